Source: an optimization exercise on an open RTL-to-GDS flow (aim: small area, a short achievable clock period and few clock cycles). Production flows keep margins and buffers that such runs may drop. Where RTL was checked, it was by simulation tests only, not by an equivalence proof against the original. The runs stand in the order in which they began. Some may have run side by side, so a run need not build on the results above it, and the first need not be the original design. Some runs may be left out. An edit can pass the tests and still lose a function that they never use. For runs 2, 7, 8 and 12, only the layout was checked, not whether the RTL still works.

### run.sh
#!/bin/bash
# synth_recipe.tcl (not shown) runs the flow's synth.tcl, then flattens the netlist and writes it again
# the make line also repeats each setting of config.mk as NAME=value (left out here)
make -C /OpenROAD-flow-scripts/flow DESIGN_CONFIG=/design/flow/config.mk WORK_HOME=/design/flow/orfs CLKGATE_MAP_FILE= SYNTH_SCRIPT=/design/flow/synth_recipe.tcl finish
### design.v
module sha256_engine (
    input  wire         clk,
    input  wire         rst,           
    input  wire         blk_valid,
    output wire         blk_ready,
    input  wire         blk_first,     
    input  wire [511:0] blk_data,      
    output reg          dig_valid,
    output wire [255:0] digest         
);
    wire [5:0] k_idx;
    reg [31:0] k_t;
    always @(*) begin
        case (k_idx)
             0: k_t = 32'h428A2F98;   1: k_t = 32'h71374491;   2: k_t = 32'hB5C0FBCF;   3: k_t = 32'hE9B5DBA5;
             4: k_t = 32'h3956C25B;   5: k_t = 32'h59F111F1;   6: k_t = 32'h923F82A4;   7: k_t = 32'hAB1C5ED5;
             8: k_t = 32'hD807AA98;   9: k_t = 32'h12835B01;  10: k_t = 32'h243185BE;  11: k_t = 32'h550C7DC3;
            12: k_t = 32'h72BE5D74;  13: k_t = 32'h80DEB1FE;  14: k_t = 32'h9BDC06A7;  15: k_t = 32'hC19BF174;
            16: k_t = 32'hE49B69C1;  17: k_t = 32'hEFBE4786;  18: k_t = 32'h0FC19DC6;  19: k_t = 32'h240CA1CC;
            20: k_t = 32'h2DE92C6F;  21: k_t = 32'h4A7484AA;  22: k_t = 32'h5CB0A9DC;  23: k_t = 32'h76F988DA;
            24: k_t = 32'h983E5152;  25: k_t = 32'hA831C66D;  26: k_t = 32'hB00327C8;  27: k_t = 32'hBF597FC7;
            28: k_t = 32'hC6E00BF3;  29: k_t = 32'hD5A79147;  30: k_t = 32'h06CA6351;  31: k_t = 32'h14292967;
            32: k_t = 32'h27B70A85;  33: k_t = 32'h2E1B2138;  34: k_t = 32'h4D2C6DFC;  35: k_t = 32'h53380D13;
            36: k_t = 32'h650A7354;  37: k_t = 32'h766A0ABB;  38: k_t = 32'h81C2C92E;  39: k_t = 32'h92722C85;
            40: k_t = 32'hA2BFE8A1;  41: k_t = 32'hA81A664B;  42: k_t = 32'hC24B8B70;  43: k_t = 32'hC76C51A3;
            44: k_t = 32'hD192E819;  45: k_t = 32'hD6990624;  46: k_t = 32'hF40E3585;  47: k_t = 32'h106AA070;
            48: k_t = 32'h19A4C116;  49: k_t = 32'h1E376C08;  50: k_t = 32'h2748774C;  51: k_t = 32'h34B0BCB5;
            52: k_t = 32'h391C0CB3;  53: k_t = 32'h4ED8AA4A;  54: k_t = 32'h5B9CCA4F;  55: k_t = 32'h682E6FF3;
            56: k_t = 32'h748F82EE;  57: k_t = 32'h78A5636F;  58: k_t = 32'h84C87814;  59: k_t = 32'h8CC70208;
            60: k_t = 32'h90BEFFFA;  61: k_t = 32'hA4506CEB;  62: k_t = 32'hBEF9A3F7;  63: k_t = 32'hC67178F2;
            default: k_t = 32'h00000000;
        endcase
    end
    localparam [255:0] IV = {32'h6A09E667, 32'hBB67AE85, 32'h3C6EF372, 32'hA54FF53A,
                             32'h510E527F, 32'h9B05688C, 32'h1F83D9AB, 32'h5BE0CD19};
    function [31:0] rotr(input [31:0] x, input integer n);
        rotr = (x >> n) | (x << (32 - n));
    endfunction
    function [31:0] big_sigma0(input [31:0] x);
        big_sigma0 = rotr(x, 2) ^ rotr(x, 13) ^ rotr(x, 22);
    endfunction
    function [31:0] big_sigma1(input [31:0] x);
        big_sigma1 = rotr(x, 6) ^ rotr(x, 11) ^ rotr(x, 25);
    endfunction
    function [31:0] small_sigma0(input [31:0] x);
        small_sigma0 = rotr(x, 7) ^ rotr(x, 18) ^ (x >> 3);
    endfunction
    function [31:0] small_sigma1(input [31:0] x);
        small_sigma1 = rotr(x, 17) ^ rotr(x, 19) ^ (x >> 10);
    endfunction
    reg         busy;
    reg  [5:0]  round;
    reg  [31:0] h_reg [0:7];           
    reg  [31:0] a, b, c, d, e, f, g, h;
    reg  [31:0] w [0:15];              
    assign blk_ready = !busy;
    assign k_idx = round;
    wire accept = blk_valid && blk_ready;
    genvar gi;
    generate
        for (gi = 0; gi < 8; gi = gi + 1) begin : g_dig
            assign digest[255 - 32*gi -: 32] = h_reg[gi];
        end
    endgenerate
    wire [31:0] ch    = (e & f) ^ (~e & g);
    wire [31:0] maj   = (a & b) ^ (a & c) ^ (b & c);
    wire [31:0] t1    = h + big_sigma1(e) + ch + k_t + w[0];
    wire [31:0] t2    = big_sigma0(a) + maj;
    wire [31:0] a_nxt = t1 + t2;
    wire [31:0] e_nxt = d + t1;
    wire [31:0] w_new = small_sigma1(w[14]) + w[9] + small_sigma0(w[1]) + w[0];
    integer i;
    always @(posedge clk) begin
        if (rst) begin
            busy      <= 1'b0;
            round     <= 6'd0;
            dig_valid <= 1'b0;
            for (i = 0; i < 8; i = i + 1)
                h_reg[i] <= IV[255 - 32*i -: 32];
        end else begin
            dig_valid <= 1'b0;
            if (accept) begin
                busy  <= 1'b1;
                round <= 6'd0;
                if (blk_first) begin
                    for (i = 0; i < 8; i = i + 1)
                        h_reg[i] <= IV[255 - 32*i -: 32];
                    {a, b, c, d, e, f, g, h} <= IV;
                end else begin
                    {a, b, c, d, e, f, g, h} <= {h_reg[0], h_reg[1], h_reg[2], h_reg[3],
                                                 h_reg[4], h_reg[5], h_reg[6], h_reg[7]};
                end
                for (i = 0; i < 16; i = i + 1)
                    w[i] <= blk_data[511 - 32*i -: 32];
            end else if (busy) begin
                {a, b, c, d, e, f, g, h} <= {a_nxt, a, b, c, e_nxt, e, f, g};
                for (i = 0; i < 15; i = i + 1)
                    w[i] <= w[i + 1];
                w[15] <= w_new;
                round <= round + 6'd1;
                if (round == 6'd63) begin
                    busy      <= 1'b0;
                    dig_valid <= 1'b1;
                    h_reg[0]  <= h_reg[0] + a_nxt;
                    h_reg[1]  <= h_reg[1] + a;
                    h_reg[2]  <= h_reg[2] + b;
                    h_reg[3]  <= h_reg[3] + c;
                    h_reg[4]  <= h_reg[4] + e_nxt;
                    h_reg[5]  <= h_reg[5] + e;
                    h_reg[6]  <= h_reg[6] + f;
                    h_reg[7]  <= h_reg[7] + g;
                end
            end
        end
    end
endmodule
### constraint.sdc
create_clock -name core_clock -period 11.0 [get_ports {clk}]
set_input_delay 2.2000 -clock core_clock [delete_from_list [all_inputs] [get_ports {clk}]]
set_output_delay 2.2000 -clock core_clock [all_outputs]
set_load 0.01 [all_outputs]
### config.mk
export PLATFORM = sky130hd
export DESIGN_NAME = sha256_engine
export DESIGN_NICKNAME = sha256_engine
export VERILOG_FILES = /design/flow/design.v
export SDC_FILE = /design/flow/constraint.sdc
export NUM_CORES = 4
export LEC_CHECK = 0
export CAP_MARGIN = 20
export CORE_MARGIN = 2
export CORE_UTILIZATION = 40
export PLACE_DENSITY = 0.6
export SLEW_MARGIN = 20
==> key figures, run 1 <==
Clock network
  • Total CTS buffers: 133
  • CTS root buf: clkbuf_16
  • Number of sinks on the clock net: 1064
  • Clock Tree Buf Depth: 3
  • Hold Buf Count CTS: 0
  • Clk slew on worst S/H paths: 60 ps
  • H-tree Lvls: 4
  • PostCTS Resize Cnt: 0
  • Clock Latency Late Sink: 820 ps
  • Setup bufs post-CTS: 0
  • TritonCTS clock tree: done

Placement
  • Placed Area: 80300 um2
  • HPWL after detailed placement: 221000 um
  • Number of port buffers: 773
  • Final Wtd Congestion: 0.961
  • Setup WS pre-CTS: 1540 ps

Layout
  • Fin util: 48.1%
  • Share of cells above drive strength 1: 3.94%
  • Area growth syn-to-layout: 19.6%
  • Cell area after layout: 84500 um2
  • Max FFs per register: 512
  • Nets: 9655
  • Multi-input logic area: 38600 um2
  • Seq. cell area: 29000 um2
  • Most frequent cells in the layout: nand2_1 (2035), clkdlybuf4s50_1 (771), edfxtp_1 (768)
  • Fill cells: 16900
  • Commonest non-fill, non-tap cell in the layout: nand2_1

GRT
  • GRT Overall Usage: 31.6%
  • Initial antenna violation count: 39
  • Largest net degree at the start of global routing: 220
  • Number of global-route vias before repair: 58500
  • First-pass GRT wire length: 414000 um
  • Congestion Overflow GR: 0

Logic synthesis
  • Syn avg cell area: 8.80 um2
  • Post-synthesis register bit count: 1064
  • Async set-reset flop share out of synthesis: 0%
  • Distinct cell type count after synthesis: 100
  • Post-synth top area share: 32.6%
  • Post-synth top area cell: edfxtp_1
  • Dominant cells by area after synthesis: edfxtp_1 (33%), nand2_1 (11%), dfxtp_1 (8.4%), ha_1 (7.0%), fa_1 (5.5%)
  • Mapped Cells: 8027
  • Post-synth EDFFs: 768
  • Yosys warnings: 3
  • Sequential-to-total area share from yosys stat: 41.0%
  • Prevailing post-synth register cell: edfxtp_1
  • Post-Syn Area: 70700 um2

Routing
  • Initial drt markers: 5962
  • DRC: 0
  • Total number of vias: 61000
  • Post-route ant nets: 0
  • DRT Pass-1 Iters: 6
  • Drt total wl: 292000 um
  • Wire per inst: 26.5 um
  • Vias per inst: 5.54

Worst setup path
  • Critical Path End Type: register
  • CP delay by family, top: compound AO/OA/AOI/OAI gates
  • Worst Path Max Fanout: 6
  • Setup CP Type: register to register
  • Arr. time, crit path: 10150 ps
  • Crit path buffers/inverters: 6
  • CP max-delay cell: edfxtp_1
  • Worst EP required: 11640 ps
  • Slowest stage delay, CP: 520 ps
  • Crit path launch type: register
  • Crit path top cell by count: inv_1

Timing
  • Final hold violations: 0
  • Max-Slew Margin vs Limit: 20.6%
  • Unrepaired setup endpoints after global routing: no
  • Final worst slack: 1490 ps
  • Slew Viols, Final: 0
  • Fmax: 105 MHz
  • # setup viols final: 0
  • Setup tns final: 0 ps
  • Measured slew at the worst slew-check pin: 1190 ps
  • Clock Skew: 35.1 ps
  • Fin crit period: 9510 ps
  • Tcrit/Tclk final: 86.4%

Floorplan
  • DIE HEIGHT: 424 um
  • Die width: 424 um
  • Core Region: 176000 um2
  • Std cell rows: 154
  • Starting Density: 40.2%
  • DIE AREA: 180000 um2
  • Top Ports: 774

Hold path
  • HP Class: register to register

Job
  • Maxcap violations: 0

Outcome
  • Status: finished clean
[synthesized netlist by cell type (45+ instances only)]
library cell  count
o21a_1           61
o21ai_1         102
nand2_1        2038
o21bai_1         52
nor2_1          509
nand3b_1        118
xor2_1          204
inv_1           392
or2_2            46
ha_1            394
edfxtp_1        768
o211ai_1         52
dfxtp_1         296
a31oi_1          45
nand2b_1         61
a21oi_1         642
o21ai_0         214
fa_1            195
clkbuf_1        416
nor2b_1          50
a21o_1          192
xnor2_1         383
nor3_1          145
nand3_1         147
[per-stage QoR]
| step | instances | hold slack, ps |
|---|---|---|
| floorplan | 8027 | 491 |
| finish | 11000 | 496 |
| global route | 11000 | 526 |
| CTS | 11000 | 491 |
| global placement | 10800 | 476 |
| detailed placement | 10800 | 484 |
[cell type report]
cell class              instances  area share [%]
clock buffers                 183            4.39
flip-flops and latches       1064            34.3
well taps                    2340            3.46
diodes                         16          0.0474
multi-input cells            6125            45.7
repair buffers                831            9.82
clock inverters                55           0.588
inverters                     395            1.75
[metal layers]
metal	wire length, um	vias up	global-route usage (%)
met3	20600	476	5.45
met5	213	-	0
met4	15100	34	14.9
met1	118000	29500	40.4
li1	-	28500	-
met2	138000	2511	51.8
[worst min-delay path: stages, from the launching register on]
cell and delay [ps]:
dfxtp_1 340, nand2_1 70, o21ai_1 50
[kinds of logic (layout without fill, tap and decap cells)]
| family | count (synthesis) | after routing | share of synthesized area [%] |
|---|---|---|---|
| other | 0 | 16 | 0 |
| DFF | 1064 | 1064 | 41.0 |
| muxes | 40 | 40 | 0.590 |
| AOI/OAI and AO/OA | 1609 | 1609 | 14.1 |
| xor gates and xnor gates | 588 | 588 | 7.30 |
| and+or+nand+nor | 3294 | 3294 | 20.0 |
| buffers and inverters | 838 | 1464 | 4.46 |
| adders and majority gates | 594 | 594 | 12.6 |
[path summary, 6_finish.rpt]
kind | from | endpoint | slack (ps) | cells after the start
worst max-delay path | e[2] | h_reg[0][29] | 1490 | 41
worst min-delay path | h_reg[6][31] | h_reg[6][31] | 500 | 2
worst max register to register | e[2] | h_reg[0][29] | 1490 | 41
worst min register to register | h_reg[6][31] | h_reg[6][31] | 500 | 2
Testbench counts, summed over its fixed seeds: cycles 12,488.
Power of run 1 is not shown: default switching activity piles up to over one toggle a cycle in this logic, so the estimate is an artifact.
==> run 2, diff against run 1 <==
==> design.v (replaced) <==
module sha256_engine (
    input  wire         clk,
    input  wire         rst,           
    input  wire         blk_valid,
    output wire         blk_ready,
    input  wire         blk_first,     
    input  wire [511:0] blk_data,      
    output reg          dig_valid,
    output wire [255:0] digest         
);
    localparam [31:0] IV0 = 32'h6A09E667, IV1 = 32'hBB67AE85, IV2 = 32'h3C6EF372, IV3 = 32'hA54FF53A,
                      IV4 = 32'h510E527F, IV5 = 32'h9B05688C, IV6 = 32'h1F83D9AB, IV7 = 32'h5BE0CD19;
    reg  [5:0]  t;
    reg  [31:0] k_nx;
    always @(*) begin
        case (t)
             0: k_nx = 32'h71374491;   1: k_nx = 32'hB5C0FBCF;   2: k_nx = 32'hE9B5DBA5;   3: k_nx = 32'h3956C25B;
             4: k_nx = 32'h59F111F1;   5: k_nx = 32'h923F82A4;   6: k_nx = 32'hAB1C5ED5;   7: k_nx = 32'hD807AA98;
             8: k_nx = 32'h12835B01;   9: k_nx = 32'h243185BE;  10: k_nx = 32'h550C7DC3;  11: k_nx = 32'h72BE5D74;
            12: k_nx = 32'h80DEB1FE;  13: k_nx = 32'h9BDC06A7;  14: k_nx = 32'hC19BF174;  15: k_nx = 32'hE49B69C1;
            16: k_nx = 32'hEFBE4786;  17: k_nx = 32'h0FC19DC6;  18: k_nx = 32'h240CA1CC;  19: k_nx = 32'h2DE92C6F;
            20: k_nx = 32'h4A7484AA;  21: k_nx = 32'h5CB0A9DC;  22: k_nx = 32'h76F988DA;  23: k_nx = 32'h983E5152;
            24: k_nx = 32'hA831C66D;  25: k_nx = 32'hB00327C8;  26: k_nx = 32'hBF597FC7;  27: k_nx = 32'hC6E00BF3;
            28: k_nx = 32'hD5A79147;  29: k_nx = 32'h06CA6351;  30: k_nx = 32'h14292967;  31: k_nx = 32'h27B70A85;
            32: k_nx = 32'h2E1B2138;  33: k_nx = 32'h4D2C6DFC;  34: k_nx = 32'h53380D13;  35: k_nx = 32'h650A7354;
            36: k_nx = 32'h766A0ABB;  37: k_nx = 32'h81C2C92E;  38: k_nx = 32'h92722C85;  39: k_nx = 32'hA2BFE8A1;
            40: k_nx = 32'hA81A664B;  41: k_nx = 32'hC24B8B70;  42: k_nx = 32'hC76C51A3;  43: k_nx = 32'hD192E819;
            44: k_nx = 32'hD6990624;  45: k_nx = 32'hF40E3585;  46: k_nx = 32'h106AA070;  47: k_nx = 32'h19A4C116;
            48: k_nx = 32'h1E376C08;  49: k_nx = 32'h2748774C;  50: k_nx = 32'h34B0BCB5;  51: k_nx = 32'h391C0CB3;
            52: k_nx = 32'h4ED8AA4A;  53: k_nx = 32'h5B9CCA4F;  54: k_nx = 32'h682E6FF3;  55: k_nx = 32'h748F82EE;
            56: k_nx = 32'h78A5636F;  57: k_nx = 32'h84C87814;  58: k_nx = 32'h8CC70208;  59: k_nx = 32'h90BEFFFA;
            60: k_nx = 32'hA4506CEB;  61: k_nx = 32'hBEF9A3F7;  62: k_nx = 32'hC67178F2;  63: k_nx = 32'h428A2F98;
            default: k_nx = 32'h00000000;
        endcase
    end
    function [31:0] rotr(input [31:0] x, input integer n);
        rotr = (x >> n) | (x << (32 - n));
    endfunction
    function [31:0] big_sigma0(input [31:0] x);
        big_sigma0 = rotr(x, 2) ^ rotr(x, 13) ^ rotr(x, 22);
    endfunction
    function [31:0] big_sigma1(input [31:0] x);
        big_sigma1 = rotr(x, 6) ^ rotr(x, 11) ^ rotr(x, 25);
    endfunction
    function [31:0] small_sigma0(input [31:0] x);
        small_sigma0 = rotr(x, 7) ^ rotr(x, 18) ^ (x >> 3);
    endfunction
    function [31:0] small_sigma1(input [31:0] x);
        small_sigma1 = rotr(x, 17) ^ rotr(x, 19) ^ (x >> 10);
    endfunction
    function [31:0] csa_s(input [31:0] x, input [31:0] y, input [31:0] z);
        csa_s = x ^ y ^ z;
    endfunction
    function [31:0] csa_c(input [31:0] x, input [31:0] y, input [31:0] z);
        csa_c = {((x[30:0] & y[30:0]) | (x[30:0] & z[30:0]) | (y[30:0] & z[30:0])), 1'b0};
    endfunction
    reg  idle, pre0, pre1, pre2, ld, run;
    reg  fin;         
    reg  go;          
    reg  init_iv;     
    reg  first_cur;   
    reg  h_iv;        
    reg  rot;         
    reg  ffg;         
    reg  use_sch;     
    reg  rdy;
    reg  [3:0] wsel;  
    reg  n_idle, n_pre0, n_pre1, n_pre2, n_ld, n_run, n_fin, n_go;
    reg  [5:0] n_t;
    always @(*) begin
        n_idle = 1'b0; n_pre0 = 1'b0; n_pre1 = 1'b0; n_pre2 = 1'b0; n_ld = 1'b0; n_run = 1'b0;
        n_fin = fin; n_go = go; n_t = t;
        if (idle) begin
            if (blk_valid) n_pre0 = 1'b1; else n_idle = 1'b1;
        end
        if (pre0) n_pre1 = 1'b1;
        if (pre1) n_pre2 = 1'b1;
        if (pre2) begin n_ld = 1'b1; n_fin = 1'b0; n_go = 1'b1; end
        if (ld) begin
            if (go) begin n_run = 1'b1; n_t = 6'd0; end
            else n_idle = 1'b1;
        end
        if (run) begin
            if (t == 6'd63) begin n_ld = 1'b1; n_fin = 1'b1; n_go = blk_valid; end
            else begin n_run = 1'b1; n_t = t + 6'd1; end
        end
    end
    wire n_fetch0 = n_pre2 || (n_run && n_t == 6'd63);
    assign blk_ready = rdy;
    reg  [31:0] a, b, c, d, e, f, g, x;
    reg  [31:0] w [0:15];
    reg  [31:0] hc [0:7];    
    genvar gi;
    generate
        for (gi = 0; gi < 8; gi = gi + 1) begin : g_dig
            assign digest[255 - 32*gi -: 32] = hc[gi];
        end
    endgenerate
    wire [31:0] s1  = big_sigma1(e);
    wire [31:0] ch  = (e & f) ^ (~e & g);
    wire [31:0] s0  = big_sigma0(a);
    wire [31:0] maj = (a & b) | (a & c) | (b & c);
    wire [31:0] a1s = csa_s(x, ch, maj),   a1c = csa_c(x, ch, maj);
    wire [31:0] a2s = csa_s(s0, s1, a1s),  a2c = csa_c(s0, s1, a1s);
    wire [31:0] a3s = csa_s(a2s, a2c, a1c), a3c = csa_c(a2s, a2c, a1c);
    wire [31:0] a_nxt = a3s + a3c;
    wire [31:0] e1s = csa_s(x, ch, d),     e1c = csa_c(x, ch, d);
    wire [31:0] e2s = csa_s(e1s, e1c, s1), e2c = csa_c(e1s, e1c, s1);
    wire [31:0] e_nxt = e2s + e2c;
    reg [31:0] iv_a, iv_e;
    always @(*) begin
        if (ld) begin
            iv_a = IV0; iv_e = IV4;
        end else begin
            case (t[1:0])
                2'd1:    begin iv_a = IV3; iv_e = IV7; end
                2'd2:    begin iv_a = IV2; iv_e = IV6; end
                default: begin iv_a = IV1; iv_e = IV5; end
            endcase
        end
    end
    wire        base_iv = first_cur && ffg;
    wire [31:0] base_a = base_iv ? iv_a : hc[3];
    wire [31:0] base_e = base_iv ? iv_e : hc[7];
    wire [31:0] sum_a  = base_a + (ffg ? a : 32'd0);
    wire [31:0] sum_e  = base_e + (ffg ? e : 32'd0);
    wire [31:0] w_blk = blk_data[511 - 32*wsel -: 32];
    wire [31:0] ws1s = csa_s(small_sigma1(w[14]), w[9], small_sigma0(w[1]));
    wire [31:0] ws1c = csa_c(small_sigma1(w[14]), w[9], small_sigma0(w[1]));
    wire [31:0] ws2s = csa_s(ws1s, ws1c, w[0]), ws2c = csa_c(ws1s, ws1c, w[0]);
    wire [31:0] w_sch = ws2s + ws2c;
    wire [31:0] w_in = use_sch ? w_sch : w_blk;
    wire [31:0] h_init = init_iv ? IV7 : hc[6];
    wire [31:0] x_h    = ld ? h_init : g;
    wire [31:0] x1s = csa_s(x_h, k_nx, w[15]), x1c = csa_c(x_h, k_nx, w[15]);
    wire [31:0] x_nxt = x1s + x1c;
    integer i;
    always @(posedge clk) begin
        x <= x_nxt;
        if (ld) begin
            a <= init_iv ? IV0 : sum_a;
            b <= init_iv ? IV1 : hc[0];
            c <= init_iv ? IV2 : hc[1];
            d <= init_iv ? IV3 : hc[2];
            e <= init_iv ? IV4 : sum_e;
            f <= init_iv ? IV5 : hc[4];
            g <= init_iv ? IV6 : hc[5];
        end else begin
            a <= a_nxt; b <= a; c <= b; d <= c;
            e <= e_nxt; f <= e; g <= f;
        end
        for (i = 0; i < 15; i = i + 1)
            w[i] <= w[i + 1];
        w[15] <= w_in;
        if (rot) begin
            hc[0] <= sum_a; hc[1] <= hc[0]; hc[2] <= hc[1]; hc[3] <= hc[2];
            hc[4] <= sum_e; hc[5] <= hc[4]; hc[6] <= hc[5]; hc[7] <= hc[6];
        end
        if (rst) begin
            idle <= 1'b1; pre0 <= 1'b0; pre1 <= 1'b0; pre2 <= 1'b0; ld <= 1'b0; run <= 1'b0;
            t         <= 6'd63;
            fin       <= 1'b0;
            go        <= 1'b0;
            h_iv      <= 1'b1;
            rot       <= 1'b0;
            rdy       <= 1'b0;
            dig_valid <= 1'b0;
        end else begin
            idle <= n_idle; pre0 <= n_pre0; pre1 <= n_pre1; pre2 <= n_pre2; ld <= n_ld; run <= n_run;
            t <= n_t; fin <= n_fin; go <= n_go;
            rot <= n_pre0 || n_pre1 || n_pre2 || n_ld
                   || (n_run && (n_t == 6'd61 || n_t == 6'd62 || n_t == 6'd63));
            rdy <= n_run && (n_t == 6'd13);
            dig_valid <= ld && fin;
            if (ld && fin) h_iv <= 1'b0;
        end
        ffg     <= n_run || (n_ld && n_fin);
        use_sch <= n_run && (n_t >= 6'd14) && (n_t != 6'd63);
        wsel    <= n_fetch0 ? 4'd0 : n_ld ? 4'd1 : n_t[3:0] + 4'd2;
        if (pre2 || (run && t == 6'd63)) init_iv <= blk_first || (h_iv && pre2);
        if (ld && go) first_cur <= init_iv;
    end
endmodule
--- a/config.mk
+++ b/config.mk
@@ -9,4 +9,5 @@
 export CORE_MARGIN = 2
 export CORE_UTILIZATION = 40
 export PLACE_DENSITY = 0.6
+export SETUP_SLACK_MARGIN = 5
 export SLEW_MARGIN = 20
==> key figures, run 2 <==
Timing
  • Max-Slew Margin vs Limit: 23.7% (was 20.6%)
  • Unrepaired setup endpoints after global routing: no (unchanged)
  • # setup viols final: 0 (unchanged)
  • Measured slew at the worst slew-check pin: 1140 ps (was 1190 ps)
  • Tcrit/Tclk final: 51.0% (was 86.4%)
  • Fin crit period: 5610 ps (was 9510 ps)
  • Clock Skew: 70.2 ps (was 35.1 ps)
  • Setup tns final: 0 ps (unchanged)
  • Final hold violations: 0 (unchanged)
  • Slew Viols, Final: 0 (unchanged)
  • Fmax: 178 MHz (was 105 MHz)

Placement
  • HPWL after detailed placement: 183000 um (was 221000 um)
  • Final Wtd Congestion: 1.05 (was 0.961)
  • Number of port buffers: 773 (unchanged)

Routing
  • Initial drt markers: 5422 (was 5962)
  • DRT Pass-1 Iters: 6 (unchanged)
  • Drt total wl: 229000 um (was 292000 um)
  • Total number of vias: 42600 (was 61000)
  • Post-route ant nets: 0 (unchanged)
  • DRC: 0 (unchanged)
  • Wire per inst: 30.6 um (was 26.5 um)
  • Vias per inst: 5.69 (was 5.54)

Clock network
  • Setup bufs post-CTS: 0 (unchanged)
  • Number of sinks on the clock net: 1082 (was 1064)
  • Hold Buf Count CTS: 0 (unchanged)
  • H-tree Lvls: 3 (was 4)
  • Clock Tree Buf Depth: 3 (unchanged)
  • Clock Latency Late Sink: 780 ps (was 820 ps)
  • Clk slew on worst S/H paths: 70 ps (was 60 ps)
  • Total CTS buffers: 107 (was 133)
  • TritonCTS clock tree: done (unchanged)
  • CTS root buf: clkbuf_16 (unchanged)

Worst setup path
  • Slack of the worst reg-to-reg path: 5390 ps (was 1490 ps)
  • R2R depth: 16 (was 41)
  • CP Capture Point: x[28] (was h_reg[0][29])
  • Worst Path Max Fanout: 59 (was 6)
  • RR Endpoint: x[28] (was h_reg[0][29])
  • Arr. time, crit path: 6260 ps (was 10150 ps)
  • CP startpoint: ld (was e[2])
  • Crit path launch type: register (unchanged)
  • Worst EP required: 11660 ps (was 11640 ps)
  • Critical Path End Type: register (unchanged)
  • Setup CP Type: register to register (unchanged)
  • Reg2reg start: ld (was e[2])

Layout
  • Max FFs per register: 512 (unchanged)
  • Seq. cell area: 24300 um2 (was 29000 um2)
  • Multi-input logic area: 27200 um2 (was 38600 um2)
  • Nets: 6582 (was 9655)
  • Biggest register: w
  • Fill cells: 12000 (was 16900)
  • Share of cells above drive strength 1: 6.88% (was 3.94%)
  • Area growth syn-to-layout: 24.7% (was 19.6%)
  • Commonest non-fill, non-tap cell in the layout: dfxtp_1 (was nand2_1)
  • Most frequent cells in the layout: dfxtp_1 (819), clkdlybuf4s50_1 (773), inv_1 (401) (was nand2_1 (2035), clkdlybuf4s50_1 (771), edfxtp_1 (768))

Logic synthesis
  • Prevailing post-synth register cell: dfxtp_1 (was edfxtp_1)
  • Yosys warnings: 3 (unchanged)
  • Post-synthesis register bit count: 1082 (was 1064)
  • Count leader, synth: dfxtp_1 (was nand2_1)
  • Distinct cell type count after synthesis: 92 (was 100)
  • Async set-reset flop share out of synthesis: 0% (unchanged)
  • Syn avg cell area: 10.9 um2 (was 8.80 um2)
  • Post-synth top area cell: dfxtp_1 (was edfxtp_1)
  • Sequential-to-total area share from yosys stat: 45.0% (was 41.0%)
  • Post-synth top area share: 30.6% (was 32.6%)
  • Post-Syn Area: 53900 um2 (was 70700 um2)
  • Post-synth top cells: dfxtp_1 (824), inv_1 (404), xnor2_1 (304), nand2_1 (266), a21oi_1 (265) (was nand2_1 (2038), edfxtp_1 (768), a21oi_1 (642), nor2_1 (509), clkbuf_1 (416))
  • Post-synth EDFFs: 258 (was 768)
  • Mapped Cells: 4938 (was 8027)
  • Dominant cells by area after synthesis: dfxtp_1 (31%), edfxtp_1 (14%), fa_1 (9.3%), xnor2_1 (4.9%), ha_1 (4.8%) (was edfxtp_1 (33%), nand2_1 (11%), dfxtp_1 (8.4%), ha_1 (7.0%), fa_1 (5.5%))

Outcome
  • Status: finished clean (unchanged)

GRT
  • Congestion Overflow GR: 0 (unchanged)
  • Number of global-route vias before repair: 41100 (was 58500)
  • Largest net degree at the start of global routing: 155 (was 220)
  • GRT Overall Usage: 32.7% (was 31.6%)
  • Initial antenna violation count: 39 (unchanged)
  • First-pass GRT wire length: 317000 um (was 414000 um)

Floorplan
  • DIE HEIGHT: 371 um (was 424 um)
  • Std cell rows: 134 (was 154)
  • Starting Density: 40.4% (was 40.2%)
  • Die width: 371 um (was 424 um)
  • Core Region: 134000 um2 (was 176000 um2)
  • DIE AREA: 138000 um2 (was 180000 um2)
  • Top Ports: 774 (unchanged)

Hold path
  • HP Class: register to register (unchanged)

Job
  • Maxcap violations: 0 (unchanged)
[run 2: area by class of cell]
type	instances	area share, %
Antenna cell	10	0.0372
Clock buffer	135	4.47
Clock inverter	69	1.20
Inverter	407	2.28
Multi-Input combinational cell	3173	40.4
Sequential cell	1082	36.1
Tap cell	1768	3.29
Timing Repair Buffer	835	12.2
[run 2: critical path: stages (launching register included)]
cell	delay (ps)
dfxtp_4	530
buf_6	400
inv_4	360
nor2_4	220
buf_6	460
a22oi_1	180
fa_1	530
inv_1	40
ha_1	380
a2111oi_0	450
o21ai_0	260
nand4_1	170
a31oi_1	170
o31a_1	340
a221o_1	370
o41ai_1	320
xnor2_1	160
[run 2: logic make-up (layout without fill, tap and decap cells)]
kind of cell | Yosys count | after routing | synth area share, %
AO/OA/AOI/OAI | 1277 | 1277 | 16.3
XOR/XNOR | 413 | 413 | 6.71
adder cells (fa/ha/maj) | 461 | 461 | 14.2
buffers and inverters | 683 | 1446 | 4.83
flip-flops | 1082 | 1082 | 45.0
multiplexers | 199 | 199 | 5.93
other | 0 | 10 | 0
AND/OR/NAND/NOR | 823 | 823 | 7.14
[run 2: worst min-delay path by stage]
stage                     startpoint         to  cells past startpoint
final                      w[11][17]  w[10][17]                      0
after global routing        w[8][13]   w[7][13]                      0
after CTS                  w[11][17]  w[10][17]                      0
after detailed placement   w[12][19]  w[11][19]                      0
after global placement     w[11][30]  w[10][30]                      0
after floorplan             w[11][0]   w[10][0]                      0
[run 2: through the flow]
stage / cell area [um2] / util [%] / setup WS (ps) / hold WS [ps] / cells
floorplan: 53900 / - / 6170 / 310 / 4938
global placement: 63400 / 47.4 / 4870 / 310 / 7264
detailed placement: 63400 / 47.4 / 4920 / 312 / 7264
CTS: 67200 / 50.3 / 5100 / 301 / 7468
global route: 67200 / 50.3 / 5050 / 312 / 7471
finish: 67300 / 50.3 / 5390 / 305 / 7479
[run 2: per-layer routing]
metal / part of all wire, % / vias up / GRT usage, %
met1: 46 / 21500 / 49.1
met3: 11 / 257 / 9.19
met5: 0.029 / - / 0
li1: - / 18800 / -
met4: 2.2 / 10 / 6.92
met2: 41 / 2065 / 46.3
[run 2: what timing repair did]
action                     4_1_cts  5_1_grt
setup endpoints to repair        2        7
pin swaps                        0        0
gates resized for setup          1        2
Power of run 2 is left out for the same reason.
==> run 3, diff against run 2 <==
--- a/design.v
+++ b/design.v
@@ -130,9 +130,9 @@
     wire [31:0] ws2s = csa_s(ws1s, ws1c, w[0]), ws2c = csa_c(ws1s, ws1c, w[0]);
     wire [31:0] w_sch = ws2s + ws2c;
     wire [31:0] w_in = use_sch ? w_sch : w_blk;
-    wire [31:0] h_init = init_iv ? IV7 : hc[6];
-    wire [31:0] x_h    = ld ? h_init : g;
-    wire [31:0] x1s = csa_s(x_h, k_nx, w[15]), x1c = csa_c(x_h, k_nx, w[15]);
+    wire        fetch0  = pre2 || (run && t == 6'd63);
+    wire        init_nx = blk_first || (h_iv && pre2);
+    wire [31:0] x1s = csa_s(g, k_nx, w[15]), x1c = csa_c(g, k_nx, w[15]);
     wire [31:0] x_nxt = x1s + x1c;
     integer i;
     always @(posedge clk) begin
@@ -147,7 +147,8 @@
             g <= init_iv ? IV6 : hc[5];
         end else begin
             a <= a_nxt; b <= a; c <= b; d <= c;
-            e <= e_nxt; f <= e; g <= f;
+            e <= e_nxt; f <= e;
+            g <= fetch0 ? (init_nx ? IV7 : hc[5]) : f;
         end
         for (i = 0; i < 15; i = i + 1)
             w[i] <= w[i + 1];
@@ -177,7 +178,7 @@
         ffg     <= n_run || (n_ld && n_fin);
         use_sch <= n_run && (n_t >= 6'd14) && (n_t != 6'd63);
         wsel    <= n_fetch0 ? 4'd0 : n_ld ? 4'd1 : n_t[3:0] + 4'd2;
-        if (pre2 || (run && t == 6'd63)) init_iv <= blk_first || (h_iv && pre2);
+        if (fetch0) init_iv <= init_nx;
         if (ld && go) first_cur <= init_iv;
     end
 endmodule
==> flow/run.sh (new file) <==
#!/bin/bash
set -euo pipefail
export SETUP_SLACK_MARGIN=7
bash standard.sh > standard_flow.log 2>&1
==> standard.sh (new file) <==
#!/bin/bash
# synth_recipe.tcl (not shown) runs the flow's synth.tcl, then flattens the netlist and writes it again
# the make line also repeats each setting of config.mk as NAME=value (left out here)
make -C /OpenROAD-flow-scripts/flow DESIGN_CONFIG=/design/flow/config.mk WORK_HOME=/design/flow/orfs CLKGATE_MAP_FILE= SYNTH_SCRIPT=/design/flow/synth_recipe.tcl "${@:-finish}"
--- a/config.mk
+++ b/config.mk
@@ -9,5 +9,4 @@
 export CORE_MARGIN = 2
 export CORE_UTILIZATION = 40
 export PLACE_DENSITY = 0.6
-export SETUP_SLACK_MARGIN = 5
 export SLEW_MARGIN = 20
removed: run.sh
==> key figures, run 3 <==
Logic synthesis
  • Distinct cell type count after synthesis: 94 (was 92)
  • Prevailing post-synth register cell: dfxtp_1 (unchanged)
  • Post-synth top area share: 31.2% (was 30.6%)
  • Post-synth EDFFs: 258 (unchanged)
  • Async set-reset flop share out of synthesis: 0% (unchanged)
  • Syn avg cell area: 11.4 um2 (was 10.9 um2)
  • Dominant cells by area after synthesis: dfxtp_1 (31%), edfxtp_1 (15%), fa_1 (9.5%), mux4_2 (5.5%), xnor2_1 (5.4%) (was dfxtp_1 (31%), edfxtp_1 (14%), fa_1 (9.3%), xnor2_1 (4.9%), ha_1 (4.8%))
  • Count leader, synth: dfxtp_1 (unchanged)
  • Sequential-to-total area share from yosys stat: 45.8% (was 45.0%)
  • Post-Syn Area: 52900 um2 (was 53900 um2)
  • Post-synth top cells: dfxtp_1 (824), xnor2_1 (326), inv_1 (299), a21oi_1 (272), nand2_1 (259) (was dfxtp_1 (824), inv_1 (404), xnor2_1 (304), nand2_1 (266), a21oi_1 (265))
  • Post-synthesis register bit count: 1082 (unchanged)
  • Post-synth top area cell: dfxtp_1 (unchanged)
  • Mapped Cells: 4647 (was 4938)
  • Yosys warnings: 3 (unchanged)

Layout
  • Share of cells above drive strength 1: 18.7% (was 6.88%)
  • Most frequent cells in the layout: dfxtp_1 (717), clkdlybuf4s50_1 (697), inv_1 (282) (was dfxtp_1 (819), clkdlybuf4s50_1 (773), inv_1 (401))
  • Max FFs per register: 512 (unchanged)
  • Commonest non-fill, non-tap cell in the layout: dfxtp_1 (unchanged)
  • Nets: 6521 (was 6582)
  • Cell area after layout: 70700 um2 (was 67300 um2)
  • Biggest register: w (unchanged)
  • Area growth syn-to-layout: 33.6% (was 24.7%)
  • Fin util: 53.8% (was 50.3%)
  • Non-filler cells, final: 7403 (was 7479)

Routing
  • Wire per inst: 32.2 um (was 30.6 um)
  • DRC: 0 (unchanged)
  • Initial drt markers: 4564 (was 5422)
  • Drt total wl: 238000 um (was 229000 um)
  • DRT Pass-1 Iters: 5 (was 6)
  • Vias per inst: 5.67 (was 5.69)
  • Post-route ant nets: 0 (unchanged)
  • Total number of vias: 42000 (was 42600)

Worst setup path
  • Critical Path End Type: register (unchanged)
  • RR Endpoint: a[25] (was x[28])
  • Arr. time, crit path: 5370 ps (was 6260 ps)
  • Slack of the worst reg-to-reg path: 6220 ps (was 5390 ps)
  • Crit path launch type: register (unchanged)
  • Reg2reg start: a[21] (was ld)
  • Setup CP Type: register to register (unchanged)
  • Worst Path Max Fanout: 7 (was 59)
  • R2R depth: 17 (was 16)
  • Worst EP required: 11600 ps (was 11660 ps)

Floorplan
  • Top Ports: 774 (unchanged)
  • Die width: 368 um (was 371 um)
  • Starting Density: 40.2% (was 40.4%)
  • DIE HEIGHT: 368 um (was 371 um)
  • Core Region: 131000 um2 (was 134000 um2)
  • Std cell rows: 133 (was 134)
  • DIE AREA: 135000 um2 (was 138000 um2)

Clock network
  • Clk slew on worst S/H paths: 60 ps (was 70 ps)
  • Total CTS buffers: 106 (was 107)
  • Clock Tree Buf Depth: 3 (unchanged)
  • H-tree Lvls: 3 (unchanged)
  • CTS root buf: clkbuf_16 (unchanged)
  • TritonCTS clock tree: done (unchanged)
  • Number of sinks on the clock net: 1082 (unchanged)
  • Clock Latency Late Sink: 790 ps (was 780 ps)

Placement
  • Final Wtd Congestion: 0.948 (was 1.05)
  • Placed Area: 62600 um2 (was 63400 um2)
  • HPWL after detailed placement: 182000 um (was 183000 um)
  • Number of port buffers: 773 (unchanged)
  • Placed cells: 6977 (was 7264)

Timing
  • Fin crit period: 4780 ps (was 5610 ps)
  • Tcrit/Tclk final: 43.4% (was 51.0%)
  • # setup viols final: 0 (unchanged)
  • Max-Slew Margin vs Limit: 25.1% (was 23.7%)
  • Measured slew at the worst slew-check pin: 1120 ps (was 1140 ps)
  • Fmax: 209 MHz (was 178 MHz)
  • Unrepaired setup endpoints after global routing: yes (was no)
  • Setup tns final: 0 ps (unchanged)
  • Clock Skew: 90.5 ps (was 70.2 ps)
  • Slew Viols, Final: 0 (unchanged)
  • Final hold violations: 0 (unchanged)

Hold path
  • Hold endpoint: w[9][0] (was w[10][17])
  • HP Class: register to register (unchanged)
  • Hold Crit Start: w[10][0] (was w[11][17])
  • Hold Path Depth: 0 (unchanged)

GRT
  • First-pass GRT wire length: 325000 um (was 317000 um)
  • Initial antenna violation count: 31 (was 39)
  • GRT Overall Usage: 34.2% (was 32.7%)
  • Number of global-route vias before repair: 40600 (was 41100)
  • Congestion Overflow GR: 0 (unchanged)
  • Largest net degree at the start of global routing: 73 (was 155)

Job
  • Maxcap violations: 0 (unchanged)

Outcome
  • Status: finished clean (unchanged)
## run 3: cell count changes in the layout (fill, tap and decap cells not counted), moves of 63 or more
cell             previous run  this run
buf_4                      58       228
inv_1                     401       282
dfxtp_1                   819       717
clkdlybuf4s50_1           773       697
o211ai_1                   93        22
dlygate4sd2_1               0        63
## run 3: layout make-up
type | count | area [um2]
Tap cell | 1755 | 2200
Sequential cell | 1082 | 24500
Inverter | 303 | 1160
Multi-Input combinational cell | 3004 | 28900
Timing Repair Buffer | 1048 | 10200
Antenna cell | 10 | 25.0
Clock buffer | 143 | 3110
Clock inverter | 58 | 627
Fill cell | 11400 | 60800
## run 3: cells by family (layout without fill, tap and decap cells)
group,count (synthesis),after routing,share of synthesized area [%]
other,0,10,0
buffers and inverters,561,1552,4.10
XOR/XNOR,428,428,7.08
AO/OA/AOI/OAI,1189,1189,15.3
adder cells (fa/ha/maj),461,461,14.5
flip-flops,1082,1082,45.8
AND/OR/NAND/NOR,726,726,6.42
multiplexers,200,200,6.84
## run 3: worst max-delay path: stages (launching register included)
cell	delay, ps
dfxtp_1	470
xnor2_1	640
xnor2_1	240
fa_1	480
fa_1	550
ha_4	240
a21oi_4	180
o211ai_1	210
nand2_1	180
a2bb2oi_4	280
buf_6	150
buf_6	90
o211ai_1	100
a21o_1	220
a21o_1	190
a21oi_2	140
xor2_1	170
a21oi_1	80
## run 3: routing by layer
metal  vias to the layer above  global-route usage [%]  share of wire, %
met5                         -                       0             0.019
met4                         6                    5.86               1.7
met3                       238                    7.01               9.1
met2                      1947                    48.6                42
met1                     21600                    53.7                47
li1                      18300                       -                 -
## run 3: through the flow
stage               hold slack, ps  setup WS [ps]
finish                         262           6220
global route                   262           6090
CTS                            256           6330
detailed placement             312           4440
global placement               310           4460
floorplan                      310           6820
## run 3: how the worst max path moves through the flow
stage               startpoint       to  slack [ps]  cells past startpoint
floorplan                 e[2]    a[24]        6820                     17
global placement           rst  k_nx[3]        4460                     10
detailed placement         rst  k_nx[3]        4440                     10
CTS                       e[3]    a[29]        6330                     19
global route              e[3]    a[25]        6090                     21
finish                   a[21]    a[25]        6220                     17
## run 3: timing repair
action                                  CTS  global route
pin swaps                               117           113
hold endpoints to repair                  0             0
setup buffers                           155            53
endpoints found under the setup margin  265           110
cloned                                    3             4
hold buffers                              0             0
resized for setup                       474           212
Testbench counts for the RTL of run 3, summed over its fixed seeds: cycles 12,528.
Power of run 3 is left out for the same reason.
==> run 4, diff against run 3 <==
==> flow/run.sh (replaced) <==
#!/bin/bash
set -euo pipefail
export SETUP_SLACK_MARGIN=6
bash standard.sh > standard_flow.log 2>&1
--- a/config.mk
+++ b/config.mk
@@ -7,6 +7,7 @@
 export LEC_CHECK = 0
 export CAP_MARGIN = 20
 export CORE_MARGIN = 2
-export CORE_UTILIZATION = 40
-export PLACE_DENSITY = 0.6
+export CORE_UTILIZATION = 60
+export CTS_BUF_LIST = sky130_fd_sc_hd__clkbuf_8
+export PLACE_DENSITY = 0.72
 export SLEW_MARGIN = 20
==> key figures, run 4 <==
Clock network
  • Total CTS buffers: 166 (was 106)
  • H-tree Lvls: 4 (was 3)
  • Hold Buf Count CTS: 0 (unchanged)
  • TritonCTS clock tree: done (unchanged)
  • Number of sinks on the clock net: 1082 (unchanged)
  • Clock Tree Buf Depth: 3 (unchanged)
  • Clock Latency Late Sink: 880 ps (was 790 ps)
  • CTS root buf: clkbuf_8 (was clkbuf_16)
  • Clk slew on worst S/H paths: 60 ps (about the same)

Timing
  • Slew Viols, Final: 0 (unchanged)
  • Measured slew at the worst slew-check pin: 1360 ps (was 1120 ps)
  • Fmax: 200 MHz (was 209 MHz)
  • Final worst slack: 6010 ps (was 6220 ps)
  • Max-Slew Margin vs Limit: 8.20% (was 25.1%)
  • Fin crit period: 4990 ps (was 4780 ps)
  • Clock Skew: 77.3 ps (was 90.5 ps)
  • Setup tns final: 0 ps (unchanged)
  • Unrepaired setup endpoints after global routing: no (was yes)
  • # setup viols final: 0 (unchanged)
  • Tcrit/Tclk final: 45.4% (was 43.4%)
  • Final hold violations: 0 (unchanged)

GRT
  • Largest net degree at the start of global routing: 76 (was 73)
  • Congestion Overflow GR: 0 (unchanged)
  • GRT Overall Usage: 48.4% (was 34.2%)
  • First-pass GRT wire length: 308000 um (was 325000 um)
  • Number of global-route vias before repair: 42900 (was 40600)
  • Initial antenna violation count: 47 (was 31)

Hold path
  • Hold Crit Start: w[4][11] (was w[10][0])
  • HP Class: register to register (unchanged)

Worst setup path
  • Critical Path End Type: register (unchanged)
  • CP max-delay cell: ha_2 (was xnor2_1)
  • CP delay by family, top: buffers and inverters (was compound AO/OA/AOI/OAI gates)
  • Worst Path Max Fanout: 41 (was 7)
  • CP startpoint: rst (was a[21])
  • Reg2reg start: e[27] (was a[21])
  • Worst EP required: 11750 ps (was 11600 ps)
  • Crit path launch type: primary input (was register)
  • Slowest stage delay, CP: 580 ps (was 640 ps)
  • CP Cell Sequence: clkdlybuf4s50_1, buf_6, clkinvlp_4, buf_4, nand2_2, inv_1, ha_2, nand2_1, a21oi_1, a211o_1, o311ai_0, a31oi_1 (was xnor2_1, xnor2_1, fa_1, fa_1, ha_4, a21oi_4, o211ai_1, nand2_1, a2bb2oi_4, buf_6, buf_6, o211ai_1, a21o_1, a21o_1, a21oi_2, xor2_1, a21oi_1)
  • Setup CP Type: primary input to register (was register to register)
  • Crit path buffers/inverters: 5 (was 2)
  • Arr. time, crit path: 5740 ps (was 5370 ps)

Floorplan
  • DIE AREA: 90600 um2 (was 135000 um2)
  • Die width: 301 um (was 368 um)
  • DIE HEIGHT: 301 um (was 368 um)
  • Top Ports: 774 (unchanged)
  • Core Region: 87000 um2 (was 131000 um2)
  • Std cell rows: 108 (was 133)
  • Starting Density: 60.8% (was 40.2%)

Logic synthesis
  • Count leader, synth: dfxtp_1 (unchanged)
  • Post-synth top cells: dfxtp_1 (824), xnor2_1 (326), inv_1 (299), a21oi_1 (272), nand2_1 (259) (unchanged)
  • Post-synth top area cell: dfxtp_1 (unchanged)
  • Mapped Cells: 4647 (unchanged)
  • Syn avg cell area: 11.4 um2 (unchanged)
  • Sequential-to-total area share from yosys stat: 45.8% (unchanged)
  • Post-Syn Area: 52900 um2 (unchanged)
  • Dominant cells by area after synthesis: dfxtp_1 (31%), edfxtp_1 (15%), fa_1 (9.5%), mux4_2 (5.5%), xnor2_1 (5.4%) (unchanged)
  • Prevailing post-synth register cell: dfxtp_1 (unchanged)
  • Async set-reset flop share out of synthesis: 0% (unchanged)
  • Distinct cell type count after synthesis: 94 (unchanged)
  • Post-synth top area share: 31.2% (unchanged)
  • Post-synthesis register bit count: 1082 (unchanged)
  • Post-synth EDFFs: 258 (unchanged)
  • Yosys warnings: 3 (unchanged)

Routing
  • DRC: 0 (unchanged)
  • Wire per inst: 33.0 um (was 32.2 um)
  • Total number of vias: 43700 (was 42000)
  • Initial drt markers: 6608 (was 4564)
  • Drt total wl: 222000 um (was 238000 um)
  • Vias per inst: 6.49 (was 5.67)
  • Post-route ant nets: 0 (unchanged)
  • DRT Pass-1 Iters: 8 (was 5)

Layout
  • Max FFs per register: 512 (unchanged)
  • Nets: 6373 (was 6521)
  • Share of cells above drive strength 1: 10.9% (was 18.7%)
  • Fin util: 75.5% (was 53.8%)
  • Cell area after layout: 65700 um2 (was 70700 um2)
  • Area growth syn-to-layout: 24.2% (was 33.6%)
  • Most frequent cells in the layout: dfxtp_1 (783), clkdlybuf4s50_1 (773), inv_1 (329) (was dfxtp_1 (717), clkdlybuf4s50_1 (697), inv_1 (282))
  • Biggest register: w (unchanged)
  • Commonest non-fill, non-tap cell in the layout: dfxtp_1 (unchanged)

Job
  • Maxcap violations: 0 (unchanged)

Placement
  • Placed Area: 61600 um2 (was 62600 um2)
  • Setup WS pre-CTS: 4400 ps (was 4440 ps)
  • HPWL after detailed placement: 169000 um (was 182000 um)
  • Number of port buffers: 773 (unchanged)
  • Final Wtd Congestion: 1.06 (was 0.948)

Outcome
  • Status: finished clean (unchanged)
run 4: cell counts after synthesis:
No cell type changed its count.
run 4: logic make-up (layout without fill, tap and decap cells):
logic type	count (synthesis)	count (layout)	share of synthesized area, %
AND/OR/NAND/NOR	726	726	6.42
adder cells (fa/ha/maj)	461	461	14.5
other	0	42	0
XOR/XNOR	428	428	7.08
buffers and inverters	561	1446	4.10
AO/OA/AOI/OAI	1189	1189	15.3
multiplexers	200	200	6.84
flip-flops	1082	1082	45.8
run 4: final timing paths:
check        slack (ps)  cells after the start       end
min                 250                      0  w[3][11]
max reg2reg        6010                     16     a[30]
min reg2reg         250                      0  w[3][11]
max                6010                     12  k_nx[13]
run 4: stage by stage:
stage	hold WS, ps	cells
floorplan	310	4647
global placement	310	6370
detailed placement	312	6371
CTS	257	6685
global route	268	6714
finish	254	6729
run 4: per-layer routing:
| metal | GRT usage, % | part of all wire (%) | routed length [um] | up-vias |
|---|---|---|---|---|
| li1 | - | - | - | 18000 |
| met4 | 31.7 | 7.9 | 17600 | 22 |
| met3 | 20.5 | 15 | 34000 | 750 |
| met5 | 1.43 | 0.18 | 402 | - |
| met2 | 68.2 | 41 | 91800 | 3580 |
| met1 | 60.8 | 35 | 78100 | 21300 |
run 4: cell type report:
type / instances / area, um2
Sequential cell: 1082 / 24300
Clock buffer: 207 / 2850
Inverter: 303 / 1150
Antenna cell: 42 / 105
Multi-Input combinational cell: 3004 / 26800
Timing Repair Buffer: 840 / 8260
Clock inverter: 96 / 782
Fill cell: 5636 / 21300
Tap cell: 1155 / 1450
run 4: timing repair:
action	4_1_cts	5_1_grt
setup buffers	11	2
pin swaps	3	12
endpoints found under the setup margin	65	55
gates resized for setup	45	62
endpoints found under the hold margin	0	0
Power of run 4 is left out for the same reason.
==> run 5, diff against run 4 <==
--- a/config.mk
+++ b/config.mk
@@ -8,6 +8,5 @@
 export CAP_MARGIN = 20
 export CORE_MARGIN = 2
 export CORE_UTILIZATION = 60
-export CTS_BUF_LIST = sky130_fd_sc_hd__clkbuf_8
 export PLACE_DENSITY = 0.72
 export SLEW_MARGIN = 20
==> key figures, run 5 <==
Placement
  • Final Wtd Congestion: 1.06 (unchanged)
  • Placed cells: 6371 (unchanged)
  • HPWL after detailed placement: 169000 um (unchanged)
  • Number of port buffers: 773 (unchanged)
  • Setup WS pre-CTS: 4400 ps (unchanged)

Hold path
  • HP Class: register to register (unchanged)

Timing
  • Measured slew at the worst slew-check pin: 1370 ps (was 1360 ps)
  • Unrepaired setup endpoints after global routing: yes (was no)
  • Fmax: 195 MHz (was 200 MHz)
  • # setup viols final: 0 (unchanged)
  • Setup tns final: 0 ps (unchanged)
  • Clock Skew: 67.4 ps (was 77.3 ps)
  • Fin crit period: 5120 ps (was 4990 ps)
  • Max-Slew Margin vs Limit: 7.48% (was 8.20%)
  • Slew Viols, Final: 0 (unchanged)
  • Final worst slack: 5880 ps (was 6010 ps)
  • Tcrit/Tclk final: 46.5% (was 45.4%)
  • Final hold violations: 0 (unchanged)

Logic synthesis
  • Distinct cell type count after synthesis: 94 (unchanged)
  • Async set-reset flop share out of synthesis: 0% (unchanged)
  • Prevailing post-synth register cell: dfxtp_1 (unchanged)
  • Post-synth top area share: 31.2% (unchanged)
  • Count leader, synth: dfxtp_1 (unchanged)
  • Post-synthesis register bit count: 1082 (unchanged)
  • Post-synth top area cell: dfxtp_1 (unchanged)
  • Post-Syn Area: 52900 um2 (unchanged)
  • Dominant cells by area after synthesis: dfxtp_1 (31%), edfxtp_1 (15%), fa_1 (9.5%), mux4_2 (5.5%), xnor2_1 (5.4%) (unchanged)
  • Post-synth top cells: dfxtp_1 (824), xnor2_1 (326), inv_1 (299), a21oi_1 (272), nand2_1 (259) (unchanged)
  • Syn avg cell area: 11.4 um2 (unchanged)
  • Yosys warnings: 3 (unchanged)
  • Sequential-to-total area share from yosys stat: 45.8% (unchanged)
  • Mapped Cells: 4647 (unchanged)
  • Post-synth EDFFs: 258 (unchanged)

Layout
  • Fill cells: 5529 (was 5636)
  • Commonest non-fill, non-tap cell in the layout: dfxtp_1 (unchanged)
  • Most frequent cells in the layout: dfxtp_1 (774), clkdlybuf4s50_1 (773), xnor2_1 (318) (was dfxtp_1 (783), clkdlybuf4s50_1 (773), inv_1 (329))
  • Non-filler cells, final: 6628 (was 6729)
  • Nets: 6322 (was 6373)
  • Max FFs per register: 512 (unchanged)
  • Biggest register: w (unchanged)
  • Area growth syn-to-layout: 25.0% (was 24.2%)
  • Share of cells above drive strength 1: 10.3% (was 10.9%)

Clock network
  • CTS root buf: clkbuf_16 (was clkbuf_8)
  • Clock Latency Late Sink: 730 ps (was 880 ps)
  • Total CTS buffers: 103 (was 166)
  • H-tree Lvls: 3 (was 4)
  • Clk slew on worst S/H paths: 70 ps (was 60 ps)
  • TritonCTS clock tree: done (unchanged)
  • Clock Tree Buf Depth: 3 (unchanged)
  • Number of sinks on the clock net: 1082 (unchanged)

Worst setup path
  • Setup CP Type: register to register (was primary input to register)
  • CP max-delay cell: dfxtp_1 (was ha_2)
  • Crit path launch type: register (was primary input)
  • Crit path top cell by count: fa_1
  • Slowest stage delay, CP: 650 ps (was 580 ps)
  • Worst EP required: 11520 ps (was 11750 ps)
  • Critical Path End Type: register (unchanged)
  • Worst Path Max Fanout: 4 (was 41)
  • Arr. time, crit path: 5630 ps (was 5740 ps)
  • CP Cell Sequence: xnor2_1, fa_1, fa_1, ha_1, inv_1, fa_1, nand2b_2, a21oi_4, o21bai_2, a21oi_2, nor4_4, o31ai_2, buf_4, a32oi_1, o211ai_1, xnor2_1, mux2i_1 (was clkdlybuf4s50_1, buf_6, clkinvlp_4, buf_4, nand2_2, inv_1, ha_2, nand2_1, a21oi_1, a211o_1, o311ai_0, a31oi_1)
  • Crit path buffers/inverters: 2 (was 5)
  • CP delay by family, top: adder cells (was buffers and inverters)

Routing
  • Total number of vias: 44100 (was 43700)
  • Wire per inst: 34.2 um (was 33.0 um)
  • Vias per inst: 6.66 (was 6.49)
  • Post-route ant nets: 0 (unchanged)
  • DRT Pass-1 Iters: 8 (unchanged)
  • Drt total wl: 227000 um (was 222000 um)
  • DRC: 0 (unchanged)
  • Initial drt markers: 7046 (was 6608)

GRT
  • Number of global-route vias before repair: 42800 (was 42900)
  • First-pass GRT wire length: 312000 um (was 308000 um)
  • Congestion Overflow GR: 0 (unchanged)
  • Initial antenna violation count: 52 (was 47)
  • GRT Overall Usage: 48.9% (was 48.4%)
  • Largest net degree at the start of global routing: 76 (unchanged)

Job
  • Maxcap violations: 0 (unchanged)

Floorplan
  • Starting Density: 60.8% (unchanged)
  • Core Region: 87000 um2 (unchanged)
  • Std cell rows: 108 (unchanged)
  • Top Ports: 774 (unchanged)
  • DIE HEIGHT: 301 um (unchanged)
  • DIE AREA: 90600 um2 (unchanged)
  • Die width: 301 um (unchanged)

Outcome
  • Status: finished clean (unchanged)
[run 5: cell counts after synthesis]
No cell type changed its count.
[run 5: final cells by class]
cell class | instances | area (um2) | share of cell area (%)
diodes | 37 | 92.6 | 0.140
clock buffers | 150 | 3150 | 4.77
clock inverters | 45 | 651 | 0.983
inverters | 303 | 1150 | 1.75
multi-input cells | 3004 | 27000 | 40.7
flip-flops and latches | 1082 | 24300 | 36.8
well taps | 1155 | 1450 | 2.18
repair buffers | 852 | 8370 | 12.6
[run 5: repair_timing]
item	in CTS	in global routing
pin swaps	7	20
setup buffers	10	12
endpoints found under the setup margin	65	53
gates cloned	0	0
resized for setup	51	99
hold buffers	0	0
[run 5: through the flow]
step	hold slack, ps	utilization (%)	instance area (um2)
detailed placement	312	70.7	61600
floorplan	310	-	52900
global placement	310	70.7	61600
global route	304	76.0	66100
CTS	285	75.4	65600
finish	295	76.0	66200
[run 5: kinds of logic after synthesis]
kind of cell	synth area share, %
AOI/OAI and AO/OA	15.3
xor gates and xnor gates	7.08
adders and majority gates	14.5
buffers and inverters	4.10
DFF	45.8
muxes	6.84
and+or+nand+nor	6.42
[run 5: layer usage]
metal | wire length, um | GRT usage, % | vias to the layer above
met4 | 20300 | 33.7 | 30
met1 | 78100 | 61.0 | 21500
li1 | - | - | 17900
met2 | 92800 | 68.5 | 3808
met5 | 198 | 0 | -
met3 | 35500 | 20.9 | 918
[run 5: worst paths after layout]
kind | startpoint | depth (start not counted) | endpoint | slack (ps)
max reg2reg | w[1][3] | 17 | w[15][31] | 5880
min | w[4][11] | 0 | w[3][11] | 290
min reg2reg | w[4][11] | 0 | w[3][11] | 290
max | w[1][3] | 17 | w[15][31] | 5880
Power of run 5 is left out for the same reason.
==> run 6, diff against run 5 <==
--- a/config.mk
+++ b/config.mk
@@ -7,6 +7,6 @@
 export LEC_CHECK = 0
 export CAP_MARGIN = 20
 export CORE_MARGIN = 2
-export CORE_UTILIZATION = 60
-export PLACE_DENSITY = 0.72
+export CORE_UTILIZATION = 40
+export PLACE_DENSITY = 0.6
 export SLEW_MARGIN = 20
==> key figures, run 6 <==
Layout
  • Commonest non-fill, non-tap cell in the layout: dfxtp_1 (unchanged)
  • Cell area after layout: 66500 um2 (was 66200 um2)
  • Max FFs per register: 512 (unchanged)
  • Area growth syn-to-layout: 25.6% (was 25.0%)
  • Most frequent cells in the layout: dfxtp_1 (793), clkdlybuf4s50_1 (773), xnor2_1 (319) (was dfxtp_1 (774), clkdlybuf4s50_1 (773), xnor2_1 (318))
  • Share of cells above drive strength 1: 9.35% (was 10.3%)
  • Biggest register: w (unchanged)
  • Nets: 6318 (was 6322)

Timing
  • Slew Viols, Final: 0 (unchanged)
  • Unrepaired setup endpoints after global routing: yes (unchanged)
  • Worst hold slack: 312 ps (was 295 ps)
  • Final hold violations: 0 (unchanged)
  • Clock Skew: 46.7 ps (was 67.4 ps)
  • Fin crit period: 4970 ps (was 5120 ps)
  • Max-Slew Margin vs Limit: 24.6% (was 7.48%)
  • Fmax: 201 MHz (was 195 MHz)
  • Final worst slack: 6030 ps (was 5880 ps)
  • Setup tns final: 0 ps (unchanged)
  • Measured slew at the worst slew-check pin: 1120 ps (was 1370 ps)
  • # setup viols final: 0 (unchanged)
  • Tcrit/Tclk final: 45.2% (was 46.5%)

GRT
  • Largest net degree at the start of global routing: 144 (was 76)
  • First-pass GRT wire length: 308000 um (was 312000 um)
  • GRT Overall Usage: 32.2% (was 48.9%)
  • Number of global-route vias before repair: 38900 (was 42800)
  • Congestion Overflow GR: 0 (unchanged)
  • Initial antenna violation count: 30 (was 52)

Worst setup path
  • Arr. time, crit path: 5570 ps (was 5630 ps)
  • Worst EP required: 11600 ps (was 11520 ps)
  • Crit path launch type: register (unchanged)
  • Setup CP Type: register to register (unchanged)
  • RR Endpoint: a[31] (was w[15][31])
  • Slack of the worst reg-to-reg path: 6030 ps (was 5880 ps)
  • Worst Path Max Fanout: 6 (was 4)
  • Critical Path End Type: register (unchanged)
  • CP startpoint: a[18] (was w[1][3])
  • CP Capture Point: a[31] (was w[15][31])
  • R2R depth: 17 (unchanged)
  • Reg2reg start: a[18] (was w[1][3])

Logic synthesis
  • Yosys warnings: 3 (unchanged)
  • Count leader, synth: dfxtp_1 (unchanged)
  • Syn avg cell area: 11.4 um2 (unchanged)
  • Post-synth top area cell: dfxtp_1 (unchanged)
  • Sequential-to-total area share from yosys stat: 45.8% (unchanged)
  • Post-synth EDFFs: 258 (unchanged)
  • Distinct cell type count after synthesis: 94 (unchanged)
  • Dominant cells by area after synthesis: dfxtp_1 (31%), edfxtp_1 (15%), fa_1 (9.5%), mux4_2 (5.5%), xnor2_1 (5.4%) (unchanged)
  • Post-Syn Area: 52900 um2 (unchanged)
  • Post-synthesis register bit count: 1082 (unchanged)
  • Mapped Cells: 4647 (unchanged)
  • Async set-reset flop share out of synthesis: 0% (unchanged)
  • Post-synth top area share: 31.2% (unchanged)
  • Prevailing post-synth register cell: dfxtp_1 (unchanged)
  • Post-synth top cells: dfxtp_1 (824), xnor2_1 (326), inv_1 (299), a21oi_1 (272), nand2_1 (259) (unchanged)

Job
  • Maxcap violations: 0 (unchanged)

Routing
  • Post-route ant nets: 0 (unchanged)
  • Initial drt markers: 4217 (was 7046)
  • Total number of vias: 40400 (was 44100)
  • DRT Pass-1 Iters: 5 (was 8)
  • Vias per inst: 5.62 (was 6.66)
  • Drt total wl: 222000 um (was 227000 um)
  • Wire per inst: 30.8 um (was 34.2 um)
  • DRC: 0 (unchanged)

Clock network
  • Clock Tree Buf Depth: 3 (unchanged)
  • Clk slew on worst S/H paths: 60 ps (was 70 ps)
  • CTS root buf: clkbuf_16 (unchanged)
  • H-tree Lvls: 3 (unchanged)
  • TritonCTS clock tree: done (unchanged)
  • Clock Latency Late Sink: 740 ps (was 730 ps)
  • Total CTS buffers: 105 (was 103)
  • Number of sinks on the clock net: 1082 (unchanged)
  • Hold Buf Count CTS: 0 (unchanged)

Floorplan
  • DIE HEIGHT: 368 um (was 301 um)
  • DIE AREA: 135000 um2 (was 90600 um2)
  • Top Ports: 774 (unchanged)
  • Die width: 368 um (was 301 um)
  • Std cell rows: 133 (was 108)
  • Starting Density: 40.2% (was 60.8%)
  • Core Region: 131000 um2 (was 87000 um2)

Outcome
  • Status: finished clean (unchanged)

Hold path
  • HP Class: register to register (unchanged)

Placement
  • Placed Area: 62400 um2 (was 61600 um2)
  • Number of port buffers: 773 (unchanged)
  • Final Wtd Congestion: 0.945 (was 1.06)
  • HPWL after detailed placement: 177000 um (was 169000 um)
  • Setup WS pre-CTS: 4650 ps (was 4400 ps)
==> run 6: changes by cell type in the layout (fill, tap and decap cells not counted), moves of 4 or more <==
cell,before,now
dfxtp_1,774,793
ha_1,200,205
clkinv_1,0,8
o21ai_0,222,226
clkinvlp_4,7,15
clkbuf_8,25,9
clkbuf_1,16,20
dfxtp_4,16,6
dfxtp_2,34,25
diode_2,37,7
==> run 6: stage by stage <==
step                      std cells  utilization, %
final                          7193            50.6
after global routing           7186            50.5
after CTS                      7179            50.4
after detailed placement       6979            47.5
after global placement         6979            47.5
after floorplan                4647               -
==> run 6: worst max-delay path, stage by stage (launching register included) <==
cell and delay [ps]:
dfxtp_1 520, a21o_1 120, o21ai_0 210, fa_1 570
inv_1 50, fa_1 550, fa_1 410, ha_1 380
a21o_1 190, a21o_1 180, a21o_1 180, o21ai_0 270
o21ai_2 140, a311o_1 340, a211oi_2 280, nor2_1 90
a311oi_1 280, o2bb2ai_1 100
==> run 6: cells by family (layout without fill, tap and decap cells) <==
| group | Yosys count | after routing | synth area share [%] |
|---|---|---|---|
| adder cells (fa/ha/maj) | 461 | 461 | 14.5 |
| XOR/XNOR | 428 | 428 | 7.08 |
| buffers and inverters | 561 | 1345 | 4.10 |
| AND/OR/NAND/NOR | 726 | 726 | 6.42 |
| multiplexers | 200 | 200 | 6.84 |
| AO/OA/AOI/OAI | 1189 | 1189 | 15.3 |
| other | 0 | 7 | 0 |
| flip-flops | 1082 | 1082 | 45.8 |
==> run 6: metal layers <==
layer / wire length [um] / global-route usage (%) / vias up / share of wire, %
li1: - / - / 17800 / -
met1: 105000 / 49.8 / 20500 / 47
met2: 92600 / 46.2 / 1835 / 42
met3: 21100 / 7.63 / 208 / 9.5
met4: 3450 / 4.90 / 12 / 1.6
met5: 88 / 0 / - / 0.040
==> run 6: layout make-up <==
class | instances | area (um2)
inverters | 303 | 1150
repair buffers | 846 | 8310
clock inverters | 59 | 742
clock buffers | 137 | 2900
well taps | 1755 | 2200
flip-flops and latches | 1082 | 24300
diodes | 7 | 17.5
multi-input cells | 3004 | 26800
fillers | 11700 | 65000
==> run 6: worst min path at each step <==
stage	from	endpoint	depth (start not counted)
after global routing	w[8][10]	w[7][10]	0
after detailed placement	w[11][26]	w[10][26]	0
after floorplan	w[11][0]	w[10][0]	0
after global placement	w[10][1]	w[9][1]	0
final	w[5][12]	w[4][12]	0
after CTS	w[10][8]	w[9][8]	0
==> run 6: repair_timing <==
| action | in CTS | in global routing |
|---|---|---|
| pin swaps | 1 | 7 |
| setup endpoints to repair | 57 | 41 |
| setup buffers | 4 | 7 |
| resized for setup | 40 | 49 |
| hold endpoints to repair | 0 | 0 |
Power of run 6 is left out for the same reason.
==> run 7, diff against run 6 <==
--- a/design.v
+++ b/design.v
@@ -10,29 +10,30 @@
 );
     localparam [31:0] IV0 = 32'h6A09E667, IV1 = 32'hBB67AE85, IV2 = 32'h3C6EF372, IV3 = 32'hA54FF53A,
                       IV4 = 32'h510E527F, IV5 = 32'h9B05688C, IV6 = 32'h1F83D9AB, IV7 = 32'h5BE0CD19;
-    reg  [5:0]  t;
-    reg  [31:0] k_nx;
+    reg  [5:0]  kaddr;
+    reg  [31:0] k_rom, k_q;
     always @(*) begin
-        case (t)
-             0: k_nx = 32'h71374491;   1: k_nx = 32'hB5C0FBCF;   2: k_nx = 32'hE9B5DBA5;   3: k_nx = 32'h3956C25B;
-             4: k_nx = 32'h59F111F1;   5: k_nx = 32'h923F82A4;   6: k_nx = 32'hAB1C5ED5;   7: k_nx = 32'hD807AA98;
-             8: k_nx = 32'h12835B01;   9: k_nx = 32'h243185BE;  10: k_nx = 32'h550C7DC3;  11: k_nx = 32'h72BE5D74;
-            12: k_nx = 32'h80DEB1FE;  13: k_nx = 32'h9BDC06A7;  14: k_nx = 32'hC19BF174;  15: k_nx = 32'hE49B69C1;
-            16: k_nx = 32'hEFBE4786;  17: k_nx = 32'h0FC19DC6;  18: k_nx = 32'h240CA1CC;  19: k_nx = 32'h2DE92C6F;
-            20: k_nx = 32'h4A7484AA;  21: k_nx = 32'h5CB0A9DC;  22: k_nx = 32'h76F988DA;  23: k_nx = 32'h983E5152;
-            24: k_nx = 32'hA831C66D;  25: k_nx = 32'hB00327C8;  26: k_nx = 32'hBF597FC7;  27: k_nx = 32'hC6E00BF3;
-            28: k_nx = 32'hD5A79147;  29: k_nx = 32'h06CA6351;  30: k_nx = 32'h14292967;  31: k_nx = 32'h27B70A85;
-            32: k_nx = 32'h2E1B2138;  33: k_nx = 32'h4D2C6DFC;  34: k_nx = 32'h53380D13;  35: k_nx = 32'h650A7354;
-            36: k_nx = 32'h766A0ABB;  37: k_nx = 32'h81C2C92E;  38: k_nx = 32'h92722C85;  39: k_nx = 32'hA2BFE8A1;
-            40: k_nx = 32'hA81A664B;  41: k_nx = 32'hC24B8B70;  42: k_nx = 32'hC76C51A3;  43: k_nx = 32'hD192E819;
-            44: k_nx = 32'hD6990624;  45: k_nx = 32'hF40E3585;  46: k_nx = 32'h106AA070;  47: k_nx = 32'h19A4C116;
-            48: k_nx = 32'h1E376C08;  49: k_nx = 32'h2748774C;  50: k_nx = 32'h34B0BCB5;  51: k_nx = 32'h391C0CB3;
-            52: k_nx = 32'h4ED8AA4A;  53: k_nx = 32'h5B9CCA4F;  54: k_nx = 32'h682E6FF3;  55: k_nx = 32'h748F82EE;
-            56: k_nx = 32'h78A5636F;  57: k_nx = 32'h84C87814;  58: k_nx = 32'h8CC70208;  59: k_nx = 32'h90BEFFFA;
-            60: k_nx = 32'hA4506CEB;  61: k_nx = 32'hBEF9A3F7;  62: k_nx = 32'hC67178F2;  63: k_nx = 32'h428A2F98;
-            default: k_nx = 32'h00000000;
+        case (kaddr)
+             0: k_rom = 32'h428A2F98;   1: k_rom = 32'h71374491;   2: k_rom = 32'hB5C0FBCF;   3: k_rom = 32'hE9B5DBA5;
+             4: k_rom = 32'h3956C25B;   5: k_rom = 32'h59F111F1;   6: k_rom = 32'h923F82A4;   7: k_rom = 32'hAB1C5ED5;
+             8: k_rom = 32'hD807AA98;   9: k_rom = 32'h12835B01;  10: k_rom = 32'h243185BE;  11: k_rom = 32'h550C7DC3;
+            12: k_rom = 32'h72BE5D74;  13: k_rom = 32'h80DEB1FE;  14: k_rom = 32'h9BDC06A7;  15: k_rom = 32'hC19BF174;
+            16: k_rom = 32'hE49B69C1;  17: k_rom = 32'hEFBE4786;  18: k_rom = 32'h0FC19DC6;  19: k_rom = 32'h240CA1CC;
+            20: k_rom = 32'h2DE92C6F;  21: k_rom = 32'h4A7484AA;  22: k_rom = 32'h5CB0A9DC;  23: k_rom = 32'h76F988DA;
+            24: k_rom = 32'h983E5152;  25: k_rom = 32'hA831C66D;  26: k_rom = 32'hB00327C8;  27: k_rom = 32'hBF597FC7;
+            28: k_rom = 32'hC6E00BF3;  29: k_rom = 32'hD5A79147;  30: k_rom = 32'h06CA6351;  31: k_rom = 32'h14292967;
+            32: k_rom = 32'h27B70A85;  33: k_rom = 32'h2E1B2138;  34: k_rom = 32'h4D2C6DFC;  35: k_rom = 32'h53380D13;
+            36: k_rom = 32'h650A7354;  37: k_rom = 32'h766A0ABB;  38: k_rom = 32'h81C2C92E;  39: k_rom = 32'h92722C85;
+            40: k_rom = 32'hA2BFE8A1;  41: k_rom = 32'hA81A664B;  42: k_rom = 32'hC24B8B70;  43: k_rom = 32'hC76C51A3;
+            44: k_rom = 32'hD192E819;  45: k_rom = 32'hD6990624;  46: k_rom = 32'hF40E3585;  47: k_rom = 32'h106AA070;
+            48: k_rom = 32'h19A4C116;  49: k_rom = 32'h1E376C08;  50: k_rom = 32'h2748774C;  51: k_rom = 32'h34B0BCB5;
+            52: k_rom = 32'h391C0CB3;  53: k_rom = 32'h4ED8AA4A;  54: k_rom = 32'h5B9CCA4F;  55: k_rom = 32'h682E6FF3;
+            56: k_rom = 32'h748F82EE;  57: k_rom = 32'h78A5636F;  58: k_rom = 32'h84C87814;  59: k_rom = 32'h8CC70208;
+            60: k_rom = 32'h90BEFFFA;  61: k_rom = 32'hA4506CEB;  62: k_rom = 32'hBEF9A3F7;  63: k_rom = 32'hC67178F2;
+            default: k_rom = 32'h00000000;
         endcase
     end
+    reg  [5:0]  t;
     function [31:0] rotr(input [31:0] x, input integer n);
         rotr = (x >> n) | (x << (32 - n));
     endfunction
@@ -103,10 +104,12 @@
     wire [31:0] a1s = csa_s(x, ch, maj),   a1c = csa_c(x, ch, maj);
     wire [31:0] a2s = csa_s(s0, s1, a1s),  a2c = csa_c(s0, s1, a1s);
     wire [31:0] a3s = csa_s(a2s, a2c, a1c), a3c = csa_c(a2s, a2c, a1c);
-    wire [31:0] a_nxt = a3s + a3c;
+    wire [31:0] a_nxt;
+    sha256_cpa32 u_cpa_a (.x(a3s), .y(a3c), .s(a_nxt));
     wire [31:0] e1s = csa_s(x, ch, d),     e1c = csa_c(x, ch, d);
     wire [31:0] e2s = csa_s(e1s, e1c, s1), e2c = csa_c(e1s, e1c, s1);
-    wire [31:0] e_nxt = e2s + e2c;
+    wire [31:0] e_nxt;
+    sha256_cpa32 u_cpa_e (.x(e2s), .y(e2c), .s(e_nxt));
     reg [31:0] iv_a, iv_e;
     always @(*) begin
         if (ld) begin
@@ -132,7 +135,7 @@
     wire [31:0] w_in = use_sch ? w_sch : w_blk;
     wire        fetch0  = pre2 || (run && t == 6'd63);
     wire        init_nx = blk_first || (h_iv && pre2);
-    wire [31:0] x1s = csa_s(g, k_nx, w[15]), x1c = csa_c(g, k_nx, w[15]);
+    wire [31:0] x1s = csa_s(g, k_q, w[15]), x1c = csa_c(g, k_q, w[15]);
     wire [31:0] x_nxt = x1s + x1c;
     integer i;
     always @(posedge clk) begin
@@ -178,7 +181,179 @@
         ffg     <= n_run || (n_ld && n_fin);
         use_sch <= n_run && (n_t >= 6'd14) && (n_t != 6'd63);
         wsel    <= n_fetch0 ? 4'd0 : n_ld ? 4'd1 : n_t[3:0] + 4'd2;
+        kaddr   <= n_fetch0 ? 6'd0 : n_ld ? 6'd1 : n_t + 6'd2;
+        k_q     <= k_rom;
         if (fetch0) init_iv <= init_nx;
         if (ld && go) first_cur <= init_iv;
     end
 endmodule
+module sha256_cpa32 (
+    input  wire [31:0] x,
+    input  wire [31:0] y,
+    output wire [31:0] s
+);
+    wire [31:0] g0 = x & y;
+    wire [31:0] p0 = x ^ y;
+    wire g1 = g0[1] | (p0[1] & g0[0]);
+    wire p1 = p0[1] & p0[0];
+    wire g2 = g0[3] | (p0[3] & g0[2]);
+    wire p2 = p0[3] & p0[2];
+    wire g3 = g0[5] | (p0[5] & g0[4]);
+    wire p3 = p0[5] & p0[4];
+    wire g4 = g0[7] | (p0[7] & g0[6]);
+    wire p4 = p0[7] & p0[6];
+    wire g5 = g0[9] | (p0[9] & g0[8]);
+    wire p5 = p0[9] & p0[8];
+    wire g6 = g0[11] | (p0[11] & g0[10]);
+    wire p6 = p0[11] & p0[10];
+    wire g7 = g0[13] | (p0[13] & g0[12]);
+    wire p7 = p0[13] & p0[12];
+    wire g8 = g0[15] | (p0[15] & g0[14]);
+    wire p8 = p0[15] & p0[14];
+    wire g9 = g0[17] | (p0[17] & g0[16]);
+    wire p9 = p0[17] & p0[16];
+    wire g10 = g0[19] | (p0[19] & g0[18]);
+    wire p10 = p0[19] & p0[18];
+    wire g11 = g0[21] | (p0[21] & g0[20]);
+    wire p11 = p0[21] & p0[20];
+    wire g12 = g0[23] | (p0[23] & g0[22]);
+    wire p12 = p0[23] & p0[22];
+    wire g13 = g0[25] | (p0[25] & g0[24]);
+    wire p13 = p0[25] & p0[24];
+    wire g14 = g0[27] | (p0[27] & g0[26]);
+    wire p14 = p0[27] & p0[26];
+    wire g15 = g0[29] | (p0[29] & g0[28]);
+    wire p15 = p0[29] & p0[28];
+    wire g16 = g0[31] | (p0[31] & g0[30]);
+    wire p16 = p0[31] & p0[30];
+    wire g17 = g0[2] | (p0[2] & g1);
+    wire p17 = p0[2] & p1;
+    wire g18 = g2 | (p2 & g1);
+    wire p18 = p2 & p1;
+    wire g19 = g0[6] | (p0[6] & g3);
+    wire p19 = p0[6] & p3;
+    wire g20 = g4 | (p4 & g3);
+    wire p20 = p4 & p3;
+    wire g21 = g0[10] | (p0[10] & g5);
+    wire p21 = p0[10] & p5;
+    wire g22 = g6 | (p6 & g5);
+    wire p22 = p6 & p5;
+    wire g23 = g0[14] | (p0[14] & g7);
+    wire p23 = p0[14] & p7;
+    wire g24 = g8 | (p8 & g7);
+    wire p24 = p8 & p7;
+    wire g25 = g0[18] | (p0[18] & g9);
+    wire p25 = p0[18] & p9;
+    wire g26 = g10 | (p10 & g9);
+    wire p26 = p10 & p9;
+    wire g27 = g0[22] | (p0[22] & g11);
+    wire p27 = p0[22] & p11;
+    wire g28 = g12 | (p12 & g11);
+    wire p28 = p12 & p11;
+    wire g29 = g0[26] | (p0[26] & g13);
+    wire p29 = p0[26] & p13;
+    wire g30 = g14 | (p14 & g13);
+    wire p30 = p14 & p13;
+    wire g31 = g0[30] | (p0[30] & g15);
+    wire p31 = p0[30] & p15;
+    wire g32 = g16 | (p16 & g15);
+    wire p32 = p16 & p15;
+    wire g33 = g0[4] | (p0[4] & g18);
+    wire p33 = p0[4] & p18;
+    wire g34 = g3 | (p3 & g18);
+    wire p34 = p3 & p18;
+    wire g35 = g19 | (p19 & g18);
+    wire p35 = p19 & p18;
+    wire g36 = g20 | (p20 & g18);
+    wire p36 = p20 & p18;
+    wire g37 = g0[12] | (p0[12] & g22);
+    wire p37 = p0[12] & p22;
+    wire g38 = g7 | (p7 & g22);
+    wire p38 = p7 & p22;
+    wire g39 = g23 | (p23 & g22);
+    wire p39 = p23 & p22;
+    wire g40 = g24 | (p24 & g22);
+    wire p40 = p24 & p22;
+    wire g41 = g0[20] | (p0[20] & g26);
+    wire p41 = p0[20] & p26;
+    wire g42 = g11 | (p11 & g26);
+    wire p42 = p11 & p26;
+    wire g43 = g27 | (p27 & g26);
+    wire p43 = p27 & p26;
+    wire g44 = g28 | (p28 & g26);
+    wire p44 = p28 & p26;
+    wire g45 = g0[28] | (p0[28] & g30);
+    wire p45 = p0[28] & p30;
+    wire g46 = g15 | (p15 & g30);
+    wire p46 = p15 & p30;
+    wire g47 = g31 | (p31 & g30);
+    wire p47 = p31 & p30;
+    wire g48 = g32 | (p32 & g30);
+    wire p48 = p32 & p30;
+    wire g49 = g0[8] | (p0[8] & g36);
+    wire p49 = p0[8] & p36;
+    wire g50 = g5 | (p5 & g36);
+    wire p50 = p5 & p36;
+    wire g51 = g21 | (p21 & g36);
+    wire p51 = p21 & p36;
+    wire g52 = g22 | (p22 & g36);
+    wire p52 = p22 & p36;
+    wire g53 = g37 | (p37 & g36);
+    wire p53 = p37 & p36;
+    wire g54 = g38 | (p38 & g36);
+    wire p54 = p38 & p36;
+    wire g55 = g39 | (p39 & g36);
+    wire p55 = p39 & p36;
+    wire g56 = g40 | (p40 & g36);
+    wire p56 = p40 & p36;
+    wire g57 = g0[24] | (p0[24] & g44);
+    wire p57 = p0[24] & p44;
+    wire g58 = g13 | (p13 & g44);
+    wire p58 = p13 & p44;
+    wire g59 = g29 | (p29 & g44);
+    wire p59 = p29 & p44;
+    wire g60 = g30 | (p30 & g44);
+    wire p60 = p30 & p44;
+    wire g61 = g45 | (p45 & g44);
+    wire p61 = p45 & p44;
+    wire g62 = g46 | (p46 & g44);
+    wire p62 = p46 & p44;
+    wire g63 = g47 | (p47 & g44);
+    wire p63 = p47 & p44;
+    wire g64 = g48 | (p48 & g44);
+    wire p64 = p48 & p44;
+    wire g65 = g0[16] | (p0[16] & g56);
+    wire p65 = p0[16] & p56;
+    wire g66 = g9 | (p9 & g56);
+    wire p66 = p9 & p56;
+    wire g67 = g25 | (p25 & g56);
+    wire p67 = p25 & p56;
+    wire g68 = g26 | (p26 & g56);
+    wire p68 = p26 & p56;
+    wire g69 = g41 | (p41 & g56);
+    wire p69 = p41 & p56;
+    wire g70 = g42 | (p42 & g56);
+    wire p70 = p42 & p56;
+    wire g71 = g43 | (p43 & g56);
+    wire p71 = p43 & p56;
+    wire g72 = g44 | (p44 & g56);
+    wire p72 = p44 & p56;
+    wire g73 = g57 | (p57 & g56);
+    wire p73 = p57 & p56;
+    wire g74 = g58 | (p58 & g56);
+    wire p74 = p58 & p56;
+    wire g75 = g59 | (p59 & g56);
+    wire p75 = p59 & p56;
+    wire g76 = g60 | (p60 & g56);
+    wire p76 = p60 & p56;
+    wire g77 = g61 | (p61 & g56);
+    wire p77 = p61 & p56;
+    wire g78 = g62 | (p62 & g56);
+    wire p78 = p62 & p56;
+    wire g79 = g63 | (p63 & g56);
+    wire p79 = p63 & p56;
+    wire g80 = g64 | (p64 & g56);
+    wire p80 = p64 & p56;
+    wire [31:0] cy = {g79, g78, g77, g76, g75, g74, g73, g72, g71, g70, g69, g68, g67, g66, g65, g56, g55, g54, g53, g52, g51, g50, g49, g36, g35, g34, g33, g18, g17, g1, g0[0], 1'b0};
+    assign s = p0 ^ cy;
+endmodule
--- a/config.mk
+++ b/config.mk
@@ -10,3 +10,5 @@
 export CORE_UTILIZATION = 40
 export PLACE_DENSITY = 0.6
 export SLEW_MARGIN = 20
+export SYNTH_HIERARCHICAL = 1
+export SYNTH_MINIMUM_KEEP_SIZE = 0
==> key figures, run 7 <==
Worst setup path
  • Crit path launch type: register (unchanged)
  • Crit path buffers/inverters: 3 (was 1)
  • Setup CP Type: register to register (unchanged)
  • Crit. path cell count: 11 (was 17)
  • CP max-delay cell: dfxtp_4 (was fa_1)
  • Arr. time, crit path: 5500 ps (was 5570 ps)
  • CP delay by family, top: compound AO/OA/AOI/OAI gates (unchanged)
  • Slowest stage delay, CP: 690 ps (was 570 ps)
  • Critical Path End Type: register (unchanged)
  • Worst EP required: 11540 ps (was 11600 ps)
  • R2R depth: 11 (was 17)
  • Worst Path Max Fanout: 40 (was 6)
  • CP startpoint: wsel[0] (was a[18])
  • CP Capture Point: w[15][1] (was a[31])
  • Slack of the worst reg-to-reg path: 6040 ps (was 6030 ps)
  • RR Endpoint: w[15][1] (was a[31])
  • CP Cell Sequence: inv_2, clkbuf_8, ha_4, buf_4, mux4_2, nor2_1, a211oi_1, a21oi_1, nor2_1, a21oi_1, o21ai_0 (was a21o_1, o21ai_0, fa_1, inv_1, fa_1, fa_1, ha_1, a21o_1, a21o_1, a21o_1, o21ai_0, o21ai_2, a311o_1, a211oi_2, nor2_1, a311oi_1, o2bb2ai_1)
  • Reg2reg start: wsel[0] (was a[18])

Timing
  • Slew Viols, Final: 0 (unchanged)
  • Unrepaired setup endpoints after global routing: no (was yes)
  • Clock Skew: 76.4 ps (was 46.7 ps)
  • Max-Slew Margin vs Limit: 15.2% (was 24.6%)
  • Fin crit period: 4960 ps (was 4970 ps)
  • Tcrit/Tclk final: 45.1% (was 45.2%)
  • Final hold violations: 0 (unchanged)
  • Setup tns final: 0 ps (unchanged)
  • Fmax: 202 MHz (was 201 MHz)
  • # setup viols final: 0 (unchanged)
  • Measured slew at the worst slew-check pin: 1270 ps (was 1120 ps)
  • Worst hold slack: 290 ps (was 312 ps)

Layout
  • Nets: 6601 (was 6318)
  • Biggest register: w (unchanged)
  • Area growth syn-to-layout: 24.9% (was 25.6%)
  • Non-filler cells, final: 7491 (was 7193)
  • Max FFs per register: 512 (unchanged)
  • Share of cells above drive strength 1: 7.81% (was 9.35%)
  • Cell area after layout: 67500 um2 (was 66500 um2)
  • Commonest non-fill, non-tap cell in the layout: dfxtp_1 (unchanged)
  • Most frequent cells in the layout: dfxtp_1 (812), clkdlybuf4s50_1 (773), inv_1 (384) (was dfxtp_1 (793), clkdlybuf4s50_1 (773), xnor2_1 (319))

Routing
  • DRT Pass-1 Iters: 6 (was 5)
  • Total number of vias: 42700 (was 40400)
  • Drt total wl: 243000 um (was 222000 um)
  • Initial drt markers: 4766 (was 4217)
  • Wire per inst: 32.4 um (was 30.8 um)
  • Post-route ant nets: 0 (unchanged)
  • DRC: 0 (unchanged)
  • Vias per inst: 5.70 (was 5.62)

Placement
  • Placed cells: 7275 (was 6979)
  • Number of port buffers: 773 (unchanged)
  • HPWL after detailed placement: 197000 um (was 177000 um)
  • Placed Area: 63500 um2 (was 62400 um2)
  • Final Wtd Congestion: 0.998 (was 0.945)

Outcome
  • Status: finished clean (unchanged)

Clock network
  • Number of sinks on the clock net: 1084 (was 1082)
  • TritonCTS clock tree: done (unchanged)
  • Clk slew on worst S/H paths: 70 ps (was 60 ps)
  • CTS root buf: clkbuf_16 (unchanged)
  • Clock Latency Late Sink: 750 ps (was 740 ps)
  • Hold Buf Count CTS: 0 (unchanged)
  • Total CTS buffers: 103 (was 105)
  • H-tree Lvls: 3 (unchanged)
  • Clock Tree Buf Depth: 3 (unchanged)

Logic synthesis
  • Async set-reset flop share out of synthesis: 0% (unchanged)
  • Post-synth EDFFs: 258 (unchanged)
  • Dominant cells by area after synthesis: dfxtp_1 (31%), edfxtp_1 (14%), fa_1 (9.6%), xnor2_1 (5.0%), ha_1 (4.8%) (was dfxtp_1 (31%), edfxtp_1 (15%), fa_1 (9.5%), mux4_2 (5.5%), xnor2_1 (5.4%))
  • Post-synth top area cell: dfxtp_1 (unchanged)
  • Post-Syn Area: 54000 um2 (was 52900 um2)
  • Prevailing post-synth register cell: dfxtp_1 (unchanged)
  • Count leader, synth: dfxtp_1 (unchanged)
  • Distinct cell type count after synthesis: 93 (was 94)
  • Sequential-to-total area share from yosys stat: 44.9% (was 45.8%)
  • Post-synthesis register bit count: 1084 (was 1082)
  • Post-synth top area share: 30.6% (was 31.2%)
  • Yosys warnings: 9 (was 3)
  • Mapped Cells: 4943 (was 4647)
  • Syn avg cell area: 10.9 um2 (was 11.4 um2)
  • Post-synth top cells: dfxtp_1 (826), inv_1 (384), nand2_1 (313), xnor2_1 (310), a21oi_1 (302) (was dfxtp_1 (824), xnor2_1 (326), inv_1 (299), a21oi_1 (272), nand2_1 (259))

Floorplan
  • Top Ports: 774 (unchanged)
  • Core Region: 134000 um2 (was 131000 um2)
  • DIE HEIGHT: 372 um (was 368 um)
  • Starting Density: 40.4% (was 40.2%)
  • Std cell rows: 134 (was 133)
  • DIE AREA: 138000 um2 (was 135000 um2)
  • Die width: 372 um (was 368 um)

GRT
  • Initial antenna violation count: 44 (was 30)
  • Congestion Overflow GR: 0 (unchanged)
  • First-pass GRT wire length: 329000 um (was 308000 um)
  • Number of global-route vias before repair: 40900 (was 38900)
  • GRT Overall Usage: 34.5% (was 32.2%)
  • Largest net degree at the start of global routing: 147 (was 144)

Hold path
  • HP Class: register to register (unchanged)

Job
  • Maxcap violations: 0 (unchanged)
[run 7: per-stage QoR]
stage | setup slack, ps | util, %
6_report | 6040 | 50.4
2_1_floorplan | 6850 | -
5_1_grt | 6000 | 50.4
4_1_cts | 5980 | 50.3
3_3_place_gp | 5140 | 47.4
3_5_place_dp | 5060 | 47.5
[run 7: worst min path at each step]
| stage | start | end | depth (start not counted) |
|---|---|---|---|
| 2_1_floorplan | w[11][0] | w[10][0] | 0 |
| 3_3_place_gp | w[4][15] | w[3][15] | 0 |
| 3_5_place_dp | w[11][0] | w[10][0] | 0 |
| 4_1_cts | w[10][13] | w[9][13] | 0 |
| 5_1_grt | w[10][13] | w[9][13] | 0 |
| 6_report | w[10][13] | w[9][13] | 0 |
[run 7: repair_timing]
action | CTS | global route
setup endpoints to repair | 29 | 32
gates resized for setup | 6 | 13
setup buffers | 2 | 4
endpoints found under the hold margin | 0 | 0
pin swaps | 1 | 2
gates cloned | 0 | 0
[run 7: worst reg2reg max path, stage by stage (launching register included)]
cell      delay [ps]
dfxtp_4          690
inv_2             60
clkbuf_8         300
ha_4             570
buf_4            580
mux4_2           380
nor2_1            60
a211oi_1         670
a21oi_1          270
nor2_1           440
a21oi_1          190
o21ai_0          540
[run 7: cell type report]
cell class              count  area [um2]
well taps                1768        2210
repair buffers            832        8270
inverters                 391        1470
multi-input cells        3207       27400
clock buffers             145        3060
fillers                 12000       66300
flip-flops and latches   1084       24300
clock inverters            51         708
diodes                     13        32.5
[run 7: kinds of logic (layout without fill, tap and decap cells)]
family | after synthesis | count (layout) | share of synthesized area [%]
xor+xnor | 417 | 417 | 6.76
buf+inv | 654 | 1419 | 4.59
fa+ha+maj | 470 | 470 | 14.5
flops | 1084 | 1084 | 44.9
simple gates | 903 | 903 | 7.81
compound gates | 1204 | 1204 | 15.1
mux | 210 | 210 | 6.35
other cells | 1 | 16 | 0.00694
[run 7: Yosys stat by module, one instance, submodules excluded]
module | area, um2 | cells inside | copies in the design | flip-flops and latches
sha256_cpa32 | 1440 | 185 | 2 | 0
sha256_engine | 51100 | 4573 | 1 | 1084
[run 7: routing by layer]
| metal | global-route usage [%] | up-vias | wire length [um] |
|---|---|---|---|
| li1 | - | 18700 | - |
| met1 | 50.5 | 21600 | 110000 |
| met2 | 51.3 | 2139 | 104000 |
| met3 | 9.45 | 278 | 23600 |
| met4 | 6.24 | 16 | 5150 |
| met5 | 0 | - | 103 |
Power of run 7 is left out for the same reason.
==> run 8, diff against run 7 <==
--- a/design.v
+++ b/design.v
@@ -10,29 +10,26 @@
 );
     localparam [31:0] IV0 = 32'h6A09E667, IV1 = 32'hBB67AE85, IV2 = 32'h3C6EF372, IV3 = 32'hA54FF53A,
                       IV4 = 32'h510E527F, IV5 = 32'h9B05688C, IV6 = 32'h1F83D9AB, IV7 = 32'h5BE0CD19;
+    localparam [2047:0] K_TAB = {
+        32'hC67178F2, 32'hBEF9A3F7, 32'hA4506CEB, 32'h90BEFFFA,
+        32'h8CC70208, 32'h84C87814, 32'h78A5636F, 32'h748F82EE,
+        32'h682E6FF3, 32'h5B9CCA4F, 32'h4ED8AA4A, 32'h391C0CB3,
+        32'h34B0BCB5, 32'h2748774C, 32'h1E376C08, 32'h19A4C116,
+        32'h106AA070, 32'hF40E3585, 32'hD6990624, 32'hD192E819,
+        32'hC76C51A3, 32'hC24B8B70, 32'hA81A664B, 32'hA2BFE8A1,
+        32'h92722C85, 32'h81C2C92E, 32'h766A0ABB, 32'h650A7354,
+        32'h53380D13, 32'h4D2C6DFC, 32'h2E1B2138, 32'h27B70A85,
+        32'h14292967, 32'h06CA6351, 32'hD5A79147, 32'hC6E00BF3,
+        32'hBF597FC7, 32'hB00327C8, 32'hA831C66D, 32'h983E5152,
+        32'h76F988DA, 32'h5CB0A9DC, 32'h4A7484AA, 32'h2DE92C6F,
+        32'h240CA1CC, 32'h0FC19DC6, 32'hEFBE4786, 32'hE49B69C1,
+        32'hC19BF174, 32'h9BDC06A7, 32'h80DEB1FE, 32'h72BE5D74,
+        32'h550C7DC3, 32'h243185BE, 32'h12835B01, 32'hD807AA98,
+        32'hAB1C5ED5, 32'h923F82A4, 32'h59F111F1, 32'h3956C25B,
+        32'hE9B5DBA5, 32'hB5C0FBCF, 32'h71374491, 32'h428A2F98
+    };
     reg  [5:0]  kaddr;
-    reg  [31:0] k_rom, k_q;
-    always @(*) begin
-        case (kaddr)
-             0: k_rom = 32'h428A2F98;   1: k_rom = 32'h71374491;   2: k_rom = 32'hB5C0FBCF;   3: k_rom = 32'hE9B5DBA5;
-             4: k_rom = 32'h3956C25B;   5: k_rom = 32'h59F111F1;   6: k_rom = 32'h923F82A4;   7: k_rom = 32'hAB1C5ED5;
-             8: k_rom = 32'hD807AA98;   9: k_rom = 32'h12835B01;  10: k_rom = 32'h243185BE;  11: k_rom = 32'h550C7DC3;
-            12: k_rom = 32'h72BE5D74;  13: k_rom = 32'h80DEB1FE;  14: k_rom = 32'h9BDC06A7;  15: k_rom = 32'hC19BF174;
-            16: k_rom = 32'hE49B69C1;  17: k_rom = 32'hEFBE4786;  18: k_rom = 32'h0FC19DC6;  19: k_rom = 32'h240CA1CC;
-            20: k_rom = 32'h2DE92C6F;  21: k_rom = 32'h4A7484AA;  22: k_rom = 32'h5CB0A9DC;  23: k_rom = 32'h76F988DA;
-            24: k_rom = 32'h983E5152;  25: k_rom = 32'hA831C66D;  26: k_rom = 32'hB00327C8;  27: k_rom = 32'hBF597FC7;
-            28: k_rom = 32'hC6E00BF3;  29: k_rom = 32'hD5A79147;  30: k_rom = 32'h06CA6351;  31: k_rom = 32'h14292967;
-            32: k_rom = 32'h27B70A85;  33: k_rom = 32'h2E1B2138;  34: k_rom = 32'h4D2C6DFC;  35: k_rom = 32'h53380D13;
-            36: k_rom = 32'h650A7354;  37: k_rom = 32'h766A0ABB;  38: k_rom = 32'h81C2C92E;  39: k_rom = 32'h92722C85;
-            40: k_rom = 32'hA2BFE8A1;  41: k_rom = 32'hA81A664B;  42: k_rom = 32'hC24B8B70;  43: k_rom = 32'hC76C51A3;
-            44: k_rom = 32'hD192E819;  45: k_rom = 32'hD6990624;  46: k_rom = 32'hF40E3585;  47: k_rom = 32'h106AA070;
-            48: k_rom = 32'h19A4C116;  49: k_rom = 32'h1E376C08;  50: k_rom = 32'h2748774C;  51: k_rom = 32'h34B0BCB5;
-            52: k_rom = 32'h391C0CB3;  53: k_rom = 32'h4ED8AA4A;  54: k_rom = 32'h5B9CCA4F;  55: k_rom = 32'h682E6FF3;
-            56: k_rom = 32'h748F82EE;  57: k_rom = 32'h78A5636F;  58: k_rom = 32'h84C87814;  59: k_rom = 32'h8CC70208;
-            60: k_rom = 32'h90BEFFFA;  61: k_rom = 32'hA4506CEB;  62: k_rom = 32'hBEF9A3F7;  63: k_rom = 32'hC67178F2;
-            default: k_rom = 32'h00000000;
-        endcase
-    end
+    wire [31:0] k_cur = K_TAB[32*kaddr +: 32];
     reg  [5:0]  t;
     function [31:0] rotr(input [31:0] x, input integer n);
         rotr = (x >> n) | (x << (32 - n));
@@ -55,7 +52,8 @@
     function [31:0] csa_c(input [31:0] x, input [31:0] y, input [31:0] z);
         csa_c = {((x[30:0] & y[30:0]) | (x[30:0] & z[30:0]) | (y[30:0] & z[30:0])), 1'b0};
     endfunction
-    reg  idle, pre0, pre1, pre2, ld, run;
+    reg  idle, ld, run;
+    reg  [2:0] post;
     reg  fin;         
     reg  go;          
     reg  init_iv;     
@@ -66,27 +64,33 @@
     reg  use_sch;     
     reg  rdy;
     reg  [3:0] wsel;  
-    reg  n_idle, n_pre0, n_pre1, n_pre2, n_ld, n_run, n_fin, n_go;
+    reg  n_idle, n_ld, n_run, n_fin, n_go;
+    reg  [2:0] n_post;
     reg  [5:0] n_t;
     always @(*) begin
-        n_idle = 1'b0; n_pre0 = 1'b0; n_pre1 = 1'b0; n_pre2 = 1'b0; n_ld = 1'b0; n_run = 1'b0;
+        n_idle = 1'b0; n_ld = 1'b0; n_run = 1'b0; n_post = 3'd0;
         n_fin = fin; n_go = go; n_t = t;
         if (idle) begin
-            if (blk_valid) n_pre0 = 1'b1; else n_idle = 1'b1;
+            if (blk_valid) begin n_ld = 1'b1; n_fin = 1'b0; n_go = 1'b1; end
+            else n_idle = 1'b1;
         end
-        if (pre0) n_pre1 = 1'b1;
-        if (pre1) n_pre2 = 1'b1;
-        if (pre2) begin n_ld = 1'b1; n_fin = 1'b0; n_go = 1'b1; end
         if (ld) begin
             if (go) begin n_run = 1'b1; n_t = 6'd0; end
-            else n_idle = 1'b1;
+            else n_post = 3'b001;
         end
+        if (post[0]) n_post = 3'b010;
+        if (post[1]) n_post = 3'b100;
+        if (post[2]) n_idle = 1'b1;
         if (run) begin
             if (t == 6'd63) begin n_ld = 1'b1; n_fin = 1'b1; n_go = blk_valid; end
             else begin n_run = 1'b1; n_t = t + 6'd1; end
         end
+        if (rst) begin
+            n_idle = 1'b1; n_ld = 1'b0; n_run = 1'b0; n_post = 3'd0;
+            n_t = 6'd0; n_fin = 1'b0; n_go = 1'b0;
+        end
     end
-    wire n_fetch0 = n_pre2 || (n_run && n_t == 6'd63);
+    wire n_fetch0 = n_idle || (n_run && n_t == 6'd63);
     assign blk_ready = rdy;
     reg  [31:0] a, b, c, d, e, f, g, x;
     reg  [31:0] w [0:15];
@@ -133,9 +137,9 @@
     wire [31:0] ws2s = csa_s(ws1s, ws1c, w[0]), ws2c = csa_c(ws1s, ws1c, w[0]);
     wire [31:0] w_sch = ws2s + ws2c;
     wire [31:0] w_in = use_sch ? w_sch : w_blk;
-    wire        fetch0  = pre2 || (run && t == 6'd63);
-    wire        init_nx = blk_first || (h_iv && pre2);
-    wire [31:0] x1s = csa_s(g, k_q, w[15]), x1c = csa_c(g, k_q, w[15]);
+    wire        fetch0  = idle || (run && t == 6'd63);
+    wire        init_nx = blk_first || (h_iv && idle);
+    wire [31:0] x1s = csa_s(g, k_cur, w[15]), x1c = csa_c(g, k_cur, w[15]);
     wire [31:0] x_nxt = x1s + x1c;
     integer i;
     always @(posedge clk) begin
@@ -151,7 +155,7 @@
         end else begin
             a <= a_nxt; b <= a; c <= b; d <= c;
             e <= e_nxt; f <= e;
-            g <= fetch0 ? (init_nx ? IV7 : hc[5]) : f;
+            g <= fetch0 ? (init_nx ? IV7 : idle ? hc[6] : hc[5]) : f;
         end
         for (i = 0; i < 15; i = i + 1)
             w[i] <= w[i + 1];
@@ -161,8 +165,8 @@
             hc[4] <= sum_e; hc[5] <= hc[4]; hc[6] <= hc[5]; hc[7] <= hc[6];
         end
         if (rst) begin
-            idle <= 1'b1; pre0 <= 1'b0; pre1 <= 1'b0; pre2 <= 1'b0; ld <= 1'b0; run <= 1'b0;
-            t         <= 6'd63;
+            idle <= 1'b1; ld <= 1'b0; run <= 1'b0; post <= 3'd0;
+            t         <= 6'd0;
             fin       <= 1'b0;
             go        <= 1'b0;
             h_iv      <= 1'b1;
@@ -170,9 +174,9 @@
             rdy       <= 1'b0;
             dig_valid <= 1'b0;
         end else begin
-            idle <= n_idle; pre0 <= n_pre0; pre1 <= n_pre1; pre2 <= n_pre2; ld <= n_ld; run <= n_run;
+            idle <= n_idle; ld <= n_ld; run <= n_run; post <= n_post;
             t <= n_t; fin <= n_fin; go <= n_go;
-            rot <= n_pre0 || n_pre1 || n_pre2 || n_ld
+            rot <= (n_post != 3'd0) || n_ld
                    || (n_run && (n_t == 6'd61 || n_t == 6'd62 || n_t == 6'd63));
             rdy <= n_run && (n_t == 6'd13);
             dig_valid <= ld && fin;
@@ -181,8 +185,7 @@
         ffg     <= n_run || (n_ld && n_fin);
         use_sch <= n_run && (n_t >= 6'd14) && (n_t != 6'd63);
         wsel    <= n_fetch0 ? 4'd0 : n_ld ? 4'd1 : n_t[3:0] + 4'd2;
-        kaddr   <= n_fetch0 ? 6'd0 : n_ld ? 6'd1 : n_t + 6'd2;
-        k_q     <= k_rom;
+        kaddr   <= n_ld ? 6'd0 : n_t + 6'd1;
         if (fetch0) init_iv <= init_nx;
         if (ld && go) first_cur <= init_iv;
     end
==> flow/run.sh (replaced) <==
#!/bin/bash
# The standard layout (standard.sh), with timing repair asked to
# overfix setup by SETUP_SLACK_MARGIN ns; the clock and constraints are
# the design's. The make output goes to standard_flow.log, each ORFS step's
# log to orfs/logs.
set -euo pipefail
export SETUP_SLACK_MARGIN=7
# every port still gets a buffer, of the smallest buffer cell
export BUFFER_PORTS_ARGS="-buffer_cell sky130_fd_sc_hd__buf_1"
bash standard.sh > standard_flow.log 2>&1
==> key figures, run 8 <==
Outcome
  • Status: finished clean (unchanged)

Clock network
  • H-tree Lvls: 3 (unchanged)
  • Total CTS buffers: 105 (was 103)
  • Number of sinks on the clock net: 1056 (was 1084)
  • Clock Latency Late Sink: 760 ps (was 750 ps)
  • CTS root buf: clkbuf_16 (unchanged)
  • Clk slew on worst S/H paths: 70 ps (about the same)
  • Clock Tree Buf Depth: 3 (unchanged)
  • TritonCTS clock tree: done (unchanged)

Routing
  • Vias per inst: 5.73 (was 5.70)
  • Total number of vias: 44200 (was 42700)
  • Post-route ant nets: 0 (unchanged)
  • Initial drt markers: 4384 (was 4766)
  • Drt total wl: 242000 um (was 243000 um)
  • Routed wl met3: 18600 um (was 23600 um)
  • DRC: 0 (unchanged)
  • Met2 WL post-DR: 110000 um (was 104000 um)
  • DRT Pass-1 Iters: 6 (unchanged)
  • Top sig layer: met5 (unchanged)
  • Wire per inst: 31.4 um (was 32.4 um)
  • Met1 WL: 98900 um (was 110000 um)

Layout
  • Commonest non-fill, non-tap cell in the layout: buf_1 (was dfxtp_1)
  • Biggest register: w (unchanged)
  • Max FFs per register: 512 (unchanged)
  • Most frequent cells in the layout: buf_1 (772), dfxtp_1 (661), inv_1 (422) (was dfxtp_1 (812), clkdlybuf4s50_1 (773), inv_1 (384))
  • Nets: 6818 (was 6601)
  • Area growth syn-to-layout: 25.6% (was 24.9%)
  • Share of cells above drive strength 1: 19.6% (was 7.81%)
  • Cell area after layout: 67700 um2 (was 67500 um2)

Logic synthesis
  • Prevailing post-synth register cell: dfxtp_1 (unchanged)
  • Post-synth top area share: 29.7% (was 30.6%)
  • Post-Syn Area: 53900 um2 (was 54000 um2)
  • Sequential-to-total area share from yosys stat: 44.0% (was 44.9%)
  • Post-synth EDFFs: 258 (unchanged)
  • Async set-reset flop share out of synthesis: 0% (unchanged)
  • Post-synth top area cell: dfxtp_1 (unchanged)
  • Mapped Cells: 4978 (was 4943)
  • Post-synth top cells: dfxtp_1 (798), inv_1 (436), a21oi_1 (342), xnor2_1 (325), nand2_1 (262) (was dfxtp_1 (826), inv_1 (384), nand2_1 (313), xnor2_1 (310), a21oi_1 (302))
  • Count leader, synth: dfxtp_1 (unchanged)
  • Post-synthesis register bit count: 1056 (was 1084)
  • Dominant cells by area after synthesis: dfxtp_1 (30%), edfxtp_1 (14%), fa_1 (9.6%), xnor2_1 (5.3%), mux4_2 (4.9%) (was dfxtp_1 (31%), edfxtp_1 (14%), fa_1 (9.6%), xnor2_1 (5.0%), ha_1 (4.8%))
  • Syn avg cell area: 10.8 um2 (was 10.9 um2)
  • Distinct cell type count after synthesis: 90 (was 93)
  • Yosys warnings: 9 (unchanged)

GRT
  • GRT Overall Usage: 34.4% (was 34.5%)
  • First-pass GRT wire length: 331000 um (was 329000 um)
  • Largest net degree at the start of global routing: 81 (was 147)
  • Congestion Overflow GR: 0 (unchanged)
  • Initial antenna violation count: 48 (was 44)
  • Number of global-route vias before repair: 43300 (was 40900)

Worst setup path
  • Arr. time, crit path: 5360 ps (was 5500 ps)
  • Worst EP required: 11670 ps (was 11540 ps)
  • Setup CP Type: register to register (unchanged)
  • Worst Path Max Fanout: 5 (was 40)
  • Critical Path End Type: register (unchanged)
  • Slowest stage delay, CP: 540 ps (was 690 ps)
  • CP Cell Sequence: buf_12, clkinvlp_4, buf_6, buf_4, nor2_2, a21oi_1, o311ai_1, o21ai_2, fa_1, inv_1, ha_1, nand2_2, nand2b_1, a21o_1, a21oi_2, a2111oi_4, o31a_1, o21ai_2, a211oi_2, o2111a_1, a211oi_2 (was inv_2, clkbuf_8, ha_4, buf_4, mux4_2, nor2_1, a211oi_1, a21oi_1, nor2_1, a21oi_1, o21ai_0)
  • Crit path launch type: register (unchanged)
  • CP max-delay cell: o311ai_1 (was dfxtp_4)
  • R2R depth: 21 (was 11)

Floorplan
  • Std cell rows: 134 (unchanged)
  • DIE HEIGHT: 371 um (was 372 um)
  • Starting Density: 40.3% (was 40.4%)
  • DIE AREA: 138000 um2 (about the same)
  • Top Ports: 774 (unchanged)
  • Core Region: 134000 um2 (about the same)
  • Die width: 371 um (was 372 um)

Timing
  • # setup viols final: 0 (unchanged)
  • Max-Slew Margin vs Limit: 20.3% (was 15.2%)
  • Unrepaired setup endpoints after global routing: yes (was no)
  • Fmax: 213 MHz (was 202 MHz)
  • Tcrit/Tclk final: 42.6% (was 45.1%)
  • Measured slew at the worst slew-check pin: 1180 ps (was 1270 ps)
  • Setup tns final: 0 ps (unchanged)
  • Final worst slack: 6310 ps (was 6040 ps)
  • Final hold violations: 0 (unchanged)
  • Slew Viols, Final: 0 (unchanged)
  • Clock Skew: 56.7 ps (was 76.4 ps)
  • Fin crit period: 4690 ps (was 4960 ps)

Placement
  • Final Wtd Congestion: 1.06 (was 0.998)
  • Placed Area: 58600 um2 (was 63500 um2)
  • Setup WS pre-CTS: 5090 ps (was 5060 ps)
  • Number of port buffers: 773 (unchanged)
  • HPWL after detailed placement: 188000 um (was 197000 um)

Hold path
  • HP Class: register to register (unchanged)
  • Hold Path Depth: 0 (unchanged)

Job
  • Maxcap violations: 0 (unchanged)
==> run 8: cell count changes in the layout (fill, tap and decap cells not counted), sizes merged, moves of 16 or more <==
| cell | previous run | this run |
|---|---|---|
| a211oi | 34 | 54 |
| a21oi | 304 | 346 |
| and3 | 29 | 13 |
| buf | 58 | 1011 |
| clkdlybuf4s50 | 773 | 0 |
| dfxtp | 826 | 798 |
| inv | 393 | 445 |
| mux2 | 30 | 1 |
| nand2 | 313 | 262 |
| nor2 | 215 | 257 |
==> run 8: worst paths after layout <==
kind | startpoint | end | slack, ps
min reg2reg | w[2][31] | w[1][31] | 310
max | kaddr[3] | x[31] | 6310
max reg2reg | kaddr[3] | x[31] | 6310
min | w[2][31] | w[1][31] | 310
==> run 8: logic make-up (layout without fill, tap and decap cells) <==
group | count (synthesis) | after routing | share of synthesized area [%]
simple gates | 867 | 867 | 7.52
other cells | 1 | 21 | 0.00696
xor+xnor | 425 | 425 | 6.91
fa+ha+maj | 471 | 471 | 14.5
mux | 206 | 206 | 6.57
flops | 1056 | 1056 | 44.0
compound gates | 1236 | 1236 | 15.4
buf+inv | 716 | 1661 | 5.01
==> run 8: per-stage QoR <==
stage	cells	util, %	hold slack [ps]
2_1_floorplan	4980	-	310
3_3_place_gp	7295	43.9	310
3_5_place_dp	7296	43.9	312
4_1_cts	7646	49.4	304
5_1_grt	7705	50.6	308
6_report	7711	50.6	306
==> run 8: routing by layer <==
layer	global-route usage (%)	vias up
met2	54.1	2178
li1	-	19200
met4	17.4	22
met5	0	-
met3	6.95	474
met1	44.9	22400
==> run 8: repair_timing <==
| item | 4_1_cts | 5_1_grt |
|---|---|---|
| setup buffers | 142 | 47 |
| gates cloned | 11 | 0 |
| endpoints found under the setup margin | 201 | 99 |
| hold buffers | 0 | 0 |
| resized for setup | 582 | 274 |
| pin swaps | 128 | 130 |
==> run 8: modules after synthesis, one instance, submodules excluded <==
module | times used | flip-flops and latches
sha256_cpa32 | 2 | 0
sha256_engine | 1 | 1056
==> run 8: cell type report <==
type,instances,area [um2]
repair buffers,1022,5440
multi-input cells,3208,30500
flip-flops and latches,1056,24100
fillers,12100,66000
diodes,18,45.0
clock inverters,55,719
clock buffers,142,2930
well taps,1768,2210
repair inverters,1,5.00
inverters,441,1710
==> run 8: critical path, delay by kind of cell (launching register included) <==
family | cells | cell delay, ps
AO/OA/AOI/OAI | 11 | 2460
adder cells (fa/ha/maj) | 2 | 770
buffers and inverters | 5 | 620
AND/OR/NAND/NOR | 3 | 370
flip-flops | 1 | 360
Power of run 8 is left out for the same reason.
==> run 9, diff against run 8 <==
--- a/design.v
+++ b/design.v
@@ -108,12 +108,10 @@
     wire [31:0] a1s = csa_s(x, ch, maj),   a1c = csa_c(x, ch, maj);
     wire [31:0] a2s = csa_s(s0, s1, a1s),  a2c = csa_c(s0, s1, a1s);
     wire [31:0] a3s = csa_s(a2s, a2c, a1c), a3c = csa_c(a2s, a2c, a1c);
-    wire [31:0] a_nxt;
-    sha256_cpa32 u_cpa_a (.x(a3s), .y(a3c), .s(a_nxt));
+    wire [31:0] a_nxt = a3s + a3c;
     wire [31:0] e1s = csa_s(x, ch, d),     e1c = csa_c(x, ch, d);
     wire [31:0] e2s = csa_s(e1s, e1c, s1), e2c = csa_c(e1s, e1c, s1);
-    wire [31:0] e_nxt;
-    sha256_cpa32 u_cpa_e (.x(e2s), .y(e2c), .s(e_nxt));
+    wire [31:0] e_nxt = e2s + e2c;
     reg [31:0] iv_a, iv_e;
     always @(*) begin
         if (ld) begin
@@ -190,173 +188,3 @@
         if (ld && go) first_cur <= init_iv;
     end
 endmodule
-module sha256_cpa32 (
-    input  wire [31:0] x,
-    input  wire [31:0] y,
-    output wire [31:0] s
-);
-    wire [31:0] g0 = x & y;
-    wire [31:0] p0 = x ^ y;
-    wire g1 = g0[1] | (p0[1] & g0[0]);
-    wire p1 = p0[1] & p0[0];
-    wire g2 = g0[3] | (p0[3] & g0[2]);
-    wire p2 = p0[3] & p0[2];
-    wire g3 = g0[5] | (p0[5] & g0[4]);
-    wire p3 = p0[5] & p0[4];
-    wire g4 = g0[7] | (p0[7] & g0[6]);
-    wire p4 = p0[7] & p0[6];
-    wire g5 = g0[9] | (p0[9] & g0[8]);
-    wire p5 = p0[9] & p0[8];
-    wire g6 = g0[11] | (p0[11] & g0[10]);
-    wire p6 = p0[11] & p0[10];
-    wire g7 = g0[13] | (p0[13] & g0[12]);
-    wire p7 = p0[13] & p0[12];
-    wire g8 = g0[15] | (p0[15] & g0[14]);
-    wire p8 = p0[15] & p0[14];
-    wire g9 = g0[17] | (p0[17] & g0[16]);
-    wire p9 = p0[17] & p0[16];
-    wire g10 = g0[19] | (p0[19] & g0[18]);
-    wire p10 = p0[19] & p0[18];
-    wire g11 = g0[21] | (p0[21] & g0[20]);
-    wire p11 = p0[21] & p0[20];
-    wire g12 = g0[23] | (p0[23] & g0[22]);
-    wire p12 = p0[23] & p0[22];
-    wire g13 = g0[25] | (p0[25] & g0[24]);
-    wire p13 = p0[25] & p0[24];
-    wire g14 = g0[27] | (p0[27] & g0[26]);
-    wire p14 = p0[27] & p0[26];
-    wire g15 = g0[29] | (p0[29] & g0[28]);
-    wire p15 = p0[29] & p0[28];
-    wire g16 = g0[31] | (p0[31] & g0[30]);
-    wire p16 = p0[31] & p0[30];
-    wire g17 = g0[2] | (p0[2] & g1);
-    wire p17 = p0[2] & p1;
-    wire g18 = g2 | (p2 & g1);
-    wire p18 = p2 & p1;
-    wire g19 = g0[6] | (p0[6] & g3);
-    wire p19 = p0[6] & p3;
-    wire g20 = g4 | (p4 & g3);
-    wire p20 = p4 & p3;
-    wire g21 = g0[10] | (p0[10] & g5);
-    wire p21 = p0[10] & p5;
-    wire g22 = g6 | (p6 & g5);
-    wire p22 = p6 & p5;
-    wire g23 = g0[14] | (p0[14] & g7);
-    wire p23 = p0[14] & p7;
-    wire g24 = g8 | (p8 & g7);
-    wire p24 = p8 & p7;
-    wire g25 = g0[18] | (p0[18] & g9);
-    wire p25 = p0[18] & p9;
-    wire g26 = g10 | (p10 & g9);
-    wire p26 = p10 & p9;
-    wire g27 = g0[22] | (p0[22] & g11);
-    wire p27 = p0[22] & p11;
-    wire g28 = g12 | (p12 & g11);
-    wire p28 = p12 & p11;
-    wire g29 = g0[26] | (p0[26] & g13);
-    wire p29 = p0[26] & p13;
-    wire g30 = g14 | (p14 & g13);
-    wire p30 = p14 & p13;
-    wire g31 = g0[30] | (p0[30] & g15);
-    wire p31 = p0[30] & p15;
-    wire g32 = g16 | (p16 & g15);
-    wire p32 = p16 & p15;
-    wire g33 = g0[4] | (p0[4] & g18);
-    wire p33 = p0[4] & p18;
-    wire g34 = g3 | (p3 & g18);
-    wire p34 = p3 & p18;
-    wire g35 = g19 | (p19 & g18);
-    wire p35 = p19 & p18;
-    wire g36 = g20 | (p20 & g18);
-    wire p36 = p20 & p18;
-    wire g37 = g0[12] | (p0[12] & g22);
-    wire p37 = p0[12] & p22;
-    wire g38 = g7 | (p7 & g22);
-    wire p38 = p7 & p22;
-    wire g39 = g23 | (p23 & g22);
-    wire p39 = p23 & p22;
-    wire g40 = g24 | (p24 & g22);
-    wire p40 = p24 & p22;
-    wire g41 = g0[20] | (p0[20] & g26);
-    wire p41 = p0[20] & p26;
-    wire g42 = g11 | (p11 & g26);
-    wire p42 = p11 & p26;
-    wire g43 = g27 | (p27 & g26);
-    wire p43 = p27 & p26;
-    wire g44 = g28 | (p28 & g26);
-    wire p44 = p28 & p26;
-    wire g45 = g0[28] | (p0[28] & g30);
-    wire p45 = p0[28] & p30;
-    wire g46 = g15 | (p15 & g30);
-    wire p46 = p15 & p30;
-    wire g47 = g31 | (p31 & g30);
-    wire p47 = p31 & p30;
-    wire g48 = g32 | (p32 & g30);
-    wire p48 = p32 & p30;
-    wire g49 = g0[8] | (p0[8] & g36);
-    wire p49 = p0[8] & p36;
-    wire g50 = g5 | (p5 & g36);
-    wire p50 = p5 & p36;
-    wire g51 = g21 | (p21 & g36);
-    wire p51 = p21 & p36;
-    wire g52 = g22 | (p22 & g36);
-    wire p52 = p22 & p36;
-    wire g53 = g37 | (p37 & g36);
-    wire p53 = p37 & p36;
-    wire g54 = g38 | (p38 & g36);
-    wire p54 = p38 & p36;
-    wire g55 = g39 | (p39 & g36);
-    wire p55 = p39 & p36;
-    wire g56 = g40 | (p40 & g36);
-    wire p56 = p40 & p36;
-    wire g57 = g0[24] | (p0[24] & g44);
-    wire p57 = p0[24] & p44;
-    wire g58 = g13 | (p13 & g44);
-    wire p58 = p13 & p44;
-    wire g59 = g29 | (p29 & g44);
-    wire p59 = p29 & p44;
-    wire g60 = g30 | (p30 & g44);
-    wire p60 = p30 & p44;
-    wire g61 = g45 | (p45 & g44);
-    wire p61 = p45 & p44;
-    wire g62 = g46 | (p46 & g44);
-    wire p62 = p46 & p44;
-    wire g63 = g47 | (p47 & g44);
-    wire p63 = p47 & p44;
-    wire g64 = g48 | (p48 & g44);
-    wire p64 = p48 & p44;
-    wire g65 = g0[16] | (p0[16] & g56);
-    wire p65 = p0[16] & p56;
-    wire g66 = g9 | (p9 & g56);
-    wire p66 = p9 & p56;
-    wire g67 = g25 | (p25 & g56);
-    wire p67 = p25 & p56;
-    wire g68 = g26 | (p26 & g56);
-    wire p68 = p26 & p56;
-    wire g69 = g41 | (p41 & g56);
-    wire p69 = p41 & p56;
-    wire g70 = g42 | (p42 & g56);
-    wire p70 = p42 & p56;
-    wire g71 = g43 | (p43 & g56);
-    wire p71 = p43 & p56;
-    wire g72 = g44 | (p44 & g56);
-    wire p72 = p44 & p56;
-    wire g73 = g57 | (p57 & g56);
-    wire p73 = p57 & p56;
-    wire g74 = g58 | (p58 & g56);
-    wire p74 = p58 & p56;
-    wire g75 = g59 | (p59 & g56);
-    wire p75 = p59 & p56;
-    wire g76 = g60 | (p60 & g56);
-    wire p76 = p60 & p56;
-    wire g77 = g61 | (p61 & g56);
-    wire p77 = p61 & p56;
-    wire g78 = g62 | (p62 & g56);
-    wire p78 = p62 & p56;
-    wire g79 = g63 | (p63 & g56);
-    wire p79 = p63 & p56;
-    wire g80 = g64 | (p64 & g56);
-    wire p80 = p64 & p56;
-    wire [31:0] cy = {g79, g78, g77, g76, g75, g74, g73, g72, g71, g70, g69, g68, g67, g66, g65, g56, g55, g54, g53, g52, g51, g50, g49, g36, g35, g34, g33, g18, g17, g1, g0[0], 1'b0};
-    assign s = p0 ^ cy;
-endmodule
--- a/flow/run.sh
+++ b/flow/run.sh
@@ -4,7 +4,7 @@
 # the design's. The make output goes to standard_flow.log, each ORFS step's
 # log to orfs/logs.
 set -euo pipefail
-export SETUP_SLACK_MARGIN=7
+export SETUP_SLACK_MARGIN=6
 # every port still gets a buffer, of the smallest buffer cell
 export BUFFER_PORTS_ARGS="-buffer_cell sky130_fd_sc_hd__buf_1"
 bash standard.sh > standard_flow.log 2>&1
--- a/config.mk
+++ b/config.mk
@@ -10,5 +10,3 @@
 export CORE_UTILIZATION = 40
 export PLACE_DENSITY = 0.6
 export SLEW_MARGIN = 20
-export SYNTH_HIERARCHICAL = 1
-export SYNTH_MINIMUM_KEEP_SIZE = 0
==> key figures, run 9 <==
Outcome
  • Status: finished clean (unchanged)

Logic synthesis
  • Post-synth EDFFs: 258 (unchanged)
  • Distinct cell type count after synthesis: 89 (was 90)
  • Async set-reset flop share out of synthesis: 0% (unchanged)
  • Prevailing post-synth register cell: dfxtp_1 (unchanged)
  • Dominant cells by area after synthesis: dfxtp_1 (30%), edfxtp_1 (15%), fa_1 (9.5%), xnor2_1 (5.2%), ha_1 (5.0%) (was dfxtp_1 (30%), edfxtp_1 (14%), fa_1 (9.6%), xnor2_1 (5.3%), mux4_2 (4.9%))
  • Count leader, synth: dfxtp_1 (unchanged)
  • Yosys warnings: 3 (was 9)
  • Sequential-to-total area share from yosys stat: 44.8% (was 44.0%)
  • Post-Syn Area: 53000 um2 (was 53900 um2)
  • Post-synthesis register bit count: 1056 (unchanged)
  • Post-synth top cells: dfxtp_1 (798), inv_1 (380), xnor2_1 (315), a21oi_1 (292), nand2_1 (281) (was dfxtp_1 (798), inv_1 (436), a21oi_1 (342), xnor2_1 (325), nand2_1 (262))
  • Mapped Cells: 4874 (was 4978)
  • Post-synth top area cell: dfxtp_1 (unchanged)
  • Post-synth top area share: 30.1% (was 29.7%)
  • Syn avg cell area: 10.9 um2 (was 10.8 um2)

Timing
  • Unrepaired setup endpoints after global routing: yes (unchanged)
  • Final worst slack: 6100 ps (was 6310 ps)
  • Fin crit period: 4900 ps (was 4690 ps)
  • Final hold violations: 0 (unchanged)
  • Clock Skew: 52.1 ps (was 56.7 ps)
  • Slew Viols, Final: 0 (unchanged)
  • Setup tns final: 0 ps (unchanged)
  • Max-Slew Margin vs Limit: 15.5% (was 20.3%)
  • # setup viols final: 0 (unchanged)
  • Measured slew at the worst slew-check pin: 1250 ps (was 1180 ps)
  • Fmax: 204 MHz (was 213 MHz)
  • Tcrit/Tclk final: 44.5% (was 42.6%)

Floorplan
  • Core Region: 131000 um2 (was 134000 um2)
  • Starting Density: 40.3% (about the same)
  • Std cell rows: 133 (was 134)
  • DIE AREA: 135000 um2 (was 138000 um2)
  • Top Ports: 774 (unchanged)
  • Die width: 368 um (was 371 um)
  • DIE HEIGHT: 368 um (was 371 um)

Layout
  • Most frequent cells in the layout: buf_1 (773), dfxtp_1 (748), inv_1 (376) (was buf_1 (772), dfxtp_1 (661), inv_1 (422))
  • Max FFs per register: 512 (unchanged)
  • Multi-input logic area: 27700 um2 (was 30500 um2)
  • Non-filler cells, final: 7453 (was 7711)
  • Share of cells above drive strength 1: 10.7% (was 19.6%)
  • Fill cells: 12300 (was 12100)
  • Nets: 6573 (was 6818)
  • Cell area after layout: 62900 um2 (was 67700 um2)
  • Biggest register: w (unchanged)
  • Area growth syn-to-layout: 18.7% (was 25.6%)
  • Commonest non-fill, non-tap cell in the layout: buf_1 (unchanged)
  • Seq. cell area: 23800 um2 (was 24100 um2)

GRT
  • Largest net degree at the start of global routing: 77 (was 81)
  • First-pass GRT wire length: 307000 um (was 331000 um)
  • Initial antenna violation count: 14 (was 48)
  • Number of global-route vias before repair: 40200 (was 43300)
  • GRT Overall Usage: 32.1% (was 34.4%)
  • Congestion Overflow GR: 0 (unchanged)

Routing
  • Wire per inst: 30.1 um (was 31.4 um)
  • Drt total wl: 224000 um (was 242000 um)
  • Initial drt markers: 4660 (was 4384)
  • Post-route ant nets: 0 (unchanged)
  • DRT Pass-1 Iters: 6 (unchanged)
  • Vias per inst: 5.62 (was 5.73)
  • DRC: 0 (unchanged)
  • Total number of vias: 41900 (was 44200)

Worst setup path
  • Reg2reg start: w[1][16] (was kaddr[3])
  • Crit path top cell by count: xnor2_1
  • Worst Path Max Fanout: 6 (was 5)
  • Crit path buffers/inverters: 0 (was 5)
  • Worst EP required: 11570 ps (was 11670 ps)
  • CP max-delay cell: dfxtp_1 (was o311ai_1)
  • CP delay by family, top: compound AO/OA/AOI/OAI gates (unchanged)
  • Critical Path End Type: register (unchanged)
  • Setup CP Type: register to register (unchanged)
  • Arr. time, crit path: 5470 ps (was 5360 ps)
  • Slack of the worst reg-to-reg path: 6100 ps (was 6310 ps)
  • Slowest stage delay, CP: 640 ps (was 540 ps)
  • CP Cell Sequence: xnor2_1, xnor2_1, fa_1, fa_1, ha_1, and3_1, and4_1, and3_1, a31o_2, or2_1, o21ai_2, o311ai_1, a31oi_1, xnor2_1, a21oi_2 (was buf_12, clkinvlp_4, buf_6, buf_4, nor2_2, a21oi_1, o311ai_1, o21ai_2, fa_1, inv_1, ha_1, nand2_2, nand2b_1, a21o_1, a21oi_2, a2111oi_4, o31a_1, o21ai_2, a211oi_2, o2111a_1, a211oi_2)
  • Crit path launch type: register (unchanged)
  • CP startpoint: w[1][16] (was kaddr[3])

Placement
  • Placed cells: 7191 (was 7296)
  • Final Wtd Congestion: 1.02 (was 1.06)
  • Placed Area: 57600 um2 (was 58600 um2)
  • Number of port buffers: 773 (unchanged)
  • Setup WS pre-CTS: 3910 ps (was 5090 ps)
  • HPWL after detailed placement: 177000 um (was 188000 um)

Clock network
  • Clk slew on worst S/H paths: 70 ps (about the same)
  • TritonCTS clock tree: done (unchanged)
  • Clock Tree Buf Depth: 3 (unchanged)
  • Number of sinks on the clock net: 1056 (unchanged)
  • Clock Latency Late Sink: 750 ps (was 760 ps)
  • Hold Buf Count CTS: 0 (unchanged)
  • CTS root buf: clkbuf_16 (unchanged)
  • Total CTS buffers: 107 (was 105)
  • H-tree Lvls: 3 (unchanged)

Job
  • Maxcap violations: 0 (unchanged)

Hold path
  • Hold Crit Start: w[13][14] (was w[2][31])
  • HP Class: register to register (unchanged)
## run 9: kinds of logic after synthesis
logic type,count (synthesis),synth area share [%]
flip-flops,1056,44.8
adder cells (fa/ha/maj),462,14.5
buffers and inverters,651,4.65
AND/OR/NAND/NOR,831,7.20
multiplexers,179,5.74
AO/OA/AOI/OAI,1268,16.1
XOR/XNOR,427,7.07
## run 9: final timing paths
check	cells after the start	endpoint
setup reg to reg	15	w[15][31]
hold reg to reg	0	w[12][14]
setup / recovery	15	w[15][31]
hold / removal	0	w[12][14]
## run 9: metal layers
metal / vias up / global-route usage (%) / part of all wire (%)
met1: 20800 / 43.3 / 42
met4: 6 / 14.0 / 5.3
met2: 2051 / 49.8 / 45
li1: 18600 / - / -
met5: - / 0 / 0.011
met3: 395 / 6.83 / 8.3
## run 9: layout make-up
class	instances	area share (%)
Clock buffer	138	4.72
Inverter	383	2.33
Antenna cell	10	0.0398
Tap cell	1755	3.49
Multi-Input combinational cell	3167	44.0
Timing Repair Buffer	881	6.26
Sequential cell	1056	37.9
Clock inverter	63	1.30
## run 9: metrics by stage
| stage | hold slack (ps) | util [%] |
|---|---|---|
| detailed placement | 312 | 43.8 |
| global placement | 310 | 43.8 |
| CTS | 296 | 47.4 |
| floorplan | 310 | - |
| finish | 296 | 47.9 |
| global route | 315 | 47.8 |
## run 9: repair_timing
action,in CTS,in global routing
gates cloned,5,0
setup buffers,27,19
resized for setup,150,107
pin swaps,23,46
endpoints found under the setup margin,55,29
Testbench counts for the RTL of run 9, summed over its fixed seeds: cycles 12,504.
Power of run 9 is left out for the same reason.
==> run 10, diff against run 9 <==
--- a/config.mk
+++ b/config.mk
@@ -8,5 +8,7 @@
 export CAP_MARGIN = 20
 export CORE_MARGIN = 2
 export CORE_UTILIZATION = 40
+export CTS_CLUSTER_DIAMETER = 120
+export CTS_CLUSTER_SIZE = 24
 export PLACE_DENSITY = 0.6
 export SLEW_MARGIN = 20
==> key figures, run 10 <==
GRT
  • Initial antenna violation count: 13 (was 14)
  • GRT Overall Usage: 31.8% (was 32.1%)
  • First-pass GRT wire length: 304000 um (was 307000 um)
  • Number of global-route vias before repair: 39500 (was 40200)
  • Congestion Overflow GR: 0 (unchanged)
  • Largest net degree at the start of global routing: 77 (unchanged)

Worst setup path
  • Setup CP Type: register to register (unchanged)
  • Worst EP required: 11620 ps (was 11570 ps)
  • Slack of the worst reg-to-reg path: 6130 ps (was 6100 ps)
  • Slowest stage delay, CP: 480 ps (was 640 ps)
  • CP max-delay cell: fa_1 (was dfxtp_1)
  • CP Cell Sequence: mux2i_4, inv_1, fa_1, fa_1, ha_1, fa_1, a21o_1, a21oi_2, o21a_2, o31a_1, a211oi_2, nand2b_1, a2111o_1, a31oi_1, xnor2_1, a22o_1 (was xnor2_1, xnor2_1, fa_1, fa_1, ha_1, and3_1, and4_1, and3_1, a31o_2, or2_1, o21ai_2, o311ai_1, a31oi_1, xnor2_1, a21oi_2)
  • CP delay by family, top: compound AO/OA/AOI/OAI gates (unchanged)
  • Crit path top cell by count: fa_1 (was xnor2_1)
  • Arr. time, crit path: 5490 ps (was 5470 ps)
  • Worst Path Max Fanout: 6 (unchanged)
  • Critical Path End Type: register (unchanged)
  • Crit path launch type: register (unchanged)
  • Crit path buffers/inverters: 1 (was 0)

Routing
  • Vias per inst: 5.64 (was 5.62)
  • Total number of vias: 41400 (was 41900)
  • Initial drt markers: 4453 (was 4660)
  • Wire per inst: 30.3 um (was 30.1 um)
  • DRT Pass-1 Iters: 5 (was 6)
  • Drt total wl: 222000 um (was 224000 um)
  • Post-route ant nets: 0 (unchanged)
  • DRC: 0 (unchanged)

Timing
  • Max-Slew Margin vs Limit: 21.4% (was 15.5%)
  • Clock Skew: 55.2 ps (was 52.1 ps)
  • Setup tns final: 0 ps (unchanged)
  • Fmax: 205 MHz (was 204 MHz)
  • Measured slew at the worst slew-check pin: 1170 ps (was 1250 ps)
  • Fin crit period: 4870 ps (was 4900 ps)
  • Slew Viols, Final: 0 (unchanged)
  • Final hold violations: 0 (unchanged)
  • Unrepaired setup endpoints after global routing: yes (unchanged)
  • Tcrit/Tclk final: 44.3% (was 44.5%)
  • # setup viols final: 0 (unchanged)

Clock network
  • Clock Latency Late Sink: 710 ps (was 750 ps)
  • H-tree Lvls: 2 (was 3)
  • Number of sinks on the clock net: 1056 (unchanged)
  • Total CTS buffers: 51 (was 107)
  • Clk slew on worst S/H paths: 110 ps (was 70 ps)
  • Hold Buf Count CTS: 0 (unchanged)
  • CTS root buf: clkbuf_16 (unchanged)
  • Clock Tree Buf Depth: 3 (unchanged)
  • TritonCTS clock tree: done (unchanged)

Logic synthesis
  • Prevailing post-synth register cell: dfxtp_1 (unchanged)
  • Post-synth top area share: 30.1% (unchanged)
  • Post-synth EDFFs: 258 (unchanged)
  • Async set-reset flop share out of synthesis: 0% (unchanged)
  • Count leader, synth: dfxtp_1 (unchanged)
  • Dominant cells by area after synthesis: dfxtp_1 (30%), edfxtp_1 (15%), fa_1 (9.5%), xnor2_1 (5.2%), ha_1 (5.0%) (unchanged)
  • Post-synth top cells: dfxtp_1 (798), inv_1 (380), xnor2_1 (315), a21oi_1 (292), nand2_1 (281) (unchanged)
  • Post-synthesis register bit count: 1056 (unchanged)
  • Yosys warnings: 3 (unchanged)
  • Syn avg cell area: 10.9 um2 (unchanged)
  • Sequential-to-total area share from yosys stat: 44.8% (unchanged)
  • Mapped Cells: 4874 (unchanged)
  • Post-synth top area cell: dfxtp_1 (unchanged)
  • Distinct cell type count after synthesis: 89 (unchanged)
  • Post-Syn Area: 53000 um2 (unchanged)

Layout
  • Nets: 6518 (was 6573)
  • Max FFs per register: 512 (unchanged)
  • Biggest register: w (unchanged)
  • Share of cells above drive strength 1: 8.69% (was 10.7%)
  • Commonest non-fill, non-tap cell in the layout: buf_1 (unchanged)
  • Fill cells: 12500 (was 12300)
  • Area growth syn-to-layout: 14.4% (was 18.7%)
  • Most frequent cells in the layout: buf_1 (773), dfxtp_1 (750), inv_1 (376) (was buf_1 (773), dfxtp_1 (748), inv_1 (376))

Placement
  • Number of port buffers: 773 (unchanged)
  • HPWL after detailed placement: 177000 um (unchanged)
  • Final Wtd Congestion: 1.02 (unchanged)

Floorplan
  • Die width: 368 um (unchanged)
  • Top Ports: 774 (unchanged)
  • DIE AREA: 135000 um2 (unchanged)
  • DIE HEIGHT: 368 um (unchanged)
  • Std cell rows: 133 (unchanged)
  • Starting Density: 40.3% (unchanged)
  • Core Region: 131000 um2 (unchanged)

Hold path
  • HP Class: register to register (unchanged)

Job
  • Maxcap violations: 0 (unchanged)

Outcome
  • Status: finished clean (unchanged)
[run 10: per-stage QoR]
| step | hold slack (ps) | setup WS (ps) | cells | instance area (um2) | util [%] |
|---|---|---|---|---|---|
| finish | 320 | 6130 | 7331 | 60600 | 46.1 |
| global route | 325 | 5960 | 7328 | 60600 | 46.1 |
| CTS | 326 | 5950 | 7305 | 60000 | 45.6 |
| detailed placement | 312 | 3910 | 7191 | 57600 | 43.8 |
| global placement | 310 | 3760 | 7191 | 57600 | 43.8 |
| floorplan | 310 | 6000 | 4874 | 53000 | - |
[run 10: repair_timing]
item                       4_1_cts  5_1_grt
setup buffers                   26       21
setup endpoints to repair       57       31
gates resized for setup        148      102
gates cloned                     5        0
pin swaps                       22       40
[run 10: worst paths after layout]
kind	start	endpoint	cells past startpoint
setup / recovery	e[0]	e[29]	16
hold / removal	w[5][3]	w[4][3]	0
setup reg to reg	e[0]	e[29]	16
hold reg to reg	w[5][3]	w[4][3]	0
[run 10: logic make-up (layout without fill, tap and decap cells)]
logic type | count (synthesis) | in the layout | share of synthesized area (%)
DFF | 1056 | 1056 | 44.8
and+or+nand+nor | 831 | 831 | 7.20
xor gates and xnor gates | 427 | 427 | 7.07
other | 0 | 5 | 0
adders and majority gates | 462 | 462 | 14.5
muxes | 179 | 179 | 5.74
AOI/OAI and AO/OA | 1268 | 1268 | 16.1
buffers and inverters | 651 | 1348 | 4.65
[run 10: cell type report]
cell class	count	area [um2]	share of cell area, %
tap	1755	2200	3.62
timing repair buffer	882	3960	6.53
clock buffer	78	1410	2.32
inverter	383	1460	2.41
multi-input combinational	3167	27700	45.6
clock inverter	5	98.8	0.163
sequential	1056	23800	39.3
antenna	5	12.5	0.0206
[run 10: per-layer routing]
| layer | global-route usage, % | part of all wire [%] |
|---|---|---|
| met5 | 0 | 0.027 |
| met2 | 48.9 | 44 |
| met4 | 15.2 | 5.8 |
| met1 | 43.3 | 42 |
| met3 | 5.60 | 8.2 |
Power of run 10 is left out for the same reason.
==> run 11, diff against run 10 <==
--- a/design.v
+++ b/design.v
@@ -108,10 +108,12 @@
     wire [31:0] a1s = csa_s(x, ch, maj),   a1c = csa_c(x, ch, maj);
     wire [31:0] a2s = csa_s(s0, s1, a1s),  a2c = csa_c(s0, s1, a1s);
     wire [31:0] a3s = csa_s(a2s, a2c, a1c), a3c = csa_c(a2s, a2c, a1c);
-    wire [31:0] a_nxt = a3s + a3c;
+    wire [31:0] a_nxt;
+    sha256_cpa32 u_cpa_a (.x(a3s), .y(a3c), .s(a_nxt));
     wire [31:0] e1s = csa_s(x, ch, d),     e1c = csa_c(x, ch, d);
     wire [31:0] e2s = csa_s(e1s, e1c, s1), e2c = csa_c(e1s, e1c, s1);
-    wire [31:0] e_nxt = e2s + e2c;
+    wire [31:0] e_nxt;
+    sha256_cpa32 u_cpa_e (.x(e2s), .y(e2c), .s(e_nxt));
     reg [31:0] iv_a, iv_e;
     always @(*) begin
         if (ld) begin
@@ -127,18 +129,21 @@
     wire        base_iv = first_cur && ffg;
     wire [31:0] base_a = base_iv ? iv_a : hc[3];
     wire [31:0] base_e = base_iv ? iv_e : hc[7];
-    wire [31:0] sum_a  = base_a + (ffg ? a : 32'd0);
-    wire [31:0] sum_e  = base_e + (ffg ? e : 32'd0);
+    wire [31:0] sum_a, sum_e;
+    sha256_cpa32 u_cpa_fa (.x(base_a), .y(ffg ? a : 32'd0), .s(sum_a));
+    sha256_cpa32 u_cpa_fe (.x(base_e), .y(ffg ? e : 32'd0), .s(sum_e));
     wire [31:0] w_blk = blk_data[511 - 32*wsel -: 32];
     wire [31:0] ws1s = csa_s(small_sigma1(w[14]), w[9], small_sigma0(w[1]));
     wire [31:0] ws1c = csa_c(small_sigma1(w[14]), w[9], small_sigma0(w[1]));
     wire [31:0] ws2s = csa_s(ws1s, ws1c, w[0]), ws2c = csa_c(ws1s, ws1c, w[0]);
-    wire [31:0] w_sch = ws2s + ws2c;
+    wire [31:0] w_sch;
+    sha256_cpa32 u_cpa_w (.x(ws2s), .y(ws2c), .s(w_sch));
     wire [31:0] w_in = use_sch ? w_sch : w_blk;
     wire        fetch0  = idle || (run && t == 6'd63);
     wire        init_nx = blk_first || (h_iv && idle);
     wire [31:0] x1s = csa_s(g, k_cur, w[15]), x1c = csa_c(g, k_cur, w[15]);
-    wire [31:0] x_nxt = x1s + x1c;
+    wire [31:0] x_nxt;
+    sha256_cpa32 u_cpa_x (.x(x1s), .y(x1c), .s(x_nxt));
     integer i;
     always @(posedge clk) begin
         x <= x_nxt;
@@ -188,3 +193,173 @@
         if (ld && go) first_cur <= init_iv;
     end
 endmodule
+module sha256_cpa32 (
+    input  wire [31:0] x,
+    input  wire [31:0] y,
+    output wire [31:0] s
+);
+    wire [31:0] g0 = x & y;
+    wire [31:0] p0 = x ^ y;
+    wire g1 = g0[1] | (p0[1] & g0[0]);
+    wire p1 = p0[1] & p0[0];
+    wire g2 = g0[3] | (p0[3] & g0[2]);
+    wire p2 = p0[3] & p0[2];
+    wire g3 = g0[5] | (p0[5] & g0[4]);
+    wire p3 = p0[5] & p0[4];
+    wire g4 = g0[7] | (p0[7] & g0[6]);
+    wire p4 = p0[7] & p0[6];
+    wire g5 = g0[9] | (p0[9] & g0[8]);
+    wire p5 = p0[9] & p0[8];
+    wire g6 = g0[11] | (p0[11] & g0[10]);
+    wire p6 = p0[11] & p0[10];
+    wire g7 = g0[13] | (p0[13] & g0[12]);
+    wire p7 = p0[13] & p0[12];
+    wire g8 = g0[15] | (p0[15] & g0[14]);
+    wire p8 = p0[15] & p0[14];
+    wire g9 = g0[17] | (p0[17] & g0[16]);
+    wire p9 = p0[17] & p0[16];
+    wire g10 = g0[19] | (p0[19] & g0[18]);
+    wire p10 = p0[19] & p0[18];
+    wire g11 = g0[21] | (p0[21] & g0[20]);
+    wire p11 = p0[21] & p0[20];
+    wire g12 = g0[23] | (p0[23] & g0[22]);
+    wire p12 = p0[23] & p0[22];
+    wire g13 = g0[25] | (p0[25] & g0[24]);
+    wire p13 = p0[25] & p0[24];
+    wire g14 = g0[27] | (p0[27] & g0[26]);
+    wire p14 = p0[27] & p0[26];
+    wire g15 = g0[29] | (p0[29] & g0[28]);
+    wire p15 = p0[29] & p0[28];
+    wire g16 = g0[31] | (p0[31] & g0[30]);
+    wire p16 = p0[31] & p0[30];
+    wire g17 = g0[2] | (p0[2] & g1);
+    wire p17 = p0[2] & p1;
+    wire g18 = g2 | (p2 & g1);
+    wire p18 = p2 & p1;
+    wire g19 = g0[6] | (p0[6] & g3);
+    wire p19 = p0[6] & p3;
+    wire g20 = g4 | (p4 & g3);
+    wire p20 = p4 & p3;
+    wire g21 = g0[10] | (p0[10] & g5);
+    wire p21 = p0[10] & p5;
+    wire g22 = g6 | (p6 & g5);
+    wire p22 = p6 & p5;
+    wire g23 = g0[14] | (p0[14] & g7);
+    wire p23 = p0[14] & p7;
+    wire g24 = g8 | (p8 & g7);
+    wire p24 = p8 & p7;
+    wire g25 = g0[18] | (p0[18] & g9);
+    wire p25 = p0[18] & p9;
+    wire g26 = g10 | (p10 & g9);
+    wire p26 = p10 & p9;
+    wire g27 = g0[22] | (p0[22] & g11);
+    wire p27 = p0[22] & p11;
+    wire g28 = g12 | (p12 & g11);
+    wire p28 = p12 & p11;
+    wire g29 = g0[26] | (p0[26] & g13);
+    wire p29 = p0[26] & p13;
+    wire g30 = g14 | (p14 & g13);
+    wire p30 = p14 & p13;
+    wire g31 = g0[30] | (p0[30] & g15);
+    wire p31 = p0[30] & p15;
+    wire g32 = g16 | (p16 & g15);
+    wire p32 = p16 & p15;
+    wire g33 = g0[4] | (p0[4] & g18);
+    wire p33 = p0[4] & p18;
+    wire g34 = g3 | (p3 & g18);
+    wire p34 = p3 & p18;
+    wire g35 = g19 | (p19 & g18);
+    wire p35 = p19 & p18;
+    wire g36 = g20 | (p20 & g18);
+    wire p36 = p20 & p18;
+    wire g37 = g0[12] | (p0[12] & g22);
+    wire p37 = p0[12] & p22;
+    wire g38 = g7 | (p7 & g22);
+    wire p38 = p7 & p22;
+    wire g39 = g23 | (p23 & g22);
+    wire p39 = p23 & p22;
+    wire g40 = g24 | (p24 & g22);
+    wire p40 = p24 & p22;
+    wire g41 = g0[20] | (p0[20] & g26);
+    wire p41 = p0[20] & p26;
+    wire g42 = g11 | (p11 & g26);
+    wire p42 = p11 & p26;
+    wire g43 = g27 | (p27 & g26);
+    wire p43 = p27 & p26;
+    wire g44 = g28 | (p28 & g26);
+    wire p44 = p28 & p26;
+    wire g45 = g0[28] | (p0[28] & g30);
+    wire p45 = p0[28] & p30;
+    wire g46 = g15 | (p15 & g30);
+    wire p46 = p15 & p30;
+    wire g47 = g31 | (p31 & g30);
+    wire p47 = p31 & p30;
+    wire g48 = g32 | (p32 & g30);
+    wire p48 = p32 & p30;
+    wire g49 = g0[8] | (p0[8] & g36);
+    wire p49 = p0[8] & p36;
+    wire g50 = g5 | (p5 & g36);
+    wire p50 = p5 & p36;
+    wire g51 = g21 | (p21 & g36);
+    wire p51 = p21 & p36;
+    wire g52 = g22 | (p22 & g36);
+    wire p52 = p22 & p36;
+    wire g53 = g37 | (p37 & g36);
+    wire p53 = p37 & p36;
+    wire g54 = g38 | (p38 & g36);
+    wire p54 = p38 & p36;
+    wire g55 = g39 | (p39 & g36);
+    wire p55 = p39 & p36;
+    wire g56 = g40 | (p40 & g36);
+    wire p56 = p40 & p36;
+    wire g57 = g0[24] | (p0[24] & g44);
+    wire p57 = p0[24] & p44;
+    wire g58 = g13 | (p13 & g44);
+    wire p58 = p13 & p44;
+    wire g59 = g29 | (p29 & g44);
+    wire p59 = p29 & p44;
+    wire g60 = g30 | (p30 & g44);
+    wire p60 = p30 & p44;
+    wire g61 = g45 | (p45 & g44);
+    wire p61 = p45 & p44;
+    wire g62 = g46 | (p46 & g44);
+    wire p62 = p46 & p44;
+    wire g63 = g47 | (p47 & g44);
+    wire p63 = p47 & p44;
+    wire g64 = g48 | (p48 & g44);
+    wire p64 = p48 & p44;
+    wire g65 = g0[16] | (p0[16] & g56);
+    wire p65 = p0[16] & p56;
+    wire g66 = g9 | (p9 & g56);
+    wire p66 = p9 & p56;
+    wire g67 = g25 | (p25 & g56);
+    wire p67 = p25 & p56;
+    wire g68 = g26 | (p26 & g56);
+    wire p68 = p26 & p56;
+    wire g69 = g41 | (p41 & g56);
+    wire p69 = p41 & p56;
+    wire g70 = g42 | (p42 & g56);
+    wire p70 = p42 & p56;
+    wire g71 = g43 | (p43 & g56);
+    wire p71 = p43 & p56;
+    wire g72 = g44 | (p44 & g56);
+    wire p72 = p44 & p56;
+    wire g73 = g57 | (p57 & g56);
+    wire p73 = p57 & p56;
+    wire g74 = g58 | (p58 & g56);
+    wire p74 = p58 & p56;
+    wire g75 = g59 | (p59 & g56);
+    wire p75 = p59 & p56;
+    wire g76 = g60 | (p60 & g56);
+    wire p76 = p60 & p56;
+    wire g77 = g61 | (p61 & g56);
+    wire p77 = p61 & p56;
+    wire g78 = g62 | (p62 & g56);
+    wire p78 = p62 & p56;
+    wire g79 = g63 | (p63 & g56);
+    wire p79 = p63 & p56;
+    wire g80 = g64 | (p64 & g56);
+    wire p80 = p64 & p56;
+    wire [31:0] cy = {g79, g78, g77, g76, g75, g74, g73, g72, g71, g70, g69, g68, g67, g66, g65, g56, g55, g54, g53, g52, g51, g50, g49, g36, g35, g34, g33, g18, g17, g1, g0[0], 1'b0};
+    assign s = p0 ^ cy;
+endmodule
--- a/flow/run.sh
+++ b/flow/run.sh
@@ -4,7 +4,7 @@
 # the design's. The make output goes to standard_flow.log, each ORFS step's
 # log to orfs/logs.
 set -euo pipefail
-export SETUP_SLACK_MARGIN=6
+export SETUP_SLACK_MARGIN=6.5
 # every port still gets a buffer, of the smallest buffer cell
 export BUFFER_PORTS_ARGS="-buffer_cell sky130_fd_sc_hd__buf_1"
 bash standard.sh > standard_flow.log 2>&1
--- a/config.mk
+++ b/config.mk
@@ -12,3 +12,5 @@
 export CTS_CLUSTER_SIZE = 24
 export PLACE_DENSITY = 0.6
 export SLEW_MARGIN = 20
+export SYNTH_HIERARCHICAL = 1
+export SYNTH_MINIMUM_KEEP_SIZE = 0
==> key figures, run 11 <==
Worst setup path
  • R2R depth: 17 (was 16)
  • Setup CP Type: register to register (unchanged)
  • Worst EP required: 11620 ps (about the same)
  • Crit path launch type: register (unchanged)
  • CP delay by family, top: compound AO/OA/AOI/OAI gates (unchanged)
  • CP startpoint: kaddr[1] (was e[0])
  • Reg2reg start: kaddr[1] (was e[0])
  • Arr. time, crit path: 5080 ps (was 5490 ps)
  • Crit. path cell count: 17 (was 16)
  • Slowest stage delay, CP: 560 ps (was 480 ps)
  • CP max-delay cell: fa_1 (unchanged)
  • Crit path buffers/inverters: 4 (was 1)
  • Worst Path Max Fanout: 17 (was 6)
  • Critical Path End Type: register (unchanged)
  • CP Cell Sequence: buf_4, ha_1, buf_6, nand2b_1, nand2_2, a21oi_1, mux4_2, fa_1, inv_1, ha_4, a211oi_4, o211ai_1, buf_4, a211oi_4, a21oi_2, a221o_2, xor2_1 (was mux2i_4, inv_1, fa_1, fa_1, ha_1, fa_1, a21o_1, a21oi_2, o21a_2, o31a_1, a211oi_2, nand2b_1, a2111o_1, a31oi_1, xnor2_1, a22o_1)

Logic synthesis
  • Post-synth top area cell: dfxtp_1 (unchanged)
  • Post-synth EDFFs: 258 (unchanged)
  • Xor-xnor portion of the synthesized cell area: 6.59% (was 7.07%)
  • Syn avg cell area: 10.9 um2 (about the same)
  • Sequential-to-total area share from yosys stat: 43.6% (was 44.8%)
  • Mapped Cells: 5001 (was 4874)
  • Post-synthesis adder-cell area fraction: 14.9% (was 14.5%)
  • Prevailing post-synth register cell: dfxtp_1 (unchanged)
  • Yosys warnings: 9 (was 3)
  • Post-synth top area share: 29.4% (was 30.1%)
  • Simple-Gate Fraction of Synth Area: 8.02% (was 7.20%)
  • Post-synthesis register bit count: 1056 (unchanged)
  • Compound-Gate Fraction of Synth Area: 14.6% (was 16.1%)
  • Dominant cells by area after synthesis: dfxtp_1 (29%), edfxtp_1 (14%), fa_1 (10%), xnor2_1 (5.6%), ha_1 (4.7%) (was dfxtp_1 (30%), edfxtp_1 (15%), fa_1 (9.5%), xnor2_1 (5.2%), ha_1 (5.0%))
  • Distinct cell type count after synthesis: 94 (was 89)
  • Main combinational cell family by area after synthesis: adder cells (was compound AO/OA/AOI/OAI gates)
  • Post-synth top cells: dfxtp_1 (798), inv_1 (526), nand2_1 (352), xnor2_1 (348), fa_1 (275) (was dfxtp_1 (798), inv_1 (380), xnor2_1 (315), a21oi_1 (292), nand2_1 (281))
  • Post-Syn Area: 54300 um2 (was 53000 um2)
  • Multiplexer area fraction after synthesis: 6.33% (was 5.74%)
  • Async set-reset flop share out of synthesis: 0% (unchanged)
  • Count leader, synth: dfxtp_1 (unchanged)

Routing
  • Vias per inst: 5.66 (was 5.64)
  • DRT Pass-1 Iters: 6 (was 5)
  • Drt total wl: 220000 um (was 222000 um)
  • Wire per inst: 29.4 um (was 30.3 um)
  • Initial drt markers: 5226 (was 4453)
  • DRC: 0 (unchanged)
  • Post-route ant nets: 0 (unchanged)
  • Total number of vias: 42300 (was 41400)

Layout
  • Biggest register: w (unchanged)
  • Area growth syn-to-layout: 13.7% (was 14.4%)
  • Non-filler cells, final: 7480 (was 7331)
  • Max FFs per register: 512 (unchanged)
  • Nets: 6657 (was 6518)
  • Most frequent cells in the layout: buf_1 (773), dfxtp_1 (741), inv_1 (522) (was buf_1 (773), dfxtp_1 (750), inv_1 (376))
  • Share of cells above drive strength 1: 10.1% (was 8.69%)
  • Commonest non-fill, non-tap cell in the layout: buf_1 (unchanged)

GRT
  • Number of global-route vias before repair: 39900 (was 39500)
  • Congestion Overflow GR: 0 (unchanged)
  • Initial antenna violation count: 23 (was 13)
  • First-pass GRT wire length: 303000 um (was 304000 um)
  • GRT Overall Usage: 30.6% (was 31.8%)
  • Largest net degree at the start of global routing: 78 (was 77)

Placement
  • Final Wtd Congestion: 1.00 (was 1.02)
  • HPWL after detailed placement: 178000 um (was 177000 um)
  • Number of port buffers: 773 (unchanged)
  • Placed cells: 7340 (was 7191)

Clock network
  • CTS root buf: clkbuf_16 (unchanged)
  • Clk slew on worst S/H paths: 110 ps (about the same)
  • TritonCTS clock tree: done (unchanged)
  • Clock Latency Late Sink: 720 ps (was 710 ps)
  • Number of sinks on the clock net: 1056 (unchanged)
  • H-tree Lvls: 2 (unchanged)
  • Hold Buf Count CTS: 0 (unchanged)
  • Clock Tree Buf Depth: 3 (unchanged)
  • Total CTS buffers: 52 (was 51)

Floorplan
  • DIE AREA: 139000 um2 (was 135000 um2)
  • DIE HEIGHT: 373 um (was 368 um)
  • Starting Density: 40.2% (was 40.3%)
  • Die width: 373 um (was 368 um)
  • Top Ports: 774 (unchanged)
  • Std cell rows: 135 (was 133)
  • Core Region: 135000 um2 (was 131000 um2)

Timing
  • Setup tns final: 0 ps (unchanged)
  • Slew Viols, Final: 0 (unchanged)
  • Fin crit period: 4460 ps (was 4870 ps)
  • Measured slew at the worst slew-check pin: 1130 ps (was 1170 ps)
  • Unrepaired setup endpoints after global routing: yes (unchanged)
  • Fmax: 224 MHz (was 205 MHz)
  • # setup viols final: 0 (unchanged)
  • Max-Slew Margin vs Limit: 25.0% (was 21.4%)
  • Final hold violations: 0 (unchanged)
  • Tcrit/Tclk final: 40.6% (was 44.3%)
  • Clock Skew: 67.6 ps (was 55.2 ps)

Outcome
  • Status: finished clean (unchanged)

Job
  • Maxcap violations: 0 (unchanged)

Hold path
  • Hold Crit Start: w[4][25] (was w[5][3])
  • Hold Path Depth: 0 (unchanged)
  • HP Class: register to register (unchanged)
==> run 11: cell count changes in the layout (fill, tap and decap cells not counted), moves of 33 or more <==
cell and delta:
xor2_1 -51, nor2_1 -67, mux2i_1 -38, xnor2_1 +33
inv_1 +146, o211ai_1 -62, a21o_1 -80, mux2_2 +33
nand2_1 +79, a22o_1 -38, o22a_1 +40
==> run 11: area by class of cell <==
class,count,area [um2]
fill,12900,73300
multi-input combinational,3151,28300
sequential,1056,23900
timing repair buffer,871,3830
tap,1781,2230
inverter,529,2000
clock buffer,72,1380
clock inverter,9,168
antenna,11,27.5
==> run 11: routing by layer <==
metal / part of all wire [%] / GRT usage, % / routed length [um]
met3: 10 / 7.71 / 22500
met1: 47 / 47.2 / 103000
met5: 0.015 / 0 / 34
met4: 2.6 / 6.78 / 5670
met2: 40 / 42.5 / 88900
==> run 11: cells by family (layout without fill, tap and decap cells) <==
family	count (synthesis)	count (layout)
AND/OR/NAND/NOR	906	906
flip-flops	1056	1056
XOR/XNOR	408	408
other	1	16
adder cells (fa/ha/maj)	484	484
AO/OA/AOI/OAI	1145	1145
buffers and inverters	798	1481
multiplexers	203	203
==> run 11: stage by stage <==
step / hold slack [ps] / setup slack [ps] / util (%) / instance area, um2
after detailed placement: 312 / 5440 / 43.5 / 58800
after global placement: 310 / 5090 / 43.5 / 58800
after floorplan: 310 / 6520 / - / 54400
final: 295 / 6540 / 45.7 / 61800
after CTS: 276 / 6480 / 45.2 / 61000
after global routing: 299 / 6420 / 45.7 / 61800
==> run 11: path summary, 6_finish.rpt <==
path                            endpoint  slack (ps)
worst max-delay path               x[29]        6540
worst min-delay path            w[3][25]         290
worst max register to register     x[29]        6540
worst min register to register  w[3][25]         290
==> run 11: Yosys stat by module, one instance, submodules excluded <==
module | flip-flops and latches | area [um2] | times used | cells inside
sha256_engine | 1056 | 45700 | 1 | 3891
sha256_cpa32 | 0 | 1440 | 6 | 185
==> run 11: what timing repair did <==
action,4_1_cts,5_1_grt
pin swaps,15,21
resized for setup,145,118
setup endpoints to repair,91,44
gates cloned,2,1
setup buffers,23,22
Testbench counts for the RTL of run 11, summed over its fixed seeds: cycles 12,504.
Power of run 11 is left out for the same reason.
==> run 12, diff against run 11 <==
--- a/design.v
+++ b/design.v
@@ -114,21 +114,12 @@
     wire [31:0] e2s = csa_s(e1s, e1c, s1), e2c = csa_c(e1s, e1c, s1);
     wire [31:0] e_nxt;
     sha256_cpa32 u_cpa_e (.x(e2s), .y(e2c), .s(e_nxt));
-    reg [31:0] iv_a, iv_e;
-    always @(*) begin
-        if (ld) begin
-            iv_a = IV0; iv_e = IV4;
-        end else begin
-            case (t[1:0])
-                2'd1:    begin iv_a = IV3; iv_e = IV7; end
-                2'd2:    begin iv_a = IV2; iv_e = IV6; end
-                default: begin iv_a = IV1; iv_e = IV5; end
-            endcase
-        end
-    end
-    wire        base_iv = first_cur && ffg;
-    wire [31:0] base_a = base_iv ? iv_a : hc[3];
-    wire [31:0] base_e = base_iv ? iv_e : hc[7];
+    reg  [3:0]  ivs;
+    reg         biv;
+    wire [31:0] iv_a = ({32{ivs[0]}} & IV3) | ({32{ivs[1]}} & IV2) | ({32{ivs[2]}} & IV1) | ({32{ivs[3]}} & IV0);
+    wire [31:0] iv_e = ({32{ivs[0]}} & IV7) | ({32{ivs[1]}} & IV6) | ({32{ivs[2]}} & IV5) | ({32{ivs[3]}} & IV4);
+    wire [31:0] base_a = biv ? iv_a : hc[3];
+    wire [31:0] base_e = biv ? iv_e : hc[7];
     wire [31:0] sum_a, sum_e;
     sha256_cpa32 u_cpa_fa (.x(base_a), .y(ffg ? a : 32'd0), .s(sum_a));
     sha256_cpa32 u_cpa_fe (.x(base_e), .y(ffg ? e : 32'd0), .s(sum_e));
@@ -186,6 +177,8 @@
             if (ld && fin) h_iv <= 1'b0;
         end
         ffg     <= n_run || (n_ld && n_fin);
+        biv     <= (n_run || (n_ld && n_fin)) && ((ld && go) ? init_iv : first_cur);
+        ivs     <= {n_ld, n_run && n_t == 6'd63, n_run && n_t == 6'd62, n_run && n_t == 6'd61};
         use_sch <= n_run && (n_t >= 6'd14) && (n_t != 6'd63);
         wsel    <= n_fetch0 ? 4'd0 : n_ld ? 4'd1 : n_t[3:0] + 4'd2;
         kaddr   <= n_ld ? 6'd0 : n_t + 6'd1;
--- a/flow/run.sh
+++ b/flow/run.sh
@@ -4,7 +4,7 @@
 # the design's. The make output goes to standard_flow.log, each ORFS step's
 # log to orfs/logs.
 set -euo pipefail
-export SETUP_SLACK_MARGIN=6.5
+export SETUP_SLACK_MARGIN=7
 # every port still gets a buffer, of the smallest buffer cell
 export BUFFER_PORTS_ARGS="-buffer_cell sky130_fd_sc_hd__buf_1"
 bash standard.sh > standard_flow.log 2>&1
==> key figures, run 12 <==
Clock network
  • CTS root buf: clkbuf_16 (unchanged)
  • Clk slew on worst S/H paths: 100 ps (was 110 ps)
  • Number of sinks on the clock net: 1061 (was 1056)
  • Clock Latency Late Sink: 710 ps (was 720 ps)
  • Hold Buf Count CTS: 0 (unchanged)
  • H-tree Lvls: 2 (unchanged)
  • Clock Tree Buf Depth: 3 (unchanged)
  • Total CTS buffers: 53 (was 52)
  • TritonCTS clock tree: done (unchanged)

Floorplan
  • DIE HEIGHT: 372 um (was 373 um)
  • Die width: 372 um (was 373 um)
  • Top Ports: 774 (unchanged)
  • Std cell rows: 135 (unchanged)
  • Starting Density: 40.2% (about the same)
  • Core Region: 135000 um2 (unchanged)
  • DIE AREA: 139000 um2 (about the same)

GRT
  • Largest net degree at the start of global routing: 144 (was 78)
  • GRT Overall Usage: 33.1% (was 30.6%)
  • Initial antenna violation count: 52 (was 23)
  • Congestion Overflow GR: 0 (unchanged)
  • First-pass GRT wire length: 321000 um (was 303000 um)
  • Number of global-route vias before repair: 41900 (was 39900)

Timing
  • Final hold violations: 0 (unchanged)
  • Setup tns final: 0 ps (unchanged)
  • Clock Skew: 57.7 ps (was 67.6 ps)
  • Tcrit/Tclk final: 39.0% (was 40.6%)
  • Fin crit period: 4290 ps (was 4460 ps)
  • Measured slew at the worst slew-check pin: 1100 ps (was 1130 ps)
  • Slew Viols, Final: 0 (unchanged)
  • Fmax: 233 MHz (was 224 MHz)
  • Max-Slew Margin vs Limit: 26.8% (was 25.0%)
  • # setup viols final: 0 (unchanged)
  • Unrepaired setup endpoints after global routing: yes (unchanged)

Worst setup path
  • RR Endpoint: x[31] (was x[29])
  • Crit. path cell count: 16 (was 17)
  • CP max-delay cell: mux4_2 (was fa_1)
  • CP Capture Point: x[31] (was x[29])
  • Slowest stage delay, CP: 490 ps (was 560 ps)
  • Arr. time, crit path: 4880 ps (was 5080 ps)
  • CP delay by family, top: compound AO/OA/AOI/OAI gates (unchanged)
  • R2R depth: 16 (was 17)
  • Worst Path Max Fanout: 6 (was 17)
  • Reg2reg start: kaddr[1] (unchanged)
  • CP startpoint: kaddr[1] (unchanged)
  • CP Cell Sequence: clkinvlp_4, ha_4, nor3b_4, buf_6, nor2_4, mux4_2, a21oi_4, fa_1, inv_2, ha_4, a211oi_4, o211ai_1, a211oi_2, a21oi_4, a221o_2, mux2i_1 (was buf_4, ha_1, buf_6, nand2b_1, nand2_2, a21oi_1, mux4_2, fa_1, inv_1, ha_4, a211oi_4, o211ai_1, buf_4, a211oi_4, a21oi_2, a221o_2, xor2_1)
  • Slack of the worst reg-to-reg path: 6710 ps (was 6540 ps)
  • Crit path buffers/inverters: 3 (was 4)
  • Crit path launch type: register (unchanged)
  • Setup CP Type: register to register (unchanged)
  • Worst EP required: 11590 ps (was 11620 ps)
  • Critical Path End Type: register (unchanged)

Routing
  • Initial drt markers: 4982 (was 5226)
  • Post-route ant nets: 0 (unchanged)
  • DRC: 0 (unchanged)
  • DRT Pass-1 Iters: 6 (unchanged)
  • Vias per inst: 5.74 (was 5.66)
  • Total number of vias: 44300 (was 42300)
  • Drt total wl: 239000 um (was 220000 um)
  • Wire per inst: 30.9 um (was 29.4 um)

Logic synthesis
  • Sequential-to-total area share from yosys stat: 43.8% (was 43.6%)
  • Yosys warnings: 9 (unchanged)
  • Syn avg cell area: 10.7 um2 (was 10.9 um2)
  • Prevailing post-synth register cell: dfxtp_1 (unchanged)
  • Async set-reset flop share out of synthesis: 0% (unchanged)
  • Dominant cells by area after synthesis: dfxtp_1 (30%), edfxtp_1 (14%), fa_1 (10%), xnor2_1 (5.6%), ha_1 (4.7%) (was dfxtp_1 (29%), edfxtp_1 (14%), fa_1 (10%), xnor2_1 (5.6%), ha_1 (4.7%))
  • Post-synth EDFFs: 257 (was 258)
  • Count leader, synth: dfxtp_1 (unchanged)
  • Post-synth top area share: 29.6% (was 29.4%)
  • Post-synthesis register bit count: 1061 (was 1056)
  • Post-Syn Area: 54300 um2 (about the same)
  • Mapped Cells: 5075 (was 5001)
  • Distinct cell type count after synthesis: 89 (was 94)
  • Post-synth top cells: dfxtp_1 (804), inv_1 (556), xnor2_1 (347), nand2_1 (307), a21oi_1 (293) (was dfxtp_1 (798), inv_1 (526), nand2_1 (352), xnor2_1 (348), fa_1 (275))
  • Post-synth top area cell: dfxtp_1 (unchanged)

Layout
  • Biggest register: w (unchanged)
  • Commonest non-fill, non-tap cell in the layout: buf_1 (unchanged)
  • Multi-input logic area: 30000 um2 (was 28300 um2)
  • Fill cells: 12700 (was 12900)
  • Most frequent cells in the layout: buf_1 (772), dfxtp_1 (645), inv_1 (541) (was buf_1 (773), dfxtp_1 (741), inv_1 (522))
  • Nets: 6890 (was 6657)
  • Seq. cell area: 24200 um2 (was 23900 um2)
  • Max FFs per register: 512 (unchanged)
  • Share of cells above drive strength 1: 17.7% (was 10.1%)
  • Area growth syn-to-layout: 20.4% (was 13.7%)

Outcome
  • Status: finished clean (unchanged)

Hold path
  • HP Class: register to register (unchanged)
  • Hold Path Depth: 0 (unchanged)

Placement
  • Final Wtd Congestion: 1.01 (was 1.00)
  • Number of port buffers: 773 (unchanged)
  • HPWL after detailed placement: 185000 um (was 178000 um)

Job
  • Maxcap violations: 0 (unchanged)
## run 12: final cells by class
class | count | share of cell area, %
Antenna cell | 21 | 0.0804
Clock buffer | 76 | 2.27
Clock inverter | 7 | 0.170
Inverter | 558 | 3.24
Multi-Input combinational cell | 3195 | 45.9
Sequential cell | 1061 | 37.0
Tap cell | 1781 | 3.41
Timing Repair Buffer | 1026 | 7.90
Timing Repair inverter | 1 | 0.0115
## run 12: layer usage
| layer | vias up | track usage (%) | share of wire [%] |
|---|---|---|---|
| met5 | - | 1.57 | 0.25 |
| met4 | 44 | 14.8 | 5.1 |
| met3 | 500 | 10.9 | 11 |
| li1 | 19100 | - | - |
| met1 | 22300 | 43.2 | 40 |
| met2 | 2433 | 49.7 | 44 |
## run 12: per-stage QoR
step	cell area [um2]	instances	setup slack (ps)	hold WS [ps]	utilization, %
finish	65400	7726	6710	307	48.4
global route	65400	7722	6600	310	48.4
CTS	63500	7628	6770	308	47.0
detailed placement	59000	7404	5350	312	43.7
global placement	59000	7404	5310	310	43.7
floorplan	54700	5079	6900	310	-
## run 12: what timing repair did
item,in CTS,in global routing
pin swaps,115,136
endpoints found under the setup margin,178,86
gates cloned,4,0
setup buffers,137,77
resized for setup,474,262
## run 12: logic make-up (layout without fill, tap and decap cells)
kind of cell	count (synthesis)	in the layout	synth area share (%)
AO/OA/AOI/OAI	1103	1103	13.7
AND/OR/NAND/NOR	969	970	8.48
multiplexers	227	227	6.75
adder cells (fa/ha/maj)	483	483	14.9
buffers and inverters	824	1668	5.79
flip-flops	1061	1061	43.8
other	1	26	0.00690
XOR/XNOR	407	407	6.56
## run 12: worst min-delay path by stage
stage / start / endpoint / slack, ps
global placement: w[7][2] / w[6][2] / 310
detailed placement: w[13][14] / w[12][14] / 310
global route: w[2][7] / w[1][7] / 310
finish: w[2][9] / w[1][9] / 310
floorplan: w[11][0] / w[10][0] / 310
CTS: w[10][25] / w[9][25] / 310
## run 12: Yosys stat by module (local to each module, per instance)
module,cells,flops+latches,area [um2],times used
sha256_engine,3965,1061,45700,1
sha256_cpa32,185,0,1440,6
Power of run 12 is left out for the same reason.
==> run 13, diff against run 12 <==
--- a/design.v
+++ b/design.v
@@ -29,7 +29,8 @@
         32'hE9B5DBA5, 32'hB5C0FBCF, 32'h71374491, 32'h428A2F98
     };
     reg  [5:0]  kaddr;
-    wire [31:0] k_cur = K_TAB[32*kaddr +: 32];
+    wire [31:0] k_rom = K_TAB[32*kaddr +: 32];
+    reg  [31:0] k_cur;
     reg  [5:0]  t;
     function [31:0] rotr(input [31:0] x, input integer n);
         rotr = (x >> n) | (x << (32 - n));
@@ -181,7 +182,8 @@
         ivs     <= {n_ld, n_run && n_t == 6'd63, n_run && n_t == 6'd62, n_run && n_t == 6'd61};
         use_sch <= n_run && (n_t >= 6'd14) && (n_t != 6'd63);
         wsel    <= n_fetch0 ? 4'd0 : n_ld ? 4'd1 : n_t[3:0] + 4'd2;
-        kaddr   <= n_ld ? 6'd0 : n_t + 6'd1;
+        kaddr   <= n_fetch0 ? 6'd0 : n_ld ? 6'd1 : n_t + 6'd2;
+        k_cur   <= k_rom;
         if (fetch0) init_iv <= init_nx;
         if (ld && go) first_cur <= init_iv;
     end
--- a/flow/run.sh
+++ b/flow/run.sh
@@ -4,7 +4,7 @@
 # the design's. The make output goes to standard_flow.log, each ORFS step's
 # log to orfs/logs.
 set -euo pipefail
-export SETUP_SLACK_MARGIN=7
+export SETUP_SLACK_MARGIN=6.5
 # every port still gets a buffer, of the smallest buffer cell
 export BUFFER_PORTS_ARGS="-buffer_cell sky130_fd_sc_hd__buf_1"
 bash standard.sh > standard_flow.log 2>&1
--- a/config.mk
+++ b/config.mk
@@ -7,10 +7,10 @@
 export LEC_CHECK = 0
 export CAP_MARGIN = 20
 export CORE_MARGIN = 2
-export CORE_UTILIZATION = 40
+export CORE_UTILIZATION = 48
 export CTS_CLUSTER_DIAMETER = 120
 export CTS_CLUSTER_SIZE = 24
-export PLACE_DENSITY = 0.6
+export PLACE_DENSITY = 0.65
 export SLEW_MARGIN = 20
 export SYNTH_HIERARCHICAL = 1
 export SYNTH_MINIMUM_KEEP_SIZE = 0
==> key figures, run 13 <==
GRT
  • Largest net degree at the start of global routing: 86 (was 144)
  • Number of global-route vias before repair: 39700 (was 41900)
  • Congestion Overflow GR: 0 (unchanged)
  • Initial antenna violation count: 49 (was 52)
  • First-pass GRT wire length: 310000 um (was 321000 um)
  • GRT Overall Usage: 38.2% (was 33.1%)

Worst setup path
  • Worst Path Max Fanout: 83 (was 6)
  • R2R depth: 10 (was 16)
  • Crit path launch type: register (unchanged)
  • Worst EP required: 11550 ps (was 11590 ps)
  • Slack of the worst reg-to-reg path: 6530 ps (was 6710 ps)
  • Arr. time, crit path: 5020 ps (was 4880 ps)
  • Critical Path End Type: register (unchanged)
  • Setup CP Type: register to register (unchanged)

Logic synthesis
  • Distinct cell type count after synthesis: 87 (was 89)
  • Post-synth EDFFs: 257 (unchanged)
  • Yosys warnings: 9 (unchanged)
  • Post-synth top area cell: dfxtp_1 (unchanged)
  • Syn avg cell area: 10.9 um2 (was 10.7 um2)
  • Post-synthesis register bit count: 1089 (was 1061)
  • Post-synth top cells: dfxtp_1 (832), inv_1 (427), xnor2_1 (346), o21ai_0 (324), nand2_1 (309) (was dfxtp_1 (804), inv_1 (556), xnor2_1 (347), nand2_1 (307), a21oi_1 (293))
  • Sequential-to-total area share from yosys stat: 45.0% (was 43.8%)
  • Mapped Cells: 4992 (was 5075)
  • Async set-reset flop share out of synthesis: 0% (unchanged)
  • Count leader, synth: dfxtp_1 (unchanged)
  • Dominant cells by area after synthesis: dfxtp_1 (31%), edfxtp_1 (14%), fa_1 (10%), xnor2_1 (5.6%), ha_1 (4.8%) (was dfxtp_1 (30%), edfxtp_1 (14%), fa_1 (10%), xnor2_1 (5.6%), ha_1 (4.7%))
  • Prevailing post-synth register cell: dfxtp_1 (unchanged)
  • Post-Syn Area: 54200 um2 (was 54300 um2)
  • Post-synth top area share: 30.7% (was 29.6%)

Clock network
  • TritonCTS clock tree: done (unchanged)
  • CTS root buf: clkbuf_16 (unchanged)
  • H-tree Lvls: 2 (unchanged)
  • Clock Latency Late Sink: 690 ps (was 710 ps)
  • Clock Tree Buf Depth: 3 (unchanged)
  • Hold Buf Count CTS: 0 (unchanged)
  • Clk slew on worst S/H paths: 100 ps (about the same)
  • Total CTS buffers: 51 (was 53)
  • Number of sinks on the clock net: 1089 (was 1061)

Timing
  • Clock Skew: 33.5 ps (was 57.7 ps)
  • # setup viols final: 0 (unchanged)
  • Max-Slew Margin vs Limit: 26.2% (was 26.8%)
  • Final hold violations: 0 (unchanged)
  • Fin crit period: 4470 ps (was 4290 ps)
  • Measured slew at the worst slew-check pin: 1110 ps (was 1100 ps)
  • Tcrit/Tclk final: 40.6% (was 39.0%)
  • Fmax: 224 MHz (was 233 MHz)
  • Unrepaired setup endpoints after global routing: yes (unchanged)
  • Setup tns final: 0 ps (unchanged)
  • Slew Viols, Final: 0 (unchanged)

Hold path
  • HP Class: register to register (unchanged)
  • Hold Path Depth: 0 (unchanged)

Layout
  • Area growth syn-to-layout: 11.8% (was 20.4%)
  • Max FFs per register: 512 (unchanged)
  • Fill cells: 9974 (was 12700)
  • Biggest register: w (unchanged)
  • Share of cells above drive strength 1: 7.88% (was 17.7%)
  • Multi-input logic area: 27600 um2 (was 30000 um2)
  • Commonest non-fill, non-tap cell in the layout: buf_1 (unchanged)
  • Nets: 6614 (was 6890)
  • Most frequent cells in the layout: buf_1 (773), dfxtp_1 (764), inv_1 (427) (was buf_1 (772), dfxtp_1 (645), inv_1 (541))
  • Seq. cell area: 24500 um2 (was 24200 um2)

Routing
  • Total number of vias: 42900 (was 44300)
  • Wire per inst: 31.7 um (was 30.9 um)
  • Met2 WL post-DR: 92300 um (was 105000 um)
  • Routed wl met3: 28000 um (was 25900 um)
  • Drt total wl: 227000 um (was 239000 um)
  • Top sig layer: met5 (unchanged)
  • Post-route ant nets: 0 (unchanged)
  • DRT Pass-1 Iters: 6 (unchanged)
  • Initial drt markers: 5779 (was 4982)
  • DRC: 0 (unchanged)
  • Vias per inst: 5.99 (was 5.74)
  • Met1 WL: 102000 um (was 95300 um)

Placement
  • Final Wtd Congestion: 1.12 (was 1.01)
  • HPWL after detailed placement: 185000 um (about the same)
  • Number of port buffers: 773 (unchanged)

Floorplan
  • DIE HEIGHT: 340 um (was 372 um)
  • DIE AREA: 116000 um2 (was 139000 um2)
  • Std cell rows: 123 (was 135)
  • Core Region: 112000 um2 (was 135000 um2)
  • Top Ports: 774 (unchanged)
  • Starting Density: 48.3% (was 40.2%)
  • Die width: 340 um (was 372 um)

Job
  • Maxcap violations: 0 (unchanged)

Outcome
  • Status: finished clean (unchanged)
run 13: cell families after synthesis:
group / after synthesis / synth area share (%)
simple gates: 947 / 8.10
buf+inv: 699 / 4.99
flops: 1089 / 45.0
fa+ha+maj: 485 / 15.0
other cells: 1 / 0.00692
compound gates: 1137 / 13.7
xor+xnor: 407 / 6.59
mux: 227 / 6.60
run 13: worst paths after layout:
kind                               start         to
worst max-delay path            kaddr[1]  w[15][25]
worst min-delay path            w[7][23]   w[6][23]
worst max register to register  kaddr[1]  w[15][25]
worst min register to register  w[7][23]   w[6][23]
run 13: per-layer routing:
metal  vias up  GRT usage [%]
met5         -              0
met4        12           6.94
met3       254           9.31
met2      2678           53.1
met1     21400           60.2
li1      18500              -
run 13: worst max-delay path: stages (launching register included):
cell and delay [ps]:
dfxtp_1 320, buf_4 320, inv_1 360, ha_4 780, buf_12 470, mux2i_1 330, nor2_1 80, a21oi_2 530
o21ai_0 160, a21oi_1 630, o21ai_0 160
run 13: through the flow:
step	hold slack [ps]	instances	instance area [um2]	setup WS, ps	utilization [%]
2_1_floorplan	310	4996	54200	6820	-
3_3_place_gp	310	7049	58400	6040	52.0
3_5_place_dp	312	7049	58400	6030	52.0
4_1_cts	321	7133	60000	6390	53.5
5_1_grt	328	7148	60500	6460	53.9
6_report	320	7161	60600	6530	54.0
run 13: area by class of cell:
cell class	count	share of cell area (%)
multi-input combinational	3209	45.5
sequential	1089	40.5
timing repair buffer	837	5.71
tap	1500	3.10
inverter	429	2.66
clock buffer	78	2.33
clock inverter	3	0.110
antenna	16	0.0661
run 13: repair_timing:
action | in CTS | in global routing
pin swaps | 5 | 10
setup buffers | 3 | 10
cloned | 0 | 1
endpoints found under the setup margin | 25 | 78
gates resized for setup | 57 | 102
hold endpoints to repair | 0 | 0
run 13: modules after synthesis, one instance, submodules excluded:
module,flip-flops and latches,area [um2],cells inside,copies in the design
sha256_cpa32,0,1440,185,6
sha256_engine,1089,45500,3882,1
Testbench counts for the RTL of run 13, summed over its fixed seeds: cycles 12,504.
Power of run 13 is left out for the same reason.
==> run 14, diff against run 13 <==
--- a/config.mk
+++ b/config.mk
@@ -7,10 +7,10 @@
 export LEC_CHECK = 0
 export CAP_MARGIN = 20
 export CORE_MARGIN = 2
-export CORE_UTILIZATION = 48
+export CORE_UTILIZATION = 40
 export CTS_CLUSTER_DIAMETER = 120
 export CTS_CLUSTER_SIZE = 24
-export PLACE_DENSITY = 0.65
+export PLACE_DENSITY = 0.6
 export SLEW_MARGIN = 20
 export SYNTH_HIERARCHICAL = 1
 export SYNTH_MINIMUM_KEEP_SIZE = 0
==> key figures, run 14 <==
Logic synthesis
  • Sequential-to-total area share from yosys stat: 45.0% (unchanged)
  • Prevailing post-synth register cell: dfxtp_1 (unchanged)
  • Yosys warnings: 9 (unchanged)
  • Post-synthesis register bit count: 1089 (unchanged)
  • Syn avg cell area: 10.9 um2 (unchanged)
  • Count leader, synth: dfxtp_1 (unchanged)
  • Dominant cells by area after synthesis: dfxtp_1 (31%), edfxtp_1 (14%), fa_1 (10%), xnor2_1 (5.6%), ha_1 (4.8%) (unchanged)
  • Post-synth top cells: dfxtp_1 (832), inv_1 (427), xnor2_1 (346), o21ai_0 (324), nand2_1 (309) (unchanged)
  • Post-Syn Area: 54200 um2 (unchanged)
  • Post-synth top area cell: dfxtp_1 (unchanged)
  • Async set-reset flop share out of synthesis: 0% (unchanged)
  • Post-synth top area share: 30.7% (unchanged)
  • Post-synth EDFFs: 257 (unchanged)
  • Mapped Cells: 4992 (unchanged)
  • Distinct cell type count after synthesis: 87 (unchanged)

GRT
  • GRT Overall Usage: 31.7% (was 38.2%)
  • First-pass GRT wire length: 307000 um (was 310000 um)
  • Number of global-route vias before repair: 39500 (was 39700)
  • Initial antenna violation count: 35 (was 49)
  • Congestion Overflow GR: 0 (unchanged)
  • Largest net degree at the start of global routing: 148 (was 86)

Outcome
  • Status: finished clean (unchanged)

Clock network
  • Clock Latency Late Sink: 700 ps (was 690 ps)
  • H-tree Lvls: 2 (unchanged)
  • Total CTS buffers: 51 (unchanged)
  • Clk slew on worst S/H paths: 100 ps (about the same)
  • Number of sinks on the clock net: 1089 (unchanged)
  • CTS root buf: clkbuf_16 (unchanged)
  • TritonCTS clock tree: done (unchanged)
  • Clock Tree Buf Depth: 3 (unchanged)

Routing
  • Vias per inst: 5.62 (was 5.99)
  • Total number of vias: 41700 (was 42900)
  • Drt total wl: 225000 um (was 227000 um)
  • Post-route ant nets: 0 (unchanged)
  • DRC: 0 (unchanged)
  • Wire per inst: 30.3 um (was 31.7 um)
  • DRT Pass-1 Iters: 6 (unchanged)
  • Initial drt markers: 4837 (was 5779)

Layout
  • Share of cells above drive strength 1: 7.56% (was 7.88%)
  • Nets: 6606 (was 6614)
  • Max FFs per register: 512 (unchanged)
  • Non-filler cells, final: 7431 (was 7161)
  • Most frequent cells in the layout: buf_1 (773), dfxtp_1 (770), inv_1 (427) (was buf_1 (773), dfxtp_1 (764), inv_1 (427))
  • Biggest register: w (unchanged)
  • Area growth syn-to-layout: 12.2% (was 11.8%)
  • Commonest non-fill, non-tap cell in the layout: buf_1 (unchanged)
  • Fill cells: 12900 (was 9974)

Floorplan
  • Top Ports: 774 (unchanged)
  • Std cell rows: 135 (was 123)
  • Die width: 372 um (was 340 um)
  • Starting Density: 40.1% (was 48.3%)
  • Core Region: 135000 um2 (was 112000 um2)
  • DIE AREA: 138000 um2 (was 116000 um2)
  • DIE HEIGHT: 372 um (was 340 um)

Timing
  • Slew Viols, Final: 0 (unchanged)
  • Fin crit period: 4410 ps (was 4470 ps)
  • Final worst slack: 6590 ps (was 6530 ps)
  • Tcrit/Tclk final: 40.1% (was 40.6%)
  • Max-Slew Margin vs Limit: 24.9% (was 26.2%)
  • Clock Skew: 60.6 ps (was 33.5 ps)
  • Fmax: 227 MHz (was 224 MHz)
  • Unrepaired setup endpoints after global routing: yes (unchanged)
  • # setup viols final: 0 (unchanged)
  • Final hold violations: 0 (unchanged)
  • Setup tns final: 0 ps (unchanged)
  • Measured slew at the worst slew-check pin: 1130 ps (was 1110 ps)

Worst setup path
  • Arr. time, crit path: 4950 ps (was 5020 ps)
  • Crit path launch type: register (unchanged)
  • Setup CP Type: register to register (unchanged)
  • Critical Path End Type: register (unchanged)
  • Worst EP required: 11540 ps (was 11550 ps)
  • R2R depth: 13 (was 10)
  • Worst Path Max Fanout: 5 (was 83)

Hold path
  • Hold Path Depth: 0 (unchanged)
  • HP Class: register to register (unchanged)

Placement
  • Placed cells: 7323 (was 7049)
  • Final Wtd Congestion: 1.01 (was 1.12)
  • Number of port buffers: 773 (unchanged)
  • Setup WS pre-CTS: 6030 ps (about the same)
  • HPWL after detailed placement: 182000 um (was 185000 um)

Job
  • Maxcap violations: 0 (unchanged)
-- run 14: cell counts after synthesis --
No cell type changed its count.
-- run 14: cell families after synthesis --
kind of cell    Yosys count  share of synthesized area [%]
simple gates            947                           8.10
flops                  1089                           45.0
buf+inv                 699                           4.99
mux                     227                           6.60
xor+xnor                407                           6.59
fa+ha+maj               485                           15.0
compound gates         1137                           13.7
other cells               1                        0.00692
-- run 14: metrics by stage --
stage          utilization (%)  cell area [um2]  hold slack (ps)
2_1_floorplan                -            54200              310
3_3_place_gp              43.5            58700              310
3_5_place_dp              43.5            58700              312
4_1_cts                   44.7            60400              321
5_1_grt                   45.0            60800              336
6_report                  45.1            60800              324
-- run 14: timing repair --
item	CTS	global route
setup buffers	3	10
pin swaps	2	5
endpoints found under the setup margin	54	47
gates resized for setup	74	86
hold buffers	0	0
gates cloned	1	0
-- run 14: Yosys stat by module, one instance, submodules excluded --
module	cells	cell area, um2	copies in the design
sha256_engine	3882	45500	1
sha256_cpa32	185	1440	6
-- run 14: path summary, 6_finish.rpt --
path / endpoint / startpoint / slack [ps]
worst max-delay path: w[15][29] / w[1][26] / 6590
worst min-delay path: w[5][9] / w[6][9] / 320
worst max register to register: w[15][29] / w[1][26] / 6590
worst min register to register: w[5][9] / w[6][9] / 320
-- run 14: metal layers --
metal | GRT usage, % | up-vias | wire (um)
met5 | 0 | - | 104
met4 | 5.21 | 18 | 3950
met3 | 7.03 | 203 | 22500
met2 | 46.5 | 1938 | 95800
met1 | 48.2 | 21100 | 103000
li1 | - | 18400 | -
-- run 14: layout make-up --
class	instances	area, um2	share of cell area [%]
Tap cell	1781	2230	3.67
Sequential cell	1089	24500	40.3
Multi-Input combinational cell	3209	27600	45.3
Clock buffer	76	1370	2.25
Antenna cell	14	35.0	0.0576
Timing Repair Buffer	829	3390	5.57
Inverter	429	1610	2.65
Clock inverter	4	82.6	0.136
-- run 14: critical path, cell delays in order, from the launching register on --
cell	delay (ps)
dfxtp_1	560
xnor2_1	170
xnor2_1	290
fa_1	510
fa_1	470
ha_1	400
a21oi_2	280
o21ai_1	200
a211oi_2	340
a21oi_2	150
a221o_2	420
xor2_1	150
a22oi_1	230
o21ai_0	110
Power of run 14 is left out for the same reason.
==> run 15, diff against run 14 <==
--- a/flow/run.sh
+++ b/flow/run.sh
@@ -4,7 +4,7 @@
 # the design's. The make output goes to standard_flow.log, each ORFS step's
 # log to orfs/logs.
 set -euo pipefail
-export SETUP_SLACK_MARGIN=6.5
+export SETUP_SLACK_MARGIN=7.5
 # every port still gets a buffer, of the smallest buffer cell
 export BUFFER_PORTS_ARGS="-buffer_cell sky130_fd_sc_hd__buf_1"
 bash standard.sh > standard_flow.log 2>&1
==> key figures, run 15 <==
Worst setup path
  • CP max-delay cell: fa_1 (was dfxtp_1)
  • Worst EP required: 11590 ps (was 11540 ps)
  • CP Capture Point: a[29] (was w[15][29])
  • Crit. path cell count: 14 (was 13)
  • CP delay by family, top: adder cells (was compound AO/OA/AOI/OAI gates)
  • Worst Path Max Fanout: 4 (was 5)
  • Slack of the worst reg-to-reg path: 6730 ps (was 6590 ps)
  • Critical Path End Type: register (unchanged)
  • CP Cell Sequence: mux2i_4, fa_1, inv_1, fa_1, fa_1, ha_4, o211ai_1, o211ai_1, buf_4, a211oi_4, a21oi_2, a221o_2, xor2_1, o22a_1 (was xnor2_1, xnor2_1, fa_1, fa_1, ha_1, a21oi_2, o21ai_1, a211oi_2, a21oi_2, a221o_2, xor2_1, a22oi_1, o21ai_0)
  • Setup CP Type: register to register (unchanged)
  • Arr. time, crit path: 4860 ps (was 4950 ps)
  • Crit path buffers/inverters: 2 (was 0)
  • Slowest stage delay, CP: 570 ps (was 560 ps)
  • Crit path launch type: register (unchanged)
  • CP startpoint: e[3] (was w[1][26])
  • R2R depth: 14 (was 13)
  • Reg2reg start: e[3] (was w[1][26])
  • RR Endpoint: a[29] (was w[15][29])
  • Crit path top cell by count: fa_1

Layout
  • Max FFs per register: 512 (unchanged)
  • Area growth syn-to-layout: 23.0% (was 12.2%)
  • Commonest non-fill, non-tap cell in the layout: dfxtp_1 (was buf_1)
  • Nets: 7030 (was 6606)
  • Fill cells: 12400 (was 12900)
  • Cell area after layout: 66600 um2 (was 60800 um2)
  • Share of cells above drive strength 1: 21.3% (was 7.56%)
  • Most frequent cells in the layout: dfxtp_1 (700), buf_1 (647), inv_1 (420) (was buf_1 (773), dfxtp_1 (770), inv_1 (427))
  • Biggest register: w (unchanged)

Floorplan
  • Core Region: 135000 um2 (unchanged)
  • Starting Density: 40.1% (unchanged)
  • DIE HEIGHT: 372 um (unchanged)
  • Std cell rows: 135 (unchanged)
  • Top Ports: 774 (unchanged)
  • Die width: 372 um (unchanged)
  • DIE AREA: 138000 um2 (unchanged)

Logic synthesis
  • Yosys warnings: 9 (unchanged)
  • Post-synth top area share: 30.7% (unchanged)
  • Post-synth top cells: dfxtp_1 (832), inv_1 (427), xnor2_1 (346), o21ai_0 (324), nand2_1 (309) (unchanged)
  • Syn avg cell area: 10.9 um2 (unchanged)
  • Post-synth EDFFs: 257 (unchanged)
  • Prevailing post-synth register cell: dfxtp_1 (unchanged)
  • Post-Syn Area: 54200 um2 (unchanged)
  • Mapped Cells: 4992 (unchanged)
  • Post-synth top area cell: dfxtp_1 (unchanged)
  • Distinct cell type count after synthesis: 87 (unchanged)
  • Dominant cells by area after synthesis: dfxtp_1 (31%), edfxtp_1 (14%), fa_1 (10%), xnor2_1 (5.6%), ha_1 (4.8%) (unchanged)
  • Sequential-to-total area share from yosys stat: 45.0% (unchanged)
  • Post-synthesis register bit count: 1089 (unchanged)
  • Count leader, synth: dfxtp_1 (unchanged)
  • Async set-reset flop share out of synthesis: 0% (unchanged)

GRT
  • Initial antenna violation count: 59 (was 35)
  • Largest net degree at the start of global routing: 137 (was 148)
  • First-pass GRT wire length: 318000 um (was 307000 um)
  • GRT Overall Usage: 32.8% (was 31.7%)
  • Number of global-route vias before repair: 41600 (was 39500)
  • Congestion Overflow GR: 0 (unchanged)

Timing
  • Clock Skew: 56.2 ps (was 60.6 ps)
  • Max-Slew Margin vs Limit: 22.7% (was 24.9%)
  • Setup tns final: 0 ps (unchanged)
  • # setup viols final: 0 (unchanged)
  • Final worst slack: 6730 ps (was 6590 ps)
  • Final hold violations: 0 (unchanged)
  • Measured slew at the worst slew-check pin: 1150 ps (was 1130 ps)
  • Fin crit period: 4270 ps (was 4410 ps)
  • Slew Viols, Final: 0 (unchanged)
  • Tcrit/Tclk final: 38.8% (was 40.1%)
  • Unrepaired setup endpoints after global routing: yes (unchanged)
  • Fmax: 234 MHz (was 227 MHz)

Hold path
  • HP Class: register to register (unchanged)

Clock network
  • Clock Latency Late Sink: 720 ps (was 700 ps)
  • Clock Tree Buf Depth: 3 (unchanged)
  • Total CTS buffers: 52 (was 51)
  • Clk slew on worst S/H paths: 100 ps (about the same)
  • CTS root buf: clkbuf_16 (unchanged)
  • TritonCTS clock tree: done (unchanged)
  • H-tree Lvls: 2 (unchanged)
  • Number of sinks on the clock net: 1089 (unchanged)

Routing
  • Initial drt markers: 5170 (was 4837)
  • DRT Pass-1 Iters: 6 (unchanged)
  • DRC: 0 (unchanged)
  • Vias per inst: 5.67 (was 5.62)
  • Drt total wl: 234000 um (was 225000 um)
  • Total number of vias: 44500 (was 41700)
  • Post-route ant nets: 0 (unchanged)
  • Wire per inst: 29.8 um (was 30.3 um)

Placement
  • HPWL after detailed placement: 182000 um (about the same)
  • Setup WS pre-CTS: 6260 ps (was 6030 ps)
  • Final Wtd Congestion: 1.10 (was 1.01)
  • Number of port buffers: 773 (unchanged)
  • Placed Area: 59000 um2 (was 58700 um2)

Job
  • Maxcap violations: 0 (unchanged)

Outcome
  • Status: finished clean (unchanged)
## run 15: worst min path at each step
stage / startpoint / slack (ps) / cells after the start / end
floorplan: w[2][19] / 310 / 0 / w[1][19]
global placement: w[5][5] / 310 / 0 / w[4][5]
detailed placement: w[11][0] / 310 / 0 / w[10][0]
CTS: w[4][13] / 310 / 0 / w[3][13]
global route: w[4][13] / 310 / 0 / w[3][13]
finish: w[4][13] / 300 / 0 / w[3][13]
## run 15: logic make-up (layout without fill, tap and decap cells)
kind of cell | after synthesis | in the layout | share of synthesized area (%)
multiplexers | 227 | 227 | 6.60
flip-flops | 1089 | 1089 | 45.0
XOR/XNOR | 407 | 408 | 6.59
adder cells (fa/ha/maj) | 485 | 485 | 15.0
AND/OR/NAND/NOR | 947 | 949 | 8.10
AO/OA/AOI/OAI | 1137 | 1137 | 13.7
other | 1 | 16 | 0.00692
buffers and inverters | 699 | 1765 | 4.99
## run 15: modules after synthesis (local to each module, per instance)
module         cells inside  times used
sha256_engine          3882           1
sha256_cpa32            185           6
## run 15: worst reg2reg max path: stages, from the launching register on
cell,delay [ps]
dfxtp_4,380
mux2i_4,270
fa_1,450
inv_1,80
fa_1,430
fa_1,570
ha_4,220
o211ai_1,240
o211ai_1,110
buf_4,190
a211oi_4,350
a21oi_2,140
a221o_2,410
xor2_1,160
o22a_1,190
## run 15: area by class of cell
type / instances / area, um2 / area share [%]
antenna: 11 / 27.5 / 0.0413
clock buffer: 79 / 1400 / 2.11
sequential: 1089 / 24700 / 37.1
clock inverter: 7 / 114 / 0.171
inverter: 429 / 1620 / 2.43
timing repair buffer: 1250 / 7200 / 10.8
multi-input combinational: 3211 / 29300 / 44.0
tap: 1781 / 2230 / 3.34
## run 15: per-stage QoR
step / utilization, % / instances / hold WS [ps]
global route: 49.4 / 7850 / 312
CTS: 48.0 / 7741 / 308
global placement: 43.7 / 7319 / 310
floorplan: - / 4996 / 309
detailed placement: 43.7 / 7319 / 312
finish: 49.4 / 7857 / 301
## run 15: routing by layer
metal  up-vias  GRT usage, %  wire [um]
li1      19300             -          -
met1     22700          50.9     108000
met2      2294          47.2      98900
met3       218          6.41      23600
met4        22          5.83       4160
met5         -             0        126
## run 15: repair_timing
item                       4_1_cts  5_1_grt
gates resized for setup        448      327
pin swaps                       93       98
setup endpoints to repair      387      300
hold buffers                     0        0
cloned                           4        0
setup buffers                  332      105
Power of run 15 is left out for the same reason.
==> run 16, diff against run 15 <==
--- a/flow/run.sh
+++ b/flow/run.sh
@@ -4,7 +4,7 @@
 # the design's. The make output goes to standard_flow.log, each ORFS step's
 # log to orfs/logs.
 set -euo pipefail
-export SETUP_SLACK_MARGIN=7.5
+export SETUP_SLACK_MARGIN=7
 # every port still gets a buffer, of the smallest buffer cell
 export BUFFER_PORTS_ARGS="-buffer_cell sky130_fd_sc_hd__buf_1"
 bash standard.sh > standard_flow.log 2>&1
==> key figures, run 16 <==
Layout
  • Commonest non-fill, non-tap cell in the layout: buf_1 (was dfxtp_1)
  • Nets: 6696 (was 7030)
  • Biggest register: w (unchanged)
  • Cell area after layout: 63000 um2 (was 66600 um2)
  • Share of cells above drive strength 1: 13.0% (was 21.3%)
  • Area growth syn-to-layout: 16.2% (was 23.0%)
  • Most frequent cells in the layout: buf_1 (773), dfxtp_1 (692), inv_1 (422) (was dfxtp_1 (700), buf_1 (647), inv_1 (420))
  • Max FFs per register: 512 (unchanged)
  • Non-filler cells, final: 7523 (was 7857)

Worst setup path
  • Crit. path cell count: 14 (unchanged)
  • CP delay by family, top: compound AO/OA/AOI/OAI gates (was adder cells)
  • Crit path launch type: register (unchanged)
  • CP startpoint: a[4] (was e[3])
  • RR Endpoint: a[29] (unchanged)
  • CP max-delay cell: fa_2 (was fa_1)
  • Crit path buffers/inverters: 2 (unchanged)
  • Worst Path Max Fanout: 4 (unchanged)
  • Arr. time, crit path: 4760 ps (was 4860 ps)
  • Slowest stage delay, CP: 520 ps (was 570 ps)
  • Critical Path End Type: register (unchanged)
  • CP Cell Sequence: buf_4, xnor2_1, xnor2_1, fa_2, fa_2, ha_4, a211oi_4, o211ai_1, buf_4, a211oi_4, a21oi_4, a221o_2, xor2_1, o22a_1 (was mux2i_4, fa_1, inv_1, fa_1, fa_1, ha_4, o211ai_1, o211ai_1, buf_4, a211oi_4, a21oi_2, a221o_2, xor2_1, o22a_1)
  • R2R depth: 14 (unchanged)
  • Worst EP required: 11600 ps (was 11590 ps)
  • CP Capture Point: a[29] (unchanged)
  • Slack of the worst reg-to-reg path: 6840 ps (was 6730 ps)
  • Reg2reg start: a[4] (was e[3])
  • Setup CP Type: register to register (unchanged)

Logic synthesis
  • Post-synth top area cell: dfxtp_1 (unchanged)
  • Async set-reset flop share out of synthesis: 0% (unchanged)
  • Count leader, synth: dfxtp_1 (unchanged)
  • Syn avg cell area: 10.9 um2 (unchanged)
  • Post-Syn Area: 54200 um2 (unchanged)
  • Prevailing post-synth register cell: dfxtp_1 (unchanged)
  • Post-synth EDFFs: 257 (unchanged)
  • Post-synth top cells: dfxtp_1 (832), inv_1 (427), xnor2_1 (346), o21ai_0 (324), nand2_1 (309) (unchanged)
  • Yosys warnings: 9 (unchanged)
  • Distinct cell type count after synthesis: 87 (unchanged)
  • Sequential-to-total area share from yosys stat: 45.0% (unchanged)
  • Dominant cells by area after synthesis: dfxtp_1 (31%), edfxtp_1 (14%), fa_1 (10%), xnor2_1 (5.6%), ha_1 (4.8%) (unchanged)
  • Mapped Cells: 4992 (unchanged)
  • Post-synthesis register bit count: 1089 (unchanged)
  • Post-synth top area share: 30.7% (unchanged)

Clock network
  • H-tree Lvls: 2 (unchanged)
  • CTS root buf: clkbuf_16 (unchanged)
  • Number of sinks on the clock net: 1089 (unchanged)
  • Total CTS buffers: 52 (unchanged)
  • Clock Tree Buf Depth: 3 (unchanged)
  • Clk slew on worst S/H paths: 110 ps (was 100 ps)
  • TritonCTS clock tree: done (unchanged)
  • Clock Latency Late Sink: 710 ps (was 720 ps)

Floorplan
  • Std cell rows: 135 (unchanged)
  • Starting Density: 40.1% (unchanged)
  • Core Region: 135000 um2 (unchanged)
  • Top Ports: 774 (unchanged)
  • DIE AREA: 138000 um2 (unchanged)
  • DIE HEIGHT: 372 um (unchanged)
  • Die width: 372 um (unchanged)

GRT
  • First-pass GRT wire length: 311000 um (was 318000 um)
  • Congestion Overflow GR: 0 (unchanged)
  • Largest net degree at the start of global routing: 134 (was 137)
  • GRT Overall Usage: 32.2% (was 32.8%)
  • Initial antenna violation count: 38 (was 59)
  • Number of global-route vias before repair: 40200 (was 41600)

Routing
  • DRC: 0 (unchanged)
  • Total number of vias: 42300 (was 44500)
  • Wire per inst: 30.4 um (was 29.8 um)
  • Drt total wl: 229000 um (was 234000 um)
  • DRT Pass-1 Iters: 6 (unchanged)
  • Initial drt markers: 4725 (was 5170)
  • Vias per inst: 5.62 (was 5.67)
  • Post-route ant nets: 0 (unchanged)

Timing
  • Measured slew at the worst slew-check pin: 1060 ps (was 1150 ps)
  • Fmax: 240 MHz (was 234 MHz)
  • Unrepaired setup endpoints after global routing: yes (unchanged)
  • Final worst slack: 6840 ps (was 6730 ps)
  • Slew Viols, Final: 0 (unchanged)
  • Fin crit period: 4160 ps (was 4270 ps)
  • # setup viols final: 0 (unchanged)
  • Clock Skew: 37.8 ps (was 56.2 ps)
  • Setup tns final: 0 ps (unchanged)
  • Tcrit/Tclk final: 37.8% (was 38.8%)
  • Final hold violations: 0 (unchanged)
  • Max-Slew Margin vs Limit: 28.9% (was 22.7%)

Placement
  • Final Wtd Congestion: 1.03 (was 1.10)
  • Number of port buffers: 773 (unchanged)
  • HPWL after detailed placement: 185000 um (was 182000 um)
  • Placed cells: 7325 (was 7319)
  • Placed Area: 58800 um2 (was 59000 um2)
  • Setup WS pre-CTS: 6020 ps (was 6260 ps)

Outcome
  • Status: finished clean (unchanged)

Hold path
  • HP Class: register to register (unchanged)
  • Hold Path Depth: 0 (unchanged)

Job
  • Maxcap violations: 0 (unchanged)
[run 16: worst min path at each step]
stage,startpoint,to,slack (ps)
floorplan,w[11][0],w[10][0],310
global placement,w[10][18],w[9][18],310
detailed placement,w[11][10],w[10][10],310
CTS,w[11][26],w[10][26],320
finish,w[10][25],w[9][25],310
global route,w[11][26],w[10][26],320
[run 16: cells by family after synthesis]
family / count (synthesis) / synth area share, %
other: 1 / 0.00692
multiplexers: 227 / 6.60
buffers and inverters: 699 / 4.99
AO/OA/AOI/OAI: 1137 / 13.7
flip-flops: 1089 / 45.0
AND/OR/NAND/NOR: 947 / 8.10
XOR/XNOR: 407 / 6.59
adder cells (fa/ha/maj): 485 / 15.0
[run 16: routing by layer]
layer	part of all wire (%)	vias up	track usage (%)
li1	-	18600	-
met1	46	21500	48.2
met2	42	1965	46.9
met3	9.9	212	8.33
met4	2.0	6	5.91
met5	0.014	-	0
[run 16: layout make-up]
cell class	count	area [um2]
Timing Repair Buffer	918	4110
Tap cell	1781	2230
Sequential cell	1089	24700
Timing Repair inverter	1	5.00
Inverter	429	1610
Clock buffer	73	1380
Multi-Input combinational cell	3208	28700
Antenna cell	17	42.5
Clock inverter	7	130
Fill cell	12700	72000
[run 16: through the flow]
step,hold WS (ps),utilization (%)
4_1_cts,323,45.7
3_3_place_gp,309,43.5
5_1_grt,322,46.6
3_5_place_dp,312,43.6
2_1_floorplan,310,-
6_report,306,46.6
[run 16: what timing repair did]
item,CTS,global route
endpoints found under the setup margin,107,83
hold endpoints to repair,0,0
gates resized for setup,288,207
gates cloned,1,0
pin swaps,50,93
setup buffers,52,48
hold buffers,0,0
[run 16: per-module statistics from Yosys, one instance, submodules excluded]
| module | cell area [um2] | cells | flip-flops and latches | copies in the design |
|---|---|---|---|---|
| sha256_engine | 45500 | 3882 | 1089 | 1 |
| sha256_cpa32 | 1440 | 185 | 0 | 6 |
Power of run 16 is left out for the same reason.
==> run 17, diff against run 16 <==
--- a/config.mk
+++ b/config.mk
@@ -10,7 +10,7 @@
 export CORE_UTILIZATION = 40
 export CTS_CLUSTER_DIAMETER = 120
 export CTS_CLUSTER_SIZE = 24
-export PLACE_DENSITY = 0.6
+export PLACE_DENSITY = 0.7
 export SLEW_MARGIN = 20
 export SYNTH_HIERARCHICAL = 1
 export SYNTH_MINIMUM_KEEP_SIZE = 0
==> key figures, run 17 <==
Timing
  • Final worst slack: 6800 ps (was 6840 ps)
  • Clock Skew: 42.2 ps (was 37.8 ps)
  • # setup viols final: 0 (unchanged)
  • Final hold violations: 0 (unchanged)
  • Max-Slew Margin vs Limit: 23.4% (was 28.9%)
  • Slew Viols, Final: 0 (unchanged)
  • Fmax: 238 MHz (was 240 MHz)
  • Measured slew at the worst slew-check pin: 1140 ps (was 1060 ps)
  • Unrepaired setup endpoints after global routing: yes (unchanged)
  • Setup tns final: 0 ps (unchanged)
  • Tcrit/Tclk final: 38.2% (was 37.8%)
  • Fin crit period: 4200 ps (was 4160 ps)

Job
  • Maxcap violations: 0 (unchanged)

Placement
  • Final Wtd Congestion: 1.04 (was 1.03)
  • Number of port buffers: 773 (unchanged)
  • Setup WS pre-CTS: 5810 ps (was 6020 ps)
  • HPWL after detailed placement: 182000 um (was 185000 um)

Layout
  • Nets: 6676 (was 6696)
  • Biggest register: w (unchanged)
  • Max FFs per register: 512 (unchanged)
  • Share of cells above drive strength 1: 12.4% (was 13.0%)
  • Fin util: 46.5% (was 46.6%)
  • Commonest non-fill, non-tap cell in the layout: buf_1 (unchanged)
  • Most frequent cells in the layout: buf_1 (773), dfxtp_1 (707), inv_1 (426) (was buf_1 (773), dfxtp_1 (692), inv_1 (422))
  • Area growth syn-to-layout: 15.9% (was 16.2%)

Logic synthesis
  • Prevailing post-synth register cell: dfxtp_1 (unchanged)
  • Mapped Cells: 4992 (unchanged)
  • Post-synth top area cell: dfxtp_1 (unchanged)
  • Syn avg cell area: 10.9 um2 (unchanged)
  • Post-synth top area share: 30.7% (unchanged)
  • Count leader, synth: dfxtp_1 (unchanged)
  • Dominant cells by area after synthesis: dfxtp_1 (31%), edfxtp_1 (14%), fa_1 (10%), xnor2_1 (5.6%), ha_1 (4.8%) (unchanged)
  • Post-synth top cells: dfxtp_1 (832), inv_1 (427), xnor2_1 (346), o21ai_0 (324), nand2_1 (309) (unchanged)
  • Post-synth EDFFs: 257 (unchanged)
  • Async set-reset flop share out of synthesis: 0% (unchanged)
  • Sequential-to-total area share from yosys stat: 45.0% (unchanged)
  • Distinct cell type count after synthesis: 87 (unchanged)
  • Yosys warnings: 9 (unchanged)
  • Post-Syn Area: 54200 um2 (unchanged)
  • Post-synthesis register bit count: 1089 (unchanged)

Hold path
  • HP Class: register to register (unchanged)
  • Hold Crit Start: w[11][3] (was w[10][25])

Worst setup path
  • Slowest stage delay, CP: 640 ps (was 520 ps)
  • Reg2reg start: e[24] (was a[4])
  • Worst EP required: 11600 ps (about the same)
  • CP max-delay cell: dfxtp_1 (was fa_2)
  • Crit path top cell by count: fa_1
  • Slack of the worst reg-to-reg path: 6800 ps (was 6840 ps)
  • Arr. time, crit path: 4800 ps (was 4760 ps)
  • CP startpoint: e[24] (was a[4])
  • Worst Path Max Fanout: 6 (was 4)
  • Crit path launch type: register (unchanged)
  • Critical Path End Type: register (unchanged)
  • Setup CP Type: register to register (unchanged)
  • CP Cell Sequence: mux2i_2, fa_1, inv_1, fa_1, fa_1, ha_1, a21oi_1, o21bai_2, a21o_1, a221o_2, xor2_1, o22a_1 (was buf_4, xnor2_1, xnor2_1, fa_2, fa_2, ha_4, a211oi_4, o211ai_1, buf_4, a211oi_4, a21oi_4, a221o_2, xor2_1, o22a_1)

Floorplan
  • Starting Density: 40.1% (unchanged)
  • Std cell rows: 135 (unchanged)
  • Die width: 372 um (unchanged)
  • Core Region: 135000 um2 (unchanged)
  • Top Ports: 774 (unchanged)
  • DIE AREA: 138000 um2 (unchanged)
  • DIE HEIGHT: 372 um (unchanged)

Routing
  • DRC: 0 (unchanged)
  • Initial drt markers: 5243 (was 4725)
  • Total number of vias: 42500 (was 42300)
  • Post-route ant nets: 0 (unchanged)
  • Wire per inst: 30.1 um (was 30.4 um)
  • DRT Pass-1 Iters: 6 (unchanged)
  • Vias per inst: 5.66 (was 5.62)
  • Drt total wl: 226000 um (was 229000 um)

Clock network
  • TritonCTS clock tree: done (unchanged)
  • Hold Buf Count CTS: 0 (unchanged)
  • CTS root buf: clkbuf_16 (unchanged)
  • H-tree Lvls: 2 (unchanged)
  • Clk slew on worst S/H paths: 100 ps (was 110 ps)
  • Clock Latency Late Sink: 700 ps (was 710 ps)
  • Total CTS buffers: 52 (unchanged)
  • Clock Tree Buf Depth: 3 (unchanged)
  • Number of sinks on the clock net: 1089 (unchanged)

GRT
  • Largest net degree at the start of global routing: 123 (was 134)
  • Number of global-route vias before repair: 40400 (was 40200)
  • First-pass GRT wire length: 308000 um (was 311000 um)
  • Initial antenna violation count: 42 (was 38)
  • GRT Overall Usage: 31.7% (was 32.2%)
  • Congestion Overflow GR: 0 (unchanged)

Outcome
  • Status: finished clean (unchanged)
-- run 17: cell counts after synthesis --
No cell type changed its count.
-- run 17: stage by stage --
step	instances	cell area [um2]	hold WS, ps
after floorplan	4996	54400	310
after global placement	7316	58700	309
after detailed placement	7317	58700	312
after CTS	7459	61800	323
after global routing	7490	62800	329
final	7510	62800	319
-- run 17: kinds of logic after synthesis --
logic type,share of synthesized area [%]
AOI/OAI and AO/OA,13.7
DFF,45.0
and+or+nand+nor,8.10
buffers and inverters,4.99
adders and majority gates,15.0
xor gates and xnor gates,6.59
muxes,6.60
other,0.00692
-- run 17: final cells by class --
type	instances	area (um2)
fill	12400	72200
multi-input combinational	3209	28700
sequential	1089	24700
timing repair buffer	898	3970
tap	1781	2230
inverter	429	1620
clock buffer	77	1400
clock inverter	5	105
antenna	22	55.1
-- run 17: repair_timing --
action,4_1_cts,5_1_grt
pin swaps,33,84
setup endpoints to repair,129,84
cloned,1,0
resized for setup,303,173
setup buffers,59,29
-- run 17: modules after synthesis (local to each module, per instance) --
module         times used  cells
sha256_engine           1   3882
sha256_cpa32            6    185
-- run 17: routing by layer --
metal	up-vias	track usage (%)	wire length, um
met3	224	7.41	23800
li1	18600	-	-
met2	2199	45.3	94400
met5	-	0	73
met1	21400	48.3	103000
met4	10	6.23	4700
-- run 17: critical path, delay by kind of cell (launching register included) --
kind | cells | cell delay [ps]
DFF | 1 | 640
muxes | 1 | 450
adders and majority gates | 4 | 1670
xor gates and xnor gates | 1 | 150
AOI/OAI and AO/OA | 5 | 1090
buffers and inverters | 1 | 90
-- run 17: worst paths after layout --
path | to | cells past startpoint
worst max register to register | a[29] | 12
worst min register to register | w[10][3] | 0
worst min-delay path | w[10][3] | 0
worst max-delay path | a[29] | 12
Power of run 17 is left out for the same reason.
==> run 18, diff against run 17 <==
--- a/flow/run.sh
+++ b/flow/run.sh
@@ -4,7 +4,7 @@
 # the design's. The make output goes to standard_flow.log, each ORFS step's
 # log to orfs/logs.
 set -euo pipefail
-export SETUP_SLACK_MARGIN=7
+export SETUP_SLACK_MARGIN=6.75
 # every port still gets a buffer, of the smallest buffer cell
 export BUFFER_PORTS_ARGS="-buffer_cell sky130_fd_sc_hd__buf_1"
 bash standard.sh > standard_flow.log 2>&1
--- a/config.mk
+++ b/config.mk
@@ -10,7 +10,7 @@
 export CORE_UTILIZATION = 40
 export CTS_CLUSTER_DIAMETER = 120
 export CTS_CLUSTER_SIZE = 24
-export PLACE_DENSITY = 0.7
+export PLACE_DENSITY = 0.6
 export SLEW_MARGIN = 20
 export SYNTH_HIERARCHICAL = 1
 export SYNTH_MINIMUM_KEEP_SIZE = 0
==> key figures, run 18 <==
Outcome
  • Status: finished clean (unchanged)

Logic synthesis
  • Post-synth top area share: 30.7% (unchanged)
  • Distinct cell type count after synthesis: 87 (unchanged)
  • Syn avg cell area: 10.9 um2 (unchanged)
  • Post-synth top area cell: dfxtp_1 (unchanged)
  • Post-synth EDFFs: 257 (unchanged)
  • Post-Syn Area: 54200 um2 (unchanged)
  • Count leader, synth: dfxtp_1 (unchanged)
  • Yosys warnings: 9 (unchanged)
  • Post-synth top cells: dfxtp_1 (832), inv_1 (427), xnor2_1 (346), o21ai_0 (324), nand2_1 (309) (unchanged)
  • Sequential-to-total area share from yosys stat: 45.0% (unchanged)
  • Prevailing post-synth register cell: dfxtp_1 (unchanged)
  • Async set-reset flop share out of synthesis: 0% (unchanged)
  • Post-synthesis register bit count: 1089 (unchanged)
  • Mapped Cells: 4992 (unchanged)
  • Dominant cells by area after synthesis: dfxtp_1 (31%), edfxtp_1 (14%), fa_1 (10%), xnor2_1 (5.6%), ha_1 (4.8%) (unchanged)

Timing
  • Slew Viols, Final: 0 (unchanged)
  • Final hold violations: 0 (unchanged)
  • Worst hold slack: 322 ps (was 319 ps)
  • Max-Slew Margin vs Limit: 24.0% (was 23.4%)
  • Unrepaired setup endpoints after global routing: yes (unchanged)
  • # setup viols final: 0 (unchanged)
  • Setup tns final: 0 ps (unchanged)
  • Fmax: 235 MHz (was 238 MHz)
  • Fin crit period: 4250 ps (was 4200 ps)
  • Clock Skew: 66.4 ps (was 42.2 ps)
  • Measured slew at the worst slew-check pin: 1140 ps (about the same)
  • Tcrit/Tclk final: 38.6% (was 38.2%)

Floorplan
  • Core Region: 135000 um2 (unchanged)
  • Top Ports: 774 (unchanged)
  • DIE HEIGHT: 372 um (unchanged)
  • Starting Density: 40.1% (unchanged)
  • Die width: 372 um (unchanged)
  • Std cell rows: 135 (unchanged)
  • DIE AREA: 138000 um2 (unchanged)

Worst setup path
  • CP startpoint: w[14][24] (was e[24])
  • Crit path launch type: register (unchanged)
  • CP Capture Point: w[15][21] (was a[29])
  • RR Endpoint: w[15][21] (was a[29])
  • Worst Path Max Fanout: 4 (was 6)
  • Critical Path End Type: register (unchanged)
  • R2R depth: 12 (unchanged)
  • Reg2reg start: w[14][24] (was e[24])
  • Worst EP required: 11500 ps (was 11600 ps)
  • Arr. time, crit path: 4750 ps (was 4800 ps)
  • Slack of the worst reg-to-reg path: 6750 ps (was 6800 ps)
  • Setup CP Type: register to register (unchanged)

Routing
  • DRC: 0 (unchanged)
  • Wire per inst: 30.2 um (was 30.1 um)
  • DRT Pass-1 Iters: 6 (unchanged)
  • Total number of vias: 41800 (was 42500)
  • Vias per inst: 5.59 (was 5.66)
  • Drt total wl: 226000 um (about the same)
  • Initial drt markers: 4535 (was 5243)
  • Post-route ant nets: 0 (unchanged)

Clock network
  • CTS root buf: clkbuf_16 (unchanged)
  • TritonCTS clock tree: done (unchanged)
  • Clock Latency Late Sink: 710 ps (was 700 ps)
  • Hold Buf Count CTS: 0 (unchanged)
  • Clk slew on worst S/H paths: 100 ps (about the same)
  • H-tree Lvls: 2 (unchanged)
  • Total CTS buffers: 51 (was 52)
  • Clock Tree Buf Depth: 3 (unchanged)
  • Number of sinks on the clock net: 1089 (unchanged)

GRT
  • First-pass GRT wire length: 308000 um (about the same)
  • Busiest grt layer: met1 (unchanged)
  • Met1 Use GR: 48.1% (was 48.3%)
  • Largest net degree at the start of global routing: 148 (was 123)
  • Initial antenna violation count: 41 (was 42)
  • GR met3 Demand/Resource: 7.38% (was 7.41%)
  • GRT Overall Usage: 31.9% (was 31.7%)
  • Number of global-route vias before repair: 39800 (was 40400)
  • GR met2 Demand/Resource: 46.9% (was 45.3%)
  • Congestion Overflow GR: 0 (unchanged)

Layout
  • Non-filler cells, final: 7487 (was 7510)
  • Share of cells above drive strength 1: 10.1% (was 12.4%)
  • Multi-input logic area: 28000 um2 (was 28700 um2)
  • Biggest register: w (unchanged)
  • Fin util: 45.8% (was 46.5%)
  • Fill cells: 12800 (was 12400)
  • Area growth syn-to-layout: 14.1% (was 15.9%)
  • Commonest non-fill, non-tap cell in the layout: buf_1 (unchanged)
  • Seq. cell area: 24600 um2 (was 24700 um2)
  • Nets: 6660 (was 6676)
  • Max FFs per register: 512 (unchanged)
  • Most frequent cells in the layout: buf_1 (773), dfxtp_1 (720), inv_1 (427) (was buf_1 (773), dfxtp_1 (707), inv_1 (426))

Job
  • Maxcap violations: 0 (unchanged)

Placement
  • Number of port buffers: 773 (unchanged)
  • Final Wtd Congestion: 1.01 (was 1.04)
  • Placed cells: 7323 (was 7317)
  • HPWL after detailed placement: 182000 um (about the same)

Hold path
  • HP Class: register to register (unchanged)
-- run 18: logic make-up (layout without fill, tap and decap cells) --
family / Yosys count / in the layout / share of synthesized area (%)
flops: 1089 / 1089 / 45.0
other cells: 1 / 21 / 0.00692
fa+ha+maj: 485 / 485 / 15.0
buf+inv: 699 / 1392 / 4.99
simple gates: 947 / 948 / 8.10
compound gates: 1137 / 1137 / 13.7
mux: 227 / 227 / 6.60
xor+xnor: 407 / 407 / 6.59
-- run 18: layout make-up --
class / instances / area share, %
multi-input combinational: 3209 / 45.3
sequential: 1089 / 39.9
timing repair buffer: 883 / 6.19
tap: 1781 / 3.61
inverter: 429 / 2.61
clock buffer: 76 / 2.22
clock inverter: 4 / 0.134
antenna: 16 / 0.0648
-- run 18: repair_timing --
| item | CTS | global route |
|---|---|---|
| resized for setup | 201 | 114 |
| pin swaps | 11 | 24 |
| setup buffers | 32 | 35 |
| cloned | 1 | 0 |
| hold endpoints to repair | 0 | 0 |
| endpoints found under the setup margin | 95 | 58 |
-- run 18: how the worst min path moves through the flow --
stage,from,end,slack (ps),cells past startpoint
2_1_floorplan,w[11][0],w[10][0],310,0
3_3_place_gp,w[3][19],w[2][19],310,0
3_5_place_dp,w[2][10],w[1][10],310,0
4_1_cts,w[6][9],w[5][9],320,0
5_1_grt,w[2][21],w[1][21],330,0
6_report,w[5][2],w[4][2],320,0
-- run 18: critical path, stage by stage (launching register included) --
cell and delay, ps:
dfxtp_2 450, xnor2_1 100, xnor2_1 330, fa_1 490, fa_1 460, ha_1 360
o21ai_1 130, a2111oi_4 470, nand2_1 220, a31oi_2 270, xor2_1 100, a22oi_1 370
o21ai_0 290
-- run 18: per-layer routing --
metal,vias to the layer above,routed length (um)
met5,-,109
met4,16,4090
met3,208,21800
li1,18600,-
met1,21200,104000
met2,1897,96300
-- run 18: Yosys stat by module, one instance, submodules excluded --
module / area (um2) / copies in the design
sha256_cpa32: 1440 / 6
sha256_engine: 45500 / 1
-- run 18: stage by stage --
stage          instance area [um2]  setup WS, ps
6_report                     61800          6750
5_1_grt                      61800          6630
4_1_cts                      61000          6750
3_5_place_dp                 58700          6030
3_3_place_gp                 58700          5950
2_1_floorplan                54200          6820
Power of run 18 is left out for the same reason.

==> re-timing with driven ports <==
Ports are ideal in the flow. The routed layouts listed here were re-timed in OpenROAD.
Step 1 sets driving cells, clkbuf_16 on the clock port and buf_2 on the other inputs (assumed; they add their load-dependent delay and slew).
Step 2 times the ports against the registers' clock, not the clock port: input delays grow and output delays shrink by t, the midpoint of the rising clock arrivals with the driver on.
Three values: no drivers, after step 1, after step 2; two values: the first two.
| run | t (ns) | slack for setup (ns) | worst hold slack (ns) |
|---|---|---|---|
| run 1 | 0.891 | 1.492 / 1.492 / 1.492 | 0.496 / 0.496 / 0.496 |
| run 2 | 0.820 | 5.393 / 5.393 / 4.784 | 0.305 / 0.305 / 0.305 |
| run 3 | 0.826 | 6.224 / 6.224 / 6.224 | 0.262 / 0.262 / 0.262 |
| run 4 | 0.916 | 6.011 / 6.013 / 5.146 | 0.254 / 0.254 / 0.254 |
| run 5 | 0.770 | 5.885 / 5.885 / 5.300 | 0.295 / 0.295 / 0.295 |
| run 6 | 0.790 | 6.029 / 6.029 / 5.500 | 0.312 / 0.312 / 0.312 |
| run 7 | 0.789 | 6.040 / 6.040 / 5.618 | 0.290 / 0.290 / 0.290 |
| run 8 | 0.811 | 6.315 / 6.315 / 6.304 | 0.306 / 0.306 / 0.306 |
| run 9 | 0.808 | 6.102 / 6.102 / 6.102 | 0.296 / 0.296 / 0.296 |
| run 10 | 0.760 | 6.125 / 6.125 / 6.125 | 0.320 / 0.320 / 0.320 |
| run 11 | 0.774 | 6.539 / 6.539 / 6.108 | 0.295 / 0.295 / 0.295 |
| run 12 | 0.744 | 6.709 / 6.709 / 6.311 | 0.307 / 0.307 / 0.307 |
| run 13 | 0.746 | 6.529 / 6.529 / 6.446 | 0.320 / 0.320 / 0.320 |
| run 14 | 0.740 | 6.589 / 6.589 / 6.375 | 0.324 / 0.324 / 0.324 |
| run 15 | 0.774 | 6.730 / 6.730 / 6.730 | 0.301 / 0.301 / 0.301 |
| run 16 | 0.768 | 6.837 / 6.837 / 6.510 | 0.306 / 0.306 / 0.306 |
| run 17 | 0.752 | 6.798 / 6.798 / 6.554 | 0.319 / 0.319 / 0.319 |
| run 18 | 0.744 | 6.750 / 6.750 / 6.373 | 0.322 / 0.322 / 0.322 |
After both steps every run listed still meets setup and hold. The setup slack of run 4, which loses most, moves by +0.002 ns with the drivers and by -0.865 ns with both steps.
